Context: an optimization exercise on an open-source flow, tuned for small area, a short achievable clock period and few clock cycles per item. The choices shown serve that exercise and are no tape-out recipe.
In this exercise RTL edits were held to simulation tests only and were not proved equivalent to the original.
The runs stand in the order in which they began. Some may have run side by side, so a run need not build on the results above it, and the first need not be the original design.
Some runs may be left out. An edit can pass the tests and still lose a function that they never use.

### flow/run.sh
#!/bin/bash
# synth_recipe.tcl (not shown) runs the flow's synth.tcl, then flattens the netlist and writes it again
# the make line also repeats each setting of config.mk as NAME=value (left out here)
make -C /OpenROAD-flow-scripts/flow DESIGN_CONFIG=/design/flow/config.mk WORK_HOME=/design/flow/orfs CLKGATE_MAP_FILE= SYNTH_SCRIPT=/design/flow/synth_recipe.tcl finish
### flow/config.mk
export PLATFORM = sky130hd
export DESIGN_NAME = eozan_dec
export DESIGN_NICKNAME = eozan_dec
export VERILOG_FILES = /design/flow/design.v
export SDC_FILE = /design/flow/constraint.sdc
export NUM_CORES = 4
export LEC_CHECK = 0
export CAP_MARGIN = 20
export CORE_MARGIN = 2
export CORE_UTILIZATION = 40
export PLACE_DENSITY = 0.6
export SLEW_MARGIN = 20
### flow/constraint.sdc
create_clock -name core_clock -period 10.0 [get_ports {clk}]
set_input_delay 2.0000 -clock core_clock [delete_from_list [all_inputs] [get_ports {clk}]]
set_output_delay 2.0000 -clock core_clock [all_outputs]
set_load 0.01 [all_outputs]
### flow/design.v
module eozan_dec (
    input  wire        clk,
    input  wire        rst,           
    input  wire        in_valid,
    output wire        in_ready,
    input  wire [31:0] in_data,
    input  wire [31:0] ovf_first,     
    input  wire [15:0] ovf_count,     
    output wire        out_valid,
    input  wire        out_ready,
    output wire [31:0] out_data,
    output wire        out_last,
    output wire        res_mm,        
    output wire [1:0]  res_kind,      
    output wire        res_raw,       
    output wire        res_flush,     
    output wire [31:0] res_ptr        
);
    localparam [2:0] S_LOAD  = 3'd0,
                     S_CHECK = 3'd1,
                     S_RUNCK = 3'd2,
                     S_GEN   = 3'd3,
                     S_OUT   = 3'd4;
    localparam [1:0] K_CRC = 2'd0, K_MAL = 2'd1, K_RANGE = 2'd2;
    reg  [2:0]   state;
    reg  [511:0] slot;         
    reg  [3:0]   wcnt;         
    reg  [31:0]  first_q;
    reg  [15:0]  count_q;
    wire [15:0]  hdr      = slot[15:0];
    wire [3:0]   h_mode   = hdr[3:0];
    wire         h_raw    = hdr[4];
    wire         h_flush  = hdr[5];
    wire [2:0]   h_lv     = hdr[8:6];
    wire [6:0]   h_rsv    = hdr[15:9];
    wire [463:0] pay      = slot[479:16];
    wire [31:0]  h_ptr    = slot[47:16];
    wire [31:0]  h_crc    = slot[511:480];
    wire hdr_bad = (h_rsv != 7'd0)
                || (!h_raw && h_mode >= 4'd4)
                || ( h_raw && h_mode != 4'd0)
                || (h_lv != 3'd0 && !(h_raw && h_flush));
    wire [3:0] bm_a   = pay[3:0];
    wire [3:0] bm_b   = pay[7:4];
    wire [6:0] bm_rep = pay[14:8];
    wire [3:0] pd_pm1 = pay[3:0];
    wire [32:0] ptr_off  = {1'b0, h_ptr} - {1'b0, first_q};
    wire        ptr_ok   = !ptr_off[32] && (ptr_off[31:0] < {16'd0, count_q});
    reg  [5:0]  ent;           
    reg  [9:0]  acc;           
    wire [9:0]  ent_pos  = ent * 10;
    wire [9:0]  ent_fld  = pay >> ent_pos;
    wire [3:0]  ent_code = ent_fld[3:0];
    wire [6:0]  ent_len  = {1'b0, ent_fld[9:4]} + 7'd1;
    wire [10:0] acc_next = {1'b0, acc} + {4'd0, ent_len};
    reg  [8:0]  dot;           
    reg  [3:0]  pj;            
    reg  [31:0] wbuf;          
    reg  [31:0] crc;
    reg         bad;           
    reg  [1:0]  kind_q;
    reg         mm_q;
    wire [2:0]  line = dot[8:6];
    wire [5:0]  dcol = dot[5:0];
    reg  [2:0]  map_idx;
    integer     k;
    always @(*) begin
        map_idx = 3'd0;
        for (k = 1; k < 8; k = k + 1)
            if (k <= line && !bm_rep[k-1])
                map_idx = map_idx + 3'd1;
    end
    wire [8:0]  bm_pos = 9'd15 + {map_idx, 6'd0} + {3'd0, dcol};
    wire        bm_bit = pay[bm_pos];
    wire [4:0]  pd_p    = {1'b0, pd_pm1} + 5'd1;
    wire [6:0]  pd_idx  = pd_p * line + {3'd0, pj};
    wire [8:0]  pd_pos  = 9'd4 + {pd_idx, 2'b00};
    wire [3:0]  pd_code = pay >> pd_pos;
    reg  [3:0]  code;
    always @(*) begin
        case (h_mode[1:0])
            2'd0: code = pay[3:0];
            2'd1: code = bm_bit ? bm_b : bm_a;
            2'd2: code = pd_code;
            default: code = ent_code;
        endcase
        if (bad || h_raw)
            code = 4'd0;
    end
    function [31:0] crc_nib(input [31:0] c, input [3:0] d);
        integer i;
        reg [31:0] t;
        begin
            t = c;
            for (i = 0; i < 4; i = i + 1)
                t = (t[0] ^ d[i]) ? ((t >> 1) ^ 32'h82F63B78) : (t >> 1);
            crc_nib = t;
        end
    endfunction
    wire [31:0] crc_next = crc_nib(crc, code);
    wire [31:0] wbuf_next = {code, wbuf[31:4]};
    assign in_ready  = (state == S_LOAD);
    assign out_valid = (state == S_OUT);
    assign out_data  = wbuf;
    assign out_last  = (state == S_OUT) && (dot == 9'd0);
    assign res_mm    = mm_q;
    assign res_kind  = kind_q;
    assign res_raw   = h_raw;
    assign res_flush = h_flush;
    assign res_ptr   = h_raw ? h_ptr : 32'd0;
    always @(posedge clk) begin
        if (rst) begin
            state  <= S_LOAD;
            wcnt   <= 4'd0;
            dot    <= 9'd0;
            bad    <= 1'b0;
            mm_q   <= 1'b0;
            kind_q <= K_CRC;
        end else begin
            case (state)
                S_LOAD: if (in_valid) begin
                    slot <= {in_data, slot[511:32]};
                    wcnt <= wcnt + 4'd1;
                    if (wcnt == 4'd15) begin
                        first_q <= ovf_first;
                        count_q <= ovf_count;
                        state   <= S_CHECK;
                    end
                end
                S_CHECK: begin
                    dot    <= 9'd0;
                    pj     <= 4'd0;
                    ent    <= 6'd0;
                    acc    <= 10'd0;
                    crc    <= 32'hFFFF_FFFF;
                    mm_q   <= 1'b0;
                    kind_q <= K_CRC;
                    bad    <= 1'b0;
                    if (hdr_bad
                        || (!h_raw && h_mode == 4'd1 && bm_rep == 7'd0)
                        || (!h_raw && h_mode == 4'd2 && pd_pm1 >= 4'd14)) begin
                        bad    <= 1'b1;
                        mm_q   <= 1'b1;
                        kind_q <= K_MAL;
                        state  <= S_GEN;
                    end else if (h_raw && !ptr_ok) begin
                        bad    <= 1'b1;
                        mm_q   <= 1'b1;
                        kind_q <= K_RANGE;
                        state  <= S_GEN;
                    end else if (!h_raw && h_mode == 4'd3) begin
                        state  <= S_RUNCK;
                    end else begin
                        state  <= S_GEN;
                    end
                end
                S_RUNCK: begin
                    if (acc_next > 11'd512) begin
                        bad    <= 1'b1;
                        mm_q   <= 1'b1;
                        kind_q <= K_MAL;
                        ent    <= 6'd0;
                        acc    <= 10'd0;
                        state  <= S_GEN;
                    end else if (acc_next == 11'd512) begin
                        ent    <= 6'd0;
                        acc    <= 10'd0;
                        state  <= S_GEN;
                    end else if (ent == 6'd45) begin
                        bad    <= 1'b1;
                        mm_q   <= 1'b1;
                        kind_q <= K_MAL;
                        ent    <= 6'd0;
                        acc    <= 10'd0;
                        state  <= S_GEN;
                    end else begin
                        ent <= ent + 6'd1;
                        acc <= acc_next[9:0];
                    end
                end
                S_GEN: begin
                    wbuf <= wbuf_next;
                    crc  <= crc_next;
                    dot  <= dot + 9'd1;
                    if (dcol == 6'd63 || pj == pd_pm1)
                        pj <= 4'd0;
                    else
                        pj <= pj + 4'd1;
                    if ({4'd0, acc} + 11'd1 == {4'd0, ent_len}) begin
                        ent <= ent + 6'd1;
                        acc <= 10'd0;
                    end else begin
                        acc <= acc + 10'd1;
                    end
                    if (dot[2:0] == 3'd7) begin
                        state <= S_OUT;
                        if (dot == 9'd511 && !bad && !h_raw
                            && (crc_next ^ 32'hFFFF_FFFF) != h_crc) begin
                            mm_q   <= 1'b1;
                            kind_q <= K_CRC;
                        end
                    end
                end
                S_OUT: if (out_ready) begin
                    if (dot == 9'd0)
                        state <= S_LOAD;
                    else
                        state <= S_GEN;
                end
                default: state <= S_LOAD;
            endcase
        end
    end
endmodule
==> qor.csv, run 1 <==
metric,value,unit
YS warnings,1,
Starting Density,40.25,%
Synth Area per Inst,14.45,um^2
I/O Buffers,155,
cell-by-cell trace of the critical path,"ha_1, xor2_1, nand2_1, fa_1, fa_1, fa_1, xor2_1, xor2_4, mux4_2, mux2i_1, o21ai_0, a211oi_1, a211o_1, o221ai_2, o21ai_1, and2_1, xnor3_2, a2bb2oi_1, o211ai_1, nor4_1, a31o_2, o221a_1",
Final setup viols,0,
CTS Root Cell,clkbuf_16,
area grow syn2layout,13.83,%
DRT iter0 DRCs,4066,
Total GRT Usage,25.88,%
clock sink total,664,
routed via count,26980,
Site Rows,114,
CP top delay family,compound AO/OA/AOI/OAI gates,
share of cells above drive strength 1,21.35,%
cts hold-fix bufs,0,
global-route wire length before repair,188500,um
Clock transition at path regs,0.06,ns
vias in the first global route,26670,
syn_nets,2862,
Worst path most repeated cell,fa_1,
Worst path slowest cell,edfxtp_1,
TritonCTS buffer count,76,
quantity of gates resized following cts,0,
count of cell types in the netlist,110,
TritonCTS clock tree,built,
Pins Over Slew Limit,0,
final worst-path cycle share,87.64,%
mapped cell area,0.03881,mm^2
Async SR Flop Fraction,0,%
Synth Flop Type,edfxtp_1,
"Arr. time, crit path",9.34,ns
Setup CP Type,flip-flop to flip-flop,
RSZ-0062 raised after global routing,false,
final hold vios,0,
Placer Congestion,0.9436,
maximum clock insertion buffer count,3,
"EDFF count, synth",644,
largest net degree at the start of global routing,188,
WL/cell,31.41,um
DR vias/cell,6.527,
Worst setup EP type,flip-flop,
slowest cell delay on critical path,0.71,ns
Post CTS Setup Buffer Count,0,
fmax,114.1,MHz
sum of buffers and inverters on the critical path,0,
WL final,129800,um
Antenna diodes,0,
grt ovf,0,
Final ANT Viol Nets,0,
TNS Setup,0,ns
skew final,0.03389,ns
Final min period,8.764,ns
Final #Nets,2974,
fillcell total,8503,
Worst Max-Slew Pin Slew,1.221,ns
Max-slew headroom,18.58,%
initial antenna violation count,1,
CP Max Fanout,14,
Critical Path Source Type,flip-flop,
Mapped Cells,2686,
synthesized flop and latch total,664,
total die area,0.09953,mm^2
Core ar.,0.09642,mm^2
clock latency (worst-skew pair),0.66,ns
maxcap violations,0,
sequential share of the synthesized area,50.86,%
# IOs,156,
Worst EP required,10.58,ns
H-tree lvl count,3,
Hold Crit Class,flip-flop to flip-flop,
Pre-Repair DR Iteration Count,6,
post-DP HPWL,91370,um
status,"complete, no violations",
Die Ht,315.5,um
DRC,0,
die width,315.5,um
final timing paths:
kind / startpoint / endpoint / slack [ns] / cells after the start
setup / recovery: slot[17]$_DFFE_PP_ / bad$_SDFFE_PP0P_ / 1.24 / 22
setup reg to reg: slot[17]$_DFFE_PP_ / bad$_SDFFE_PP0P_ / 1.24 / 22
hold / removal: wbuf[24]$_DFFE_PP_ / wbuf[20]$_DFFE_PP_ / 0.45 / 0
hold reg to reg: wbuf[24]$_DFFE_PP_ / wbuf[20]$_DFFE_PP_ / 0.45 / 0
synth_stat cells, types with 19 or more instances:
cell type	n	area [um^2]
nor2_1	112	420.4
a211oi_1	27	202.7
nand4_1	38	237.7
buf_4	27	202.7
nor2b_1	19	118.9
a31oi_1	22	137.6
a21oi_1	85	425.4
dfxtp_1	20	400.4
o221ai_1	19	166.4
nand3_1	72	360.4
xor2_1	53	464.2
buf_2	50	250.2
edfxtp_1	644	19340
nor3_1	29	145.1
o22ai_1	28	175.2
ha_1	84	1051
inv_1	110	412.9
and2_1	48	300.3
nand2_1	204	765.7
mux4_2	349	7860
buf_6	25	281.5
clkbuf_1	68	255.2
o21ai_0	79	395.4
mux2_2	30	337.8
xnor2_1	77	674.4
mux2i_1	56	560.5
worst register-to-register path, stage by stage, from the launching register on:
cell and delay, ns:
edfxtp_1 0.71, ha_1 0.30, xor2_1 0.27, nand2_1 0.11
fa_1 0.55, fa_1 0.47, fa_1 0.47, xor2_1 0.47
xor2_4 0.57, mux4_2 0.63, mux2i_1 0.18, o21ai_0 0.11
a211oi_1 0.48, a211o_1 0.23, o221ai_2 0.16, o21ai_1 0.34
and2_1 0.67, xnor3_2 0.65, a2bb2oi_1 0.19, o211ai_1 0.11
nor4_1 0.40, a31o_2 0.39, o221a_1 0.23
routing by layer:
layer,up-vias,GRT usage [%],part of all wire [%]
li1,11020,-,-
met1,13690,34.15,38
met2,1886,40.78,46
met3,378,6.080,11
met4,2,11.79,5.3
met5,-,0,0.0054
metrics by stage:
stage               utilization (%)  instances  area, um^2  hold slack (ns)  setup slack (ns)
finish                        45.82       4133       44180           0.4456             1.236
global route                  45.82       4133       44180           0.4608            0.7246
CTS                           45.76       4131       44120           0.4481             1.349
detailed placement            43.16       3994       41610           0.4350             1.343
global placement              43.15       3994       41600           0.4302             1.570
floorplan                         -       2686       38840           0.4473           -0.1467
layout by cell type (no fill, tap or decap), types with 78 or more instances in the layout:
| master | synthesis | final |
|---|---|---|
| inv_1 | 110 | 110 |
| a21oi_1 | 85 | 85 |
| ha_1 | 84 | 81 |
| clkdlybuf4s50_1 | 0 | 155 |
| edfxtp_1 | 644 | 644 |
| mux4_2 | 349 | 349 |
| o21ai_0 | 79 | 79 |
| clkbuf_16 | 0 | 78 |
| nor2_1 | 112 | 108 |
| nand2_1 | 204 | 203 |
cell families after synthesis:
family / after synthesis / synth area share (%)
multiplexers: 440 / 22.78
AO/OA/AOI/OAI: 434 / 7.709
flip-flops: 664 / 50.86
AND/OR/NAND/NOR: 626 / 8.112
buffers and inverters: 286 / 3.672
XOR/XNOR: 144 / 3.743
adder cells (fa/ha/maj): 92 / 3.121
sequential cells by signal, summed over array words and instances, names as in the netlist:
register / flops
crc: 32
count_q: 16
mm_q: 1
acc: 10
state: 3
first_q: 32
dot: 9
wbuf: 32
bad: 1
pj: 4
ent: 6
wcnt: 4
kind_q: 2
slot: 512
area by class of cell:
cell class              count  area (um^2)  share of cell area [%]
clock buffers              95         2026                   4.585
inverters                 110        412.9                  0.9346
multi-input cells        1736        17820                   40.35
repair buffers            210         2092                   4.735
flip-flops and latches    664        19740                   44.69
well taps                1276         1597                   3.614
clock inverters            42        483.0                   1.093
Testbench counts, summed over its fixed seeds: cycles 719,733, items 1,200.
Power of run 1 is not shown: the default activity estimate is doubtful for this run.
==> run 2: changes to the inputs <==
==> flow/design.v (replaced) <==
module eozan_dec (
    input  wire        clk,
    input  wire        rst,           
    input  wire        in_valid,
    output wire        in_ready,
    input  wire [31:0] in_data,
    input  wire [31:0] ovf_first,
    input  wire [15:0] ovf_count,
    output wire        out_valid,
    input  wire        out_ready,
    output wire [31:0] out_data,
    output wire        out_last,
    output wire        res_mm,
    output wire [1:0]  res_kind,
    output wire        res_raw,
    output wire        res_flush,
    output wire [31:0] res_ptr
);
    reg  [31:0] W [0:15];
    reg  [4:0]  m;             
    reg  [4:0]  c;             
    wire [5:0]  mc = {1'b0, m} + {1'b0, c};
    assign in_ready = (mc != 6'd16);
    wire        in_fire = in_valid && in_ready;
    wire        cons;          
    integer wi;
    always @(posedge clk) begin
        for (wi = 0; wi < 16; wi = wi + 1)
            if ((in_fire && (wi + m >= 15)) || (cons && (wi < c)))
                W[wi] <= (wi == 15) ? in_data : W[(wi + 1) & 15];
    end
    reg         ck_pend;       
    reg  [9:0]  ck_rem;        
    reg         ck_done, ck_ok;
    reg  [3:0]  ck_hw;         
    wire [4:0]  ck_i = m - 5'd1;       
    reg  [2:0]  ck_r;
    always @(*) begin
        case (ck_i[3:0])
            4'd0, 4'd5, 4'd10: ck_r = 3'd0;
            4'd1, 4'd6, 4'd11: ck_r = 3'd1;
            4'd2, 4'd7, 4'd12: ck_r = 3'd2;
            4'd3, 4'd8, 4'd13: ck_r = 3'd3;
            default:           ck_r = 3'd4;
        endcase
    end
    wire [63:0] ck_win = {W[15], W[14]};
    reg  [35:0] ck_f;          
    always @(*) begin
        case (ck_r)
            3'd0:    ck_f = ck_win[32 +: 32] << 0;
            3'd1:    ck_f = ck_win[30 +: 34];
            3'd2:    ck_f = ck_win[28 +: 36];
            3'd3:    ck_f = ck_win[36 +: 28];
            default: ck_f = ck_win[34 +: 30];
        endcase
    end
    wire       ck_first = (ck_i == 5'd0);
    wire [6:0] ck_l0 = ck_first ? 7'd0 : {1'b0, ck_f[5:0]}   + 7'd1;
    wire [6:0] ck_l1 = ck_first ? 7'd0 : {1'b0, ck_f[15:10]} + 7'd1;
    wire [6:0] ck_l2 = {1'b0, ck_f[25:20]} + 7'd1;
    wire [6:0] ck_l3 = (ck_r == 3'd2) ? {1'b0, ck_f[35:30]} + 7'd1 : 7'd0;
    wire [9:0] ck_p0 = {3'd0, ck_l0};
    wire [9:0] ck_p1 = ck_p0 + {3'd0, ck_l1};
    wire [9:0] ck_p2 = ck_p1 + {3'd0, ck_l2};
    wire [9:0] ck_p3 = ck_p2 + {3'd0, ck_l3};
    wire [9:0] ck_rin  = ck_first ? 10'd512 : ck_rem;
    wire       ck_din  = ck_first ? 1'b0 : ck_done;
    wire       ck_hit  = (ck_l0 != 7'd0 && ck_p0 == ck_rin) || (ck_l1 != 7'd0 && ck_p1 == ck_rin)
                      || (ck_p2 == ck_rin) || (ck_l3 != 7'd0 && ck_p3 == ck_rin);
    wire       ck_reach = (ck_p3 >= ck_rin);
    always @(posedge clk) begin
        if (rst)
            ck_pend <= 1'b0;
        else
            ck_pend <= in_fire;
        if (ck_pend && ck_i <= 5'd14) begin
            if (!ck_din) begin
                if (ck_reach) begin
                    ck_done <= 1'b1;
                    ck_ok   <= ck_hit;
                    ck_hw   <= ck_i[3:0];
                end else begin
                    ck_done <= 1'b0;
                    ck_ok   <= 1'b0;
                    ck_rem  <= ck_rin - ck_p3;
                end
            end
        end
    end
    reg  [1:0]  rg_q;          
    reg         rg_b;          
    reg         ptr_ok;
    wire [17:0] rg_lo = {2'b0, W[14][31:16]} - {2'b0, ovf_first[15:0]} - {2'b0, ovf_count};
    wire [17:0] rg_hi = {2'b0, W[14][15:0]} - {2'b0, ovf_first[31:16]} + {{16{rg_q[1]}}, rg_q};
    wire [17:0] rg_ge = {2'b0, W[14][15:0]} - {2'b0, ovf_first[31:16]} - {17'd0, rg_b};
    always @(posedge clk) begin
        if (in_fire && m == 5'd2) begin
            rg_q <= rg_lo[17:16];
            rg_b <= (W[14][31:16] < ovf_first[15:0]);
        end
        if (in_fire && m == 5'd3)
            ptr_ok <= rg_hi[17] && !rg_ge[17];
    end
    wire [15:0] hdr     = W[0][15:0];
    wire [3:0]  h_mode  = hdr[3:0];
    wire        h_raw   = hdr[4];
    wire        h_flush = hdr[5];
    wire [2:0]  h_lv    = hdr[8:6];
    wire [6:0]  h_rsv   = hdr[15:9];
    wire        hdr_bad = (h_rsv != 7'd0) || (!h_raw && h_mode >= 4'd4) || (h_raw && h_mode != 4'd0)
                       || (h_lv != 3'd0 && !(h_raw && h_flush));
    wire        p_mal   = hdr_bad
                       || (!h_raw && h_mode == 4'd1 && W[0][30:24] == 7'd0)
                       || (!h_raw && h_mode == 4'd2 && W[0][19:16] >= 4'd14)
                       || (!h_raw && h_mode == 4'd3 && !(ck_done && ck_ok));
    wire        p_rng   = !p_mal && h_raw && !ptr_ok;
    wire        p_zero  = p_mal || h_raw;
    wire [6:0]  bm_nrep = {6'd0, !W[0][24]} + !W[0][25] + !W[0][26] + !W[0][27]
                        + !W[0][28] + !W[0][29] + !W[0][30];
    reg  [4:0]  p_keep;
    always @(*) begin
        if (h_raw)
            p_keep = 5'd2;                           
        else if (p_mal || h_mode == 4'd0)
            p_keep = 5'd0;
        else if (h_mode == 4'd1)
            p_keep = {bm_nrep[3:0], 1'b1} + 5'd2;    
        else if (h_mode == 4'd2)
            p_keep = {1'b0, W[0][19:16]} + 5'd2;     
        else
            p_keep = {1'b0, ck_hw} + 5'd1;
    end
    reg         gen;           
    reg  [5:0]  w;             
    reg  [14:0] fl;            
    reg         md_fill, md_bm, md_pd, md_rn;
    reg         s_raw, s_flush, s_mal, s_rng;
    reg         rawhold;
    reg  [31:0] crc_exp;
    reg  [6:0]  ptr;           
    reg  [31:0] q;             
    reg         qv, q_first, q_last;
    reg  [31:0] o;
    reg         ov, o_last;
    reg  [31:0] crc;
    reg         r_mm, r_raw, r_flush;
    reg  [1:0]  r_kind;
    wire        mv    = qv && (!ov || out_ready);
    wire        gstep = gen && (!qv || mv);
    wire        prep  = !gen && (m == 5'd16) && !(qv && q_last && !mv);
    assign out_valid = ov;
    assign out_data  = o;
    assign out_last  = o_last;
    assign res_mm    = r_mm;
    assign res_kind  = r_kind;
    assign res_raw   = r_raw;
    assign res_flush = r_flush;
    assign res_ptr   = r_raw ? {W[1][15:0], W[0][31:16]} : 32'd0;
    wire [95:0] win  = {W[2], W[1], W[0]};
    wire [55:0] fun  = win >> ptr[5:0];
    wire [2:0]  ln   = w[5:3];
    wire [2:0]  k    = w[2:0];
    wire [3:0]  bm_a = fl[3:0];
    wire [3:0]  bm_b = fl[7:4];
    wire [6:0]  bm_rep = fl[14:8];
    wire        bm_last = (ln == 3'd7) || !bm_rep[ln];
    wire [2:0]  bm_j = (bm_last && k[2]) ? {1'b0, k[1:0]} : k;
    wire [63:0] bm_map = win[94:31];
    wire [7:0]  bm_byte = bm_map >> {bm_j, 3'b000};
    reg  [31:0] bm_word;
    integer bi;
    always @(*)
        for (bi = 0; bi < 8; bi = bi + 1)
            bm_word[4*bi +: 4] = bm_byte[bi] ? bm_b : bm_a;
    reg  [55:0] pd_r;
    wire [3:0]  pd_pm1 = fl[3:0];
    wire [13:0] pd_p = 14'd1 << pd_pm1;    
    wire [55:0] pd_rot;
    wire [31:0] pd_word;
    assign pd_rot[0 +: 4] = ({4{pd_p[0] | pd_p[1] | pd_p[3] | pd_p[7]}} & pd_r[0 +: 4])
        | ({4{pd_p[6]}} & pd_r[4 +: 4])
        | ({4{pd_p[2] | pd_p[5]}} & pd_r[8 +: 4])
        | ({4{pd_p[4]}} & pd_r[12 +: 4])
        | ({4{pd_p[8] | pd_p[9] | pd_p[10] | pd_p[11] | pd_p[12] | pd_p[13]}} & pd_r[32 +: 4]);
    assign pd_rot[4 +: 4] = ({4{pd_p[2] | pd_p[8]}} & pd_r[0 +: 4])
        | ({4{pd_p[1] | pd_p[3] | pd_p[7]}} & pd_r[4 +: 4])
        | ({4{pd_p[6]}} & pd_r[8 +: 4])
        | ({4{pd_p[5]}} & pd_r[12 +: 4])
        | ({4{pd_p[4]}} & pd_r[16 +: 4])
        | ({4{pd_p[9] | pd_p[10] | pd_p[11] | pd_p[12] | pd_p[13]}} & pd_r[36 +: 4]);
    assign pd_rot[8 +: 4] = ({4{pd_p[4] | pd_p[9]}} & pd_r[0 +: 4])
        | ({4{pd_p[2] | pd_p[8]}} & pd_r[4 +: 4])
        | ({4{pd_p[3] | pd_p[7]}} & pd_r[8 +: 4])
        | ({4{pd_p[6]}} & pd_r[12 +: 4])
        | ({4{pd_p[5]}} & pd_r[16 +: 4])
        | ({4{pd_p[10] | pd_p[11] | pd_p[12] | pd_p[13]}} & pd_r[40 +: 4]);
    assign pd_rot[12 +: 4] = ({4{pd_p[10]}} & pd_r[0 +: 4])
        | ({4{pd_p[4] | pd_p[9]}} & pd_r[4 +: 4])
        | ({4{pd_p[8]}} & pd_r[8 +: 4])
        | ({4{pd_p[3] | pd_p[7]}} & pd_r[12 +: 4])
        | ({4{pd_p[6]}} & pd_r[16 +: 4])
        | ({4{pd_p[5]}} & pd_r[20 +: 4])
        | ({4{pd_p[11] | pd_p[12] | pd_p[13]}} & pd_r[44 +: 4]);
    assign pd_rot[16 +: 4] = ({4{pd_p[5] | pd_p[11]}} & pd_r[0 +: 4])
        | ({4{pd_p[10]}} & pd_r[4 +: 4])
        | ({4{pd_p[4] | pd_p[9]}} & pd_r[8 +: 4])
        | ({4{pd_p[8]}} & pd_r[12 +: 4])
        | ({4{pd_p[7]}} & pd_r[16 +: 4])
        | ({4{pd_p[6]}} & pd_r[20 +: 4])
        | ({4{pd_p[12] | pd_p[13]}} & pd_r[48 +: 4]);
    assign pd_rot[20 +: 4] = ({4{pd_p[12]}} & pd_r[0 +: 4])
        | ({4{pd_p[5] | pd_p[11]}} & pd_r[4 +: 4])
        | ({4{pd_p[10]}} & pd_r[8 +: 4])
        | ({4{pd_p[9]}} & pd_r[12 +: 4])
        | ({4{pd_p[8]}} & pd_r[16 +: 4])
        | ({4{pd_p[7]}} & pd_r[20 +: 4])
        | ({4{pd_p[6]}} & pd_r[24 +: 4])
        | ({4{pd_p[13]}} & pd_r[52 +: 4]);
    assign pd_rot[24 +: 4] = ({4{pd_p[6] | pd_p[13]}} & pd_r[0 +: 4])
        | ({4{pd_p[12]}} & pd_r[4 +: 4])
        | ({4{pd_p[11]}} & pd_r[8 +: 4])
        | ({4{pd_p[10]}} & pd_r[12 +: 4])
        | ({4{pd_p[9]}} & pd_r[16 +: 4])
        | ({4{pd_p[8]}} & pd_r[20 +: 4])
        | ({4{pd_p[7]}} & pd_r[24 +: 4]);
    assign pd_rot[28 +: 4] = ({4{pd_p[13]}} & pd_r[4 +: 4])
        | ({4{pd_p[12]}} & pd_r[8 +: 4])
        | ({4{pd_p[11]}} & pd_r[12 +: 4])
        | ({4{pd_p[10]}} & pd_r[16 +: 4])
        | ({4{pd_p[9]}} & pd_r[20 +: 4])
        | ({4{pd_p[8]}} & pd_r[24 +: 4])
        | ({4{pd_p[7]}} & pd_r[28 +: 4]);
    assign pd_rot[32 +: 4] = ({4{pd_p[13]}} & pd_r[8 +: 4])
        | ({4{pd_p[12]}} & pd_r[12 +: 4])
        | ({4{pd_p[11]}} & pd_r[16 +: 4])
        | ({4{pd_p[10]}} & pd_r[20 +: 4])
        | ({4{pd_p[9]}} & pd_r[24 +: 4])
        | ({4{pd_p[8]}} & pd_r[28 +: 4]);
    assign pd_rot[36 +: 4] = ({4{pd_p[13]}} & pd_r[12 +: 4])
        | ({4{pd_p[12]}} & pd_r[16 +: 4])
        | ({4{pd_p[11]}} & pd_r[20 +: 4])
        | ({4{pd_p[10]}} & pd_r[24 +: 4])
        | ({4{pd_p[9]}} & pd_r[28 +: 4]);
    assign pd_rot[40 +: 4] = ({4{pd_p[13]}} & pd_r[16 +: 4])
        | ({4{pd_p[12]}} & pd_r[20 +: 4])
        | ({4{pd_p[11]}} & pd_r[24 +: 4])
        | ({4{pd_p[10]}} & pd_r[28 +: 4]);
    assign pd_rot[44 +: 4] = ({4{pd_p[13]}} & pd_r[20 +: 4])
        | ({4{pd_p[12]}} & pd_r[24 +: 4])
        | ({4{pd_p[11]}} & pd_r[28 +: 4]);
    assign pd_rot[48 +: 4] = ({4{pd_p[13]}} & pd_r[24 +: 4])
        | ({4{pd_p[12]}} & pd_r[28 +: 4]);
    assign pd_rot[52 +: 4] = ({4{pd_p[13]}} & pd_r[28 +: 4]);
    assign pd_word[0 +: 4] = ({4{pd_p[0] | pd_p[1] | pd_p[2] | pd_p[3] | pd_p[4] | pd_p[5] | pd_p[6] | pd_p[7] | pd_p[8] | pd_p[9] | pd_p[10] | pd_p[11] | pd_p[12] | pd_p[13]}} & pd_r[0 +: 4]);
    assign pd_word[4 +: 4] = ({4{pd_p[0]}} & pd_r[0 +: 4])
        | ({4{pd_p[1] | pd_p[2] | pd_p[3] | pd_p[4] | pd_p[5] | pd_p[6] | pd_p[7] | pd_p[8] | pd_p[9] | pd_p[10] | pd_p[11] | pd_p[12] | pd_p[13]}} & pd_r[4 +: 4]);
    assign pd_word[8 +: 4] = ({4{pd_p[0] | pd_p[1]}} & pd_r[0 +: 4])
        | ({4{pd_p[2] | pd_p[3] | pd_p[4] | pd_p[5] | pd_p[6] | pd_p[7] | pd_p[8] | pd_p[9] | pd_p[10] | pd_p[11] | pd_p[12] | pd_p[13]}} & pd_r[8 +: 4]);
    assign pd_word[12 +: 4] = ({4{pd_p[0] | pd_p[2]}} & pd_r[0 +: 4])
        | ({4{pd_p[1]}} & pd_r[4 +: 4])
        | ({4{pd_p[3] | pd_p[4] | pd_p[5] | pd_p[6] | pd_p[7] | pd_p[8] | pd_p[9] | pd_p[10] | pd_p[11] | pd_p[12] | pd_p[13]}} & pd_r[12 +: 4]);
    assign pd_word[16 +: 4] = ({4{pd_p[0] | pd_p[1] | pd_p[3]}} & pd_r[0 +: 4])
        | ({4{pd_p[2]}} & pd_r[4 +: 4])
        | ({4{pd_p[4] | pd_p[5] | pd_p[6] | pd_p[7] | pd_p[8] | pd_p[9] | pd_p[10] | pd_p[11] | pd_p[12] | pd_p[13]}} & pd_r[16 +: 4]);
    assign pd_word[20 +: 4] = ({4{pd_p[0] | pd_p[4]}} & pd_r[0 +: 4])
        | ({4{pd_p[1] | pd_p[3]}} & pd_r[4 +: 4])
        | ({4{pd_p[2]}} & pd_r[8 +: 4])
        | ({4{pd_p[5] | pd_p[6] | pd_p[7] | pd_p[8] | pd_p[9] | pd_p[10] | pd_p[11] | pd_p[12] | pd_p[13]}} & pd_r[20 +: 4]);
    assign pd_word[24 +: 4] = ({4{pd_p[0] | pd_p[1] | pd_p[2] | pd_p[5]}} & pd_r[0 +: 4])
        | ({4{pd_p[4]}} & pd_r[4 +: 4])
        | ({4{pd_p[3]}} & pd_r[8 +: 4])
        | ({4{pd_p[6] | pd_p[7] | pd_p[8] | pd_p[9] | pd_p[10] | pd_p[11] | pd_p[12] | pd_p[13]}} & pd_r[24 +: 4]);
    assign pd_word[28 +: 4] = ({4{pd_p[0] | pd_p[6]}} & pd_r[0 +: 4])
        | ({4{pd_p[1] | pd_p[2] | pd_p[5]}} & pd_r[4 +: 4])
        | ({4{pd_p[4]}} & pd_r[8 +: 4])
        | ({4{pd_p[3]}} & pd_r[12 +: 4])
        | ({4{pd_p[7] | pd_p[8] | pd_p[9] | pd_p[10] | pd_p[11] | pd_p[12] | pd_p[13]}} & pd_r[28 +: 4]);
    reg  [6:0]  rn_rem;        
    reg         rn_prt;
    reg  [2:0]  rn_pos;        
    wire [3:0]  rn_c0 = fun[3:0],   rn_c1 = fun[13:10], rn_c2 = fun[23:20];
    wire [6:0]  rn_l0 = {1'b0, fun[9:4]}   + 7'd1;
    wire [6:0]  rn_l1 = {1'b0, fun[19:14]} + 7'd1;
    wire [6:0]  rn_l2 = {1'b0, fun[29:24]} + 7'd1;
    wire [7:0]  rn_b0 = {1'b0, rn_prt ? rn_rem : rn_l0};
    wire [7:0]  rn_b1 = rn_b0 + {1'b0, rn_l1};
    wire [7:0]  rn_b2 = rn_b1 + {1'b0, rn_l2};
    wire [3:0]  rn_need = 4'd8 - {1'b0, rn_pos};
    wire        rn_cmp  = (rn_b2 >= {4'd0, rn_need});
    wire        rn_le0  = (rn_b0 <= {4'd0, rn_need});
    wire        rn_le1  = (rn_b1 <= {4'd0, rn_need});
    wire        rn_le2  = (rn_b2 <= {4'd0, rn_need});
    reg  [31:0] rn_word;
    reg  [7:0]  rn_we;
    integer ri;
    reg  [3:0]  rt;
    always @(*) begin
        for (ri = 0; ri < 8; ri = ri + 1) begin
            rt = ri[3:0] - {1'b0, rn_pos};
            rn_we[ri] = (ri >= rn_pos) && ({4'd0, rt} < rn_b2);
            rn_word[4*ri +: 4] = ({4'd0, rt} < rn_b0) ? rn_c0 :
                                 ({4'd0, rt} < rn_b1) ? rn_c1 : rn_c2;
        end
    end
    reg  [1:0]  rn_n;
    reg  [7:0]  rn_remn;
    reg         rn_prtn;
    always @(*) begin
        if (!rn_cmp) begin
            rn_n = 2'd3; rn_prtn = 1'b0; rn_remn = 8'd0;
        end else if (!rn_le0) begin
            rn_n = 2'd0; rn_prtn = 1'b1; rn_remn = rn_b0 - {4'd0, rn_need};
        end else if (!rn_le1) begin
            rn_n = 2'd1; rn_prtn = 1'b1; rn_remn = rn_b1 - {4'd0, rn_need};
        end else if (!rn_le2) begin
            rn_n = 2'd2; rn_prtn = 1'b1; rn_remn = rn_b2 - {4'd0, rn_need};
        end else begin
            rn_n = 2'd3; rn_prtn = 1'b0; rn_remn = 8'd0;
        end
    end
    reg  [31:0] g_word;
    reg  [7:0]  g_we;
    reg         g_cmp;
    always @(*) begin
        g_word = 32'd0;
        g_we   = 8'hFF;
        g_cmp  = 1'b1;
        if (md_fill)
            g_word = {8{fl[3:0]}};
        else if (md_bm)
            g_word = bm_word;
        else if (md_pd)
            g_word = pd_word;
        else if (md_rn) begin
            g_word = rn_word;
            g_we   = rn_we;
            g_cmp  = rn_cmp;
        end
    end
    wire ptr_cons = gen && (md_pd || md_rn) && (ptr >= 7'd32);
    wire bm_cons  = gstep && md_bm && bm_last && (k[1:0] == 2'd3);
    assign cons = ptr_cons || bm_cons;
    function [31:0] crc_word(input [31:0] cin, input [31:0] d);
        integer i;
        reg [31:0] t;
        begin
            t = cin;
            for (i = 0; i < 32; i = i + 1)
                t = (t[0] ^ d[i]) ? ((t >> 1) ^ 32'h82F63B78) : (t >> 1);
            crc_word = t;
        end
    endfunction
    wire [31:0] crc_nx = crc_word(q_first ? 32'hFFFF_FFFF : crc, q);
    wire        crc_bad = ((crc_nx ^ 32'hFFFF_FFFF) != crc_exp);
    integer gi;
    always @(posedge clk) begin
        if (rst) begin
            m <= 5'd0; c <= 5'd0;
            gen <= 1'b0; qv <= 1'b0; ov <= 1'b0;
            rawhold <= 1'b0;
            md_fill <= 1'b0; md_bm <= 1'b0; md_pd <= 1'b0; md_rn <= 1'b0;
        end else begin
            if (prep) begin
                m <= 5'd0;
                c <= p_keep;
            end else begin
                m <= m + {4'd0, in_fire};
                if (gstep && g_cmp && w == 6'd63 && !s_raw)
                    c <= 5'd0;
                else if (rawhold && ov && o_last && out_ready && !gen && !qv)
                    c <= 5'd0;
                else
                    c <= c - {4'd0, cons && c != 5'd0};
            end
            if (prep)
                rawhold <= h_raw;
            else if (rawhold && ov && o_last && out_ready && !gen && !qv)
                rawhold <= 1'b0;
            if (mv)
                ov <= 1'b1;
            else if (out_ready)
                ov <= 1'b0;
            if (gstep && g_cmp)
                qv <= 1'b1;
            else if (mv)
                qv <= 1'b0;
            if (prep) begin
                gen     <= 1'b1;
                md_fill <= !p_zero && h_mode == 4'd0;
                md_bm   <= !p_zero && h_mode == 4'd1;
                md_pd   <= !p_zero && h_mode == 4'd2;
                md_rn   <= !p_zero && h_mode == 4'd3;
            end else if (gstep && g_cmp && w == 6'd63) begin
                gen     <= 1'b0;
                md_fill <= 1'b0; md_bm <= 1'b0; md_pd <= 1'b0; md_rn <= 1'b0;
            end
        end
        if (prep) begin
            w       <= 6'd0;
            fl      <= W[0][30:16];
            s_raw   <= h_raw;
            s_flush <= h_flush;
            s_mal   <= p_mal;
            s_rng   <= p_rng;
            crc_exp <= W[15];
            rn_prt  <= 1'b0;
            rn_pos  <= 3'd0;
            pd_r    <= win[20 +: 56];
            ptr     <= (h_mode == 4'd2) ? 7'd20 + {1'b0, W[0][19:16], 2'b00} + 7'd4 : 7'd16;
        end else begin
            if (gstep) begin
                for (gi = 0; gi < 8; gi = gi + 1)
                    if (g_we[gi])
                        q[4*gi +: 4] <= g_word[4*gi +: 4];
                if (g_cmp) begin
                    w       <= w + 6'd1;
                    q_first <= (w == 6'd0);
                    q_last  <= (w == 6'd63);
                end
                if (md_pd)
                    pd_r <= (k == 3'd7) ? fun : pd_rot;
                if (md_rn) begin
                    rn_prt <= rn_prtn;
                    rn_rem <= rn_remn[6:0];
                    rn_pos <= rn_cmp ? 3'd0 : rn_pos + rn_b2[2:0];
                end
            end
            ptr <= ptr - (ptr_cons ? 7'd32 : 7'd0)
                 + ((gstep && md_pd && k == 3'd7) ? {1'b0, pd_pm1, 2'b00} + 7'd4 : 7'd0)
                 + ((gstep && md_rn) ? {3'd0, rn_n, 1'b0} + {1'b0, rn_n, 3'b000} : 7'd0);
        end
        if (mv) begin
            o      <= q;
            o_last <= q_last;
            crc    <= crc_nx;
            if (q_last) begin
                r_mm    <= s_mal || s_rng || (!s_raw && crc_bad);
                r_kind  <= s_mal ? 2'd1 : s_rng ? 2'd2 : 2'd0;
                r_raw   <= s_raw;
                r_flush <= s_flush;
            end
        end
    end
endmodule
==> run 2 against run 1 <==
Against the previous run: largest cell class is now multi-input combinational cells; fmax fell by 5.8%; critical path depth rose by 18; non-clock buffer count rose by 43; synthesized cell count rose by 58%; routed wire length rose by 18%; worst setup slack got worse by 0.54 ns; critical path type unchanged; final cell count rose by 46%.
==> qor.csv, run 2 <==
metric,value,unit,change
TNS Setup,0,ns,unchanged
ranking of synthesized cells by area,"edfxtp_1, ha_1, xnor2_1",,
die width,355.2,um,+13%
top-count cell post-synth,edfxtp_1,,
most frequent cells in the layout,"edfxtp_1, nand2_1, xnor2_1",,
RSZ-0062 raised after global routing,false,,
DRC,0,,unchanged
sum of buffers and inverters on the critical path,5,,+5
largest net degree at the start of global routing,92,,-51%
grt ovf,0,,unchanged
Async SR Flop Fraction,0,%,unchanged
Final ANT Viol Nets,0,,unchanged
initial antenna violation count,10,,+9
Pins Over Slew Limit,0,,unchanged
CP Max Fanout,50,,+36
"EDFF count, synth",750,,+16%
Worst setup EP type,flip-flop,,
final hold vios,0,,unchanged
DRT iter0 DRCs,4648,,+14%
commonest cells in the netlist,"edfxtp_1, nand2_1, xnor2_1, ha_1, a21oi_1",,
Hold Crit Class,flip-flop to flip-flop,,
Synth Area per Inst,11.64,um^2,-19%
Starting Density,40.43,%,+0.18 points
"area leader, netlist",edfxtp_1,,
# IOs,156,,unchanged
TritonCTS buffer count,85,,+12%
Final min period,9.302,ns,+0.5382 ns
TritonCTS clock tree,built,,
final worst-path cycle share,93.02,%,+5.4 points
Placer Congestion,1.016,,+7.7%
Largest Register,W,,
quantity of gates resized following cts,0,,unchanged
status,"complete, no violations",,
count of cell types in the netlist,86,,-22%
"most common cell after layout, fill and taps aside",edfxtp_1,,
clock latency (worst-skew pair),0.69,ns,+0.03 ns
synthesized flop and latch total,785,,+18%
Final setup viols,0,,unchanged
DR vias/cell,5.882,,-9.9%
post-DP HPWL,111600,um,+22%
cts hold-fix bufs,0,,unchanged
r2r setup slk,0.70,ns,-0.54 ns
WL final,153100,um,+18%
skew final,0.04970,ns,+0.01581 ns
share of cells above drive strength 1,10.86,%,-10 points
Setup CP Type,flip-flop to flip-flop,,
Clock transition at path regs,0.06,ns,about the same
Final #Nets,4674,,+57%
global-route wire length before repair,224900,um,+19%
Yosys top cell area share,45.65,%,-4.2 points
maximum clock insertion buffer count,3,,unchanged
Largest register FFs,512,,unchanged
I/O Buffers,155,,unchanged
Mapped Cells,4237,,+58%
WL/cell,25.40,um,-19%
Worst EP required,10.53,ns,-0.05 ns
sequential share of the synthesized area,47.07,%,-3.8 points
CP top delay family,compound AO/OA/AOI/OAI gates,,
Synth Flop Type,edfxtp_1,,
Worst Max-Slew Pin Slew,1.211,ns,-0.009824 ns
HP Start,W[6][19]$_DFFE_PP_,,
Largest regs,"W: 512 flops, pd_r: 56 flops",,
origin of the critical flop-to-flop path,ptr[2]$_DFF_P_,,
Die Ht,355.2,um,+13%
Post CTS Setup Buffer Count,0,,unchanged
slowest cell delay on critical path,0.83,ns,+0.12 ns
YS warnings,2,,+1
Pre-Repair DR Iteration Count,12,,+6
area grow syn2layout,13.36,%,
Site Rows,128,,+12%
Worst path slowest cell,dfxtp_4,,
Critical Path Source Type,flip-flop,,
CTS Root Cell,clkbuf_16,,
mapped cell area,0.04934,mm^2,+27%
fmax,107.5,MHz,-5.8%
maxcap violations,0,,unchanged
Core ar.,0.1220,mm^2,+27%
total die area,0.1262,mm^2,+27%
vias in the first global route,33900,,+27%
routed via count,35440,,+31%
syn_nets,4581,,+60%
"Arr. time, crit path",9.83,ns,+0.49 ns
Setup crit start,ptr[2]$_DFF_P_,,
clock sink total,785,,+18%
H-tree lvl count,3,,unchanged
Total GRT Usage,23.72,%,-2.2 points
Max-slew headroom,18.38,%,-0.20 points
[run 2: per-stage QoR]
step / hold slack (ns) / setup WS (ns) / instances / utilization, % / cell area [um^2]
detailed placement: 0.4045 / 0.7202 / 5862 / 43.40 / 52960
floorplan: 0.4003 / 0.7806 / 4237 / - / 49340
global placement: 0.4004 / 0.8732 / 5859 / 43.33 / 52880
CTS: 0.4121 / 0.7207 / 6019 / 45.71 / 55790
global route: 0.4129 / 0.01101 / 6026 / 45.83 / 55930
finish: 0.4120 / 0.6977 / 6026 / 45.83 / 55930
[run 2: kinds of logic (layout without fill, tap and decap cells)]
| group | Yosys count | count (layout) | synth area share [%] |
|---|---|---|---|
| XOR/XNOR | 555 | 555 | 12.64 |
| buffers and inverters | 467 | 630 | 3.682 |
| adder cells (fa/ha/maj) | 260 | 260 | 6.944 |
| AO/OA/AOI/OAI | 977 | 977 | 13.30 |
| flip-flops | 785 | 785 | 47.07 |
| AND/OR/NAND/NOR | 991 | 991 | 9.345 |
| multiplexers | 202 | 202 | 7.025 |
| other | 0 | 1 | 0 |
[run 2: layout make-up]
class                           count  area, um^2
Sequential cell                   785       23230
Antenna cell                        1       2.502
Inverter                          220       827.0
Tap cell                         1625        2033
Clock inverter                     59       626.9
Multi-Input combinational cell   2985       24570
Clock buffer                       98        2197
Timing Repair Buffer              253        2435
Fill cell                       11120       66110
[run 2: worst register-to-register path, delay by kind of cell (launching register included)]
family,cells,cell delay (ns)
AO/OA/AOI/OAI,13,2.48
adder cells (fa/ha/maj),7,2.24
AND/OR/NAND/NOR,10,1.30
flip-flops,1,0.83
buffers and inverters,5,0.79
multiplexers,2,0.79
XOR/XNOR,3,0.72
[run 2: worst paths after layout]
path                                           end  cells past startpoint
worst max register to register      ptr[6]$_DFF_P_                     40
worst min-delay path            W[5][19]$_DFFE_PP_                      0
worst max-delay path                ptr[6]$_DFF_P_                     40
worst min register to register  W[5][19]$_DFFE_PP_                      0
[run 2: routing by layer]
metal	up-vias	part of all wire (%)	global-route usage (%)
met5	-	0.022	0
met4	6	4.4	9.898
met3	365	9.5	5.000
met2	1855	45	36.71
met1	17290	41	32.34
li1	15930	-	-
Testbench counts for the RTL of run 2, summed over its fixed seeds: cycles 81,063, items 1,200.
Power of run 2 is not shown: the default activity estimate is doubtful for this run.
==> run 3: changes to the inputs <==
--- a/flow/config.mk
+++ b/flow/config.mk
@@ -7,2 +7,3 @@
 export LEC_CHECK = 0
+export ABC_CLOCK_PERIOD_IN_PS = 4000
 export CAP_MARGIN = 20
@@ -11,2 +12,3 @@
 export PLACE_DENSITY = 0.6
+export SETUP_SLACK_MARGIN = 5
 export SLEW_MARGIN = 20
==> run 3 against run 2 <==
Against the previous run: first-iteration DRC count is 5.6% higher; utilization is 5.4 points higher; still clean; final cell count is 5.8% higher; clock skew is 0.0039 ns higher; area after synthesis stayed put; flip-flop and latch count stayed put; critical path depth is 5 lower; highest routed layer unchanged; final area is 12% higher; critical path type unchanged; hold slack worse by 0.0049 ns; synthesized cell count stayed put; fmax is 25% higher.
==> qor.csv, run 3 <==
metric,value,unit,change
status,"complete, no violations",,
Total GRT Usage,25.32,%,+1.6 points
combinational family with the most area after synthesis,compound AO/OA/AOI/OAI gates,,
"Cell Area, Placed",0.05328,mm^2,+0.60%
CP endpoint,c[1]$_SDFF_PP0_,,
Clock transition at path regs,0.06,ns,about the same
Worst path slowest cell,mux2i_1,,
CP Max Fanout,28,,-44%
"area leader, netlist",edfxtp_1,,
Largest regs,"W: 512 flops, pd_r: 56 flops",,
fmax,133.9,MHz,+25%
r2r setup slk,2.53,ns,+1.83 ns
total die area,0.1262,mm^2,unchanged
XOR/XNOR Fraction of Synth Area,12.64,%,unchanged
routed via count,37570,,+6.0%
Core ar.,0.1220,mm^2,unchanged
TritonCTS clock tree,built,,
TNS Setup,0,ns,unchanged
cell count of the worst reg-to-reg path,35,,-13%
Starting Density,40.43,%,unchanged
Critical R2R Capture,c[1]$_SDFF_PP0_,,
Hold Crit Class,flip-flop to flip-flop,,
CTS Root Cell,clkbuf_16,,
H-tree lvl count,3,,unchanged
multiplexer share of the synthesized area,7.025,%,unchanged
Pins Over Slew Limit,0,,unchanged
grt ovf,0,,unchanged
cts hold-fix bufs,0,,unchanged
sequential share of the synthesized area,47.07,%,unchanged
"EDFF count, synth",750,,unchanged
Pre-Repair DR Iteration Count,12,,unchanged
Hold WS,0.4071,ns,-0.004871 ns
RSZ-0062 raised after global routing,true,,
maxcap violations,0,,unchanged
Adder-Cell Fraction of Synth Area,6.944,%,unchanged
YS warnings,2,,unchanged
origin of the critical flop-to-flop path,ptr[5]$_DFF_P_,,
Setup CP Type,flip-flop to flip-flop,,
final worst-path cycle share,74.67,%,-18 points
simple-gate area share of the yosys netlist,9.345,%,unchanged
post-DP HPWL,113900,um,+2.0%
Critical Path Source Type,flip-flop,,
top-count cell post-synth,edfxtp_1,,
maximum clock insertion buffer count,3,,unchanged
DRT iter0 DRCs,4906,,+5.6%
largest net degree at the start of global routing,181,,+97%
clock sink total,785,,unchanged
WL/cell,25.93,um,+2.1%
final hold vios,0,,unchanged
Async SR Flop Fraction,0,%,unchanged
mapped cell area,0.04934,mm^2,unchanged
Final setup viols,0,,unchanged
TritonCTS buffer count,86,,+1.2%
Worst path most repeated cell,buf_6,,
DP Worst Slack,1.429,ns,+0.7089 ns
compound-cell area share of the yosys netlist,13.30,%,unchanged
most frequent cells in the layout,"edfxtp_1, nand2_1, buf_4",,
Mapped Cells,4237,,unchanged
area grow syn2layout,26.79,%,
"most common cell after layout, fill and taps aside",edfxtp_1,,
commonest cells in the netlist,"edfxtp_1, nand2_1, xnor2_1, ha_1, a21oi_1",,
Synth Area per Inst,11.64,um^2,unchanged
global-route wire length before repair,239500,um,+6.5%
Final ANT Viol Nets,0,,unchanged
syn_nets,4581,,unchanged
DRC,0,,unchanged
synthesized flop and latch total,785,,unchanged
Die Ht,355.2,um,unchanged
Synth Flop Type,edfxtp_1,,
Worst setup EP type,flip-flop,,
share of cells above drive strength 1,26.34,%,+15 points
Worst EP required,10.54,ns,about the same
DR vias/cell,5.893,,+0.20%
clock latency (worst-skew pair),0.72,ns,+0.03 ns
ranking of synthesized cells by area,"edfxtp_1, ha_1, xnor2_1",,
WL final,165300,um,+8.0%
post-route cell area,0.06255,mm^2,+12%
Yosys top cell area share,45.65,%,unchanged
Placer Congestion,1.000,,-1.6%
Largest register FFs,512,,unchanged
Largest Register,W,,
I/O Buffers,155,,unchanged
"Arr. time, crit path",8.00,ns,-1.83 ns
Setup crit start,ptr[5]$_DFF_P_,,
Final #Nets,5024,,+7.5%
# IOs,156,,unchanged
Site Rows,128,,unchanged
Max-slew headroom,15.22,%,-3.2 points
Worst Max-Slew Pin Slew,1.236,ns,+0.02489 ns
skew final,0.05359,ns,+0.003882 ns
slowest cell delay on critical path,1.04,ns,+0.21 ns
count of cell types in the netlist,86,,unchanged
worst setup margin,2.533,ns,+1.835 ns
initial antenna violation count,6,,-4
die width,355.2,um,unchanged
Final min period,7.467,ns,-1.835 ns
vias in the first global route,36160,,+6.7%
run 3: cell count changes in the layout (fill, tap and decap cells not counted), sizes merged:
cell / change
clkinvlp: -2
clkinv: -9
inv: +1
clkbuf: +11
bufinv: +2
and2: +1
nor2: +1
clkdlybuf4s50: -7
dlygate4sd2: +3
bufbuf: +1
clkdlybuf4s15: +1
buf: +346
run 3: cell families (layout without fill, tap and decap cells):
logic type,Yosys count,after routing
xor gates and xnor gates,555,555
DFF,785,785
other,0,1
adders and majority gates,260,260
buffers and inverters,467,977
muxes,202,202
AOI/OAI and AO/OA,977,977
and+or+nand+nor,991,993
run 3: per-stage QoR:
stage,cells,util [%]
after floorplan,4237,-
after global placement,5838,43.64
after detailed placement,5839,43.66
after CTS,6251,49.38
after global routing,6374,51.25
final,6375,51.26
run 3: worst min path at each step:
stage                                    from                   to  slack, ns  cells after the start
after floorplan            W[11][0]$_DFFE_PP_   W[10][0]$_DFFE_PP_       0.40                      0
after global placement    W[10][14]$_DFFE_PP_   W[9][14]$_DFFE_PP_       0.40                      0
after detailed placement  W[11][14]$_DFFE_PP_  W[10][14]$_DFFE_PP_       0.40                      0
after CTS                  W[5][29]$_DFFE_PP_   W[4][29]$_DFFE_PP_       0.41                      0
after global routing       W[5][29]$_DFFE_PP_   W[4][29]$_DFFE_PP_       0.41                      0
final                      W[5][29]$_DFFE_PP_   W[4][29]$_DFFE_PP_       0.41                      0
run 3: cell type report:
cell class,count,area [um^2]
clock buffers,106,2301
fillers,10370,59480
repair buffers,600,5725
multi-input cells,2987,27680
clock inverters,51,688.2
well taps,1625,2033
inverters,220,870.8
flip-flops and latches,785,23250
diodes,1,2.502
run 3: layer usage:
metal  track usage [%]  vias to the layer above  part of all wire, %
met2             39.35                     2011                   45
met4             11.80                        4                  5.3
met1             34.16                    18520                   40
met5                 0                        -                0.014
li1                  -                    16620                    -
met3             4.969                      411                  8.8
run 3: repair_timing:
action | CTS | global route
pin swaps | 224 | 217
cloned | 4 | 3
setup buffers | 251 | 114
resized for setup | 376 | 208
setup endpoints to repair | 218 | 210
run 3: critical path: cells and delay by family, from the launching register on:
kind                       cells  cell delay (ns)
AOI/OAI and AO/OA             13             2.20
xor gates and xnor gates       1             0.18
adders and majority gates      2             0.65
buffers and inverters         14             2.30
DFF                            1             0.32
muxes                          1             1.04
and+or+nand+nor                4             0.53
Power of run 3 is not shown: the default activity estimate is doubtful for this run.
==> run 4: changes to the inputs <==
--- a/flow/design.v
+++ b/flow/design.v
@@ -18,2 +18,23 @@
 );
+    function [12:0] kadd(input [11:0] a, input [11:0] b, input ci);
+        integer i, d;
+        reg [11:0] g, p, gn, pn;
+        begin
+            g = a & b;
+            p = a ^ b;
+            g[0] = g[0] | (p[0] & ci);
+            for (d = 1; d < 12; d = d * 2) begin
+                gn = g; pn = p;
+                for (i = d; i < 12; i = i + 1) begin
+                    gn[i] = g[i] | (p[i] & g[i-d]);
+                    pn[i] = p[i] & p[i-d];
+                end
+                g = gn; p = pn;
+            end
+            kadd = {g[11], (a ^ b) ^ {g[10:0], ci}};
+        end
+    endfunction
+    function [63:0] th(input [5:0] v);
+        th = ~(64'hFFFF_FFFF_FFFF_FFFF << v);
+    endfunction
     reg  [31:0] W [0:15];
@@ -21,3 +42,6 @@
     reg  [4:0]  c;             
-    wire [5:0]  mc = {1'b0, m} + {1'b0, c};
+    wire [12:0] mc_s = kadd({7'd0, m}, {7'd0, c}, 1'b0);
+    wire [5:0]  mc = mc_s[5:0];
+    wire [63:0] th_m = th({1'b0, m});
+    wire [63:0] th_c = th({1'b0, c});
     assign in_ready = (mc != 6'd16);
@@ -28,3 +52,3 @@
         for (wi = 0; wi < 16; wi = wi + 1)
-            if ((in_fire && (wi + m >= 15)) || (cons && (wi < c)))
+            if ((in_fire && (wi == 15 || th_m[(14 - wi) & 15])) || (cons && th_c[wi]))
                 W[wi] <= (wi == 15) ? in_data : W[(wi + 1) & 15];
@@ -35,13 +59,22 @@
     reg  [3:0]  ck_hw;         
-    wire [4:0]  ck_i = m - 5'd1;       
-    reg  [2:0]  ck_r;
+    reg  [3:0]  ck_i;          
+    reg         ck_first, ck_use;
+    reg  [4:0]  ck_r;          
+    reg  [4:0]  ck_rn;
     always @(*) begin
-        case (ck_i[3:0])
-            4'd0, 4'd5, 4'd10: ck_r = 3'd0;
-            4'd1, 4'd6, 4'd11: ck_r = 3'd1;
-            4'd2, 4'd7, 4'd12: ck_r = 3'd2;
-            4'd3, 4'd8, 4'd13: ck_r = 3'd3;
-            default:           ck_r = 3'd4;
+        case (m[3:0])
+            4'd0, 4'd5, 4'd10: ck_rn = 5'b00001;
+            4'd1, 4'd6, 4'd11: ck_rn = 5'b00010;
+            4'd2, 4'd7, 4'd12: ck_rn = 5'b00100;
+            4'd3, 4'd8, 4'd13: ck_rn = 5'b01000;
+            default:           ck_rn = 5'b10000;
         endcase
     end
+    always @(posedge clk)
+        if (in_fire) begin
+            ck_i     <= m[3:0];
+            ck_first <= (m == 5'd0);
+            ck_use   <= (m <= 5'd14);
+            ck_r     <= ck_rn;
+        end
     wire [63:0] ck_win = {W[15], W[14]};
@@ -49,19 +82,24 @@
     always @(*) begin
-        case (ck_r)
-            3'd0:    ck_f = ck_win[32 +: 32] << 0;
-            3'd1:    ck_f = ck_win[30 +: 34];
-            3'd2:    ck_f = ck_win[28 +: 36];
-            3'd3:    ck_f = ck_win[36 +: 28];
-            default: ck_f = ck_win[34 +: 30];
-        endcase
+        ck_f = ({36{ck_r[0]}} & {4'd0, ck_win[32 +: 32]})
+             | ({36{ck_r[1]}} & {2'd0, ck_win[30 +: 34]})
+             | ({36{ck_r[2]}} & ck_win[28 +: 36])
+             | ({36{ck_r[3]}} & {8'd0, ck_win[36 +: 28]})
+             | ({36{ck_r[4]}} & {6'd0, ck_win[34 +: 30]});
     end
-    wire       ck_first = (ck_i == 5'd0);
-    wire [6:0] ck_l0 = ck_first ? 7'd0 : {1'b0, ck_f[5:0]}   + 7'd1;
-    wire [6:0] ck_l1 = ck_first ? 7'd0 : {1'b0, ck_f[15:10]} + 7'd1;
-    wire [6:0] ck_l2 = {1'b0, ck_f[25:20]} + 7'd1;
-    wire [6:0] ck_l3 = (ck_r == 3'd2) ? {1'b0, ck_f[35:30]} + 7'd1 : 7'd0;
+    wire [12:0] ck_l0s = kadd({6'd0, ck_f[5:0]},   12'd1, 1'b0);
+    wire [12:0] ck_l1s = kadd({6'd0, ck_f[15:10]}, 12'd1, 1'b0);
+    wire [12:0] ck_l2s = kadd({6'd0, ck_f[25:20]}, 12'd1, 1'b0);
+    wire [12:0] ck_l3s = kadd({6'd0, ck_f[35:30]}, 12'd1, 1'b0);
+    wire [6:0] ck_l0 = ck_first ? 7'd0 : ck_l0s[6:0];
+    wire [6:0] ck_l1 = ck_first ? 7'd0 : ck_l1s[6:0];
+    wire [6:0] ck_l2 = ck_l2s[6:0];
+    wire [6:0] ck_l3 = ck_r[2] ? ck_l3s[6:0] : 7'd0;
+    wire [12:0] ck_s01 = kadd({5'd0, ck_l0}, {5'd0, ck_l1}, 1'b0);
+    wire [12:0] ck_s23 = kadd({5'd0, ck_l2}, {5'd0, ck_l3}, 1'b0);
+    wire [12:0] ck_s012 = kadd(ck_s01[11:0], {5'd0, ck_l2}, 1'b0);
+    wire [12:0] ck_s0123 = kadd(ck_s01[11:0], ck_s23[11:0], 1'b0);
     wire [9:0] ck_p0 = {3'd0, ck_l0};
-    wire [9:0] ck_p1 = ck_p0 + {3'd0, ck_l1};
-    wire [9:0] ck_p2 = ck_p1 + {3'd0, ck_l2};
-    wire [9:0] ck_p3 = ck_p2 + {3'd0, ck_l3};
+    wire [9:0] ck_p1 = ck_s01[9:0];
+    wire [9:0] ck_p2 = ck_s012[9:0];
+    wire [9:0] ck_p3 = ck_s0123[9:0];
     wire [9:0] ck_rin  = ck_first ? 10'd512 : ck_rem;
@@ -70,3 +108,4 @@
                       || (ck_p2 == ck_rin) || (ck_l3 != 7'd0 && ck_p3 == ck_rin);
-    wire       ck_reach = (ck_p3 >= ck_rin);
+    wire [12:0] ck_df = kadd({2'd0, ck_rin}, {2'b11, ~ck_p3}, 1'b1);    
+    wire       ck_reach = ck_df[11] || (ck_df[9:0] == 10'd0);              
     always @(posedge clk) begin
@@ -76,3 +115,3 @@
             ck_pend <= in_fire;
-        if (ck_pend && ck_i <= 5'd14) begin
+        if (ck_pend && ck_use) begin
             if (!ck_din) begin
@@ -81,3 +120,3 @@
                     ck_ok   <= ck_hit;
-                    ck_hw   <= ck_i[3:0];
+                    ck_hw   <= ck_i;
                 end else begin
@@ -85,3 +124,3 @@
                     ck_ok   <= 1'b0;
-                    ck_rem  <= ck_rin - ck_p3;
+                    ck_rem  <= ck_df[9:0];
                 end
@@ -93,5 +132,21 @@
     reg         ptr_ok;
-    wire [17:0] rg_lo = {2'b0, W[14][31:16]} - {2'b0, ovf_first[15:0]} - {2'b0, ovf_count};
-    wire [17:0] rg_hi = {2'b0, W[14][15:0]} - {2'b0, ovf_first[31:16]} + {{16{rg_q[1]}}, rg_q};
-    wire [17:0] rg_ge = {2'b0, W[14][15:0]} - {2'b0, ovf_first[31:16]} - {17'd0, rg_b};
+    wire [17:0] rg_x = {2'b0, W[14][31:16]};
+    wire [17:0] rg_y = {2'b11, ~ovf_first[15:0]};
+    wire [17:0] rg_z = {2'b11, ~ovf_count};
+    wire [17:0] rg_cs = rg_x ^ rg_y ^ rg_z;
+    wire [17:0] rg_cc = {(rg_x[16:0] & rg_y[16:0]) | (rg_x[16:0] & rg_z[16:0]) | (rg_y[16:0] & rg_z[16:0]), 1'b1};
+    wire [12:0] rg_l1 = kadd(rg_cs[11:0], rg_cc[11:0], 1'b1);
+    wire [12:0] rg_l2 = kadd({6'd0, rg_cs[17:12]}, {6'd0, rg_cc[17:12]}, rg_l1[12]);
+    wire [17:0] rg_lo = {rg_l2[5:0], rg_l1[11:0]};
+    wire [12:0] rg_h1 = kadd(W[14][11:0], ~ovf_first[27:16], 1'b1);
+    wire [12:0] rg_h2 = kadd({8'd0, W[14][15:12]}, {8'hFF, ~ovf_first[31:28]}, rg_h1[12]);
+    wire [17:0] rg_d  = {rg_h2[5:0], rg_h1[11:0]};
+    wire [12:0] rg_e1 = kadd(rg_d[11:0], {{10{rg_q[1]}}, rg_q}, 1'b0);
+    wire [12:0] rg_e2 = kadd({6'd0, rg_d[17:12]}, {6'd0, {6{rg_q[1]}}}, rg_e1[12]);
+    wire [12:0] rg_g1 = kadd(rg_d[11:0], {12{rg_b}}, 1'b0);
+    wire [12:0] rg_g2 = kadd({6'd0, rg_d[17:12]}, {6'd0, {6{rg_b}}}, rg_g1[12]);
+    wire        rg_lt = rg_e2[5];           
+    wire        rg_ng = rg_g2[5];           
+    wire [12:0] rg_bl = kadd({W[14][27:16]}, ~ovf_first[11:0], 1'b1);
+    wire [12:0] rg_bh = kadd({8'd0, W[14][31:28]}, {8'd0, ~ovf_first[15:12]}, rg_bl[12]);
     always @(posedge clk) begin
@@ -99,6 +154,6 @@
             rg_q <= rg_lo[17:16];
-            rg_b <= (W[14][31:16] < ovf_first[15:0]);
+            rg_b <= !rg_bh[4];
         end
         if (in_fire && m == 5'd3)
-            ptr_ok <= rg_hi[17] && !rg_ge[17];
+            ptr_ok <= rg_lt && !rg_ng;
     end
@@ -167,5 +222,8 @@
     wire        bm_last = (ln == 3'd7) || !bm_rep[ln];
-    wire [2:0]  bm_j = (bm_last && k[2]) ? {1'b0, k[1:0]} : k;
+    reg  [3:0]  bm_bj;         
+    wire [12:0] bm_sts = kadd({8'd0, bm_bj}, {9'h1FF, ~k}, 1'b1);
+    wire [3:0]  bm_st = bm_sts[3:0];            
+    wire        bm_dead = bm_last ? (bm_bj[3] | bm_bj[2]) : (bm_st[3] | bm_st[2]);
     wire [63:0] bm_map = win[94:31];
-    wire [7:0]  bm_byte = bm_map >> {bm_j, 3'b000};
+    wire [7:0]  bm_byte = bm_map >> {bm_bj[2:0], 3'b000};
     reg  [31:0] bm_word;
@@ -278,2 +336,5 @@
         | ({4{pd_p[7] | pd_p[8] | pd_p[9] | pd_p[10] | pd_p[11] | pd_p[12] | pd_p[13]}} & pd_r[28 +: 4]);
+    reg  [39:0] rn_f;
+    reg  [1:0]  rn_o;
+    reg         rn_vld;
     reg  [6:0]  rn_rem;        
@@ -281,14 +342,21 @@
     reg  [2:0]  rn_pos;        
-    wire [3:0]  rn_c0 = fun[3:0],   rn_c1 = fun[13:10], rn_c2 = fun[23:20];
-    wire [6:0]  rn_l0 = {1'b0, fun[9:4]}   + 7'd1;
-    wire [6:0]  rn_l1 = {1'b0, fun[19:14]} + 7'd1;
-    wire [6:0]  rn_l2 = {1'b0, fun[29:24]} + 7'd1;
-    wire [7:0]  rn_b0 = {1'b0, rn_prt ? rn_rem : rn_l0};
-    wire [7:0]  rn_b1 = rn_b0 + {1'b0, rn_l1};
-    wire [7:0]  rn_b2 = rn_b1 + {1'b0, rn_l2};
-    wire [3:0]  rn_need = 4'd8 - {1'b0, rn_pos};
-    wire        rn_cmp  = (rn_b2 >= {4'd0, rn_need});
-    wire        rn_le0  = (rn_b0 <= {4'd0, rn_need});
-    wire        rn_le1  = (rn_b1 <= {4'd0, rn_need});
-    wire        rn_le2  = (rn_b2 <= {4'd0, rn_need});
+    wire [19:0] rn_e  = (rn_o == 2'd0) ? rn_f[19:0] : (rn_o == 2'd1) ? rn_f[29:10] : rn_f[39:20];
+    wire [3:0]  rn_c0 = rn_e[3:0],  rn_c1 = rn_e[13:10];
+    wire [5:0]  rn_m0 = rn_e[9:4],  rn_m1 = rn_e[19:14];
+    wire [12:0] rn_l0s = kadd({6'd0, rn_m0}, 12'd1, 1'b0);
+    wire [6:0]  rn_r0 = rn_prt ? rn_rem : rn_l0s[6:0];
+    wire        rn_r0b = (|rn_r0[6:4]) | (rn_r0[3] & |rn_r0[2:0]);     
+    wire [3:0]  rn_s0 = rn_r0b ? 4'd9 : rn_r0[3:0];
+    wire [3:0]  rn_s1 = (|rn_m1[5:3]) ? 4'd9 : {1'b0, rn_m1[2:0]} + 4'd1;
+    wire [12:0] rn_a0s = kadd({9'd0, rn_pos}, {8'd0, rn_s0}, 1'b0);
+    wire [12:0] rn_a1s = kadd(rn_a0s[11:0], {8'd0, rn_s1}, 1'b0);
+    wire [5:0]  rn_a0 = rn_a0s[5:0];
+    wire [5:0]  rn_a1 = rn_a1s[5:0];
+    wire [63:0] rn_t0 = th(rn_a0);
+    wire [63:0] rn_t1 = th(rn_a1);
+    wire [63:0] rn_tp = th({3'd0, rn_pos});
+    wire        rn_cmp = rn_vld && rn_t1[7];           
+    wire        rn_le0 = !rn_t0[8];                    
+    wire        rn_le1 = !rn_t1[8];
+    wire [1:0]  rn_n   = rn_vld ? {1'b0, rn_le0} + {1'b0, rn_le1} : 2'd0;
     reg  [31:0] rn_word;
@@ -296,27 +364,14 @@
     integer ri;
-    reg  [3:0]  rt;
     always @(*) begin
         for (ri = 0; ri < 8; ri = ri + 1) begin
-            rt = ri[3:0] - {1'b0, rn_pos};
-            rn_we[ri] = (ri >= rn_pos) && ({4'd0, rt} < rn_b2);
-            rn_word[4*ri +: 4] = ({4'd0, rt} < rn_b0) ? rn_c0 :
-                                 ({4'd0, rt} < rn_b1) ? rn_c1 : rn_c2;
-        end
-    end
-    reg  [1:0]  rn_n;
-    reg  [7:0]  rn_remn;
-    reg         rn_prtn;
-    always @(*) begin
-        if (!rn_cmp) begin
-            rn_n = 2'd3; rn_prtn = 1'b0; rn_remn = 8'd0;
-        end else if (!rn_le0) begin
-            rn_n = 2'd0; rn_prtn = 1'b1; rn_remn = rn_b0 - {4'd0, rn_need};
-        end else if (!rn_le1) begin
-            rn_n = 2'd1; rn_prtn = 1'b1; rn_remn = rn_b1 - {4'd0, rn_need};
-        end else if (!rn_le2) begin
-            rn_n = 2'd2; rn_prtn = 1'b1; rn_remn = rn_b2 - {4'd0, rn_need};
-        end else begin
-            rn_n = 2'd3; rn_prtn = 1'b0; rn_remn = 8'd0;
+            rn_we[ri] = rn_vld && !rn_tp[ri] && rn_t1[ri];
+            rn_word[4*ri +: 4] = rn_t0[ri] ? rn_c0 : rn_c1;
         end
     end
+    wire [12:0] rn_x0s = kadd({5'd0, rn_r0}, {9'h1FF, rn_pos}, 1'b0);    
+    wire [12:0] rn_x1s = kadd(rn_x0s[11:0], {6'd0, rn_m1}, 1'b1);
+    wire [7:0]  rn_x0 = rn_x0s[7:0];
+    wire [7:0]  rn_x1 = rn_x1s[7:0];
+    wire        rn_prtn = rn_cmp && !rn_le1;
+    wire [6:0]  rn_remn = rn_le0 ? rn_x1[6:0] : rn_x0[6:0];
     reg  [31:0] g_word;
@@ -340,4 +395,4 @@
     end
-    wire ptr_cons = gen && (md_pd || md_rn) && (ptr >= 7'd32);
-    wire bm_cons  = gstep && md_bm && bm_last && (k[1:0] == 2'd3);
+    wire ptr_cons = gen && (md_pd || md_rn) && (ptr[6] | ptr[5]);
+    wire bm_cons  = gen && md_bm && bm_dead;
     assign cons = ptr_cons || bm_cons;
@@ -355,2 +410,6 @@
     wire        crc_bad = ((crc_nx ^ 32'hFFFF_FFFF) != crc_exp);
+    wire [6:0]  ptr_inc = ((gstep && md_pd && k == 3'd7) ? {1'b0, pd_pm1, 2'b00} + 7'd4 : 7'd0)
+                        | ((gstep && md_rn) ? ((rn_n == 2'd2) ? 7'd20 : (rn_n == 2'd1) ? 7'd10 : 7'd0) : 7'd0);
+    wire [6:0]  ptr_m   = ptr_cons ? {ptr[6:5] - 2'd1, ptr[4:0]} : ptr;
+    wire [12:0] ptr_nx  = kadd({5'd0, ptr_m}, {5'd0, ptr_inc}, 1'b0);
     integer gi;
@@ -408,2 +467,5 @@
             rn_pos  <= 3'd0;
+            rn_vld  <= 1'b0;
+            rn_o    <= 2'd0;
+            bm_bj   <= 4'd0;
             pd_r    <= win[20 +: 56];
@@ -422,11 +484,14 @@
                     pd_r <= (k == 3'd7) ? fun : pd_rot;
-                if (md_rn) begin
+                if (md_rn && rn_vld) begin
                     rn_prt <= rn_prtn;
-                    rn_rem <= rn_remn[6:0];
-                    rn_pos <= rn_cmp ? 3'd0 : rn_pos + rn_b2[2:0];
+                    rn_rem <= rn_remn;
+                    rn_pos <= rn_cmp ? 3'd0 : rn_a1[2:0];
                 end
             end
-            ptr <= ptr - (ptr_cons ? 7'd32 : 7'd0)
-                 + ((gstep && md_pd && k == 3'd7) ? {1'b0, pd_pm1, 2'b00} + 7'd4 : 7'd0)
-                 + ((gstep && md_rn) ? {3'd0, rn_n, 1'b0} + {1'b0, rn_n, 3'b000} : 7'd0);
+            rn_vld <= 1'b1;
+            rn_f   <= fun[39:0];
+            rn_o   <= gstep ? rn_n : 2'd0;
+            bm_bj  <= bm_bj - (bm_cons ? 4'd4 : 4'd0)
+                    + ((gstep && md_bm) ? ((k == 3'd7 && !bm_last) ? 4'd9 : 4'd1) : 4'd0);
+            ptr <= ptr_nx[6:0];
         end
==> run 4 against run 3 <==
Against the previous run: first-iteration DRC count is 20% lower; utilization decreased by 1.8 points; via count shrank 7.3%; critical path type is now input pin to flip-flop; count of clock-buffer cells in the layout increased by 4; final area shrank 3.7%; final cell count is 5.0% lower; non-clock buffer count down 99; hold slack lost 0.010 ns; routed wire length is 10% lower; area after synthesis is 0.39% lower; global-route usage fell by 2.3 points; flip-flop and latch count up 58.
==> qor.csv, run 4 <==
metric,value,unit,change
Final #Nets,4647,,-7.5%
clock latency (worst-skew pair),0.69,ns,-0.03 ns
Async SR Flop Fraction,0,%,unchanged
Clock transition at path regs,0.06,ns,about the same
largest net degree at the start of global routing,99,,-45%
I/O Buffers,155,,unchanged
Core ar.,0.1219,mm^2,-0.13%
grt ovf,0,,unchanged
WL/cell,24.52,um,-5.4%
DRT met1 WL,60530,um,-9.4%
multi-input logic area,0.02508,mm^2,-9.4%
Site Rows,128,,unchanged
share of cells above drive strength 1,22.74,%,-3.6 points
DR top layer,met5,,
global-route wire length before repair,219500,um,-8.4%
final std cells w/o fill,6058,,-5.0%
"EDFF count, synth",801,,+6.8%
Die Ht,354.5,um,-0.19%
# placed instances,5593,,-4.2%
Final min period,6.052,ns,-1.415 ns
Max-slew headroom,28.30,%,+13 points
H-tree lvl count,3,,unchanged
Largest Register,W,,
total die area,0.1257,mm^2,-0.39%
Final setup viols,0,,unchanged
Pre-Repair DR Iteration Count,7,,-5
YS warnings,2,,unchanged
Total GRT Usage,23.04,%,-2.3 points
TNS Setup,0,ns,unchanged
mapped cell area,0.04914,mm^2,-0.39%
Synth Flop Type,edfxtp_1,,
count of cell types in the netlist,74,,-14%
WL final,148500,um,-10%
Pins Over Slew Limit,0,,unchanged
Final ANT Viol Nets,0,,unchanged
Worst EP required,10.56,ns,+0.02 ns
Starting Density,40.32,%,-0.10 points
DRC,0,,unchanged
RSZ-0062 raised after global routing,true,,
area grow syn2layout,22.58,%,
Yosys top cell area share,48.94,%,+3.3 points
cell-by-cell trace of the critical path,"dlygate4sd2_1, inv_2, fa_2, ha_1, and3b_1, o21a_1, o21a_1, o21a_1, o21a_1, o21a_1, o21a_1, o21a_1, o21a_1, o21a_1, o21a_1, o21a_1, o21a_1, o21a_1, o21a_1, o21a_1, or3_4, a2111oi_4, nand2b_1",,
Worst path most repeated cell,o21a_1,,
met3 WL,12620,um,-13%
TritonCTS buffer count,91,,+5.8%
sequential share of the synthesized area,50.65,%,+3.6 points
"Cell Area, Placed",0.05275,mm^2,-0.99%
fillcell total,10480,,+1.1%
# IOs,156,,unchanged
maxcap violations,0,,unchanged
final worst-path cycle share,60.52,%,-14 points
Setup CP Type,input pin to flip-flop,,
Placer Congestion,0.9467,,-5.4%
"Arr. time, crit path",6.61,ns,-1.39 ns
Critical Path Source Type,input pin,,
Synth Area per Inst,12.26,um^2,+5.3%
vias in the first global route,33800,,-6.5%
Largest regs,"W: 512 flops, pd_r: 56 flops, rn_f: 40 flops",,
routed via count,34840,,-7.3%
syn_nets,4299,,-6.2%
skew final,0.04563,ns,-0.007957 ns
top-count cell post-synth,edfxtp_1,,
Worst Max-Slew Pin Slew,1.075,ns,-0.1608 ns
"area leader, netlist",edfxtp_1,,
Mapped Cells,4009,,-5.4%
initial antenna violation count,8,,+2
slowest cell delay on critical path,0.44,ns,-0.60 ns
DR vias/cell,5.752,,-2.4%
post-DP HPWL,103900,um,-8.8%
Hold Crit Class,flip-flop to flip-flop,,
Largest register FFs,512,,unchanged
CTS Root Cell,clkbuf_16,,
CP Max Fanout,2,,-93%
final hold vios,0,,unchanged
wire length on met2,69140,um,-8.1%
FF+latch area,0.02493,mm^2,+7.2%
ranking of synthesized cells by area,"edfxtp_1, xnor2_1, ha_1",,
synthesized flop and latch total,843,,+7.4%
DRT iter0 DRCs,3947,,-20%
fmax,165.2,MHz,+23%
Worst path slowest cell,fa_2,,
commonest cells in the netlist,"edfxtp_1, xnor2_1, nand2_1, nor2_1, a21oi_1",,
"most common cell after layout, fill and taps aside",edfxtp_1,,
Worst setup EP type,flip-flop,,
die width,354.5,um,-0.19%
clock sink total,843,,+7.4%
status,"complete, no violations",,
maximum clock insertion buffer count,3,,unchanged
TritonCTS clock tree,built,,
post-route cell area,0.06024,mm^2,-3.7%
most frequent cells in the layout,"edfxtp_1, buf_4, nand2_1",,
[run 4: cell types whose count changed in the layout (fill, tap and decap cells not counted), moves of 20 or more]
cell      delta
nand2_1    -114
mux2i_1     +70
mux2_2      +67
inv_1       -58
edfxtp_1    +51
buf_6       -50
ha_1        -48
buf_4       -44
mux4_2      -34
a22oi_1     +32
a21oi_2     -22
xnor2_1     -21
o21ai_1     -20
[run 4: logic make-up (layout without fill, tap and decap cells)]
| logic type | count (synthesis) | after routing | share of synthesized area (%) |
|---|---|---|---|
| AO/OA/AOI/OAI | 891 | 891 | 12.13 |
| other | 0 | 4 | 0 |
| adder cells (fa/ha/maj) | 206 | 206 | 5.749 |
| XOR/XNOR | 515 | 515 | 11.86 |
| AND/OR/NAND/NOR | 862 | 863 | 8.188 |
| buffers and inverters | 390 | 809 | 3.027 |
| multiplexers | 302 | 302 | 8.394 |
| flip-flops | 843 | 843 | 50.65 |
[run 4: what timing repair did]
item / CTS / global route
hold buffers: 0 / 0
setup buffers: 217 / 70
cloned: 3 / 1
pin swaps: 160 / 99
hold endpoints to repair: 0 / 0
resized for setup: 209 / 136
setup endpoints to repair: 145 / 108
[run 4: cell type report]
cell class | count | share of cell area (%)
timing repair buffer | 501 | 7.793
inverter | 143 | 0.9118
tap | 1625 | 3.375
clock buffer | 110 | 3.932
antenna | 4 | 0.01662
sequential | 843 | 41.38
multi-input combinational | 2777 | 41.63
clock inverter | 55 | 0.9637
[run 4: per-layer routing]
layer	vias up	global-route usage, %
met5	-	0
met3	322	4.452
li1	15710	-
met2	1644	36.95
met4	8	8.780
met1	17160	30.98
[run 4: final timing paths]
path	startpoint	to	slack, ns	depth (start not counted)
max	ovf_first[17]	ptr_ok$_DFFE_PP_	3.95	23
min	W[10][14]$_DFFE_PP_	W[9][14]$_DFFE_PP_	0.40	0
max reg2reg	rn_o[0]$_SDFF_PP0_	ptr[6]$_DFF_P_	3.99	30
min reg2reg	W[10][14]$_DFFE_PP_	W[9][14]$_DFFE_PP_	0.40	0
[run 4: worst max-delay path: cells and delay by family]
kind,cells,cell delay (ns)
compound gates,16,2.87
simple gates,3,0.72
fa+ha+maj,2,0.71
buf+inv,2,0.31
[run 4: stage by stage]
| step | setup WS, ns | util [%] | hold slack (ns) |
|---|---|---|---|
| after floorplan | 3.638 | - | 0.4003 |
| after global routing | 3.753 | 49.42 | 0.3896 |
| final | 3.948 | 49.43 | 0.3970 |
| after CTS | 3.817 | 48.26 | 0.3924 |
| after global placement | 2.734 | 43.26 | 0.4005 |
| after detailed placement | 2.747 | 43.28 | 0.4045 |
Testbench counts for the RTL of run 4, summed over its fixed seeds: cycles 82,011, items 1,200.
Power of run 4 is not shown: the default activity estimate is doubtful for this run.
==> run 5: changes to the inputs <==
--- a/flow/design.v
+++ b/flow/design.v
@@ -129,31 +129,22 @@
     end
-    reg  [1:0]  rg_q;          
-    reg         rg_b;          
+    reg  [1:0]  rg_q;
+    reg         rg_b;
     reg         ptr_ok;
-    wire [17:0] rg_x = {2'b0, W[14][31:16]};
-    wire [17:0] rg_y = {2'b11, ~ovf_first[15:0]};
-    wire [17:0] rg_z = {2'b11, ~ovf_count};
-    wire [17:0] rg_cs = rg_x ^ rg_y ^ rg_z;
-    wire [17:0] rg_cc = {(rg_x[16:0] & rg_y[16:0]) | (rg_x[16:0] & rg_z[16:0]) | (rg_y[16:0] & rg_z[16:0]), 1'b1};
-    wire [12:0] rg_l1 = kadd(rg_cs[11:0], rg_cc[11:0], 1'b1);
-    wire [12:0] rg_l2 = kadd({6'd0, rg_cs[17:12]}, {6'd0, rg_cc[17:12]}, rg_l1[12]);
-    wire [17:0] rg_lo = {rg_l2[5:0], rg_l1[11:0]};
-    wire [12:0] rg_h1 = kadd(W[14][11:0], ~ovf_first[27:16], 1'b1);
-    wire [12:0] rg_h2 = kadd({8'd0, W[14][15:12]}, {8'hFF, ~ovf_first[31:28]}, rg_h1[12]);
-    wire [17:0] rg_d  = {rg_h2[5:0], rg_h1[11:0]};
-    wire [12:0] rg_e1 = kadd(rg_d[11:0], {{10{rg_q[1]}}, rg_q}, 1'b0);
-    wire [12:0] rg_e2 = kadd({6'd0, rg_d[17:12]}, {6'd0, {6{rg_q[1]}}}, rg_e1[12]);
-    wire [12:0] rg_g1 = kadd(rg_d[11:0], {12{rg_b}}, 1'b0);
-    wire [12:0] rg_g2 = kadd({6'd0, rg_d[17:12]}, {6'd0, {6{rg_b}}}, rg_g1[12]);
-    wire        rg_lt = rg_e2[5];           
-    wire        rg_ng = rg_g2[5];           
-    wire [12:0] rg_bl = kadd({W[14][27:16]}, ~ovf_first[11:0], 1'b1);
-    wire [12:0] rg_bh = kadd({8'd0, W[14][31:28]}, {8'd0, ~ovf_first[15:12]}, rg_bl[12]);
+    wire        rg_s2 = (m == 5'd2), rg_s3 = (m == 5'd3), rg_s4 = (m == 5'd4), rg_s5 = (m == 5'd5);
+    wire [7:0]  rg_p = ({8{rg_s2}} & W[14][23:16]) | ({8{rg_s3}} & W[13][31:24])
+                     | ({8{rg_s4}} & W[13][7:0])   | ({8{rg_s5}} & W[12][15:8]);
+    wire [7:0]  rg_f = ({8{rg_s2}} & ovf_first[7:0])   | ({8{rg_s3}} & ovf_first[15:8])
+                     | ({8{rg_s4}} & ovf_first[23:16]) | ({8{rg_s5}} & ovf_first[31:24]);
+    wire [7:0]  rg_c = ({8{rg_s2}} & ovf_count[7:0])   | ({8{rg_s3}} & ovf_count[15:8]);
+    wire [1:0]  rg_qi = rg_s2 ? 2'd0 : rg_q;
+    wire        rg_bi = rg_s2 ? 1'b0 : rg_b;
+    wire [9:0]  rg_v = {2'd0, rg_p} - {2'd0, rg_f} - {2'd0, rg_c} + {{8{rg_qi[1]}}, rg_qi};
+    wire [8:0]  rg_u = {1'b0, rg_p} - {1'b0, rg_f} - {8'd0, rg_bi};
     always @(posedge clk) begin
-        if (in_fire && m == 5'd2) begin
-            rg_q <= rg_lo[17:16];
-            rg_b <= !rg_bh[4];
+        if (in_fire && (rg_s2 || rg_s3 || rg_s4 || rg_s5)) begin
+            rg_q <= rg_v[9:8];
+            rg_b <= rg_u[8];
         end
-        if (in_fire && m == 5'd3)
-            ptr_ok <= rg_lt && !rg_ng;
+        if (in_fire && rg_s5)
+            ptr_ok <= rg_v[9] && !rg_u[8];
     end
@@ -198,4 +189,5 @@
     reg         qv, q_first, q_last;
-    reg  [31:0] o;
-    reg         ov, o_last;
+    reg  [31:0] o, sk;         
+    reg         ov, o_last, skv, sk_last;
+    reg         gdone;         
     reg  [31:0] crc;
@@ -203,3 +195,4 @@
     reg  [1:0]  r_kind;
-    wire        mv    = qv && (!ov || out_ready);
+    wire        mv    = qv && !skv;
+    wire        pop   = ov && out_ready;
     wire        gstep = gen && (!qv || mv);
@@ -339,3 +332,3 @@
     reg         rn_vld;
-    reg  [6:0]  rn_rem;        
+    reg  [5:0]  rn_rem;        
     reg         rn_prt;
@@ -345,17 +338,13 @@
     wire [5:0]  rn_m0 = rn_e[9:4],  rn_m1 = rn_e[19:14];
-    wire [12:0] rn_l0s = kadd({6'd0, rn_m0}, 12'd1, 1'b0);
-    wire [6:0]  rn_r0 = rn_prt ? rn_rem : rn_l0s[6:0];
-    wire        rn_r0b = (|rn_r0[6:4]) | (rn_r0[3] & |rn_r0[2:0]);     
-    wire [3:0]  rn_s0 = rn_r0b ? 4'd9 : rn_r0[3:0];
-    wire [3:0]  rn_s1 = (|rn_m1[5:3]) ? 4'd9 : {1'b0, rn_m1[2:0]} + 4'd1;
-    wire [12:0] rn_a0s = kadd({9'd0, rn_pos}, {8'd0, rn_s0}, 1'b0);
-    wire [12:0] rn_a1s = kadd(rn_a0s[11:0], {8'd0, rn_s1}, 1'b0);
-    wire [5:0]  rn_a0 = rn_a0s[5:0];
-    wire [5:0]  rn_a1 = rn_a1s[5:0];
-    wire [63:0] rn_t0 = th(rn_a0);
-    wire [63:0] rn_t1 = th(rn_a1);
+    wire [5:0]  rn_r0m = rn_prt ? rn_rem : rn_m0;
+    wire [3:0]  rn_z0 = (|rn_r0m[5:3]) ? 4'd8 : {1'b0, rn_r0m[2:0]};    
+    wire [3:0]  rn_z1 = (|rn_m1[5:3])  ? 4'd8 : {1'b0, rn_m1[2:0]};
+    wire [4:0]  rn_a0 = {2'd0, rn_pos} + {1'b0, rn_z0};                  
+    wire [4:0]  rn_a1 = rn_a0 + {1'b0, rn_z1} + 5'd1;                    
+    wire [63:0] rn_t0 = th({1'b0, rn_a0} + 6'd1);
+    wire [63:0] rn_t1 = th({1'b0, rn_a1} + 6'd1);
     wire [63:0] rn_tp = th({3'd0, rn_pos});
-    wire        rn_cmp = rn_vld && rn_t1[7];           
-    wire        rn_le0 = !rn_t0[8];                    
-    wire        rn_le1 = !rn_t1[8];
+    wire        rn_cmp = rn_vld && (rn_a1 >= 5'd7);      
+    wire        rn_le0 = (rn_a0 <= 5'd7);                
+    wire        rn_le1 = (rn_a1 <= 5'd7);
     wire [1:0]  rn_n   = rn_vld ? {1'b0, rn_le0} + {1'b0, rn_le1} : 2'd0;
@@ -370,8 +359,6 @@
     end
-    wire [12:0] rn_x0s = kadd({5'd0, rn_r0}, {9'h1FF, rn_pos}, 1'b0);    
-    wire [12:0] rn_x1s = kadd(rn_x0s[11:0], {6'd0, rn_m1}, 1'b1);
-    wire [7:0]  rn_x0 = rn_x0s[7:0];
-    wire [7:0]  rn_x1 = rn_x1s[7:0];
+    wire [7:0]  rn_x0 = {2'd0, rn_r0m} + {5'd0, rn_pos} - 8'd8;
+    wire [7:0]  rn_x1 = {2'd0, rn_r0m} + {5'd0, rn_pos} + {2'd0, rn_m1} - 8'd7;
     wire        rn_prtn = rn_cmp && !rn_le1;
-    wire [6:0]  rn_remn = rn_le0 ? rn_x1[6:0] : rn_x0[6:0];
+    wire [5:0]  rn_remn = rn_le0 ? rn_x1[5:0] : rn_x0[5:0];
     reg  [31:0] g_word;
@@ -410,6 +397,9 @@
     wire        crc_bad = ((crc_nx ^ 32'hFFFF_FFFF) != crc_exp);
-    wire [6:0]  ptr_inc = ((gstep && md_pd && k == 3'd7) ? {1'b0, pd_pm1, 2'b00} + 7'd4 : 7'd0)
-                        | ((gstep && md_rn) ? ((rn_n == 2'd2) ? 7'd20 : (rn_n == 2'd1) ? 7'd10 : 7'd0) : 7'd0);
     wire [6:0]  ptr_m   = ptr_cons ? {ptr[6:5] - 2'd1, ptr[4:0]} : ptr;
-    wire [12:0] ptr_nx  = kadd({5'd0, ptr_m}, {5'd0, ptr_inc}, 1'b0);
+    wire [6:0]  ptr_10  = ptr_m + 7'd10;
+    wire [6:0]  ptr_20  = ptr_m + 7'd20;
+    wire [6:0]  ptr_4p  = ptr_m + {1'b0, pd_pm1, 2'b00} + 7'd4;
+    wire [12:0] ptr_nx  = {6'd0, (gstep && md_pd && k == 3'd7) ? ptr_4p :
+                                 (gstep && md_rn && rn_n == 2'd2) ? ptr_20 :
+                                 (gstep && md_rn && rn_n == 2'd1) ? ptr_10 : ptr_m};
     integer gi;
@@ -417,3 +407,3 @@
         if (rst) begin
-            m <= 5'd0; c <= 5'd0;
+            m <= 5'd0; c <= 5'd0; skv <= 1'b0; gdone <= 1'b0;
             gen <= 1'b0; qv <= 1'b0; ov <= 1'b0;
@@ -427,5 +417,5 @@
                 m <= m + {4'd0, in_fire};
-                if (gstep && g_cmp && w == 6'd63 && !s_raw)
+                if (gdone && !s_raw)
                     c <= 5'd0;
-                else if (rawhold && ov && o_last && out_ready && !gen && !qv)
+                else if (rawhold && pop && o_last && !gen && !qv)
                     c <= 5'd0;
@@ -436,5 +426,6 @@
                 rawhold <= h_raw;
-            else if (rawhold && ov && o_last && out_ready && !gen && !qv)
+            else if (rawhold && pop && o_last && !gen && !qv)
                 rawhold <= 1'b0;
-            if (mv)
+            gdone <= gstep && g_cmp && w == 6'd63;
+            if (mv || skv)
                 ov <= 1'b1;
@@ -442,2 +433,6 @@
                 ov <= 1'b0;
+            if (skv)
+                skv <= !out_ready;
+            else
+                skv <= mv && ov && !out_ready;
             if (gstep && g_cmp)
@@ -487,3 +482,3 @@
                     rn_rem <= rn_remn;
-                    rn_pos <= rn_cmp ? 3'd0 : rn_a1[2:0];
+                    rn_pos <= rn_cmp ? 3'd0 : rn_a1[2:0] + 3'd1;
                 end
@@ -497,5 +492,16 @@
         end
-        if (mv) begin
+        if (skv) begin
+            if (out_ready) begin
+                o      <= sk;
+                o_last <= sk_last;
+            end
+        end else if (mv && (!ov || out_ready)) begin
             o      <= q;
             o_last <= q_last;
+        end
+        if (mv && !skv) begin
+            sk      <= q;
+            sk_last <= q_last;
+        end
+        if (mv) begin
             crc    <= crc_nx;
==> run 5 against run 4 <==
Against the previous run: global-route usage up 1.7 points; routed wire length up 14%; clock skew up 0.020 ns; final cell count up 6.7%; sequential share of layout area about the same; register-to-register slack worse by 0.11 ns; critical path depth up 10; area after synthesis up 5.4%; first-iteration DRC count up 22%; synthesized cell count up 8.0%; count of clock-buffer cells in the layout down 6; critical endpoint is now ck_rem[8]$_DFFE_PP_; highest routed layer unchanged.
==> qor.csv, run 5 <==
metric,value,unit,change
maxcap violations,0,,unchanged
TNS Setup,0,ns,unchanged
count of cell types in the netlist,80,,+8.1%
Yosys top cell area share,48.56,%,-0.38 points
Clock transition at path regs,0.06,ns,about the same
RSZ-0062 raised after global routing,true,,
hold worst-path end,W[4][21]$_DFFE_PP_,,
final hold vios,0,,unchanged
top-count cell post-synth,edfxtp_1,,
TritonCTS clock tree,built,,
HP Start,W[5][21]$_DFFE_PP_,,
# IOs,156,,unchanged
Core ar.,0.1290,mm^2,+5.8%
global-route wire length before repair,242900,um,+11%
die width,363.9,um,+2.7%
XOR/XNOR Fraction of Synth Area,13.05,%,+1.2 points
I/O Buffers,155,,unchanged
sequential share of the synthesized area,50.11,%,-0.55 points
clock latency (worst-skew pair),0.73,ns,+0.04 ns
slowest cell delay on critical path,0.48,ns,+0.04 ns
final std cells w/o fill,6465,,+6.7%
Largest Register,W,,
Async SR Flop Fraction,0,%,unchanged
Placer Congestion,0.9850,,+4.0%
area grow syn2layout,21.23,%,
syn_nets,4563,,+6.1%
sum of buffers and inverters on the critical path,14,,+12
Largest regs,"W: 512 flops, pd_r: 56 flops, rn_f: 40 flops",,
multiplexer share of the synthesized area,8.103,%,-0.29 points
initial antenna violation count,11,,+3
grt ovf,0,,unchanged
"most common cell after layout, fill and taps aside",edfxtp_1,,
commonest cells in the netlist,"edfxtp_1, nand2_1, nor2_1, xnor2_1, a21oi_1",,
largest net degree at the start of global routing,84,,-15%
Critical Path Source Type,flip-flop,,
Final min period,6.125,ns,+0.07221 ns
DR vias/cell,5.858,,+1.8%
ranking of synthesized cells by area,"edfxtp_1, xnor2_1, mux4_2",,
"area leader, netlist",edfxtp_1,,
Hold Path Depth,0,,unchanged
Final setup viols,0,,unchanged
Synth Flop Type,edfxtp_1,,
"EDFF count, synth",838,,+4.6%
# placed instances,6006,,+7.4%
status,"complete, no violations",,
TritonCTS buffer count,93,,+2.2%
Pre-Repair DR Iteration Count,10,,+3
Mapped Cells,4328,,+8.0%
fmax,163.3,MHz,-1.2%
Largest register FFs,512,,unchanged
final worst-path cycle share,61.25,%,+0.72 points
post-DP HPWL,115900,um,+12%
Max-slew headroom,17.77,%,-11 points
Worst path slowest cell,edfxtp_1,,
synthesized flop and latch total,878,,+4.2%
Worst EP required,10.45,ns,-0.11 ns
skew final,0.06596,ns,+0.02034 ns
Synth Area per Inst,11.97,um^2,-2.3%
"Arr. time, crit path",6.58,ns,-0.03 ns
WL/cell,26.15,um,+6.7%
YS warnings,2,,unchanged
compound-cell area share of the yosys netlist,12.23,%,+0.10 points
maximum clock insertion buffer count,3,,unchanged
combinational family with the most area after synthesis,XOR/XNOR gates,,
Starting Density,40.17,%,-0.15 points
DRC,0,,unchanged
DRT iter0 DRCs,4801,,+22%
CTS Root Cell,clkbuf_16,,
fin util,48.70,%,-0.72 points
total die area,0.1324,mm^2,+5.4%
WL final,169100,um,+14%
Critical R2R Capture,ck_rem[8]$_DFFE_PP_,,
Stages on worst setup path,33,,+43%
routed via count,37870,,+8.7%
cell count of the worst reg-to-reg path,33,,+10%
worst setup margin,3.875,ns,-0.07221 ns
Hold Crit Class,flip-flop to flip-flop,,
CP top delay family,buffers and inverters,,
Worst Max-Slew Pin Slew,1.233,ns,+0.1580 ns
DP Worst Slack,3.530,ns,+0.7831 ns
Setup CP Type,flip-flop to flip-flop,,
H-tree lvl count,3,,unchanged
Total GRT Usage,24.75,%,+1.7 points
most frequent cells in the layout,"edfxtp_1, nand2_1, buf_4",,
vias in the first global route,35820,,+6.0%
Site Rows,132,,+3.1%
Adder-Cell Fraction of Synth Area,4.037,%,-1.7 points
r2r setup slk,3.88,ns,-0.11 ns
Die Ht,363.9,um,+2.7%
mapped cell area,0.05182,mm^2,+5.4%
CP Max Fanout,7,,+5
share of cells above drive strength 1,21.17,%,-1.6 points
fillcell total,11270,,+7.5%
simple-gate area share of the yosys netlist,9.255,%,+1.1 points
Final #Nets,4876,,+4.9%
Pins Over Slew Limit,0,,unchanged
Final ANT Viol Nets,0,,unchanged
origin of the critical flop-to-flop path,ck_r[1]$_DFFE_PP_,,
clock sink total,878,,+4.2%
Worst setup EP type,flip-flop,,
[run 5: logic make-up after synthesis]
family / count (synthesis)
buffers and inverters: 427
adder cells (fa/ha/maj): 154
AO/OA/AOI/OAI: 960
flip-flops: 878
XOR/XNOR: 544
multiplexers: 292
AND/OR/NAND/NOR: 1073
[run 5: area by class of cell]
cell class	count	area (um^2)	area share (%)
clock buffers	104	2390	3.804
inverters	133	503.0	0.8007
repair buffers	512	4644	7.393
clock inverters	70	922.1	1.468
multi-input cells	3023	26190	41.69
well taps	1742	2180	3.469
flip-flops and latches	878	25980	41.36
diodes	3	7.507	0.01195
[run 5: how the worst max path moves through the flow]
| stage | start | slack (ns) | endpoint |
|---|---|---|---|
| 2_1_floorplan | ck_r[1]$_DFFE_PP_ | 4.20 | ck_hw[0]$_DFFE_PP_ |
| 3_3_place_gp | q[1]$_DFFE_PP_ | 3.56 | r_mm$_DFFE_PP_ |
| 3_5_place_dp | q[1]$_DFFE_PP_ | 3.53 | r_mm$_DFFE_PP_ |
| 4_1_cts | ck_r[1]$_DFFE_PP_ | 4.13 | ck_rem[8]$_DFFE_PP_ |
| 5_1_grt | ck_r[1]$_DFFE_PP_ | 3.69 | ck_hw[2]$_DFFE_PP_ |
| 6_report | ck_r[1]$_DFFE_PP_ | 3.88 | ck_rem[8]$_DFFE_PP_ |
[run 5: metal layers]
metal / vias to the layer above / global-route usage, % / routed length [um]
met5: - / 0 / 36
met4: 6 / 11.88 / 9388
met3: 437 / 5.050 / 16490
met2: 2083 / 37.97 / 75510
met1: 18550 / 33.58 / 67670
li1: 16800 / - / -
[run 5: what timing repair did]
item,4_1_cts,5_1_grt
endpoints found under the hold margin,0,0
gates resized for setup,131,180
pin swaps,96,152
setup endpoints to repair,123,108
gates cloned,1,3
setup buffers,140,135
hold buffers,0,0
[run 5: metrics by stage]
stage / cell area, um^2 / hold WS, ns
floorplan: 52210 / 0.4003
global placement: 55440 / 0.4007
detailed placement: 55450 / 0.4045
CTS: 60540 / 0.3964
global route: 62820 / 0.4079
finish: 62820 / 0.3841
Testbench counts for the RTL of run 5, summed over its fixed seeds: cycles 82,717, items 1,200.
Power of run 5 is not shown: the default activity estimate is doubtful for this run.
==> run 6: changes to the inputs <==
--- a/flow/design.v
+++ b/flow/design.v
@@ -88,24 +88,22 @@
     end
-    wire [12:0] ck_l0s = kadd({6'd0, ck_f[5:0]},   12'd1, 1'b0);
-    wire [12:0] ck_l1s = kadd({6'd0, ck_f[15:10]}, 12'd1, 1'b0);
-    wire [12:0] ck_l2s = kadd({6'd0, ck_f[25:20]}, 12'd1, 1'b0);
-    wire [12:0] ck_l3s = kadd({6'd0, ck_f[35:30]}, 12'd1, 1'b0);
-    wire [6:0] ck_l0 = ck_first ? 7'd0 : ck_l0s[6:0];
-    wire [6:0] ck_l1 = ck_first ? 7'd0 : ck_l1s[6:0];
-    wire [6:0] ck_l2 = ck_l2s[6:0];
-    wire [6:0] ck_l3 = ck_r[2] ? ck_l3s[6:0] : 7'd0;
-    wire [12:0] ck_s01 = kadd({5'd0, ck_l0}, {5'd0, ck_l1}, 1'b0);
-    wire [12:0] ck_s23 = kadd({5'd0, ck_l2}, {5'd0, ck_l3}, 1'b0);
-    wire [12:0] ck_s012 = kadd(ck_s01[11:0], {5'd0, ck_l2}, 1'b0);
-    wire [12:0] ck_s0123 = kadd(ck_s01[11:0], ck_s23[11:0], 1'b0);
-    wire [9:0] ck_p0 = {3'd0, ck_l0};
-    wire [9:0] ck_p1 = ck_s01[9:0];
-    wire [9:0] ck_p2 = ck_s012[9:0];
-    wire [9:0] ck_p3 = ck_s0123[9:0];
-    wire [9:0] ck_rin  = ck_first ? 10'd512 : ck_rem;
+    wire        ck_v0 = !ck_first, ck_v3 = ck_r[2];
+    wire [5:0]  ck_f0 = ck_v0 ? ck_f[5:0]   : 6'd0;
+    wire [5:0]  ck_f1 = ck_v0 ? ck_f[15:10] : 6'd0;
+    wire [5:0]  ck_f2 = ck_f[25:20];
+    wire [5:0]  ck_f3 = ck_v3 ? ck_f[35:30] : 6'd0;
+    wire [12:0] ck_s1 = kadd({6'd0, ck_f0}, {6'd0, ck_f1}, 1'b0);
+    wire [12:0] ck_s23 = kadd({6'd0, ck_f2}, {6'd0, ck_f3}, 1'b0);
+    wire [12:0] ck_s2 = kadd(ck_s1[11:0], {6'd0, ck_f2}, 1'b0);
+    wire [12:0] ck_s3 = kadd(ck_s1[11:0], ck_s23[11:0], 1'b0);
+    wire [9:0]  ck_rin = ck_first ? 10'd512 : ck_rem;
     wire       ck_din  = ck_first ? 1'b0 : ck_done;
-    wire       ck_hit  = (ck_l0 != 7'd0 && ck_p0 == ck_rin) || (ck_l1 != 7'd0 && ck_p1 == ck_rin)
-                      || (ck_p2 == ck_rin) || (ck_l3 != 7'd0 && ck_p3 == ck_rin);
-    wire [12:0] ck_df = kadd({2'd0, ck_rin}, {2'b11, ~ck_p3}, 1'b1);    
-    wire       ck_reach = ck_df[11] || (ck_df[9:0] == 10'd0);              
+    wire [9:0]  ck_t0 = ck_rin - 10'd1;
+    wire [9:0]  ck_t1 = ck_rin - 10'd2;
+    wire [9:0]  ck_t2 = ck_first ? ck_rin - 10'd1 : ck_rin - 10'd3;
+    wire [9:0]  ck_t3 = ck_t2 - {9'd0, ck_v3};
+    wire       ck_hit  = (ck_v0 && {4'd0, ck_f0} == ck_t0) || (ck_v0 && ck_s1[9:0] == ck_t1)
+                      || (ck_s2[9:0] == ck_t2) || (ck_v3 && ck_s3[9:0] == ck_t3);
+    wire [11:0] ck_t3w = {2'd0, ck_rin} - (ck_first ? 12'd1 : 12'd3) - {11'd0, ck_v3};
+    wire [12:0] ck_df = kadd(ck_t3w, ~ck_s3[11:0], 1'b1);                 
+    wire       ck_reach = ck_df[11] || (ck_df[9:0] == 10'd0);
     always @(posedge clk) begin
@@ -132,19 +130,27 @@
     reg         ptr_ok;
-    wire        rg_s2 = (m == 5'd2), rg_s3 = (m == 5'd3), rg_s4 = (m == 5'd4), rg_s5 = (m == 5'd5);
-    wire [7:0]  rg_p = ({8{rg_s2}} & W[14][23:16]) | ({8{rg_s3}} & W[13][31:24])
-                     | ({8{rg_s4}} & W[13][7:0])   | ({8{rg_s5}} & W[12][15:8]);
-    wire [7:0]  rg_f = ({8{rg_s2}} & ovf_first[7:0])   | ({8{rg_s3}} & ovf_first[15:8])
-                     | ({8{rg_s4}} & ovf_first[23:16]) | ({8{rg_s5}} & ovf_first[31:24]);
-    wire [7:0]  rg_c = ({8{rg_s2}} & ovf_count[7:0])   | ({8{rg_s3}} & ovf_count[15:8]);
-    wire [1:0]  rg_qi = rg_s2 ? 2'd0 : rg_q;
-    wire        rg_bi = rg_s2 ? 1'b0 : rg_b;
-    wire [9:0]  rg_v = {2'd0, rg_p} - {2'd0, rg_f} - {2'd0, rg_c} + {{8{rg_qi[1]}}, rg_qi};
-    wire [8:0]  rg_u = {1'b0, rg_p} - {1'b0, rg_f} - {8'd0, rg_bi};
+    reg  [7:0]  rg_s;          
+    reg  [3:0]  rg_p, rg_f, rg_c;
+    integer rk;
+    always @(*) begin
+        rg_p = 4'd0; rg_f = 4'd0; rg_c = 4'd0;
+        for (rk = 0; rk < 8; rk = rk + 1) begin
+            rg_s[rk] = (m == rk + 2);
+            rg_p = rg_p | ({4{rg_s[rk]}} & ((rk < 4) ? W[(14 - rk) & 15][16 + 4*rk +: 4]
+                                                      : W[(15 - rk) & 15][4*(rk - 4) +: 4]));
+            rg_f = rg_f | ({4{rg_s[rk]}} & ovf_first[4*rk +: 4]);
+            if (rk < 4)
+                rg_c = rg_c | ({4{rg_s[rk]}} & ovf_count[4*rk +: 4]);
+        end
+    end
+    wire [1:0]  rg_qi = rg_s[0] ? 2'd0 : rg_q;
+    wire        rg_bi = rg_s[0] ? 1'b0 : rg_b;
+    wire [5:0]  rg_v = {2'd0, rg_p} - {2'd0, rg_f} - {2'd0, rg_c} + {{4{rg_qi[1]}}, rg_qi};
+    wire [4:0]  rg_u = {1'b0, rg_p} - {1'b0, rg_f} - {4'd0, rg_bi};
     always @(posedge clk) begin
-        if (in_fire && (rg_s2 || rg_s3 || rg_s4 || rg_s5)) begin
-            rg_q <= rg_v[9:8];
-            rg_b <= rg_u[8];
+        if (in_fire && |rg_s) begin
+            rg_q <= rg_v[5:4];
+            rg_b <= rg_u[4];
         end
-        if (in_fire && rg_s5)
-            ptr_ok <= rg_v[9] && !rg_u[8];
+        if (in_fire && rg_s[7])
+            ptr_ok <= rg_v[5] && !rg_u[4];
     end
@@ -329,3 +335,3 @@
         | ({4{pd_p[7] | pd_p[8] | pd_p[9] | pd_p[10] | pd_p[11] | pd_p[12] | pd_p[13]}} & pd_r[28 +: 4]);
-    reg  [39:0] rn_f;
+    wire [39:0] rn_f = pd_r[39:0];       
     reg  [1:0]  rn_o;
@@ -385,13 +391,36 @@
     assign cons = ptr_cons || bm_cons;
-    function [31:0] crc_word(input [31:0] cin, input [31:0] d);
-        integer i;
-        reg [31:0] t;
-        begin
-            t = cin;
-            for (i = 0; i < 32; i = i + 1)
-                t = (t[0] ^ d[i]) ? ((t >> 1) ^ 32'h82F63B78) : (t >> 1);
-            crc_word = t;
-        end
-    endfunction
-    wire [31:0] crc_nx = crc_word(q_first ? 32'hFFFF_FFFF : crc, q);
+    wire [31:0] crc_x  = (q_first ? 32'hFFFF_FFFF : crc) ^ q;
+    wire [31:0] crc_nx;
+    assign crc_nx[0] = ^(crc_x & 32'h1F91CAF6);
+    assign crc_nx[1] = ^(crc_x & 32'h3F2395EC);
+    assign crc_nx[2] = ^(crc_x & 32'h7E472BD8);
+    assign crc_nx[3] = ^(crc_x & 32'hFC8E57B1);
+    assign crc_nx[4] = ^(crc_x & 32'hE68D6595);
+    assign crc_nx[5] = ^(crc_x & 32'hD28B01DD);
+    assign crc_nx[6] = ^(crc_x & 32'hBA87C94C);
+    assign crc_nx[7] = ^(crc_x & 32'h6A9E586F);
+    assign crc_nx[8] = ^(crc_x & 32'hD53CB0DE);
+    assign crc_nx[9] = ^(crc_x & 32'hB5E8AB4B);
+    assign crc_nx[10] = ^(crc_x & 32'h74409C60);
+    assign crc_nx[11] = ^(crc_x & 32'hE88138C1);
+    assign crc_nx[12] = ^(crc_x & 32'hCE93BB74);
+    assign crc_nx[13] = ^(crc_x & 32'h82B6BC1F);
+    assign crc_nx[14] = ^(crc_x & 32'h1AFCB2C8);
+    assign crc_nx[15] = ^(crc_x & 32'h35F96591);
+    assign crc_nx[16] = ^(crc_x & 32'h6BF2CB23);
+    assign crc_nx[17] = ^(crc_x & 32'hD7E59646);
+    assign crc_nx[18] = ^(crc_x & 32'hB05AE67B);
+    assign crc_nx[19] = ^(crc_x & 32'h7F240600);
+    assign crc_nx[20] = ^(crc_x & 32'hFE480C00);
+    assign crc_nx[21] = ^(crc_x & 32'hE301D2F6);
+    assign crc_nx[22] = ^(crc_x & 32'hD9926F1B);
+    assign crc_nx[23] = ^(crc_x & 32'hACB514C0);
+    assign crc_nx[24] = ^(crc_x & 32'h46FBE377);
+    assign crc_nx[25] = ^(crc_x & 32'h8DF7C6EE);
+    assign crc_nx[26] = ^(crc_x & 32'h047E472B);
+    assign crc_nx[27] = ^(crc_x & 32'h08FC8E57);
+    assign crc_nx[28] = ^(crc_x & 32'h11F91CAF);
+    assign crc_nx[29] = ^(crc_x & 32'h23F2395E);
+    assign crc_nx[30] = ^(crc_x & 32'h47E472BD);
+    assign crc_nx[31] = ^(crc_x & 32'h8FC8E57B);
     wire        crc_bad = ((crc_nx ^ 32'hFFFF_FFFF) != crc_exp);
@@ -486,3 +515,4 @@
             rn_vld <= 1'b1;
-            rn_f   <= fun[39:0];
+            if (md_rn)
+                pd_r <= fun;
             rn_o   <= gstep ? rn_n : 2'd0;
==> run 6 against run 5 <==
Against the previous run: worst setup slack better by 0.86 ns; sequential share of layout area up 2.3 points; flip-flop and latch count down 40; register-to-register slack better by 0.86 ns; still clean on timing, DRC and antenna; critical path depth down 10; hold slack better by 0.017 ns; global-route usage up 0.32 points; highest routed layer unchanged; count of clock-buffer cells in the layout up 3; area after synthesis down 5.0%; largest cell class is now sequential cells; critical endpoint is now ck_rem[0]$_DFFE_PP_; final cell count down 5.3%; utilization down 2.1 points.
==> qor.csv, run 6 <==
metric,value,unit,change
Largest regs,"W: 512 flops, pd_r: 56 flops",,
clock latency (worst-skew pair),0.68,ns,-0.05 ns
global-route wire length before repair,236100,um,-2.8%
cts hold-fix bufs,0,,unchanged
WL/cell,26.47,um,+1.2%
Worst Max-Slew Pin Slew,1.189,ns,-0.04480 ns
slowest cell delay on critical path,0.49,ns,about the same
synthesized flop and latch total,838,,-4.6%
fmax,190.1,MHz,+16%
Mapped Cells,4319,,-0.21%
syn_nets,4537,,-0.57%
final hold vios,0,,unchanged
maximum clock insertion buffer count,3,,unchanged
post-route cell area,0.05677,mm^2,-9.6%
Hold WS,0.4007,ns,+0.01656 ns
Synth Area per Inst,11.39,um^2,-4.8%
skew final,0.03022,ns,-0.03574 ns
Max-slew headroom,18.49,%,+0.72 points
die width,354.7,um,-2.5%
Yosys top cell area share,48.70,%,+0.14 points
Hold Path Depth,0,,unchanged
RSZ-0062 raised after global routing,true,,
TritonCTS clock tree,built,,
final worst-path cycle share,52.60,%,-8.6 points
Total GRT Usage,25.08,%,+0.32 points
DRT iter0 DRCs,4833,,+0.67%
Final min period,5.260,ns,-0.8647 ns
commonest cells in the netlist,"edfxtp_1, nand2_1, nor2_1, xnor2_1, clkbuf_1",,
Synth Flop Type,edfxtp_1,,
maxcap violations,0,,unchanged
Pre-Repair DR Iteration Count,9,,-1
count of cell types in the netlist,93,,+16%
Setup crit start,ck_r[2]$_DFFE_PP_,,
share of cells above drive strength 1,14.91,%,-6.3 points
status,"complete, no violations",,
Worst EP required,10.42,ns,-0.03 ns
Core ar.,0.1219,mm^2,-5.5%
Critical Path Source Type,flip-flop,,
I/O Buffers,155,,unchanged
largest net degree at the start of global routing,105,,+25%
CTS Root Cell,clkbuf_16,,
Final ANT Viol Nets,0,,unchanged
Final #Nets,4643,,-4.8%
grt ovf,0,,unchanged
Largest register FFs,512,,unchanged
cell count of the worst reg-to-reg path,23,,-30%
post-DP HPWL,113500,um,-2.1%
Critical R2R Capture,ck_rem[0]$_DFFE_PP_,,
routed via count,36530,,-3.5%
ranking of synthesized cells by area,"edfxtp_1, xnor2_1, mux4_2",,
"area leader, netlist",edfxtp_1,,
vias in the first global route,34680,,-3.2%
YS warnings,2,,unchanged
Final setup viols,0,,unchanged
HP Start,W[6][4]$_DFFE_PP_,,
Starting Density,40.37,%,+0.20 points
TNS Setup,0,ns,unchanged
origin of the critical flop-to-flop path,ck_r[2]$_DFFE_PP_,,
mapped cell area,0.04921,mm^2,-5.0%
Async SR Flop Fraction,0,%,unchanged
Worst setup EP type,flip-flop,,
CP Max Fanout,10,,+3
Largest Register,W,,
H-tree lvl count,3,,unchanged
"Arr. time, crit path",5.68,ns,-0.90 ns
Hold Crit Class,flip-flop to flip-flop,,
sequential share of the synthesized area,50.33,%,+0.22 points
Site Rows,128,,-3.0%
hold worst-path end,W[5][4]$_DFFE_PP_,,
initial antenna violation count,7,,-4
WL final,162000,um,-4.2%
area grow syn2layout,15.36,%,
clock sink total,838,,-4.6%
"most common cell after layout, fill and taps aside",edfxtp_1,,
"Cell Area, Placed",0.05248,mm^2,-5.4%
r2r setup slk,4.74,ns,+0.86 ns
top-count cell post-synth,edfxtp_1,,
DR vias/cell,5.966,,+1.9%
TritonCTS buffer count,88,,-5.4%
"EDFF count, synth",798,,-4.8%
final std cells w/o fill,6122,,-5.3%
Setup CP Type,flip-flop to flip-flop,,
Placer Congestion,0.9698,,-1.5%
Die Ht,354.7,um,-2.5%
DRC,0,,unchanged
# placed instances,5865,,-2.3%
Clock transition at path regs,0.06,ns,about the same
total die area,0.1258,mm^2,-5.0%
# IOs,156,,unchanged
Pins Over Slew Limit,0,,unchanged
most frequent cells in the layout,"edfxtp_1, nand2_1, nor2_1",,
cell-by-cell trace of the critical path,"buf_4, buf_4, a22oi_1, nand4_1, inv_1, fa_2, inv_4, ha_4, a21o_1, a21oi_4, o21bai_4, a21oi_4, xnor2_4, ha_4, a21boi_2, o21a_1, or3_4, a221oi_4, a211oi_2, o21ai_2, buf_12, nor2_4, buf_12",,
Worst path slowest cell,fa_2,,
==> run 6: kinds of logic after synthesis <==
| family | count (synthesis) | synth area share [%] |
|---|---|---|
| xor gates and xnor gates | 509 | 9.764 |
| buffers and inverters | 440 | 3.468 |
| adders and majority gates | 134 | 3.697 |
| AOI/OAI and AO/OA | 925 | 12.48 |
| and+or+nand+nor | 1130 | 10.21 |
| muxes | 343 | 10.05 |
| DFF | 838 | 50.33 |
==> run 6: metrics by stage <==
| stage | setup slack, ns | util, % |
|---|---|---|
| final | 4.740 | 46.58 |
| after global routing | 4.551 | 46.57 |
| after global placement | 4.247 | 43.02 |
| after detailed placement | 4.112 | 43.06 |
| after floorplan | 4.823 | - |
| after CTS | 4.805 | 46.02 |
==> run 6: layout make-up <==
type	instances	area (um^2)
Antenna cell	4	10.01
Timing Repair Buffer	335	3029
Clock buffer	107	2305
Fill cell	11040	65110
Inverter	121	460.4
Tap cell	1625	2033
Multi-Input combinational cell	3041	23570
Sequential cell	838	24780
Clock inverter	51	578.1
==> run 6: metal layers <==
metal	vias up	track usage (%)	wire length, um
met4	10	10.12	7518
met2	2012	39.79	74350
met5	-	0	67
li1	16220	-	-
met1	17850	33.71	65210
met3	439	4.992	14890
==> run 6: worst max-delay path by stage <==
stage	to	slack [ns]	cells after the start
after floorplan	ck_hw[0]$_DFFE_PP_	4.82	24
after global placement	ck_hw[1]$_DFFE_PP_	4.25	22
after detailed placement	ck_hw[3]$_DFFE_PP_	4.11	21
after CTS	ck_hw[0]$_DFFE_PP_	4.80	21
after global routing	ck_hw[2]$_DFFE_PP_	4.55	22
final	ck_rem[0]$_DFFE_PP_	4.74	23
==> run 6: repair_timing <==
item | 4_1_cts | 5_1_grt
endpoints found under the setup margin | 103 | 26
setup buffers | 62 | 32
pin swaps | 23 | 79
resized for setup | 52 | 85
==> run 6: worst max-delay path: cells and delay by family (launching register included) <==
kind,cells,cell delay [ns]
AOI/OAI and AO/OA,10,1.86
adders and majority gates,3,0.93
buffers and inverters,6,0.92
and+or+nand+nor,3,0.65
DFF,1,0.47
xor gates and xnor gates,1,0.16
Testbench counts for the RTL of run 6, summed over its fixed seeds: cycles 82,717, items 1,200.
Power of run 6 is not shown: the default activity estimate is doubtful for this run.
==> run 7: changes to the inputs <==
--- a/flow/design.v
+++ b/flow/design.v
@@ -97,19 +97,37 @@
     wire [12:0] ck_s3 = kadd(ck_s1[11:0], ck_s23[11:0], 1'b0);
-    wire [9:0]  ck_rin = ck_first ? 10'd512 : ck_rem;
-    wire       ck_din  = ck_first ? 1'b0 : ck_done;
+    reg         ck2_go, ck2_first, ck2_v3;
+    reg  [3:0]  ck2_i;
+    reg  [5:0]  ck2_f0;
+    reg  [6:0]  ck2_s1;
+    reg  [7:0]  ck2_s2, ck2_s3;
+    always @(posedge clk) begin
+        ck2_first <= ck_first;
+        ck2_v3    <= ck_v3;
+        ck2_i     <= ck_i;
+        ck2_f0    <= ck_f0;
+        ck2_s1    <= ck_s1[6:0];
+        ck2_s2    <= ck_s2[7:0];
+        ck2_s3    <= ck_s3[7:0];
+    end
+    wire        ck2_v0 = !ck2_first;
+    wire [9:0]  ck_rin = ck2_first ? 10'd512 : ck_rem;
+    wire       ck_din  = ck2_first ? 1'b0 : ck_done;
     wire [9:0]  ck_t0 = ck_rin - 10'd1;
     wire [9:0]  ck_t1 = ck_rin - 10'd2;
-    wire [9:0]  ck_t2 = ck_first ? ck_rin - 10'd1 : ck_rin - 10'd3;
-    wire [9:0]  ck_t3 = ck_t2 - {9'd0, ck_v3};
-    wire       ck_hit  = (ck_v0 && {4'd0, ck_f0} == ck_t0) || (ck_v0 && ck_s1[9:0] == ck_t1)
-                      || (ck_s2[9:0] == ck_t2) || (ck_v3 && ck_s3[9:0] == ck_t3);
-    wire [11:0] ck_t3w = {2'd0, ck_rin} - (ck_first ? 12'd1 : 12'd3) - {11'd0, ck_v3};
-    wire [12:0] ck_df = kadd(ck_t3w, ~ck_s3[11:0], 1'b1);                 
+    wire [9:0]  ck_t2 = ck2_first ? ck_rin - 10'd1 : ck_rin - 10'd3;
+    wire [9:0]  ck_t3 = ck_t2 - {9'd0, ck2_v3};
+    wire       ck_hit  = (ck2_v0 && {4'd0, ck2_f0} == ck_t0) || (ck2_v0 && {3'd0, ck2_s1} == ck_t1)
+                      || ({2'd0, ck2_s2} == ck_t2) || (ck2_v3 && {2'd0, ck2_s3} == ck_t3);
+    wire [11:0] ck_t3w = {2'd0, ck_rin} - (ck2_first ? 12'd1 : 12'd3) - {11'd0, ck2_v3};
+    wire [12:0] ck_df = kadd(ck_t3w, ~{4'd0, ck2_s3}, 1'b1);                
     wire       ck_reach = ck_df[11] || (ck_df[9:0] == 10'd0);
     always @(posedge clk) begin
-        if (rst)
+        if (rst) begin
             ck_pend <= 1'b0;
-        else
+            ck2_go  <= 1'b0;
+        end else begin
             ck_pend <= in_fire;
-        if (ck_pend && ck_use) begin
+            ck2_go  <= ck_pend && ck_use;
+        end
+        if (ck2_go) begin
             if (!ck_din) begin
@@ -118,3 +136,3 @@
                     ck_ok   <= ck_hit;
-                    ck_hw   <= ck_i;
+                    ck_hw   <= ck2_i;
                 end else begin
@@ -144,8 +162,21 @@
     end
-    wire [1:0]  rg_qi = rg_s[0] ? 2'd0 : rg_q;
-    wire        rg_bi = rg_s[0] ? 1'b0 : rg_b;
-    wire [5:0]  rg_v = {2'd0, rg_p} - {2'd0, rg_f} - {2'd0, rg_c} + {{4{rg_qi[1]}}, rg_qi};
-    wire [4:0]  rg_u = {1'b0, rg_p} - {1'b0, rg_f} - {4'd0, rg_bi};
+    reg  [3:0]  rg_pq, rg_fq, rg_cq;
+    reg         rg_go, rg_st, rg_end;
     always @(posedge clk) begin
-        if (in_fire && |rg_s) begin
+        if (rst)
+            rg_go <= 1'b0;
+        else
+            rg_go <= in_fire && |rg_s;
+        rg_pq  <= rg_p;
+        rg_fq  <= rg_f;
+        rg_cq  <= rg_c;
+        rg_st  <= rg_s[0];
+        rg_end <= rg_s[7];
+    end
+    wire [1:0]  rg_qi = rg_st ? 2'd0 : rg_q;
+    wire        rg_bi = rg_st ? 1'b0 : rg_b;
+    wire [5:0]  rg_v = {2'd0, rg_pq} - {2'd0, rg_fq} - {2'd0, rg_cq} + {{4{rg_qi[1]}}, rg_qi};
+    wire [4:0]  rg_u = {1'b0, rg_pq} - {1'b0, rg_fq} - {4'd0, rg_bi};
+    always @(posedge clk) begin
+        if (rg_go) begin
             rg_q <= rg_v[5:4];
@@ -153,3 +184,3 @@
         end
-        if (in_fire && rg_s[7])
+        if (rg_go && rg_end)
             ptr_ok <= rg_v[5] && !rg_u[4];
@@ -204,3 +235,4 @@
     wire        gstep = gen && (!qv || mv);
-    wire        prep  = !gen && (m == 5'd16) && !(qv && q_last && !mv);
+    wire        prep  = !gen && (m == 5'd16) && !(qv && q_last && !mv)
+                     && !(W[0][3:0] == 4'd3 && (ck2_go || (ck_pend && ck_use)));
     assign out_valid = ov;
@@ -347,10 +379,33 @@
     wire [3:0]  rn_z1 = (|rn_m1[5:3])  ? 4'd8 : {1'b0, rn_m1[2:0]};
-    wire [4:0]  rn_a0 = {2'd0, rn_pos} + {1'b0, rn_z0};                  
-    wire [4:0]  rn_a1 = rn_a0 + {1'b0, rn_z1} + 5'd1;                    
-    wire [63:0] rn_t0 = th({1'b0, rn_a0} + 6'd1);
-    wire [63:0] rn_t1 = th({1'b0, rn_a1} + 6'd1);
-    wire [63:0] rn_tp = th({3'd0, rn_pos});
-    wire        rn_cmp = rn_vld && (rn_a1 >= 5'd7);      
-    wire        rn_le0 = (rn_a0 <= 5'd7);                
-    wire        rn_le1 = (rn_a1 <= 5'd7);
+    wire [7:0]  rn_g0 = th({2'd0, rn_z0}) & 8'hFF;
+    reg  [15:0] rn_gs;
+    reg  [7:0]  rn_pd;
+    reg         rn_cmpx, rn_le0, rn_le1;
+    reg  [7:0]  rn_t0, rn_t1;
+    integer ga, gj, gp, ri;
+    always @(*) begin
+        for (gj = 0; gj < 16; gj = gj + 1) begin
+            rn_gs[gj] = 1'b0;
+            for (ga = 0; ga <= 8; ga = ga + 1)
+                if (rn_z0 == ga && ((gj - ga) < 0 || rn_z1 > (gj - ga)))
+                    rn_gs[gj] = 1'b1;
+        end
+        for (gp = 0; gp < 8; gp = gp + 1)
+            rn_pd[gp] = (rn_pos == gp);
+        rn_cmpx = 1'b0; rn_le0 = 1'b0; rn_le1 = 1'b0;
+        rn_t0 = 8'd0; rn_t1 = 8'd0;
+        for (gp = 0; gp < 8; gp = gp + 1) begin
+            if (rn_pd[gp]) begin
+                rn_le0  = !rn_g0[7 - gp];
+                rn_le1  = (gp == 7) ? 1'b0 : !rn_gs[6 - gp];
+                rn_cmpx = (gp >= 6) ? 1'b1 : rn_gs[5 - gp];
+                for (ri = 0; ri < 8; ri = ri + 1) begin
+                    rn_t0[ri] = (ri - gp <= 0) ? 1'b1 : rn_g0[ri - gp - 1];
+                    rn_t1[ri] = (ri - gp - 1 <= 0) ? 1'b1 : rn_gs[ri - gp - 2];
+                end
+            end
+        end
+    end
+    wire [4:0]  rn_a1 = {2'd0, rn_pos} + {1'b0, rn_z0} + {1'b0, rn_z1} + 5'd1;    
+    wire        rn_cmp = rn_vld && rn_cmpx;          
     wire [1:0]  rn_n   = rn_vld ? {1'b0, rn_le0} + {1'b0, rn_le1} : 2'd0;
@@ -358,6 +413,5 @@
     reg  [7:0]  rn_we;
-    integer ri;
     always @(*) begin
         for (ri = 0; ri < 8; ri = ri + 1) begin
-            rn_we[ri] = rn_vld && !rn_tp[ri] && rn_t1[ri];
+            rn_we[ri] = rn_vld && (ri >= rn_pos) && rn_t1[ri];
             rn_word[4*ri +: 4] = rn_t0[ri] ? rn_c0 : rn_c1;
@@ -446,3 +500,3 @@
                 m <= m + {4'd0, in_fire};
-                if (gdone && !s_raw)
+                if ((gdone || (gstep && w == 6'd63 && !md_rn)) && !s_raw)
                     c <= 5'd0;
@@ -478,3 +532,2 @@
                 gen     <= 1'b0;
-                md_fill <= 1'b0; md_bm <= 1'b0; md_pd <= 1'b0; md_rn <= 1'b0;
             end
--- a/flow/config.mk
+++ b/flow/config.mk
@@ -10,4 +10,4 @@
 export CORE_MARGIN = 2
-export CORE_UTILIZATION = 40
-export PLACE_DENSITY = 0.6
+export CORE_UTILIZATION = 60
+export PLACE_DENSITY = 0.72
 export SETUP_SLACK_MARGIN = 5
==> run 7 against run 6 <==
Against the previous run: die area decreased by 32%; flip-flop and latch count increased by 51; routed wire length decreased by 5.1%.
==> qor.csv, run 7 <==
metric,value,unit,change
status,"complete, no violations",,
Total GRT Usage,35.54,%,+10 points
Pre-Repair DR Iteration Count,13,,+4
Core ar.,0.08329,mm^2,-32%
final hold vios,0,,unchanged
post-DP HPWL,106800,um,-5.9%
Worst setup EP type,output port,,
CP Max Fanout,6,,-4
vias in the first global route,35060,,+1.1%
DRT iter0 DRCs,5656,,+17%
Final min period,4.840,ns,-0.4194 ns
Yosys top cell area share,47.71,%,-0.99 points
slowest cell delay on critical path,0.57,ns,+0.08 ns
syn_nets,4648,,+2.4%
Final ANT Viol Nets,0,,unchanged
final worst-path cycle share,48.40,%,-4.2 points
grt ovf,0,,unchanged
clock latency (worst-skew pair),0.70,ns,+0.02 ns
Worst path slowest cell,clkdlybuf4s50_1,,
Site Rows,106,,-17%
commonest cells in the netlist,"edfxtp_1, nand2_1, xnor2_1, nor2_1, clkbuf_1",,
Largest register FFs,512,,unchanged
sequential share of the synthesized area,51.33,%,+1.0 points
TNS Setup,0,ns,unchanged
Synth Area per Inst,11.32,um^2,-0.66%
WL final,153700,um,-5.1%
DRC,0,,unchanged
cell-by-cell trace of the critical path,"ha_1, inv_1, fa_1, xnor2_1, nor3_1, nand3_1, clkdlybuf4s50_1",,
largest net degree at the start of global routing,84,,-20%
Worst EP required,8.00,ns,-2.42 ns
global-route wire length before repair,228200,um,-3.4%
count of cell types in the netlist,103,,+11%
Largest regs,"W: 512 flops, pd_r: 56 flops",,
"area leader, netlist",edfxtp_1,,
initial antenna violation count,1,,-6
ranking of synthesized cells by area,"edfxtp_1, xnor2_1, mux4_2",,
mapped cell area,0.05023,mm^2,+2.1%
Setup CP Type,flip-flop to output port,,
total die area,0.08605,mm^2,-32%
fmax,206.6,MHz,+8.7%
Die Ht,293.3,um,-17%
CTS Root Cell,clkbuf_16,,
Mapped Cells,4438,,+2.8%
Final setup viols,0,,unchanged
maxcap violations,0,,unchanged
# IOs,156,,unchanged
Final #Nets,4661,,+0.39%
Placer Congestion,1.044,,+7.6%
Pins Over Slew Limit,0,,unchanged
top-count cell post-synth,edfxtp_1,,
I/O Buffers,155,,unchanged
Worst Max-Slew Pin Slew,1.093,ns,-0.09553 ns
WL/cell,27.40,um,+3.5%
RSZ-0062 raised after global routing,true,,
"Arr. time, crit path",2.84,ns,-2.84 ns
YS warnings,2,,unchanged
share of cells above drive strength 1,11.13,%,-3.8 points
Max-slew headroom,25.04,%,+6.6 points
TritonCTS buffer count,89,,+1.1%
CP top delay family,buffers and inverters,,
TritonCTS clock tree,built,,
maximum clock insertion buffer count,3,,unchanged
Starting Density,60.31,%,+20 points
cts hold-fix bufs,0,,unchanged
Hold Crit Class,flip-flop to flip-flop,,
Synth Flop Type,edfxtp_1,,
area grow syn2layout,11.29,%,
sum of buffers and inverters on the critical path,2,,-4
DR vias/cell,6.657,,+12%
"EDFF count, synth",798,,unchanged
skew final,0.07321,ns,+0.04299 ns
die width,293.3,um,-17%
Largest Register,W,,
Critical Path Source Type,flip-flop,,
most frequent cells in the layout,"edfxtp_1, nand2_1, xnor2_1",,
synthesized flop and latch total,889,,+6.1%
clock sink total,889,,+6.1%
"most common cell after layout, fill and taps aside",edfxtp_1,,
H-tree lvl count,3,,unchanged
routed via count,37350,,+2.2%
Clock transition at path regs,0.07,ns,about the same
Async SR Flop Fraction,0,%,unchanged
==> run 7: cell types whose count changed after synthesis, sizes merged, moves of 17 or more <==
cell,change
mux2i,-33
nand2,+22
a22oi,+54
nand3,+27
dfxtp,+51
a221oi,-30
o21ai,+17
==> run 7: cells by family (layout without fill, tap and decap cells) <==
group                      after synthesis  after routing  share of synthesized area (%)
other                                    0              3                              0
DFF                                    889            889                          51.33
and+or+nand+nor                       1161           1161                          10.25
adders and majority gates              129            129                          3.482
AOI/OAI and AO/OA                      992            992                          13.12
buffers and inverters                  452            541                          3.592
muxes                                  306            306                          9.107
xor gates and xnor gates               509            509                          9.109
==> run 7: what timing repair did <==
item	in CTS	in global routing
pin swaps	0	2
endpoints found under the hold margin	0	0
endpoints found under the setup margin	24	19
setup buffers	0	16
resized for setup	7	15
==> run 7: final timing paths <==
path	from	endpoint	slack [ns]	cells past startpoint
worst max-delay path	c[0]$_SDFF_PP0_	in_ready	5.16	7
worst min-delay path	ck_i[0]$_DFFE_PP_	ck2_i[0]$_DFF_P_	0.34	0
worst max register to register	pd_r[8]$_DFFE_PP_	ptr[5]$_DFF_P_	5.34	16
worst min register to register	ck_i[0]$_DFFE_PP_	ck2_i[0]$_DFF_P_	0.34	0
==> run 7: cell type report <==
| cell class | instances | area [um^2] |
|---|---|---|
| fill | 6178 | 27390 |
| antenna | 3 | 7.507 |
| clock inverter | 59 | 755.7 |
| tap | 1080 | 1351 |
| timing repair buffer | 250 | 2301 |
| inverter | 124 | 473.0 |
| multi-input combinational | 3097 | 22860 |
| sequential | 889 | 25800 |
| clock buffer | 108 | 2359 |
==> run 7: routing by layer <==
metal / vias up / global-route usage, % / wire length, um
li1: 16460 / - / -
met1: 17980 / 47.38 / 58450
met2: 2387 / 55.87 / 70300
met3: 516 / 7.496 / 15930
met4: 2 / 16.81 / 9001
met5: - / 0.3971 / 11
==> run 7: metrics by stage <==
stage / cell area (um^2) / hold slack (ns) / utilization [%] / setup slack [ns] / cells
detailed placement: 52540 / 0.3319 / 63.08 / 4.485 / 5422
CTS: 55670 / 0.3436 / 66.84 / 5.014 / 5589
global placement: 52540 / 0.3256 / 63.08 / 4.540 / 5422
floorplan: 50230 / 0.3233 / - / 5.207 / 4438
finish: 55900 / 0.3419 / 67.12 / 5.160 / 5610
global route: 55900 / 0.3533 / 67.11 / 4.999 / 5607
Testbench counts for the RTL of run 7, summed over its fixed seeds: cycles 82,255, items 1,200.
Power of run 7 is not shown: the default activity estimate is doubtful for this run.
==> run 8: changes to the inputs <==
--- a/flow/design.v
+++ b/flow/design.v
@@ -42,7 +42,12 @@
     reg  [4:0]  c;             
-    wire [12:0] mc_s = kadd({7'd0, m}, {7'd0, c}, 1'b0);
-    wire [5:0]  mc = mc_s[5:0];
     wire [63:0] th_m = th({1'b0, m});
     wire [63:0] th_c = th({1'b0, c});
-    assign in_ready = (mc != 6'd16);
+    reg         st_full;
+    integer fi;
+    always @(*) begin
+        st_full = 1'b1;
+        for (fi = 0; fi < 16; fi = fi + 1)
+            st_full = st_full & (th_c[fi] | th_m[15 - fi]);
+    end
+    assign in_ready = !st_full;
     wire        in_fire = in_valid && in_ready;
@@ -226,4 +231,4 @@
     reg         qv, q_first, q_last;
-    reg  [31:0] o, sk;         
-    reg         ov, o_last, skv, sk_last;
+    reg  [31:0] o;
+    reg         ov, o_last;
     reg         gdone;         
@@ -232,3 +237,3 @@
     reg  [1:0]  r_kind;
-    wire        mv    = qv && !skv;
+    wire        mv    = qv && (!ov || out_ready);
     wire        pop   = ov && out_ready;
@@ -490,3 +495,3 @@
         if (rst) begin
-            m <= 5'd0; c <= 5'd0; skv <= 1'b0; gdone <= 1'b0;
+            m <= 5'd0; c <= 5'd0; gdone <= 1'b0;
             gen <= 1'b0; qv <= 1'b0; ov <= 1'b0;
@@ -512,3 +517,3 @@
             gdone <= gstep && g_cmp && w == 6'd63;
-            if (mv || skv)
+            if (mv)
                 ov <= 1'b1;
@@ -516,6 +521,2 @@
                 ov <= 1'b0;
-            if (skv)
-                skv <= !out_ready;
-            else
-                skv <= mv && ov && !out_ready;
             if (gstep && g_cmp)
@@ -575,16 +576,5 @@
         end
-        if (skv) begin
-            if (out_ready) begin
-                o      <= sk;
-                o_last <= sk_last;
-            end
-        end else if (mv && (!ov || out_ready)) begin
+        if (mv) begin
             o      <= q;
             o_last <= q_last;
-        end
-        if (mv && !skv) begin
-            sk      <= q;
-            sk_last <= q_last;
-        end
-        if (mv) begin
             crc    <= crc_nx;
==> run 8 against run 7 <==
Against the previous run: final area is 1.5% lower; flip-flop and latch count is 34 lower; clock skew down 0.017 ns; sequential share of layout area fell by 1.1 points; area after synthesis is 1.8% lower; count of clock-buffer cells in the layout increased by 3; non-clock buffer count rose by 17; first-iteration DRC count increased by 10%; critical path type unchanged.
==> qor.csv, run 8 <==
metric,value,unit,change
status,"complete, no violations",,
Synth Area per Inst,11.50,um^2,+1.6%
Setup crit start,c[2]$_SDFF_PP0_,,
"most common cell after layout, fill and taps aside",edfxtp_1,,
global-route wire length before repair,228200,um,about the same
WL final,155000,um,+0.87%
DP Worst Slack,4.455,ns,-0.03008 ns
area grow syn2layout,11.62,%,
slowest cell delay on critical path,0.53,ns,-0.04 ns
clock sink total,855,,-3.8%
Core ar.,0.08172,mm^2,-1.9%
maxcap violations,0,,unchanged
Critical Path Source Type,flip-flop,,
Largest regs,"W: 512 flops, pd_r: 56 flops",,
"Arr. time, crit path",2.98,ns,+0.14 ns
largest net degree at the start of global routing,89,,+6.0%
TritonCTS clock tree,built,,
Die Ht,290.7,um,-0.88%
routed via count,36860,,-1.3%
Final setup viols,0,,unchanged
"EDFF count, synth",765,,-4.1%
fmax,200.7,MHz,-2.8%
total die area,0.08453,mm^2,-1.8%
Worst setup EP type,output port,,
Clock transition at path regs,0.06,ns,about the same
DRC,0,,unchanged
H-tree lvl count,3,,unchanged
synthesized flop and latch total,855,,-3.8%
vias in the first global route,35040,,-0.054%
Async SR Flop Fraction,0,%,unchanged
Mapped Cells,4290,,-3.3%
# IOs,156,,unchanged
fillcell total,6130,,-0.78%
ranking of synthesized cells by area,"edfxtp_1, xnor2_1, mux4_2",,
grt met1 use,48.70,%,+1.3 points
final worst-path cycle share,49.82,%,+1.4 points
die width,290.7,um,-0.88%
Hold Crit Class,flip-flop to flip-flop,,
Site Rows,105,,-0.94%
Final ANT Viol Nets,0,,unchanged
worst setup margin,5.018,ns,-0.1418 ns
WL/cell,28.33,um,+3.4%
skew final,0.05622,ns,-0.01699 ns
FF+latch area,0.02481,mm^2,-3.8%
TritonCTS buffer count,85,,-4.5%
Worst EP required,8.00,ns,about the same
syn_nets,4494,,-3.3%
Final #Nets,4534,,-2.7%
HP Start,ck_i[3]$_DFFE_PP_,,
"area leader, netlist",edfxtp_1,,
cell-by-cell trace of the critical path,"a31oi_1, a21o_1, a22oi_1, o22ai_1, nor4_4, inv_1, clkdlybuf4s50_1",,
top-count cell post-synth,edfxtp_1,,
final hold vios,0,,unchanged
DR vias/cell,6.736,,+1.2%
TNS Setup,0,ns,unchanged
Setup CP Type,flip-flop to output port,,
Starting Density,60.37,%,+0.064 points
count of cell types in the netlist,95,,-7.8%
YS warnings,2,,unchanged
origin of the critical flop-to-flop path,pd_r[7]$_DFFE_PP_,,
CP Max Fanout,15,,+9
maximum clock insertion buffer count,3,,unchanged
Synth Flop Type,edfxtp_1,,
Final min period,4.982,ns,+0.1418 ns
DRT iter0 DRCs,6249,,+10%
multi-input logic area,0.02307,mm^2,+0.93%
clock latency (worst-skew pair),0.68,ns,-0.02 ns
Largest register FFs,512,,unchanged
Pre-Repair DR Iteration Count,10,,-3
Most Crowded Layer GR,met2,,
commonest cells in the netlist,"edfxtp_1, nand2_1, nor2_1, xnor2_1, a21oi_1",,
Yosys top cell area share,46.56,%,-1.1 points
post-DP HPWL,108400,um,+1.4%
RSZ-0062 raised after global routing,true,,
share of cells above drive strength 1,11.55,%,+0.41 points
CTS Root Cell,clkbuf_16,,
met3 GRT Util,7.227,%,-0.27 points
mapped cell area,0.04933,mm^2,-1.8%
Total GRT Usage,36.21,%,+0.67 points
r2r setup slk,5.23,ns,-0.11 ns
Pins Over Slew Limit,0,,unchanged
Worst Max-Slew Pin Slew,1.121,ns,+0.02749 ns
Max-slew headroom,24.65,%,-0.39 points
cts hold-fix bufs,0,,unchanged
GRT met2 Usage,56.25,%,+0.38 points
initial antenna violation count,5,,+4
sequential share of the synthesized area,50.22,%,-1.1 points
I/O Buffers,155,,unchanged
Largest Register,W,,
Worst path slowest cell,dfxtp_2,,
most frequent cells in the layout,"edfxtp_1, nand2_1, nor2_1",,
grt ovf,0,,unchanged
Placer Congestion,1.015,,-2.8%
-- run 8: cell types whose count changed after synthesis, sizes merged, moves of 18 or more --
cell / change
xnor2: -52
o21ai: -42
nor2: -40
xnor3: +36
edfxtp: -33
a211oi: -24
nand3: -20
o22ai: +20
a21oi: +19
mux2: -18
-- run 8: kinds of logic (layout without fill, tap and decap cells) --
| family | after synthesis | count (layout) | synth area share (%) |
|---|---|---|---|
| AO/OA/AOI/OAI | 1007 | 1007 | 13.64 |
| XOR/XNOR | 485 | 485 | 10.19 |
| adder cells (fa/ha/maj) | 121 | 121 | 3.338 |
| buffers and inverters | 438 | 548 | 3.502 |
| flip-flops | 855 | 855 | 50.22 |
| multiplexers | 303 | 303 | 9.313 |
| other | 0 | 2 | 0 |
| AND/OR/NAND/NOR | 1081 | 1081 | 9.800 |
-- run 8: repair_timing --
item	in CTS	in global routing
hold endpoints to repair	0	0
setup buffers	0	24
setup endpoints to repair	12	25
resized for setup	16	27
pin swaps	1	1
-- run 8: worst max-delay path, delay by kind of cell, from the launching register on --
kind / cells / cell delay, ns
AOI/OAI and AO/OA: 4 / 0.74
and+or+nand+nor: 1 / 0.44
buffers and inverters: 2 / 0.61
DFF: 1 / 0.53
-- run 8: per-layer routing --
metal  wire, um  share of wire [%]
met1      59430                 38
met2      70350                 45
met3      16160                 10
met4       9068                5.8
met5         26              0.017
-- run 8: cell type report --
cell class / instances / share of cell area, %
Clock inverter: 46 / 1.052
Clock buffer: 111 / 4.322
Antenna cell: 2 / 0.009088
Inverter: 124 / 0.8589
Tap cell: 1070 / 2.431
Multi-Input combinational cell: 2997 / 41.90
Sequential cell: 855 / 45.05
Timing Repair Buffer: 267 / 4.381
-- run 8: path summary, 6_finish.rpt --
check	endpoint	depth (start not counted)
max	in_ready	7
min	ck2_i[3]$_DFF_P_	0
max reg2reg	ptr[5]$_DFF_P_	18
min reg2reg	ck2_i[3]$_DFF_P_	0
-- run 8: through the flow --
stage | std cells | hold WS, ns | util [%] | instance area [um^2]
6_report | 5472 | 0.3354 | 67.39 | 55070
3_3_place_gp | 5289 | 0.3247 | 63.36 | 51770
2_1_floorplan | 4290 | 0.3233 | - | 49340
5_1_grt | 5470 | 0.3536 | 67.38 | 55060
4_1_cts | 5446 | 0.3369 | 67.04 | 54780
3_5_place_dp | 5289 | 0.3269 | 63.36 | 51770
Testbench counts for the RTL of run 8, summed over its fixed seeds: cycles 82,255, items 1,200.
Power of run 8 is not shown: the default activity estimate is doubtful for this run.
==> run 9: changes to the inputs <==
--- a/flow/design.v
+++ b/flow/design.v
@@ -415,3 +415,3 @@
     wire        rn_cmp = rn_vld && rn_cmpx;          
-    wire [1:0]  rn_n   = rn_vld ? {1'b0, rn_le0} + {1'b0, rn_le1} : 2'd0;
+    wire [1:0]  rn_n   = {rn_vld && rn_le1, rn_vld && rn_le0 && !rn_le1};
     reg  [31:0] rn_word;
@@ -490,4 +490,4 @@
     wire [12:0] ptr_nx  = {6'd0, (gstep && md_pd && k == 3'd7) ? ptr_4p :
-                                 (gstep && md_rn && rn_n == 2'd2) ? ptr_20 :
-                                 (gstep && md_rn && rn_n == 2'd1) ? ptr_10 : ptr_m};
+                                 (gstep && md_rn && rn_n[1]) ? ptr_20 :
+                                 (gstep && md_rn && rn_n[0]) ? ptr_10 : ptr_m};
     integer gi;
==> flow/flow/run.sh (new file) <==
#!/bin/bash
set -e
cp standard.sh standard_sh.txt
bash standard.sh SETUP_SLACK_MARGIN=6 finish > standard.log 2>&1
==> flow/standard.sh (new file) <==
#!/bin/bash
# synth_recipe.tcl (not shown) runs the flow's synth.tcl, then flattens the netlist and writes it again
# the make line also repeats each setting of config.mk as NAME=value (left out here)
make -C /OpenROAD-flow-scripts/flow DESIGN_CONFIG=/design/flow/config.mk WORK_HOME=/design/flow/orfs CLKGATE_MAP_FILE= SYNTH_SCRIPT=/design/flow/synth_recipe.tcl "${@:-finish}"
removed: flow/run.sh
==> run 9 against run 8 <==
Against the previous run: critical path depth is the same; flip-flop and latch count is the same; via count grew 1.2%; synthesized cell count shrank 0.23%; fmax grew 14%; non-clock buffer count grew 82; die area shrank 0.40%; highest routed layer unchanged; utilization grew 2.1 points; final cell count grew 1.6%; routed wire length grew 1.4%; first-iteration DRC count shrank 9.5%; critical endpoint unchanged; largest cell class unchanged; sequential share of layout area shrank 0.85 points.
==> qor.csv, run 9 <==
metric,value,unit,change
combinational family with the most area after synthesis,compound AO/OA/AOI/OAI gates,,
clock latency (worst-skew pair),0.69,ns,about the same
final hold vios,0,,unchanged
maxcap violations,0,,unchanged
Mapped Cells,4280,,-0.23%
sequential share of the synthesized area,50.42,%,+0.20 points
maximum clock insertion buffer count,3,,unchanged
simple-gate area share of the yosys netlist,10.05,%,+0.25 points
share of cells above drive strength 1,15.12,%,+3.6 points
Pre-Repair DR Iteration Count,10,,unchanged
Worst path most repeated cell,buf_4,,
most frequent cells in the layout,"edfxtp_1, nand2_1, nor2_1",,
Total GRT Usage,36.45,%,+0.25 points
Synth Flop Type,edfxtp_1,,
CP Max Fanout,6,,-9
Max-slew headroom,23.71,%,-0.94 points
Final #Nets,4627,,+2.1%
"EDFF count, synth",765,,unchanged
mapped cell area,0.04913,mm^2,-0.40%
Die Ht,290.2,um,-0.20%
YS warnings,2,,unchanged
top-count cell post-synth,edfxtp_1,,
total die area,0.08420,mm^2,-0.40%
DR top layer,met5,,
met3 WL,17740,um,+9.8%
initial antenna violation count,5,,unchanged
vias in the first global route,35230,,+0.54%
CTS Root Cell,clkbuf_16,,
Worst EP required,8.00,ns,about the same
routed via count,37280,,+1.2%
"Arr. time, crit path",2.36,ns,-0.62 ns
I/O Buffers,155,,unchanged
Final min period,4.362,ns,-0.6199 ns
Adder-Cell Fraction of Synth Area,3.346,%,+0.0084 points
compound-cell area share of the yosys netlist,13.83,%,+0.19 points
die width,290.2,um,-0.20%
XOR/XNOR Fraction of Synth Area,10.03,%,-0.16 points
ranking of synthesized cells by area,"edfxtp_1, xnor2_1, mux4_2",,
fmax,229.2,MHz,+14%
fillcell total,5817,,-5.1%
Largest Register,W,,
status,"complete, no violations",,
Largest register FFs,512,,unchanged
Worst path slowest cell,dfxtp_4,,
post-DP HPWL,104800,um,-3.3%
Critical Path Source Type,flip-flop,,
Worst setup EP type,output port,,
commonest cells in the netlist,"edfxtp_1, nand2_1, nor2_1, xnor2_1, a21oi_1",,
TritonCTS buffer count,86,,+1.2%
syn_nets,4483,,-0.24%
"area leader, netlist",edfxtp_1,,
WL/cell,28.26,um,-0.24%
WL final,157100,um,+1.4%
Core ar.,0.08081,mm^2,-1.1%
DRC,0,,unchanged
Hold Crit Class,flip-flop to flip-flop,,
Largest regs,"W: 512 flops, pd_r: 56 flops",,
Yosys top cell area share,46.75,%,+0.19 points
Final ANT Viol Nets,0,,unchanged
global-route wire length before repair,229600,um,+0.59%
TritonCTS clock tree,built,,
skew final,0.07190,ns,+0.01568 ns
Synth Area per Inst,11.48,um^2,-0.17%
Placer Congestion,1.019,,+0.38%
DRT iter0 DRCs,5656,,-9.5%
area grow syn2layout,14.28,%,
largest net degree at the start of global routing,81,,-9.0%
synthesized flop and latch total,855,,unchanged
count of cell types in the netlist,100,,+5.3%
wire length on met2,72310,um,+2.8%
Clock transition at path regs,0.06,ns,about the same
RSZ-0062 raised after global routing,true,,
Setup CP Type,flip-flop to output port,,
grt ovf,0,,unchanged
Site Rows,104,,-0.95%
DR vias/cell,6.706,,-0.45%
Pins Over Slew Limit,0,,unchanged
final worst-path cycle share,43.62,%,-6.2 points
Async SR Flop Fraction,0,%,unchanged
TNS Setup,0,ns,unchanged
DRT met1 WL,57070,um,-4.0%
Final setup viols,0,,unchanged
Starting Density,60.80,%,+0.43 points
H-tree lvl count,3,,unchanged
slowest cell delay on critical path,0.41,ns,-0.12 ns
clock sink total,855,,unchanged
# IOs,156,,unchanged
"most common cell after layout, fill and taps aside",edfxtp_1,,
Worst Max-Slew Pin Slew,1.144,ns,+0.02375 ns
cell-by-cell trace of the critical path,"buf_4, buf_4, a31oi_1, a32o_2, a2111oi_4, inv_2, buf_6",,
multiplexer share of the synthesized area,8.908,%,-0.41 points
run 9: layer usage:
metal / GRT usage (%) / vias up
met2: 58.16 / 2442
met3: 8.487 / 569
met4: 18.05 / 4
met5: 0 / -
li1: - / 16290
met1: 47.05 / 17980
run 9: worst paths after layout:
path / startpoint / to / slack (ns) / cells after the start
worst max-delay path: c[1]$_SDFF_PP0_ / in_ready / 5.64 / 7
worst min-delay path: ck_i[1]$_DFFE_PP_ / ck2_i[1]$_DFF_P_ / 0.35 / 0
worst max register to register: ck_rem[0]$_DFFE_PP_ / ck_hw[0]$_DFFE_PP_ / 6.08 / 19
worst min register to register: ck_i[1]$_DFFE_PP_ / ck2_i[1]$_DFF_P_ / 0.35 / 0
run 9: cells by family (layout without fill, tap and decap cells):
group	Yosys count	in the layout
AO/OA/AOI/OAI	1009	1009
XOR/XNOR	481	481
adder cells (fa/ha/maj)	121	121
multiplexers	290	290
buffers and inverters	418	633
other	0	3
AND/OR/NAND/NOR	1106	1108
flip-flops	855	855
run 9: metrics by stage:
| step | utilization [%] | hold slack [ns] | instance area [um^2] | setup WS, ns | cells |
|---|---|---|---|---|---|
| 2_1_floorplan | - | 0.3233 | 49280 | 5.500 | 4280 |
| 3_3_place_gp | 63.79 | 0.3234 | 51550 | 4.045 | 5270 |
| 3_5_place_dp | 63.80 | 0.3269 | 51550 | 3.935 | 5270 |
| 4_1_cts | 68.49 | 0.3475 | 55340 | 5.522 | 5507 |
| 5_1_grt | 69.48 | 0.3610 | 56140 | 5.561 | 5557 |
| 6_report | 69.49 | 0.3497 | 56150 | 5.638 | 5560 |
run 9: what timing repair did:
action                                  4_1_cts  5_1_grt
setup buffers                                70       48
hold buffers                                  0        0
endpoints found under the setup margin      199      135
cloned                                        6        2
pin swaps                                     8       24
resized for setup                            81       99
run 9: layout make-up:
type / instances / area (um^2) / area share [%]
Antenna cell: 3 / 7.507 / 0.01337
Multi-Input combinational cell: 3009 / 23250 / 41.41
Clock inverter: 51 / 576.8 / 1.027
Inverter: 122 / 494.2 / 0.8802
Timing Repair Buffer: 349 / 3337 / 5.943
Tap cell: 1060 / 1326 / 2.362
Timing Repair inverter: 1 / 8.758 / 0.01560
Clock buffer: 110 / 2325 / 4.140
Sequential cell: 855 / 24820 / 44.20
run 9: critical path: cells and delay by family (launching register included):
family,cells,cell delay [ns]
compound gates,3,0.70
buf+inv,4,0.59
flops,1,0.41
Testbench counts for the RTL of run 9, summed over its fixed seeds: cycles 82,255, items 1,200.
Power of run 9 is not shown: the default activity estimate is doubtful for this run.
==> run 10: changes to the inputs <==
--- a/flow/design.v
+++ b/flow/design.v
@@ -44,10 +44,4 @@
     wire [63:0] th_c = th({1'b0, c});
-    reg         st_full;
-    integer fi;
-    always @(*) begin
-        st_full = 1'b1;
-        for (fi = 0; fi < 16; fi = fi + 1)
-            st_full = st_full & (th_c[fi] | th_m[15 - fi]);
-    end
-    assign in_ready = !st_full;
+    reg         in_rdy;
+    assign in_ready = in_rdy;
     wire        in_fire = in_valid && in_ready;
@@ -492,2 +486,17 @@
                                  (gstep && md_rn && rn_n[0]) ? ptr_10 : ptr_m};
+    reg  [4:0]  m_nx, c_nx;
+    always @(*) begin
+        if (prep) begin
+            m_nx = 5'd0;
+            c_nx = p_keep;
+        end else begin
+            m_nx = m + {4'd0, in_fire};
+            if ((gdone || (gstep && w == 6'd63 && !md_rn)) && !s_raw)
+                c_nx = 5'd0;
+            else if (rawhold && pop && o_last && !gen && !qv)
+                c_nx = 5'd0;
+            else
+                c_nx = c - {4'd0, cons && c != 5'd0};
+        end
+    end
     integer gi;
@@ -495,3 +504,3 @@
         if (rst) begin
-            m <= 5'd0; c <= 5'd0; gdone <= 1'b0;
+            m <= 5'd0; c <= 5'd0; gdone <= 1'b0; in_rdy <= 1'b1;
             gen <= 1'b0; qv <= 1'b0; ov <= 1'b0;
@@ -500,14 +509,5 @@
         end else begin
-            if (prep) begin
-                m <= 5'd0;
-                c <= p_keep;
-            end else begin
-                m <= m + {4'd0, in_fire};
-                if ((gdone || (gstep && w == 6'd63 && !md_rn)) && !s_raw)
-                    c <= 5'd0;
-                else if (rawhold && pop && o_last && !gen && !qv)
-                    c <= 5'd0;
-                else
-                    c <= c - {4'd0, cons && c != 5'd0};
-            end
+            m       <= m_nx;
+            c       <= c_nx;
+            in_rdy  <= (m_nx + c_nx != 5'd16);
             if (prep)
==> flow/flow/run.sh (replaced) <==
#!/bin/bash
set -e
cp standard.sh standard_sh.txt
bash standard.sh SETUP_SLACK_MARGIN=6.5 finish > standard.log 2>&1
==> run 10 against run 9 <==
Against the previous run: non-clock buffer count grew 125; utilization grew 3.1 points; flip-flop and latch count grew 1; still clean; global-route usage grew 1.5 points; worst setup slack gained 0.23 ns; final cell count grew 2.1%; fmax grew 5.5%; synthesized cell count shrank 0.47%; hold slack lost 0.0082 ns; die area shrank 0.85%; sequential share of layout area shrank 1.7 points; via count grew 2.2%; critical endpoint is now in_rdy$_SDFF_PP1_.
==> qor.csv, run 10 <==
metric,value,unit,change
status,"complete, no violations",,
Adder-Cell Fraction of Synth Area,3.542,%,+0.20 points
Max-slew headroom,19.40,%,-4.3 points
initial antenna violation count,8,,+3
TritonCTS buffer count,85,,-1.2%
simple-gate area share of the yosys netlist,9.977,%,-0.074 points
YS warnings,2,,unchanged
CP top delay family,compound AO/OA/AOI/OAI gates,,
sum of buffers and inverters on the critical path,2,,-2
Total GRT Usage,37.92,%,+1.5 points
DRC,0,,unchanged
H-tree lvl count,3,,unchanged
cts hold-fix bufs,0,,unchanged
clock latency (worst-skew pair),0.67,ns,-0.02 ns
fillcell total,5478,,-5.8%
grt ovf,0,,unchanged
"most common cell after layout, fill and taps aside",edfxtp_1,,
clock sink total,856,,+0.12%
Placer Congestion,1.007,,-1.1%
ranking of synthesized cells by area,"edfxtp_1, xnor2_1, mux4_2",,
Pre-Repair DR Iteration Count,11,,+1
compound-cell area share of the yosys netlist,13.98,%,+0.14 points
Worst Max-Slew Pin Slew,1.202,ns,+0.05737 ns
Critical Path Source Type,input pin,,
Pins Over Slew Limit,0,,unchanged
mapped cell area,0.04871,mm^2,-0.86%
fmax,241.8,MHz,+5.5%
synthesized flop and latch total,856,,+0.12%
maxcap violations,0,,unchanged
Setup CP Type,input pin to flip-flop,,
DRT iter0 DRCs,5850,,+3.4%
WL/cell,29.04,um,+2.7%
Clock transition at path regs,0.06,ns,about the same
final hold vios,0,,unchanged
syn_nets,4468,,-0.33%
Largest regs,"W: 512 flops, pd_r: 56 flops",,
Core ar.,0.08042,mm^2,-0.48%
Largest register FFs,512,,unchanged
Final ANT Viol Nets,0,,unchanged
Final min period,4.135,ns,-0.2271 ns
total die area,0.08348,mm^2,-0.85%
Die Ht,288.9,um,-0.43%
TritonCTS clock tree,built,,
post-DP HPWL,105700,um,+0.85%
count of cell types in the netlist,104,,+4.0%
top-count cell post-synth,edfxtp_1,,
skew final,0.04861,ns,-0.02329 ns
die width,288.9,um,-0.43%
I/O Buffers,155,,unchanged
Final setup viols,0,,unchanged
Async SR Flop Fraction,0,%,unchanged
"area leader, netlist",edfxtp_1,,
Worst EP required,10.54,ns,+2.54 ns
Synth Flop Type,edfxtp_1,,
Mapped Cells,4260,,-0.47%
cell-by-cell trace of the critical path,"clkdlybuf4s15_2, nor2b_4, and2_4, a2111o_2, buf_12, o211ai_1, o22ai_2, ha_2, fa_2, a21o_1, a21oi_2, xor2_1, xnor2_1, nand3_1",,
"Arr. time, crit path",4.68,ns,+2.32 ns
"EDFF count, synth",765,,unchanged
share of cells above drive strength 1,21.05,%,+5.9 points
vias in the first global route,35220,,-0.034%
multiplexer share of the synthesized area,8.654,%,-0.25 points
Synth Area per Inst,11.43,um^2,-0.40%
final worst-path cycle share,41.35,%,-2.3 points
Site Rows,104,,unchanged
largest net degree at the start of global routing,86,,+6.2%
global-route wire length before repair,232600,um,+1.3%
Hold Crit Class,flip-flop to flip-flop,,
area grow syn2layout,19.78,%,
Largest Register,W,,
slowest cell delay on critical path,0.45,ns,+0.04 ns
WL final,164800,um,+4.9%
# IOs,156,,unchanged
Yosys top cell area share,47.16,%,+0.41 points
Starting Density,60.57,%,-0.23 points
CP Max Fanout,4,,-2
commonest cells in the netlist,"edfxtp_1, nand2_1, xnor2_1, nor2_1, a21oi_1",,
combinational family with the most area after synthesis,compound AO/OA/AOI/OAI gates,,
DR vias/cell,6.717,,+0.16%
Worst setup EP type,flip-flop,,
maximum clock insertion buffer count,3,,unchanged
CTS Root Cell,clkbuf_16,,
RSZ-0062 raised after global routing,true,,
XOR/XNOR Fraction of Synth Area,9.453,%,-0.58 points
Worst path slowest cell,a2111o_2,,
routed via count,38110,,+2.2%
most frequent cells in the layout,"edfxtp_1, nand2_1, nor2_1",,
Final #Nets,4745,,+2.6%
TNS Setup,0,ns,unchanged
fin util,72.56,%,+3.1 points
sequential share of the synthesized area,50.90,%,+0.48 points
## run 10: cell count changes after synthesis, moves of 12 or more
| cell | previous run | this run |
|---|---|---|
| a22o_1 | 39 | 26 |
| clkbuf_1 | 221 | 205 |
| inv_1 | 109 | 130 |
| mux2_2 | 38 | 21 |
| mux2i_1 | 138 | 126 |
| nand2_1 | 451 | 397 |
| nand2b_1 | 30 | 15 |
| nor2_1 | 335 | 351 |
| o21ai_0 | 212 | 196 |
| xnor2_1 | 308 | 352 |
| xnor3_1 | 20 | 0 |
| xor2_1 | 113 | 144 |
## run 10: area by class of cell
cell class / instances / area (um^2) / share of cell area (%)
Tap cell: 1060 / 1326 / 2.273
Timing Repair inverter: 1 / 16.27 / 0.02788
Timing Repair Buffer: 474 / 4663 / 7.992
Clock buffer: 105 / 2312 / 3.963
Inverter: 139 / 580.6 / 0.9950
Multi-Input combinational cell: 2980 / 24000 / 41.13
Clock inverter: 54 / 625.6 / 1.072
Sequential cell: 856 / 24810 / 42.52
Antenna cell: 5 / 12.51 / 0.02144
## run 10: path summary, 6_finish.rpt
path	start	to	slack (ns)	cells past startpoint
setup / recovery	out_ready	in_rdy$_SDFF_PP1_	5.86	14
hold / removal	ck_i[0]$_DFFE_PP_	ck2_i[0]$_DFF_P_	0.34	0
setup reg to reg	ck2_first$_DFF_P_	ck_hw[1]$_DFFE_PP_	5.89	17
hold reg to reg	ck_i[0]$_DFFE_PP_	ck2_i[0]$_DFF_P_	0.34	0
## run 10: worst register-to-register path, cell delays in order (launching register included)
cell and delay [ns]:
dfxtp_4 0.36, buf_6 0.12, or2_4 0.25, ha_4 0.26, inv_1 0.03, ha_1 0.26, inv_1 0.06, ha_1 0.27
nor2b_1 0.16, o21ai_2 0.09, buf_4 0.14, a21boi_4 0.17, nor2_1 0.08, or4_1 0.41, or4_4 0.45, o32ai_4 0.27
o2bb2ai_4 0.20, and2_4 0.24
## run 10: cell families (layout without fill, tap and decap cells)
| logic type | Yosys count | in the layout |
|---|---|---|
| and+or+nand+nor | 1072 | 1073 |
| AOI/OAI and AO/OA | 999 | 999 |
| DFF | 856 | 856 |
| xor gates and xnor gates | 512 | 512 |
| buffers and inverters | 425 | 773 |
| muxes | 269 | 269 |
| adders and majority gates | 127 | 127 |
| other | 0 | 5 |
## run 10: what timing repair did
action | in CTS | in global routing
resized for setup | 330 | 221
endpoints found under the setup margin | 670 | 214
gates cloned | 8 | 3
setup buffers | 101 | 126
pin swaps | 33 | 87
## run 10: layer usage
layer	GRT usage (%)	wire (um)	vias up
met2	58.93	75270	2618
met3	8.843	18930	649
met5	0	48	-
met1	49.37	59260	18380
li1	-	-	16460
met4	21.19	11260	8
## run 10: metrics by stage
step	instances	worst slack, ns	hold WS, ns	cell area (um^2)
finish	5674	5.865	0.3415	58350
global route	5669	5.783	0.3610	58330
CTS	5534	5.838	0.3437	55950
detailed placement	5266	4.054	0.3288	51380
global placement	5266	4.133	0.3255	51380
floorplan	4260	5.624	0.3233	49120
Testbench counts for the RTL of run 10, summed over its fixed seeds: cycles 82,255, items 1,200.
Power of run 10 is not shown: the default activity estimate is doubtful for this run.

[afterwards: timing with drivers on the ports]
Ports are ideal in the flow. The routed layouts listed here were re-timed in OpenROAD. Step 1 assumes that a clkbuf_16 drives the clock port and a buf_2 every other input. Step 2 moves the port delays by t, midway between the first and last clock arrival at a register: inputs arrive t later, outputs are due t later. That takes back most of the time a late clock gives input paths. Slacks: ideal ports / drivers / drivers and shift; pairs: ideal ports / drivers.
| run | shift t [ns] | slack for setup (ns) | worst slew at a driven data input, ns |
|---|---|---|---|
| run 1 | 0.711 | 1.236 / 1.236 / 1.236 | 0.06 |
| run 2 | 0.750 | 0.698 / 0.698 / 0.698 | 0.09 |
| run 3 | 0.775 | 2.533 / 2.533 / 2.533 | 0.10 |
| run 4 | 0.736 | 3.948 / 3.989 / 3.255 | 0.18 |
| run 5 | 0.770 | 3.875 / 3.875 / 3.875 | 0.12 |
| run 6 | 0.733 | 4.740 / 4.740 / 4.487 | 0.11 |
| run 7 | 0.735 | 5.160 / 5.084 / 4.804 | 0.08 |
| run 8 | 0.721 | 5.018 / 4.949 / 4.583 | 0.11 |
| run 9 | 0.727 | 5.638 / 5.567 / 5.326 | 0.12 |
| run 10 | 0.717 | 5.865 / 5.829 / 5.112 | 0.10 |
After both steps every run listed still meets setup and hold. The setup slack of run 10, which loses most, moves by -0.036 ns with the drivers and by -0.753 ns with both steps.
